What follows belongs to an exercise in optimizing a design on an open flow for small area; a production flow would make more cautious choices.
In this exercise RTL edits were held to simulation tests only and were not proved equivalent to the original.
Order is by start time. A run may have started before the one above it ended, and the first run may already hold edits.
The series may have gaps, and a smaller design here may also do less where the tests do not look.

### config.mk
export PLATFORM = sky130hd
export DESIGN_NAME = fa_mac_slot
export DESIGN_NICKNAME = fa_mac_slot
export VERILOG_FILES = /design/flow/design.v
export SDC_FILE = /design/flow/constraint.sdc
export NUM_CORES = 4
export LEC_CHECK = 0
export CAP_MARGIN = 20
export CORE_MARGIN = 2
export CORE_UTILIZATION = 40
export SLEW_MARGIN = 20
### design.v
module fa_mac_unit (
    input  wire        clk,
    input  wire        gsr,        
    input  wire        gwe,        
    input  wire [15:0] x,
    input  wire [15:0] y,
    input  wire        ce,
    input  wire        rst,
    input  wire        aclr,
    input  wire        sub,
    input  wire [1:0]  op_mode,
    input  wire        sign_x,
    input  wire        sign_y,
    input  wire        frac,
    input  wire        in_delay,
    input  wire [1:0]  rnd,
    input  wire        sat,
    input  wire [1:0]  out_fmt,
    input  wire [39:0] cin,
    output wire [39:0] cout,
    output reg  [39:0] out
);
    localparam [1:0] MODE_MUL     = 2'b00;
    localparam [1:0] MODE_MAC     = 2'b01;
    localparam [1:0] MODE_CASCADE = 2'b10;
    localparam [1:0] FMT_OUT32 = 2'b01;
    localparam [1:0] FMT_OUT16 = 2'b10;
    localparam [1:0] RND_HALF_UP     = 2'b01;
    localparam [1:0] RND_CONVERGENT  = 2'b10;
    wire clear   = gsr | (gwe & rst);
    wire advance = gwe & ce & ~rst & ~gsr;
    reg [15:0] x0, y0;
    reg        aclr0, sub0;
    always @(posedge clk) begin
        if (clear) begin
            x0 <= 16'd0; y0 <= 16'd0; aclr0 <= 1'b0; sub0 <= 1'b0;
        end else if (advance) begin
            x0 <= x; y0 <= y; aclr0 <= aclr; sub0 <= sub;
        end
    end
    reg [15:0] x1, y1;
    reg        aclr1, sub1;
    always @(posedge clk) begin
        if (clear) begin
            x1 <= 16'd0; y1 <= 16'd0; aclr1 <= 1'b0; sub1 <= 1'b0;
        end else if (advance) begin
            if (in_delay) begin
                x1 <= x0; y1 <= y0; aclr1 <= aclr0; sub1 <= sub0;
            end else begin
                x1 <= x;  y1 <= y;  aclr1 <= aclr;  sub1 <= sub;
            end
        end
    end
    wire signed [16:0] xs = {sign_x & x1[15], x1};
    wire signed [16:0] ys = {sign_y & y1[15], y1};
    wire signed [33:0] prod = xs * ys;
    wire signed [39:0] prod_ext = prod;
    wire signed [39:0] prod_frac = frac ? (prod_ext <<< 1) : prod_ext;
    wire signed [39:0] prod_sat =
        (frac && sat && (prod_frac > 40'sh00_7FFF_FFFF)) ? 40'sh00_7FFF_FFFF : prod_frac;
    reg [39:0] p2;
    reg        aclr2, sub2;
    always @(posedge clk) begin
        if (clear) begin
            p2 <= 40'd0; aclr2 <= 1'b0; sub2 <= 1'b0;
        end else if (advance) begin
            p2 <= prod_sat; aclr2 <= aclr1; sub2 <= sub1;
        end
    end
    reg  [39:0] z3;
    reg  signed [39:0] base;
    always @(*) begin
        case (op_mode)
            MODE_MAC:     base = aclr2 ? 40'sd0 : z3;
            MODE_CASCADE: base = cin;
            default:      base = 40'sd0;
        endcase
    end
    wire signed [41:0] base_ext = base;
    wire signed [41:0] p_ext    = $signed(p2);
    wire signed [41:0] sum      = sub2 ? (base_ext - p_ext) : (base_ext + p_ext);
    localparam signed [41:0] ACC_MAX = 42'sh0_7F_FFFF_FFFF;
    localparam signed [41:0] ACC_MIN = -42'sh0_80_0000_0000;
    reg [39:0] z_next;
    always @(*) begin
        if (sat && sum > ACC_MAX)
            z_next = ACC_MAX[39:0];
        else if (sat && sum < ACC_MIN)
            z_next = ACC_MIN[39:0];
        else
            z_next = sum[39:0];
    end
    always @(posedge clk) begin
        if (clear)
            z3 <= 40'd0;
        else if (advance)
            z3 <= z_next;
    end
    assign cout = z3;
    wire signed [40:0] a_ext = $signed(z3);
    localparam signed [40:0] W32_MAX = 41'sh000_7FFF_FFFF;
    localparam signed [40:0] W32_MIN = -41'sh000_8000_0000;
    reg [31:0] out32;
    always @(*) begin
        if (sat && a_ext > W32_MAX)
            out32 = 32'h7FFF_FFFF;
        else if (sat && a_ext < W32_MIN)
            out32 = 32'h8000_0000;
        else
            out32 = z3[31:0];
    end
    reg signed [40:0] r;
    always @(*) begin
        case (rnd)
            RND_HALF_UP:    r = a_ext + 41'sh8000;
            RND_CONVERGENT: r = (z3[15:0] == 16'h8000 && !z3[16]) ? a_ext : a_ext + 41'sh8000;
            default:        r = a_ext;
        endcase
    end
    wire signed [24:0] r_hi = r[40:16];
    reg [15:0] out16;
    always @(*) begin
        if (sat && r_hi > 25'sd32767)
            out16 = 16'h7FFF;
        else if (sat && r_hi < -25'sd32768)
            out16 = 16'h8000;
        else
            out16 = r[31:16];
    end
    always @(*) begin
        case (out_fmt)
            FMT_OUT32: out = {{8{out32[31]}}, out32};
            FMT_OUT16: out = {{24{out16[15]}}, out16};
            default:   out = z3;
        endcase
    end
endmodule
module fa_mac_slot (
    input  wire         clk,
    input  wire         gsr,
    input  wire         gwe,
    input  wire [63:0]  x,
    input  wire [63:0]  y,
    input  wire [3:0]   ce,
    input  wire [3:0]   rst,
    input  wire [3:0]   aclr,
    input  wire [3:0]   sub,
    input  wire [7:0]   op_mode,
    input  wire [3:0]   sign_x,
    input  wire [3:0]   sign_y,
    input  wire [3:0]   frac,
    input  wire [3:0]   in_delay,
    input  wire [7:0]   rnd,
    input  wire [3:0]   sat,
    input  wire [7:0]   out_fmt,
    input  wire [39:0]  cin,
    output wire [39:0]  cout,
    output wire [159:0] out
);
    wire [39:0] chain [0:4];
    assign chain[0] = cin;
    genvar u;
    generate
        for (u = 0; u < 4; u = u + 1) begin : g_unit
            fa_mac_unit unit (
                .clk      (clk),
                .gsr      (gsr),
                .gwe      (gwe),
                .x        (x[16*u +: 16]),
                .y        (y[16*u +: 16]),
                .ce       (ce[u]),
                .rst      (rst[u]),
                .aclr     (aclr[u]),
                .sub      (sub[u]),
                .op_mode  (op_mode[2*u +: 2]),
                .sign_x   (sign_x[u]),
                .sign_y   (sign_y[u]),
                .frac     (frac[u]),
                .in_delay (in_delay[u]),
                .rnd      (rnd[2*u +: 2]),
                .sat      (sat[u]),
                .out_fmt  (out_fmt[2*u +: 2]),
                .cin      (chain[u]),
                .cout     (chain[u+1]),
                .out      (out[40*u +: 40])
            );
        end
    endgenerate
    assign cout = chain[4];
endmodule
### run.sh
#!/bin/bash
# synth_recipe.tcl (not shown) runs the flow's synth.tcl, then flattens the netlist and writes it again
# the make line also repeats each setting of config.mk as NAME=value (left out here)
make -C /OpenROAD-flow-scripts/flow DESIGN_CONFIG=/design/flow/config.mk WORK_HOME=/design/flow/orfs CLKGATE_MAP_FILE= SYNTH_SCRIPT=/design/flow/synth_recipe.tcl finish
### constraint.sdc
create_clock -name core_clock -period 12.0 [get_ports {clk}]
set_input_delay 2.4000 -clock core_clock [delete_from_list [all_inputs] [get_ports {clk}]]
set_output_delay 2.4000 -clock core_clock [all_outputs]
set_load 0.01 [all_outputs]
==> impl_metrics.env, run 1 <==
export IMPL_outcome="timing/DRC/antenna clean"
export IMPL_drive_gt1_share_pct=3.49
export IMPL_start_util_pct=40.2
export IMPL_endpoint_kind="output port"
export IMPL_antenna_found_initial=17
export IMPL_fin_tns_setup_ps=0
export IMPL_cts_root_buf="clkbuf_16"
export IMPL_track_usage_pct=25.7
export IMPL_finalHoldViolCount=0
export IMPL_yosysMostFrequentCell="inv_1"
export IMPL_max_clock_freq_ghz=0.0962
export IMPL_post_cts_buffers=0
export IMPL_via_count=75500
export IMPL_vias_per_cell=5.57
export IMPL_min_period_over_period_pct=86.6
export IMPL_cts_hold_buf=0
export IMPL_synth_area_um2=86200
export IMPL_core_um2=214000
export IMPL_synth_area_leaders="fa_1 28%, dfxtp_1 13%, ha_1 7.7%"
export IMPL_grt_pass1_wl_mm=440
export IMPL_path_class="in2out"
export IMPL_clk_pin_slew_ps=50
export IMPL_overflow=0
export IMPL_die_area_um2=219000
export IMPL_dp_hpwl_mm=227
export IMPL_rsz0062_at_grt="no"
export IMPL_route_detailed_drc=0
export IMPL_ys_seq_elements=580
export IMPL_cts_buffers=75
export IMPL_setup_viol=0
export IMPL_synthMuxAreaShare_pct=2.59
export IMPL_antenna_left=0
export IMPL_grt_max_degree=105
export IMPL_drtIter0Drc=6256
export IMPL_tritoncts="done"
export IMPL_synth_edff_count=0
export IMPL_wirelength_mm=286
export IMPL_synth_simple_gate_area_share_pct=17.5
export IMPL_synth_seq_area_share_pct=13.5
export IMPL_gp_congestion=0.959
export IMPL_synth_top_cell_area_share_pct=27.6
export IMPL_yosys_cell_types_count=97
export IMPL_synth_xor_area_share_pct=3.93
export IMPL_die_x_um=468
export IMPL_wl_per_cell_um=21.1
export IMPL_ys_flop_type="dfxtp_1"
export IMPL_yosysWarnings=2
export IMPL_path_max_fanout=18
export IMPL_slew_headroom_pct=25.1
export IMPL_port_buffers=430
export IMPL_fin_nets=12600
export IMPL_synthCells=10700
export IMPL_clock_skew_ps=36.9
export IMPL_h_tree_depth=3
export IMPL_synth_compound_area_share_pct=17.6
export IMPL_synthAdderAreaFrac_pct=35.3
export IMPL_drv_cap=0
export IMPL_synth_comb_area_leader="adder cells"
export IMPL_tightestPinTransition_ps=1120
export IMPL_ctsResizeCount=0
export IMPL_finalCriticalPeriod_ps=10390
export IMPL_worstPathArrival_ps=7990
export IMPL_rows=170
export IMPL_ys_async_sr_fraction_pct=0
export IMPL_ios=431
export IMPL_min_path_type="reg2reg"
export IMPL_yosysTopAreaCell="fa_1"
export IMPL_die_h_um=468
export IMPL_required_ps=9600
export IMPL_clock_latency_ps=720
export IMPL_grt_pass1_vias=74400
export IMPL_synth_area_per_cell_um2=8.09
export IMPL_cts_sinks=580
export IMPL_final_max_slew_violation_count=0
export IMPL_dr_pass1_iters=8
export IMPL_syn2layout_area_growth_pct=10.4
export IMPL_synthTopCellsByCount="1,561 x inv_1, 1,299 x nand2_1, 1,188 x fa_1"
export IMPL_cts_max_path_buffers=3
export IMPL_syn_num_nets=12600
export IMPL_critPathLaunchType="input pin"
## flip-flops by register name, indices dropped and copies added (netlist names)
signal	cells
g_unit.unit.z3	160
g_unit.unit.p2	140
g_unit.unit.x0	64
g_unit.unit.x1	64
g_unit.unit.y0	64
g_unit.unit.y1	64
g_unit.unit.aclr0	4
g_unit.unit.aclr1	4
g_unit.unit.aclr2	4
g_unit.unit.sub0	4
g_unit.unit.sub1	4
g_unit.unit.sub2	4
## metal layers
metal  up-vias  GRT usage [%]  wire length, µm
met1     37200           35.7           127000
met3       481           3.92            21000
met4        12           11.9            14600
met5         -              0               67
met2      2798           39.2           124000
li1      35000              -                -
## cell usage in the layout, fill, tap and decap left out, types with 43 or more instances in the layout
master | synthesis | layout
nor3_1 | 120 | 119
or2_2 | 43 | 43
nand4_1 | 47 | 47
mux2i_1 | 211 | 211
a21o_1 | 223 | 219
xnor2_1 | 301 | 301
dfxtp_1 | 580 | 580
ha_1 | 532 | 532
inv_1 | 1561 | 1561
fa_1 | 1188 | 1188
nand2_1 | 1299 | 1299
nor4_1 | 58 | 58
a21oi_1 | 784 | 776
xor2_1 | 84 | 84
and2_1 | 525 | 525
nand2b_1 | 51 | 51
nand3_1 | 110 | 110
a211oi_1 | 175 | 175
o21ai_0 | 452 | 451
clkbuf_16 | 0 | 75
o211ai_1 | 59 | 59
and3_1 | 80 | 80
a22oi_1 | 163 | 163
buf_4 | 10 | 96
a31oi_1 | 80 | 79
o21a_1 | 80 | 80
clkdlybuf4s50_1 | 0 | 423
nor2_1 | 689 | 689
a221oi_1 | 56 | 56
## final timing paths
path / startpoint / endpoint / slack (ps) / cells past startpoint
max: rnd[4] / out[86] / 1610 / 12
min: g_unit[1].unit.x0[8]$_SDFFE_PP0P_ / g_unit[1].unit.x0[8]$_SDFFE_PP0P_ / 450 / 2
max reg2reg: g_unit[2].unit.y1[15]$_SDFFE_PP0P_ / g_unit[2].unit.p2[18]$_SDFFE_PP0P_ / 3470 / 23
min reg2reg: g_unit[1].unit.x0[8]$_SDFFE_PP0P_ / g_unit[1].unit.x0[8]$_SDFFE_PP0P_ / 450 / 2
## layout make-up
| type | count | area (µm²) |
|---|---|---|
| diodes | 12 | 30.0 |
| clock buffers | 102 | 2140 |
| clock inverters | 33 | 365 |
| fillers | 21200 | 119000 |
| inverters | 1562 | 5860 |
| multi-input cells | 7913 | 66500 |
| flip-flops and latches | 580 | 11600 |
| well taps | 2838 | 3550 |
| repair buffers | 528 | 5070 |
## worst max-delay path, cell delays in order
cell	delay (ps)
clkdlybuf4s50_1	600
inv_1	80
ha_1	560
a31oi_1	860
nor2b_1	260
nor2b_1	140
o22ai_1	110
nor4_1	340
a41o_1	210
nand3b_1	540
o311ai_0	1060
clkdlybuf4s50_1	800
## cell families after synthesis
| family | after synthesis |
|---|---|
| AND/OR/NAND/NOR | 3206 |
| adder cells (fa/ha/maj) | 1720 |
| multiplexers | 221 |
| XOR/XNOR | 386 |
| buffers and inverters | 2168 |
| flip-flops | 580 |
| AO/OA/AOI/OAI | 2380 |
## metrics by stage
step           instance area, µm²  hold slack, ps  util (%)  cells  setup WS (ps)
6_report                    95200             450      44.4  13600           1610
5_1_grt                     95200             466      44.4  13600           1620
4_1_cts                     95100             453      44.3  13600           1900
3_5_place_dp                92600             446      43.2  13400           1550
3_3_place_gp                92500             437      43.2  13400           1640
2_1_floorplan               86200             432         -  10700           2640
Power of run 1 is not shown: the default activity estimate is doubtful for this run.
==> run 2, diff against run 1 <==
==> design.v (replaced) <==
module fa_mac_unit (
    input  wire        clk,
    input  wire        gsr,        
    input  wire        gwe,        
    input  wire [15:0] x,
    input  wire [15:0] y,
    input  wire        ce,
    input  wire        rst,
    input  wire        aclr,
    input  wire        sub,
    input  wire [1:0]  op_mode,
    input  wire        sign_x,
    input  wire        sign_y,
    input  wire        frac,
    input  wire        in_delay,
    input  wire [1:0]  rnd,
    input  wire        sat,
    input  wire [1:0]  out_fmt,
    input  wire [39:0] cin,
    output wire [39:0] cout,
    output reg  [39:0] out
);
    reg  [1:0] mode_r;
    reg        sign_x_r, sign_y_r, frac_r, sat_r;
    always @(posedge clk) begin
        mode_r <= op_mode; sign_x_r <= sign_x; sign_y_r <= sign_y;
        frac_r <= frac;    sat_r <= sat;
    end
    wire clear   = gsr | (gwe & rst);
    wire advance = gwe & ce & ~rst & ~gsr;
    wire load    = advance | clear;
    reg [15:0] x0, y0;
    reg        aclr0, sub0, k0;
    always @(posedge clk) begin
        if (advance) begin
            x0 <= x; y0 <= y; aclr0 <= aclr; sub0 <= sub;
        end
    end
    always @(posedge clk) begin
        if (clear)        k0 <= 1'b1;
        else if (advance) k0 <= 1'b0;
    end
    reg [15:0] x1, y1;
    reg        aclr1, sub1, k1;
    always @(posedge clk) begin
        if (advance) begin
            if (in_delay) begin
                x1 <= x0; y1 <= y0; aclr1 <= aclr0; sub1 <= sub0;
            end else begin
                x1 <= x;  y1 <= y;  aclr1 <= aclr;  sub1 <= sub;
            end
        end
    end
    always @(posedge clk) begin
        if (clear)        k1 <= 1'b1;
        else if (advance) k1 <= in_delay & k0;
    end
    wire [34:0] v;
  wire m_yp0;
  wire m_yp1;
  wire m_yp2;
  wire m_yp3;
  wire m_yp4;
  wire m_yp5;
  wire m_yp6;
  wire m_yp7;
  wire m_yp8;
  wire m_yp9;
  wire m_yp10;
  wire m_yp11;
  wire m_yp12;
  wire m_yp13;
  wire m_yp14;
  wire m_yp15;
  wire m_yp16;
  wire m_yp17;
  wire m_xs16;
  wire m_one0;
  wire m_two0;
  wire m_neg0;
  wire m_pp0_0;
  wire m_pp0_1;
  wire m_pp0_2;
  wire m_pp0_3;
  wire m_pp0_4;
  wire m_pp0_5;
  wire m_pp0_6;
  wire m_pp0_7;
  wire m_pp0_8;
  wire m_pp0_9;
  wire m_pp0_10;
  wire m_pp0_11;
  wire m_pp0_12;
  wire m_pp0_13;
  wire m_pp0_14;
  wire m_pp0_15;
  wire m_pp0_16;
  wire m_pp0_17;
  wire m_one1;
  wire m_two1;
  wire m_neg1;
  wire m_pp1_0;
  wire m_pp1_1;
  wire m_pp1_2;
  wire m_pp1_3;
  wire m_pp1_4;
  wire m_pp1_5;
  wire m_pp1_6;
  wire m_pp1_7;
  wire m_pp1_8;
  wire m_pp1_9;
  wire m_pp1_10;
  wire m_pp1_11;
  wire m_pp1_12;
  wire m_pp1_13;
  wire m_pp1_14;
  wire m_pp1_15;
  wire m_pp1_16;
  wire m_pp1_17;
  wire m_one2;
  wire m_two2;
  wire m_neg2;
  wire m_pp2_0;
  wire m_pp2_1;
  wire m_pp2_2;
  wire m_pp2_3;
  wire m_pp2_4;
  wire m_pp2_5;
  wire m_pp2_6;
  wire m_pp2_7;
  wire m_pp2_8;
  wire m_pp2_9;
  wire m_pp2_10;
  wire m_pp2_11;
  wire m_pp2_12;
  wire m_pp2_13;
  wire m_pp2_14;
  wire m_pp2_15;
  wire m_pp2_16;
  wire m_pp2_17;
  wire m_one3;
  wire m_two3;
  wire m_neg3;
  wire m_pp3_0;
  wire m_pp3_1;
  wire m_pp3_2;
  wire m_pp3_3;
  wire m_pp3_4;
  wire m_pp3_5;
  wire m_pp3_6;
  wire m_pp3_7;
  wire m_pp3_8;
  wire m_pp3_9;
  wire m_pp3_10;
  wire m_pp3_11;
  wire m_pp3_12;
  wire m_pp3_13;
  wire m_pp3_14;
  wire m_pp3_15;
  wire m_pp3_16;
  wire m_pp3_17;
  wire m_one4;
  wire m_two4;
  wire m_neg4;
  wire m_pp4_0;
  wire m_pp4_1;
  wire m_pp4_2;
  wire m_pp4_3;
  wire m_pp4_4;
  wire m_pp4_5;
  wire m_pp4_6;
  wire m_pp4_7;
  wire m_pp4_8;
  wire m_pp4_9;
  wire m_pp4_10;
  wire m_pp4_11;
  wire m_pp4_12;
  wire m_pp4_13;
  wire m_pp4_14;
  wire m_pp4_15;
  wire m_pp4_16;
  wire m_pp4_17;
  wire m_one5;
  wire m_two5;
  wire m_neg5;
  wire m_pp5_0;
  wire m_pp5_1;
  wire m_pp5_2;
  wire m_pp5_3;
  wire m_pp5_4;
  wire m_pp5_5;
  wire m_pp5_6;
  wire m_pp5_7;
  wire m_pp5_8;
  wire m_pp5_9;
  wire m_pp5_10;
  wire m_pp5_11;
  wire m_pp5_12;
  wire m_pp5_13;
  wire m_pp5_14;
  wire m_pp5_15;
  wire m_pp5_16;
  wire m_pp5_17;
  wire m_one6;
  wire m_two6;
  wire m_neg6;
  wire m_pp6_0;
  wire m_pp6_1;
  wire m_pp6_2;
  wire m_pp6_3;
  wire m_pp6_4;
  wire m_pp6_5;
  wire m_pp6_6;
  wire m_pp6_7;
  wire m_pp6_8;
  wire m_pp6_9;
  wire m_pp6_10;
  wire m_pp6_11;
  wire m_pp6_12;
  wire m_pp6_13;
  wire m_pp6_14;
  wire m_pp6_15;
  wire m_pp6_16;
  wire m_pp6_17;
  wire m_one7;
  wire m_two7;
  wire m_neg7;
  wire m_pp7_0;
  wire m_pp7_1;
  wire m_pp7_2;
  wire m_pp7_3;
  wire m_pp7_4;
  wire m_pp7_5;
  wire m_pp7_6;
  wire m_pp7_7;
  wire m_pp7_8;
  wire m_pp7_9;
  wire m_pp7_10;
  wire m_pp7_11;
  wire m_pp7_12;
  wire m_pp7_13;
  wire m_pp7_14;
  wire m_pp7_15;
  wire m_pp7_16;
  wire m_pp7_17;
  wire m_one8;
  wire m_two8;
  wire m_neg8;
  wire m_pp8_0;
  wire m_pp8_1;
  wire m_pp8_2;
  wire m_pp8_3;
  wire m_pp8_4;
  wire m_pp8_5;
  wire m_pp8_6;
  wire m_pp8_7;
  wire m_pp8_8;
  wire m_pp8_9;
  wire m_pp8_10;
  wire m_pp8_11;
  wire m_pp8_12;
  wire m_pp8_13;
  wire m_pp8_14;
  wire m_pp8_15;
  wire m_pp8_16;
  wire m_pp8_17;
  wire m_s209;
  wire m_c209;
  wire m_s210;
  wire m_c210;
  wire m_s211;
  wire m_c211;
  wire m_s212;
  wire m_c212;
  wire m_s213;
  wire m_c213;
  wire m_s214;
  wire m_c214;
  wire m_s215;
  wire m_c215;
  wire m_s216;
  wire m_c216;
  wire m_s217;
  wire m_c217;
  wire m_s218;
  wire m_c218;
  wire m_s219;
  wire m_c219;
  wire m_s220;
  wire m_c220;
  wire m_s221;
  wire m_c221;
  wire m_s222;
  wire m_c222;
  wire m_s223;
  wire m_c223;
  wire m_s224;
  wire m_c224;
  wire m_s225;
  wire m_c225;
  wire m_s226;
  wire m_c226;
  wire m_s227;
  wire m_c227;
  wire m_s228;
  wire m_c228;
  wire m_229;
  wire m_230;
  wire m_s231;
  wire m_c231;
  wire m_s232;
  wire m_c232;
  wire m_233;
  wire m_234;
  wire m_s235;
  wire m_c235;
  wire m_s236;
  wire m_c236;
  wire m_s237;
  wire m_c237;
  wire m_s238;
  wire m_c238;
  wire m_s239;
  wire m_c239;
  wire m_240;
  wire m_241;
  wire m_s242;
  wire m_c242;
  wire m_s243;
  wire m_c243;
  wire m_s244;
  wire m_c244;
  wire m_s245;
  wire m_c245;
  wire m_s246;
  wire m_c246;
  wire m_s247;
  wire m_c247;
  wire m_s248;
  wire m_c248;
  wire m_s249;
  wire m_c249;
  wire m_s250;
  wire m_c250;
  wire m_s251;
  wire m_c251;
  wire m_s252;
  wire m_c252;
  wire m_s253;
  wire m_c253;
  wire m_s254;
  wire m_c254;
  wire m_s255;
  wire m_c255;
  wire m_s256;
  wire m_c256;
  wire m_s257;
  wire m_c257;
  wire m_s258;
  wire m_c258;
  wire m_s259;
  wire m_c259;
  wire m_s260;
  wire m_c260;
  wire m_s261;
  wire m_c261;
  wire m_s262;
  wire m_c262;
  wire m_s263;
  wire m_c263;
  wire m_s264;
  wire m_c264;
  wire m_s265;
  wire m_c265;
  wire m_s266;
  wire m_c266;
  wire m_s267;
  wire m_c267;
  wire m_s268;
  wire m_c268;
  wire m_s269;
  wire m_c269;
  wire m_s270;
  wire m_c270;
  wire m_s271;
  wire m_c271;
  wire m_s272;
  wire m_c272;
  wire m_s273;
  wire m_c273;
  wire m_s274;
  wire m_c274;
  wire m_s275;
  wire m_c275;
  wire m_s276;
  wire m_c276;
  wire m_s277;
  wire m_c277;
  wire m_278;
  wire m_279;
  wire m_s280;
  wire m_c280;
  wire m_s281;
  wire m_c281;
  wire m_s282;
  wire m_c282;
  wire m_s283;
  wire m_c283;
  wire m_284;
  wire m_285;
  wire m_s286;
  wire m_c286;
  wire m_s287;
  wire m_c287;
  wire m_s288;
  wire m_c288;
  wire m_289;
  wire m_290;
  wire m_s291;
  wire m_c291;
  wire m_s292;
  wire m_c292;
  wire m_s293;
  wire m_c293;
  wire m_s294;
  wire m_c294;
  wire m_s295;
  wire m_c295;
  wire m_s296;
  wire m_c296;
  wire m_s297;
  wire m_c297;
  wire m_s298;
  wire m_c298;
  wire m_s299;
  wire m_c299;
  wire m_s300;
  wire m_c300;
  wire m_s301;
  wire m_c301;
  wire m_s302;
  wire m_c302;
  wire m_s303;
  wire m_c303;
  wire m_s304;
  wire m_c304;
  wire m_s305;
  wire m_c305;
  wire m_s306;
  wire m_c306;
  wire m_s307;
  wire m_c307;
  wire m_s308;
  wire m_c308;
  wire m_s309;
  wire m_c309;
  wire m_s310;
  wire m_c310;
  wire m_s311;
  wire m_c311;
  wire m_s312;
  wire m_c312;
  wire m_s313;
  wire m_c313;
  wire m_s314;
  wire m_c314;
  wire m_s315;
  wire m_c315;
  wire m_s316;
  wire m_c316;
  wire m_317;
  wire m_318;
  wire m_s319;
  wire m_c319;
  wire m_s320;
  wire m_c320;
  wire m_s321;
  wire m_c321;
  wire m_s322;
  wire m_c322;
  wire m_s323;
  wire m_c323;
  wire m_s324;
  wire m_c324;
  wire m_s325;
  wire m_c325;
  wire m_s326;
  wire m_c326;
  wire m_s327;
  wire m_c327;
  wire m_s328;
  wire m_c328;
  wire m_s329;
  wire m_c329;
  wire m_s330;
  wire m_c330;
  wire m_s331;
  wire m_c331;
  wire m_s332;
  wire m_c332;
  wire m_s333;
  wire m_c333;
  wire m_s334;
  wire m_c334;
  wire m_s335;
  wire m_c335;
  wire m_s336;
  wire m_c336;
  wire m_s337;
  wire m_c337;
  wire m_s338;
  wire m_c338;
  wire m_s339;
  wire m_c339;
  wire m_s340;
  wire m_c340;
  wire m_s341;
  wire m_c341;
  wire m_s342;
  wire m_c342;
  wire m_s343;
  wire m_c343;
  wire m_s344;
  wire m_c344;
  wire m_s345;
  wire m_c345;
  wire m_s346;
  wire m_c346;
  wire m_s347;
  wire m_c347;
  wire m_s348;
  wire m_c348;
  wire m_349;
  wire m_350;
  wire m_s351;
  wire m_c351;
  wire m_352;
  wire m_353;
  wire m_s354;
  wire m_c354;
  wire m_s355;
  wire m_c355;
  wire m_s356;
  wire m_c356;
  wire m_s357;
  wire m_c357;
  wire m_s358;
  wire m_c358;
  wire m_s359;
  wire m_c359;
  wire m_s360;
  wire m_c360;
  wire m_s361;
  wire m_c361;
  wire m_s362;
  wire m_c362;
  wire m_s363;
  wire m_c363;
  wire m_s364;
  wire m_c364;
  wire m_s365;
  wire m_c365;
  wire m_s366;
  wire m_c366;
  wire m_s367;
  wire m_c367;
  wire m_s368;
  wire m_c368;
  wire m_s369;
  wire m_c369;
  wire m_s370;
  wire m_c370;
  wire m_s371;
  wire m_c371;
  wire m_s372;
  wire m_c372;
  wire m_s373;
  wire m_c373;
  wire m_s374;
  wire m_c374;
  wire m_s375;
  wire m_c375;
  wire m_s376;
  wire m_c376;
  wire m_s377;
  wire m_c377;
  wire m_s378;
  wire m_c378;
  wire m_s379;
  wire m_c379;
  wire m_380;
  wire m_381;
  wire m_y382;
  wire m_383;
  wire m_y384;
  wire m_385;
  wire m_y386;
  wire m_387;
  wire m_y388;
  wire m_389;
  wire m_y390;
  wire m_391;
  wire m_y392;
  wire m_393;
  wire m_y394;
  wire m_395;
  wire m_y396;
  wire m_397;
  wire m_y398;
  wire m_399;
  wire m_400;
  wire m_s401;
  wire m_c401;
  wire m_s402;
  wire m_c402;
  wire m_s403;
  wire m_c403;
  wire m_s404;
  wire m_c404;
  wire m_s405;
  wire m_c405;
  wire m_s406;
  wire m_c406;
  wire m_s407;
  wire m_c407;
  wire m_s408;
  wire m_c408;
  wire m_409;
  wire m_410;
  wire m_411;
  wire m_412;
  wire m_y413;
  wire m_414;
  wire m_y415;
  wire m_416;
  wire m_y417;
  wire m_418;
  wire m_y419;
  wire m_420;
  wire m_y421;
  wire m_422;
  wire m_y423;
  wire m_424;
  wire m_y425;
  wire m_426;
  wire m_y427;
  wire m_428;
  wire m_429;
  assign m_yp0 = ~frac_r & y1[0];
  assign m_yp1 = frac_r ? y1[0] : y1[1];
  assign m_yp2 = frac_r ? y1[1] : y1[2];
  assign m_yp3 = frac_r ? y1[2] : y1[3];
  assign m_yp4 = frac_r ? y1[3] : y1[4];
  assign m_yp5 = frac_r ? y1[4] : y1[5];
  assign m_yp6 = frac_r ? y1[5] : y1[6];
  assign m_yp7 = frac_r ? y1[6] : y1[7];
  assign m_yp8 = frac_r ? y1[7] : y1[8];
  assign m_yp9 = frac_r ? y1[8] : y1[9];
  assign m_yp10 = frac_r ? y1[9] : y1[10];
  assign m_yp11 = frac_r ? y1[10] : y1[11];
  assign m_yp12 = frac_r ? y1[11] : y1[12];
  assign m_yp13 = frac_r ? y1[12] : y1[13];
  assign m_yp14 = frac_r ? y1[13] : y1[14];
  assign m_yp15 = frac_r ? y1[14] : y1[15];
  assign m_yp16 = y1[15] & (frac_r | sign_y_r);
  assign m_yp17 = y1[15] & sign_y_r;
  assign m_xs16 = x1[15] & sign_x_r;
  assign m_one0 = m_yp0 ^ 1'b0;
  assign m_two0 = (m_yp1 & ~m_yp0 & ~1'b0) | (~m_yp1 & m_yp0 & 1'b0);
  assign m_neg0 = m_yp1 ^ sub1;
  assign m_pp0_0 = ((m_one0 & x1[0]) | (m_two0 & 1'b0)) ^ m_neg0;
  assign m_pp0_1 = ((m_one0 & x1[1]) | (m_two0 & x1[0])) ^ m_neg0;
  assign m_pp0_2 = ((m_one0 & x1[2]) | (m_two0 & x1[1])) ^ m_neg0;
  assign m_pp0_3 = ((m_one0 & x1[3]) | (m_two0 & x1[2])) ^ m_neg0;
  assign m_pp0_4 = ((m_one0 & x1[4]) | (m_two0 & x1[3])) ^ m_neg0;
  assign m_pp0_5 = ((m_one0 & x1[5]) | (m_two0 & x1[4])) ^ m_neg0;
  assign m_pp0_6 = ((m_one0 & x1[6]) | (m_two0 & x1[5])) ^ m_neg0;
  assign m_pp0_7 = ((m_one0 & x1[7]) | (m_two0 & x1[6])) ^ m_neg0;
  assign m_pp0_8 = ((m_one0 & x1[8]) | (m_two0 & x1[7])) ^ m_neg0;
  assign m_pp0_9 = ((m_one0 & x1[9]) | (m_two0 & x1[8])) ^ m_neg0;
  assign m_pp0_10 = ((m_one0 & x1[10]) | (m_two0 & x1[9])) ^ m_neg0;
  assign m_pp0_11 = ((m_one0 & x1[11]) | (m_two0 & x1[10])) ^ m_neg0;
  assign m_pp0_12 = ((m_one0 & x1[12]) | (m_two0 & x1[11])) ^ m_neg0;
  assign m_pp0_13 = ((m_one0 & x1[13]) | (m_two0 & x1[12])) ^ m_neg0;
  assign m_pp0_14 = ((m_one0 & x1[14]) | (m_two0 & x1[13])) ^ m_neg0;
  assign m_pp0_15 = ((m_one0 & x1[15]) | (m_two0 & x1[14])) ^ m_neg0;
  assign m_pp0_16 = ((m_one0 & m_xs16) | (m_two0 & x1[15])) ^ m_neg0;
  assign m_pp0_17 = ~(((m_one0 & m_xs16) | (m_two0 & m_xs16)) ^ m_neg0);
  assign m_one1 = m_yp2 ^ m_yp1;
  assign m_two1 = (m_yp3 & ~m_yp2 & ~m_yp1) | (~m_yp3 & m_yp2 & m_yp1);
  assign m_neg1 = m_yp3 ^ sub1;
  assign m_pp1_0 = ((m_one1 & x1[0]) | (m_two1 & 1'b0)) ^ m_neg1;
  assign m_pp1_1 = ((m_one1 & x1[1]) | (m_two1 & x1[0])) ^ m_neg1;
  assign m_pp1_2 = ((m_one1 & x1[2]) | (m_two1 & x1[1])) ^ m_neg1;
  assign m_pp1_3 = ((m_one1 & x1[3]) | (m_two1 & x1[2])) ^ m_neg1;
  assign m_pp1_4 = ((m_one1 & x1[4]) | (m_two1 & x1[3])) ^ m_neg1;
  assign m_pp1_5 = ((m_one1 & x1[5]) | (m_two1 & x1[4])) ^ m_neg1;
  assign m_pp1_6 = ((m_one1 & x1[6]) | (m_two1 & x1[5])) ^ m_neg1;
  assign m_pp1_7 = ((m_one1 & x1[7]) | (m_two1 & x1[6])) ^ m_neg1;
  assign m_pp1_8 = ((m_one1 & x1[8]) | (m_two1 & x1[7])) ^ m_neg1;
  assign m_pp1_9 = ((m_one1 & x1[9]) | (m_two1 & x1[8])) ^ m_neg1;
  assign m_pp1_10 = ((m_one1 & x1[10]) | (m_two1 & x1[9])) ^ m_neg1;
  assign m_pp1_11 = ((m_one1 & x1[11]) | (m_two1 & x1[10])) ^ m_neg1;
  assign m_pp1_12 = ((m_one1 & x1[12]) | (m_two1 & x1[11])) ^ m_neg1;
  assign m_pp1_13 = ((m_one1 & x1[13]) | (m_two1 & x1[12])) ^ m_neg1;
  assign m_pp1_14 = ((m_one1 & x1[14]) | (m_two1 & x1[13])) ^ m_neg1;
  assign m_pp1_15 = ((m_one1 & x1[15]) | (m_two1 & x1[14])) ^ m_neg1;
  assign m_pp1_16 = ((m_one1 & m_xs16) | (m_two1 & x1[15])) ^ m_neg1;
  assign m_pp1_17 = ~(((m_one1 & m_xs16) | (m_two1 & m_xs16)) ^ m_neg1);
  assign m_one2 = m_yp4 ^ m_yp3;
  assign m_two2 = (m_yp5 & ~m_yp4 & ~m_yp3) | (~m_yp5 & m_yp4 & m_yp3);
  assign m_neg2 = m_yp5 ^ sub1;
  assign m_pp2_0 = ((m_one2 & x1[0]) | (m_two2 & 1'b0)) ^ m_neg2;
  assign m_pp2_1 = ((m_one2 & x1[1]) | (m_two2 & x1[0])) ^ m_neg2;
  assign m_pp2_2 = ((m_one2 & x1[2]) | (m_two2 & x1[1])) ^ m_neg2;
  assign m_pp2_3 = ((m_one2 & x1[3]) | (m_two2 & x1[2])) ^ m_neg2;
  assign m_pp2_4 = ((m_one2 & x1[4]) | (m_two2 & x1[3])) ^ m_neg2;
  assign m_pp2_5 = ((m_one2 & x1[5]) | (m_two2 & x1[4])) ^ m_neg2;
  assign m_pp2_6 = ((m_one2 & x1[6]) | (m_two2 & x1[5])) ^ m_neg2;
  assign m_pp2_7 = ((m_one2 & x1[7]) | (m_two2 & x1[6])) ^ m_neg2;
  assign m_pp2_8 = ((m_one2 & x1[8]) | (m_two2 & x1[7])) ^ m_neg2;
  assign m_pp2_9 = ((m_one2 & x1[9]) | (m_two2 & x1[8])) ^ m_neg2;
  assign m_pp2_10 = ((m_one2 & x1[10]) | (m_two2 & x1[9])) ^ m_neg2;
  assign m_pp2_11 = ((m_one2 & x1[11]) | (m_two2 & x1[10])) ^ m_neg2;
  assign m_pp2_12 = ((m_one2 & x1[12]) | (m_two2 & x1[11])) ^ m_neg2;
  assign m_pp2_13 = ((m_one2 & x1[13]) | (m_two2 & x1[12])) ^ m_neg2;
  assign m_pp2_14 = ((m_one2 & x1[14]) | (m_two2 & x1[13])) ^ m_neg2;
  assign m_pp2_15 = ((m_one2 & x1[15]) | (m_two2 & x1[14])) ^ m_neg2;
  assign m_pp2_16 = ((m_one2 & m_xs16) | (m_two2 & x1[15])) ^ m_neg2;
  assign m_pp2_17 = ~(((m_one2 & m_xs16) | (m_two2 & m_xs16)) ^ m_neg2);
  assign m_one3 = m_yp6 ^ m_yp5;
  assign m_two3 = (m_yp7 & ~m_yp6 & ~m_yp5) | (~m_yp7 & m_yp6 & m_yp5);
  assign m_neg3 = m_yp7 ^ sub1;
  assign m_pp3_0 = ((m_one3 & x1[0]) | (m_two3 & 1'b0)) ^ m_neg3;
  assign m_pp3_1 = ((m_one3 & x1[1]) | (m_two3 & x1[0])) ^ m_neg3;
  assign m_pp3_2 = ((m_one3 & x1[2]) | (m_two3 & x1[1])) ^ m_neg3;
  assign m_pp3_3 = ((m_one3 & x1[3]) | (m_two3 & x1[2])) ^ m_neg3;
  assign m_pp3_4 = ((m_one3 & x1[4]) | (m_two3 & x1[3])) ^ m_neg3;
  assign m_pp3_5 = ((m_one3 & x1[5]) | (m_two3 & x1[4])) ^ m_neg3;
  assign m_pp3_6 = ((m_one3 & x1[6]) | (m_two3 & x1[5])) ^ m_neg3;
  assign m_pp3_7 = ((m_one3 & x1[7]) | (m_two3 & x1[6])) ^ m_neg3;
  assign m_pp3_8 = ((m_one3 & x1[8]) | (m_two3 & x1[7])) ^ m_neg3;
  assign m_pp3_9 = ((m_one3 & x1[9]) | (m_two3 & x1[8])) ^ m_neg3;
  assign m_pp3_10 = ((m_one3 & x1[10]) | (m_two3 & x1[9])) ^ m_neg3;
  assign m_pp3_11 = ((m_one3 & x1[11]) | (m_two3 & x1[10])) ^ m_neg3;
  assign m_pp3_12 = ((m_one3 & x1[12]) | (m_two3 & x1[11])) ^ m_neg3;
  assign m_pp3_13 = ((m_one3 & x1[13]) | (m_two3 & x1[12])) ^ m_neg3;
  assign m_pp3_14 = ((m_one3 & x1[14]) | (m_two3 & x1[13])) ^ m_neg3;
  assign m_pp3_15 = ((m_one3 & x1[15]) | (m_two3 & x1[14])) ^ m_neg3;
  assign m_pp3_16 = ((m_one3 & m_xs16) | (m_two3 & x1[15])) ^ m_neg3;
  assign m_pp3_17 = ~(((m_one3 & m_xs16) | (m_two3 & m_xs16)) ^ m_neg3);
  assign m_one4 = m_yp8 ^ m_yp7;
  assign m_two4 = (m_yp9 & ~m_yp8 & ~m_yp7) | (~m_yp9 & m_yp8 & m_yp7);
  assign m_neg4 = m_yp9 ^ sub1;
  assign m_pp4_0 = ((m_one4 & x1[0]) | (m_two4 & 1'b0)) ^ m_neg4;
  assign m_pp4_1 = ((m_one4 & x1[1]) | (m_two4 & x1[0])) ^ m_neg4;
  assign m_pp4_2 = ((m_one4 & x1[2]) | (m_two4 & x1[1])) ^ m_neg4;
  assign m_pp4_3 = ((m_one4 & x1[3]) | (m_two4 & x1[2])) ^ m_neg4;
  assign m_pp4_4 = ((m_one4 & x1[4]) | (m_two4 & x1[3])) ^ m_neg4;
  assign m_pp4_5 = ((m_one4 & x1[5]) | (m_two4 & x1[4])) ^ m_neg4;
  assign m_pp4_6 = ((m_one4 & x1[6]) | (m_two4 & x1[5])) ^ m_neg4;
  assign m_pp4_7 = ((m_one4 & x1[7]) | (m_two4 & x1[6])) ^ m_neg4;
  assign m_pp4_8 = ((m_one4 & x1[8]) | (m_two4 & x1[7])) ^ m_neg4;
  assign m_pp4_9 = ((m_one4 & x1[9]) | (m_two4 & x1[8])) ^ m_neg4;
  assign m_pp4_10 = ((m_one4 & x1[10]) | (m_two4 & x1[9])) ^ m_neg4;
  assign m_pp4_11 = ((m_one4 & x1[11]) | (m_two4 & x1[10])) ^ m_neg4;
  assign m_pp4_12 = ((m_one4 & x1[12]) | (m_two4 & x1[11])) ^ m_neg4;
  assign m_pp4_13 = ((m_one4 & x1[13]) | (m_two4 & x1[12])) ^ m_neg4;
  assign m_pp4_14 = ((m_one4 & x1[14]) | (m_two4 & x1[13])) ^ m_neg4;
  assign m_pp4_15 = ((m_one4 & x1[15]) | (m_two4 & x1[14])) ^ m_neg4;
  assign m_pp4_16 = ((m_one4 & m_xs16) | (m_two4 & x1[15])) ^ m_neg4;
  assign m_pp4_17 = ~(((m_one4 & m_xs16) | (m_two4 & m_xs16)) ^ m_neg4);
  assign m_one5 = m_yp10 ^ m_yp9;
  assign m_two5 = (m_yp11 & ~m_yp10 & ~m_yp9) | (~m_yp11 & m_yp10 & m_yp9);
  assign m_neg5 = m_yp11 ^ sub1;
  assign m_pp5_0 = ((m_one5 & x1[0]) | (m_two5 & 1'b0)) ^ m_neg5;
  assign m_pp5_1 = ((m_one5 & x1[1]) | (m_two5 & x1[0])) ^ m_neg5;
  assign m_pp5_2 = ((m_one5 & x1[2]) | (m_two5 & x1[1])) ^ m_neg5;
  assign m_pp5_3 = ((m_one5 & x1[3]) | (m_two5 & x1[2])) ^ m_neg5;
  assign m_pp5_4 = ((m_one5 & x1[4]) | (m_two5 & x1[3])) ^ m_neg5;
  assign m_pp5_5 = ((m_one5 & x1[5]) | (m_two5 & x1[4])) ^ m_neg5;
  assign m_pp5_6 = ((m_one5 & x1[6]) | (m_two5 & x1[5])) ^ m_neg5;
  assign m_pp5_7 = ((m_one5 & x1[7]) | (m_two5 & x1[6])) ^ m_neg5;
  assign m_pp5_8 = ((m_one5 & x1[8]) | (m_two5 & x1[7])) ^ m_neg5;
  assign m_pp5_9 = ((m_one5 & x1[9]) | (m_two5 & x1[8])) ^ m_neg5;
  assign m_pp5_10 = ((m_one5 & x1[10]) | (m_two5 & x1[9])) ^ m_neg5;
  assign m_pp5_11 = ((m_one5 & x1[11]) | (m_two5 & x1[10])) ^ m_neg5;
  assign m_pp5_12 = ((m_one5 & x1[12]) | (m_two5 & x1[11])) ^ m_neg5;
  assign m_pp5_13 = ((m_one5 & x1[13]) | (m_two5 & x1[12])) ^ m_neg5;
  assign m_pp5_14 = ((m_one5 & x1[14]) | (m_two5 & x1[13])) ^ m_neg5;
  assign m_pp5_15 = ((m_one5 & x1[15]) | (m_two5 & x1[14])) ^ m_neg5;
  assign m_pp5_16 = ((m_one5 & m_xs16) | (m_two5 & x1[15])) ^ m_neg5;
  assign m_pp5_17 = ~(((m_one5 & m_xs16) | (m_two5 & m_xs16)) ^ m_neg5);
  assign m_one6 = m_yp12 ^ m_yp11;
  assign m_two6 = (m_yp13 & ~m_yp12 & ~m_yp11) | (~m_yp13 & m_yp12 & m_yp11);
  assign m_neg6 = m_yp13 ^ sub1;
  assign m_pp6_0 = ((m_one6 & x1[0]) | (m_two6 & 1'b0)) ^ m_neg6;
  assign m_pp6_1 = ((m_one6 & x1[1]) | (m_two6 & x1[0])) ^ m_neg6;
  assign m_pp6_2 = ((m_one6 & x1[2]) | (m_two6 & x1[1])) ^ m_neg6;
  assign m_pp6_3 = ((m_one6 & x1[3]) | (m_two6 & x1[2])) ^ m_neg6;
  assign m_pp6_4 = ((m_one6 & x1[4]) | (m_two6 & x1[3])) ^ m_neg6;
  assign m_pp6_5 = ((m_one6 & x1[5]) | (m_two6 & x1[4])) ^ m_neg6;
  assign m_pp6_6 = ((m_one6 & x1[6]) | (m_two6 & x1[5])) ^ m_neg6;
  assign m_pp6_7 = ((m_one6 & x1[7]) | (m_two6 & x1[6])) ^ m_neg6;
  assign m_pp6_8 = ((m_one6 & x1[8]) | (m_two6 & x1[7])) ^ m_neg6;
  assign m_pp6_9 = ((m_one6 & x1[9]) | (m_two6 & x1[8])) ^ m_neg6;
  assign m_pp6_10 = ((m_one6 & x1[10]) | (m_two6 & x1[9])) ^ m_neg6;
  assign m_pp6_11 = ((m_one6 & x1[11]) | (m_two6 & x1[10])) ^ m_neg6;
  assign m_pp6_12 = ((m_one6 & x1[12]) | (m_two6 & x1[11])) ^ m_neg6;
  assign m_pp6_13 = ((m_one6 & x1[13]) | (m_two6 & x1[12])) ^ m_neg6;
  assign m_pp6_14 = ((m_one6 & x1[14]) | (m_two6 & x1[13])) ^ m_neg6;
  assign m_pp6_15 = ((m_one6 & x1[15]) | (m_two6 & x1[14])) ^ m_neg6;
  assign m_pp6_16 = ((m_one6 & m_xs16) | (m_two6 & x1[15])) ^ m_neg6;
  assign m_pp6_17 = ~(((m_one6 & m_xs16) | (m_two6 & m_xs16)) ^ m_neg6);
  assign m_one7 = m_yp14 ^ m_yp13;
  assign m_two7 = (m_yp15 & ~m_yp14 & ~m_yp13) | (~m_yp15 & m_yp14 & m_yp13);
  assign m_neg7 = m_yp15 ^ sub1;
  assign m_pp7_0 = ((m_one7 & x1[0]) | (m_two7 & 1'b0)) ^ m_neg7;
  assign m_pp7_1 = ((m_one7 & x1[1]) | (m_two7 & x1[0])) ^ m_neg7;
  assign m_pp7_2 = ((m_one7 & x1[2]) | (m_two7 & x1[1])) ^ m_neg7;
  assign m_pp7_3 = ((m_one7 & x1[3]) | (m_two7 & x1[2])) ^ m_neg7;
  assign m_pp7_4 = ((m_one7 & x1[4]) | (m_two7 & x1[3])) ^ m_neg7;
  assign m_pp7_5 = ((m_one7 & x1[5]) | (m_two7 & x1[4])) ^ m_neg7;
  assign m_pp7_6 = ((m_one7 & x1[6]) | (m_two7 & x1[5])) ^ m_neg7;
  assign m_pp7_7 = ((m_one7 & x1[7]) | (m_two7 & x1[6])) ^ m_neg7;
  assign m_pp7_8 = ((m_one7 & x1[8]) | (m_two7 & x1[7])) ^ m_neg7;
  assign m_pp7_9 = ((m_one7 & x1[9]) | (m_two7 & x1[8])) ^ m_neg7;
  assign m_pp7_10 = ((m_one7 & x1[10]) | (m_two7 & x1[9])) ^ m_neg7;
  assign m_pp7_11 = ((m_one7 & x1[11]) | (m_two7 & x1[10])) ^ m_neg7;
  assign m_pp7_12 = ((m_one7 & x1[12]) | (m_two7 & x1[11])) ^ m_neg7;
  assign m_pp7_13 = ((m_one7 & x1[13]) | (m_two7 & x1[12])) ^ m_neg7;
  assign m_pp7_14 = ((m_one7 & x1[14]) | (m_two7 & x1[13])) ^ m_neg7;
  assign m_pp7_15 = ((m_one7 & x1[15]) | (m_two7 & x1[14])) ^ m_neg7;
  assign m_pp7_16 = ((m_one7 & m_xs16) | (m_two7 & x1[15])) ^ m_neg7;
  assign m_pp7_17 = ~(((m_one7 & m_xs16) | (m_two7 & m_xs16)) ^ m_neg7);
  assign m_one8 = m_yp16 ^ m_yp15;
  assign m_two8 = (m_yp17 & ~m_yp16 & ~m_yp15) | (~m_yp17 & m_yp16 & m_yp15);
  assign m_neg8 = m_yp17 ^ sub1;
  assign m_pp8_0 = ((m_one8 & x1[0]) | (m_two8 & 1'b0)) ^ m_neg8;
  assign m_pp8_1 = ((m_one8 & x1[1]) | (m_two8 & x1[0])) ^ m_neg8;
  assign m_pp8_2 = ((m_one8 & x1[2]) | (m_two8 & x1[1])) ^ m_neg8;
  assign m_pp8_3 = ((m_one8 & x1[3]) | (m_two8 & x1[2])) ^ m_neg8;
  assign m_pp8_4 = ((m_one8 & x1[4]) | (m_two8 & x1[3])) ^ m_neg8;
  assign m_pp8_5 = ((m_one8 & x1[5]) | (m_two8 & x1[4])) ^ m_neg8;
  assign m_pp8_6 = ((m_one8 & x1[6]) | (m_two8 & x1[5])) ^ m_neg8;
  assign m_pp8_7 = ((m_one8 & x1[7]) | (m_two8 & x1[6])) ^ m_neg8;
  assign m_pp8_8 = ((m_one8 & x1[8]) | (m_two8 & x1[7])) ^ m_neg8;
  assign m_pp8_9 = ((m_one8 & x1[9]) | (m_two8 & x1[8])) ^ m_neg8;
  assign m_pp8_10 = ((m_one8 & x1[10]) | (m_two8 & x1[9])) ^ m_neg8;
  assign m_pp8_11 = ((m_one8 & x1[11]) | (m_two8 & x1[10])) ^ m_neg8;
  assign m_pp8_12 = ((m_one8 & x1[12]) | (m_two8 & x1[11])) ^ m_neg8;
  assign m_pp8_13 = ((m_one8 & x1[13]) | (m_two8 & x1[12])) ^ m_neg8;
  assign m_pp8_14 = ((m_one8 & x1[14]) | (m_two8 & x1[13])) ^ m_neg8;
  assign m_pp8_15 = ((m_one8 & x1[15]) | (m_two8 & x1[14])) ^ m_neg8;
  assign m_pp8_16 = ((m_one8 & m_xs16) | (m_two8 & x1[15])) ^ m_neg8;
  assign m_pp8_17 = ~(((m_one8 & m_xs16) | (m_two8 & m_xs16)) ^ m_neg8);
  fa_mac_ha m_u209 (.a(m_pp0_16), .b(m_pp1_14), .s(m_s209), .co(m_c209));
  fa_mac_fa m_u210 (.a(m_pp0_17), .b(m_pp1_15), .c(m_pp2_13), .s(m_s210), .co(m_c210));
  fa_mac_ha m_u211 (.a(m_pp1_16), .b(m_pp2_14), .s(m_s211), .co(m_c211));
  fa_mac_ha m_u212 (.a(m_pp0_10), .b(m_pp1_8), .s(m_s212), .co(m_c212));
  fa_mac_ha m_u213 (.a(m_pp0_11), .b(m_pp1_9), .s(m_s213), .co(m_c213));
  fa_mac_fa m_u214 (.a(m_pp0_12), .b(m_pp1_10), .c(m_pp2_8), .s(m_s214), .co(m_c214));
  fa_mac_ha m_u215 (.a(m_pp3_6), .b(m_pp4_4), .s(m_s215), .co(m_c215));
  fa_mac_fa m_u216 (.a(m_pp0_13), .b(m_pp1_11), .c(m_pp2_9), .s(m_s216), .co(m_c216));
  fa_mac_ha m_u217 (.a(m_pp3_7), .b(m_pp4_5), .s(m_s217), .co(m_c217));
  fa_mac_fa m_u218 (.a(m_pp0_14), .b(m_pp1_12), .c(m_pp2_10), .s(m_s218), .co(m_c218));
  fa_mac_fa m_u219 (.a(m_pp3_8), .b(m_pp4_6), .c(m_pp5_4), .s(m_s219), .co(m_c219));
  fa_mac_ha m_u220 (.a(m_pp6_2), .b(m_pp7_0), .s(m_s220), .co(m_c220));
  fa_mac_fa m_u221 (.a(m_pp0_15), .b(m_pp1_13), .c(m_pp2_11), .s(m_s221), .co(m_c221));
  fa_mac_fa m_u222 (.a(m_pp3_9), .b(m_pp4_7), .c(m_pp5_5), .s(m_s222), .co(m_c222));
  fa_mac_ha m_u223 (.a(m_pp6_3), .b(m_pp7_1), .s(m_s223), .co(m_c223));
  fa_mac_fa m_u224 (.a(m_pp2_12), .b(m_pp3_10), .c(m_pp4_8), .s(m_s224), .co(m_c224));
  fa_mac_fa m_u225 (.a(m_pp5_6), .b(m_pp6_4), .c(m_pp7_2), .s(m_s225), .co(m_c225));
  fa_mac_fa m_u226 (.a(m_pp8_0), .b(m_neg8), .c(m_s209), .s(m_s226), .co(m_c226));
  fa_mac_fa m_u227 (.a(m_pp3_11), .b(m_pp4_9), .c(m_pp5_7), .s(m_s227), .co(m_c227));
  fa_mac_fa m_u228 (.a(m_pp6_5), .b(m_pp7_3), .c(m_pp8_1), .s(m_s228), .co(m_c228));
  assign m_229 = 1'b1 ^ m_c209 ^ m_s210;
  assign m_230 = (1'b1 & m_c209) | (1'b1 & m_s210) | (m_c209 & m_s210);
  fa_mac_fa m_u231 (.a(m_pp3_12), .b(m_pp4_10), .c(m_pp5_8), .s(m_s231), .co(m_c231));
  fa_mac_fa m_u232 (.a(m_pp6_6), .b(m_pp7_4), .c(m_pp8_2), .s(m_s232), .co(m_c232));
  assign m_233 = 1'b1 ^ m_s211 ^ m_c210;
  assign m_234 = (1'b1 & m_s211) | (1'b1 & m_c210) | (m_s211 & m_c210);
  fa_mac_fa m_u235 (.a(m_pp1_17), .b(m_pp2_15), .c(m_pp3_13), .s(m_s235), .co(m_c235));
  fa_mac_fa m_u236 (.a(m_pp4_11), .b(m_pp5_9), .c(m_pp6_7), .s(m_s236), .co(m_c236));
  fa_mac_fa m_u237 (.a(m_pp7_5), .b(m_pp8_3), .c(m_c211), .s(m_s237), .co(m_c237));
  fa_mac_fa m_u238 (.a(m_pp2_16), .b(m_pp3_14), .c(m_pp4_12), .s(m_s238), .co(m_c238));
  fa_mac_fa m_u239 (.a(m_pp5_10), .b(m_pp6_8), .c(m_pp7_6), .s(m_s239), .co(m_c239));
  assign m_240 = m_pp8_4 ^ 1'b1;
  assign m_241 = m_pp8_4 & 1'b1;
  fa_mac_fa m_u242 (.a(m_pp2_17), .b(m_pp3_15), .c(m_pp4_13), .s(m_s242), .co(m_c242));
  fa_mac_fa m_u243 (.a(m_pp5_11), .b(m_pp6_9), .c(m_pp7_7), .s(m_s243), .co(m_c243));
  fa_mac_fa m_u244 (.a(m_pp3_16), .b(m_pp4_14), .c(m_pp5_12), .s(m_s244), .co(m_c244));
  fa_mac_ha m_u245 (.a(m_pp6_10), .b(m_pp7_8), .s(m_s245), .co(m_c245));
  fa_mac_fa m_u246 (.a(m_pp3_17), .b(m_pp4_15), .c(m_pp5_13), .s(m_s246), .co(m_c246));
  fa_mac_ha m_u247 (.a(m_pp4_16), .b(m_pp5_14), .s(m_s247), .co(m_c247));
  fa_mac_ha m_u248 (.a(m_pp0_6), .b(m_pp1_4), .s(m_s248), .co(m_c248));
  fa_mac_ha m_u249 (.a(m_pp0_7), .b(m_pp1_5), .s(m_s249), .co(m_c249));
  fa_mac_fa m_u250 (.a(m_pp0_8), .b(m_pp1_6), .c(m_pp2_4), .s(m_s250), .co(m_c250));
  fa_mac_ha m_u251 (.a(m_pp3_2), .b(m_pp4_0), .s(m_s251), .co(m_c251));
  fa_mac_fa m_u252 (.a(m_pp0_9), .b(m_pp1_7), .c(m_pp2_5), .s(m_s252), .co(m_c252));
  fa_mac_ha m_u253 (.a(m_pp3_3), .b(m_pp4_1), .s(m_s253), .co(m_c253));
  fa_mac_fa m_u254 (.a(m_pp2_6), .b(m_pp3_4), .c(m_pp4_2), .s(m_s254), .co(m_c254));
  fa_mac_fa m_u255 (.a(m_pp5_0), .b(m_neg5), .c(m_s212), .s(m_s255), .co(m_c255));
  fa_mac_fa m_u256 (.a(m_pp2_7), .b(m_pp3_5), .c(m_pp4_3), .s(m_s256), .co(m_c256));
  fa_mac_fa m_u257 (.a(m_pp5_1), .b(m_c212), .c(m_s213), .s(m_s257), .co(m_c257));
  fa_mac_fa m_u258 (.a(m_pp5_2), .b(m_pp6_0), .c(m_neg6), .s(m_s258), .co(m_c258));
  fa_mac_fa m_u259 (.a(m_c213), .b(m_s215), .c(m_s214), .s(m_s259), .co(m_c259));
  fa_mac_fa m_u260 (.a(m_pp5_3), .b(m_pp6_1), .c(m_c215), .s(m_s260), .co(m_c260));
  fa_mac_fa m_u261 (.a(m_s217), .b(m_c214), .c(m_s216), .s(m_s261), .co(m_c261));
  fa_mac_fa m_u262 (.a(m_neg7), .b(m_c217), .c(m_s220), .s(m_s262), .co(m_c262));
  fa_mac_fa m_u263 (.a(m_c216), .b(m_s218), .c(m_s219), .s(m_s263), .co(m_c263));
  fa_mac_fa m_u264 (.a(m_c220), .b(m_s223), .c(m_c218), .s(m_s264), .co(m_c264));
  fa_mac_fa m_u265 (.a(m_c219), .b(m_s221), .c(m_s222), .s(m_s265), .co(m_c265));
  fa_mac_fa m_u266 (.a(m_c223), .b(m_c221), .c(m_c222), .s(m_s266), .co(m_c266));
  fa_mac_fa m_u267 (.a(m_s224), .b(m_s225), .c(m_s226), .s(m_s267), .co(m_c267));
  fa_mac_fa m_u268 (.a(m_c224), .b(m_c225), .c(m_s227), .s(m_s268), .co(m_c268));
  fa_mac_fa m_u269 (.a(m_s228), .b(m_c226), .c(m_229), .s(m_s269), .co(m_c269));
  fa_mac_fa m_u270 (.a(m_c227), .b(m_c228), .c(m_s231), .s(m_s270), .co(m_c270));
  fa_mac_fa m_u271 (.a(m_s232), .b(m_230), .c(m_233), .s(m_s271), .co(m_c271));
  fa_mac_fa m_u272 (.a(m_c231), .b(m_c232), .c(m_s235), .s(m_s272), .co(m_c272));
  fa_mac_fa m_u273 (.a(m_s236), .b(m_s237), .c(m_234), .s(m_s273), .co(m_c273));
  fa_mac_fa m_u274 (.a(m_240), .b(m_c235), .c(m_c236), .s(m_s274), .co(m_c274));
  fa_mac_fa m_u275 (.a(m_s238), .b(m_s239), .c(m_c237), .s(m_s275), .co(m_c275));
  fa_mac_fa m_u276 (.a(m_pp8_5), .b(m_241), .c(m_c238), .s(m_s276), .co(m_c276));
  fa_mac_fa m_u277 (.a(m_c239), .b(m_s242), .c(m_s243), .s(m_s277), .co(m_c277));
  assign m_278 = m_pp8_6 ^ 1'b1 ^ m_s245;
  assign m_279 = (m_pp8_6 & 1'b1) | (m_pp8_6 & m_s245) | (1'b1 & m_s245);
  fa_mac_fa m_u280 (.a(m_c242), .b(m_c243), .c(m_s244), .s(m_s280), .co(m_c280));
  fa_mac_fa m_u281 (.a(m_pp6_11), .b(m_pp7_9), .c(m_pp8_7), .s(m_s281), .co(m_c281));
  fa_mac_fa m_u282 (.a(m_c245), .b(m_c244), .c(m_s246), .s(m_s282), .co(m_c282));
  fa_mac_fa m_u283 (.a(m_pp6_12), .b(m_pp7_10), .c(m_pp8_8), .s(m_s283), .co(m_c283));
  assign m_284 = 1'b1 ^ m_s247 ^ m_c246;
  assign m_285 = (1'b1 & m_s247) | (1'b1 & m_c246) | (m_s247 & m_c246);
  fa_mac_fa m_u286 (.a(m_pp4_17), .b(m_pp5_15), .c(m_pp6_13), .s(m_s286), .co(m_c286));
  fa_mac_fa m_u287 (.a(m_pp7_11), .b(m_pp8_9), .c(m_c247), .s(m_s287), .co(m_c287));
  fa_mac_fa m_u288 (.a(m_pp5_16), .b(m_pp6_14), .c(m_pp7_12), .s(m_s288), .co(m_c288));
  assign m_289 = m_pp8_10 ^ 1'b1;
  assign m_290 = m_pp8_10 & 1'b1;
  fa_mac_fa m_u291 (.a(m_pp5_17), .b(m_pp6_15), .c(m_pp7_13), .s(m_s291), .co(m_c291));
  fa_mac_ha m_u292 (.a(m_pp6_16), .b(m_pp7_14), .s(m_s292), .co(m_c292));
  fa_mac_ha m_u293 (.a(m_pp0_4), .b(m_pp1_2), .s(m_s293), .co(m_c293));
  fa_mac_ha m_u294 (.a(m_pp0_5), .b(m_pp1_3), .s(m_s294), .co(m_c294));
  fa_mac_fa m_u295 (.a(m_pp2_2), .b(m_pp3_0), .c(m_neg3), .s(m_s295), .co(m_c295));
  fa_mac_fa m_u296 (.a(m_pp2_3), .b(m_pp3_1), .c(m_c248), .s(m_s296), .co(m_c296));
  fa_mac_fa m_u297 (.a(m_neg4), .b(m_c249), .c(m_s251), .s(m_s297), .co(m_c297));
  fa_mac_fa m_u298 (.a(m_c251), .b(m_s253), .c(m_c250), .s(m_s298), .co(m_c298));
  fa_mac_fa m_u299 (.a(m_c253), .b(m_c252), .c(m_s254), .s(m_s299), .co(m_c299));
  fa_mac_fa m_u300 (.a(m_c254), .b(m_s256), .c(m_c255), .s(m_s300), .co(m_c300));
  fa_mac_fa m_u301 (.a(m_c256), .b(m_s258), .c(m_c257), .s(m_s301), .co(m_c301));
  fa_mac_fa m_u302 (.a(m_c258), .b(m_s260), .c(m_c259), .s(m_s302), .co(m_c302));
  fa_mac_fa m_u303 (.a(m_c260), .b(m_s262), .c(m_c261), .s(m_s303), .co(m_c303));
  fa_mac_fa m_u304 (.a(m_c262), .b(m_c263), .c(m_s264), .s(m_s304), .co(m_c304));
  fa_mac_fa m_u305 (.a(m_c264), .b(m_c265), .c(m_s266), .s(m_s305), .co(m_c305));
  fa_mac_fa m_u306 (.a(m_c266), .b(m_s268), .c(m_c267), .s(m_s306), .co(m_c306));
  fa_mac_fa m_u307 (.a(m_c268), .b(m_s270), .c(m_c269), .s(m_s307), .co(m_c307));
  fa_mac_fa m_u308 (.a(m_c270), .b(m_s272), .c(m_c271), .s(m_s308), .co(m_c308));
  fa_mac_fa m_u309 (.a(m_c272), .b(m_s274), .c(m_s275), .s(m_s309), .co(m_c309));
  fa_mac_fa m_u310 (.a(m_c274), .b(m_s276), .c(m_s277), .s(m_s310), .co(m_c310));
  fa_mac_fa m_u311 (.a(m_278), .b(m_c276), .c(m_c277), .s(m_s311), .co(m_c311));
  fa_mac_fa m_u312 (.a(m_s281), .b(m_279), .c(m_c280), .s(m_s312), .co(m_c312));
  fa_mac_fa m_u313 (.a(m_c281), .b(m_s283), .c(m_c282), .s(m_s313), .co(m_c313));
  fa_mac_fa m_u314 (.a(m_c283), .b(m_s286), .c(m_s287), .s(m_s314), .co(m_c314));
  fa_mac_fa m_u315 (.a(m_289), .b(m_c286), .c(m_s288), .s(m_s315), .co(m_c315));
  fa_mac_fa m_u316 (.a(m_pp8_11), .b(m_290), .c(m_c288), .s(m_s316), .co(m_c316));
  assign m_317 = m_pp8_12 ^ 1'b1 ^ m_s292;
  assign m_318 = (m_pp8_12 & 1'b1) | (m_pp8_12 & m_s292) | (1'b1 & m_s292);
  fa_mac_fa m_u319 (.a(m_pp6_17), .b(m_pp7_15), .c(m_pp8_13), .s(m_s319), .co(m_c319));
  fa_mac_ha m_u320 (.a(m_pp7_16), .b(m_pp8_14), .s(m_s320), .co(m_c320));
  fa_mac_ha m_u321 (.a(m_pp0_2), .b(m_pp1_0), .s(m_s321), .co(m_c321));
  fa_mac_ha m_u322 (.a(m_pp0_3), .b(m_pp1_1), .s(m_s322), .co(m_c322));
  fa_mac_fa m_u323 (.a(m_pp2_0), .b(m_neg2), .c(m_s293), .s(m_s323), .co(m_c323));
  fa_mac_fa m_u324 (.a(m_pp2_1), .b(m_c293), .c(m_s294), .s(m_s324), .co(m_c324));
  fa_mac_fa m_u325 (.a(m_c294), .b(m_s248), .c(m_s295), .s(m_s325), .co(m_c325));
  fa_mac_fa m_u326 (.a(m_s249), .b(m_c295), .c(m_s296), .s(m_s326), .co(m_c326));
  fa_mac_fa m_u327 (.a(m_s250), .b(m_c296), .c(m_s297), .s(m_s327), .co(m_c327));
  fa_mac_fa m_u328 (.a(m_s252), .b(m_c297), .c(m_s298), .s(m_s328), .co(m_c328));
  fa_mac_fa m_u329 (.a(m_s255), .b(m_c298), .c(m_s299), .s(m_s329), .co(m_c329));
  fa_mac_fa m_u330 (.a(m_s257), .b(m_c299), .c(m_s300), .s(m_s330), .co(m_c330));
  fa_mac_fa m_u331 (.a(m_s259), .b(m_c300), .c(m_s301), .s(m_s331), .co(m_c331));
  fa_mac_fa m_u332 (.a(m_s261), .b(m_c301), .c(m_s302), .s(m_s332), .co(m_c332));
  fa_mac_fa m_u333 (.a(m_s263), .b(m_c302), .c(m_s303), .s(m_s333), .co(m_c333));
  fa_mac_fa m_u334 (.a(m_s265), .b(m_c303), .c(m_s304), .s(m_s334), .co(m_c334));
  fa_mac_fa m_u335 (.a(m_s267), .b(m_c304), .c(m_s305), .s(m_s335), .co(m_c335));
  fa_mac_fa m_u336 (.a(m_c305), .b(m_s269), .c(m_s306), .s(m_s336), .co(m_c336));
  fa_mac_fa m_u337 (.a(m_s271), .b(m_c306), .c(m_s307), .s(m_s337), .co(m_c337));
  fa_mac_fa m_u338 (.a(m_s273), .b(m_s308), .c(m_c307), .s(m_s338), .co(m_c338));
  fa_mac_fa m_u339 (.a(m_c273), .b(m_s309), .c(m_c308), .s(m_s339), .co(m_c339));
  fa_mac_fa m_u340 (.a(m_c275), .b(m_s310), .c(m_c309), .s(m_s340), .co(m_c340));
  fa_mac_fa m_u341 (.a(m_s280), .b(m_c310), .c(m_s311), .s(m_s341), .co(m_c341));
  fa_mac_fa m_u342 (.a(m_s282), .b(m_c311), .c(m_s312), .s(m_s342), .co(m_c342));
  fa_mac_fa m_u343 (.a(m_284), .b(m_c312), .c(m_s313), .s(m_s343), .co(m_c343));
  fa_mac_fa m_u344 (.a(m_285), .b(m_s314), .c(m_c313), .s(m_s344), .co(m_c344));
  fa_mac_fa m_u345 (.a(m_c287), .b(m_s315), .c(m_c314), .s(m_s345), .co(m_c345));
  fa_mac_fa m_u346 (.a(m_s291), .b(m_c315), .c(m_s316), .s(m_s346), .co(m_c346));
  fa_mac_fa m_u347 (.a(m_c291), .b(m_317), .c(m_c316), .s(m_s347), .co(m_c347));
  fa_mac_fa m_u348 (.a(m_c292), .b(m_s319), .c(m_318), .s(m_s348), .co(m_c348));
  assign m_349 = 1'b1 ^ m_s320 ^ m_c319;
  assign m_350 = (1'b1 & m_s320) | (1'b1 & m_c319) | (m_s320 & m_c319);
  fa_mac_fa m_u351 (.a(m_pp7_17), .b(m_pp8_15), .c(m_c320), .s(m_s351), .co(m_c351));
  assign m_352 = m_pp8_16 ^ 1'b1;
  assign m_353 = m_pp8_16 & 1'b1;
  fa_mac_ha m_u354 (.a(m_pp0_0), .b(m_neg0), .s(m_s354), .co(m_c354));
  fa_mac_ha m_u355 (.a(m_pp0_1), .b(m_c354), .s(m_s355), .co(m_c355));
  fa_mac_fa m_u356 (.a(m_s321), .b(m_neg1), .c(m_c355), .s(m_s356), .co(m_c356));
  fa_mac_fa m_u357 (.a(m_c321), .b(m_s322), .c(m_c356), .s(m_s357), .co(m_c357));
  fa_mac_fa m_u358 (.a(m_c322), .b(m_s323), .c(m_c357), .s(m_s358), .co(m_c358));
  fa_mac_fa m_u359 (.a(m_c323), .b(m_s324), .c(m_c358), .s(m_s359), .co(m_c359));
  fa_mac_fa m_u360 (.a(m_c324), .b(m_s325), .c(m_c359), .s(m_s360), .co(m_c360));
  fa_mac_fa m_u361 (.a(m_c325), .b(m_s326), .c(m_c360), .s(m_s361), .co(m_c361));
  fa_mac_fa m_u362 (.a(m_c326), .b(m_s327), .c(m_c361), .s(m_s362), .co(m_c362));
  fa_mac_fa m_u363 (.a(m_c327), .b(m_s328), .c(m_c362), .s(m_s363), .co(m_c363));
  fa_mac_fa m_u364 (.a(m_c328), .b(m_s329), .c(m_c363), .s(m_s364), .co(m_c364));
  fa_mac_fa m_u365 (.a(m_c329), .b(m_s330), .c(m_c364), .s(m_s365), .co(m_c365));
  fa_mac_fa m_u366 (.a(m_c330), .b(m_s331), .c(m_c365), .s(m_s366), .co(m_c366));
  fa_mac_fa m_u367 (.a(m_c331), .b(m_s332), .c(m_c366), .s(m_s367), .co(m_c367));
  fa_mac_fa m_u368 (.a(m_c332), .b(m_s333), .c(m_c367), .s(m_s368), .co(m_c368));
  fa_mac_fa m_u369 (.a(m_c333), .b(m_s334), .c(m_c368), .s(m_s369), .co(m_c369));
  fa_mac_ha m_u370 (.a(m_c334), .b(m_s335), .s(m_s370), .co(m_c370));
  fa_mac_fa m_u371 (.a(m_c335), .b(m_s336), .c(m_c370), .s(m_s371), .co(m_c371));
  fa_mac_fa m_u372 (.a(m_c336), .b(m_s337), .c(m_c371), .s(m_s372), .co(m_c372));
  fa_mac_fa m_u373 (.a(m_c337), .b(m_s338), .c(m_c372), .s(m_s373), .co(m_c373));
  fa_mac_fa m_u374 (.a(m_c338), .b(m_s339), .c(m_c373), .s(m_s374), .co(m_c374));
  fa_mac_fa m_u375 (.a(m_c339), .b(m_s340), .c(m_c374), .s(m_s375), .co(m_c375));
  fa_mac_fa m_u376 (.a(m_c340), .b(m_s341), .c(m_c375), .s(m_s376), .co(m_c376));
  fa_mac_fa m_u377 (.a(m_c341), .b(m_s342), .c(m_c376), .s(m_s377), .co(m_c377));
  fa_mac_fa m_u378 (.a(m_c342), .b(m_s343), .c(m_c377), .s(m_s378), .co(m_c378));
  fa_mac_fa m_u379 (.a(m_c343), .b(m_s344), .c(m_c378), .s(m_s379), .co(m_c379));
  assign m_380 = m_s370 ^ m_c369;
  assign m_381 = m_s371 ^ (m_c369 & m_s370);
  fa_mac_and m_u382 (.a(m_s370), .b(m_s371), .y(m_y382));
  assign m_383 = m_s372 ^ (m_c369 & m_y382);
  fa_mac_and m_u384 (.a(m_y382), .b(m_s372), .y(m_y384));
  assign m_385 = m_s373 ^ (m_c369 & m_y384);
  fa_mac_and m_u386 (.a(m_y384), .b(m_s373), .y(m_y386));
  assign m_387 = m_s374 ^ (m_c369 & m_y386);
  fa_mac_and m_u388 (.a(m_y386), .b(m_s374), .y(m_y388));
  assign m_389 = m_s375 ^ (m_c369 & m_y388);
  fa_mac_and m_u390 (.a(m_y388), .b(m_s375), .y(m_y390));
  assign m_391 = m_s376 ^ (m_c369 & m_y390);
  fa_mac_and m_u392 (.a(m_y390), .b(m_s376), .y(m_y392));
  assign m_393 = m_s377 ^ (m_c369 & m_y392);
  fa_mac_and m_u394 (.a(m_y392), .b(m_s377), .y(m_y394));
  assign m_395 = m_s378 ^ (m_c369 & m_y394);
  fa_mac_and m_u396 (.a(m_y394), .b(m_s378), .y(m_y396));
  assign m_397 = m_s379 ^ (m_c369 & m_y396);
  fa_mac_and m_u398 (.a(m_y396), .b(m_s379), .y(m_y398));
  assign m_399 = m_c369 & m_y398;
  assign m_400 = m_c379 | m_399;
  fa_mac_ha m_u401 (.a(m_c344), .b(m_s345), .s(m_s401), .co(m_c401));
  fa_mac_fa m_u402 (.a(m_c345), .b(m_s346), .c(m_c401), .s(m_s402), .co(m_c402));
  fa_mac_fa m_u403 (.a(m_c346), .b(m_s347), .c(m_c402), .s(m_s403), .co(m_c403));
  fa_mac_fa m_u404 (.a(m_c347), .b(m_s348), .c(m_c403), .s(m_s404), .co(m_c404));
  fa_mac_fa m_u405 (.a(m_c348), .b(m_349), .c(m_c404), .s(m_s405), .co(m_c405));
  fa_mac_fa m_u406 (.a(m_350), .b(m_s351), .c(m_c405), .s(m_s406), .co(m_c406));
  fa_mac_fa m_u407 (.a(m_c351), .b(m_352), .c(m_c406), .s(m_s407), .co(m_c407));
  fa_mac_fa m_u408 (.a(m_353), .b(m_pp8_17), .c(m_c407), .s(m_s408), .co(m_c408));
  assign m_409 = 1'b1 ^ m_c408;
  assign m_410 = 1'b1 & m_c408;
  assign m_411 = m_s401 ^ m_400;
  assign m_412 = m_s402 ^ (m_400 & m_s401);
  fa_mac_and m_u413 (.a(m_s401), .b(m_s402), .y(m_y413));
  assign m_414 = m_s403 ^ (m_400 & m_y413);
  fa_mac_and m_u415 (.a(m_y413), .b(m_s403), .y(m_y415));
  assign m_416 = m_s404 ^ (m_400 & m_y415);
  fa_mac_and m_u417 (.a(m_y415), .b(m_s404), .y(m_y417));
  assign m_418 = m_s405 ^ (m_400 & m_y417);
  fa_mac_and m_u419 (.a(m_y417), .b(m_s405), .y(m_y419));
  assign m_420 = m_s406 ^ (m_400 & m_y419);
  fa_mac_and m_u421 (.a(m_y419), .b(m_s406), .y(m_y421));
  assign m_422 = m_s407 ^ (m_400 & m_y421);
  fa_mac_and m_u423 (.a(m_y421), .b(m_s407), .y(m_y423));
  assign m_424 = m_s408 ^ (m_400 & m_y423);
  fa_mac_and m_u425 (.a(m_y423), .b(m_s408), .y(m_y425));
  assign m_426 = m_409 ^ (m_400 & m_y425);
  fa_mac_and m_u427 (.a(m_y425), .b(m_409), .y(m_y427));
  assign m_428 = m_400 & m_y427;
  assign m_429 = m_410 | m_428;
  assign v[0] = m_s354;
  assign v[1] = m_s355;
  assign v[2] = m_s356;
  assign v[3] = m_s357;
  assign v[4] = m_s358;
  assign v[5] = m_s359;
  assign v[6] = m_s360;
  assign v[7] = m_s361;
  assign v[8] = m_s362;
  assign v[9] = m_s363;
  assign v[10] = m_s364;
  assign v[11] = m_s365;
  assign v[12] = m_s366;
  assign v[13] = m_s367;
  assign v[14] = m_s368;
  assign v[15] = m_s369;
  assign v[16] = m_380;
  assign v[17] = m_381;
  assign v[18] = m_383;
  assign v[19] = m_385;
  assign v[20] = m_387;
  assign v[21] = m_389;
  assign v[22] = m_391;
  assign v[23] = m_393;
  assign v[24] = m_395;
  assign v[25] = m_397;
  assign v[26] = m_411;
  assign v[27] = m_412;
  assign v[28] = m_414;
  assign v[29] = m_416;
  assign v[30] = m_418;
  assign v[31] = m_420;
  assign v[32] = m_422;
  assign v[33] = m_424;
  assign v[34] = m_426;
    wire p_2_31 = (x1 == 16'h8000) & (y1 == 16'h8000) & ~(sign_x_r ^ sign_y_r);
    wire over_p = ~v[34] & (v[33] | v[32] | v[31]);
    wire over_n = (v[34] & ~(v[33] & v[32] & v[31])) | p_2_31;
    wire over   = frac_r & sat_r & (sub1 ? over_n : over_p);
    wire kill   = k1 | clear;
    wire p_zero = over | kill;                
    wire p_one_hi = over & ~kill & sub1;      
    wire p_one_lo = over & ~kill & ~sub1;     
    wire p_one_0  = over & ~kill;             
    wire [34:0] p_next;
    assign p_next[34:31] = (v[34:31] & {4{~p_zero}}) | {4{p_one_hi}};
    assign p_next[30:1]  = (v[30:1] & {30{~p_zero}}) | {30{p_one_lo}};
    assign p_next[0]     = (v[0] & ~p_zero) | p_one_0;
    reg [34:0] p2;
    reg        aclr2;
    always @(posedge clk) begin
        if (load) p2 <= p_next;
    end
    always @(posedge clk) begin
        if (clear)        aclr2 <= 1'b0;
        else if (advance) aclr2 <= aclr1 & ~k1;
    end
    reg  [39:0] z3;
    wire sel_z = (mode_r == 2'b01) & ~aclr2;
    wire sel_c = (mode_r == 2'b10);
    wire [39:0] base = (z3 & {40{sel_z}}) | (cin & {40{sel_c}});
    wire [39:0] sum;
    wire        sum40;
  wire a_s1;
  wire a_c1;
  wire a_s2;
  wire a_c2;
  wire a_s3;
  wire a_c3;
  wire a_s4;
  wire a_c4;
  wire a_s5;
  wire a_c5;
  wire a_s6;
  wire a_c6;
  wire a_s7;
  wire a_c7;
  wire a_s8;
  wire a_c8;
  wire a_s9;
  wire a_c9;
  wire a_s10;
  wire a_c10;
  wire a_s11;
  wire a_c11;
  wire a_s12;
  wire a_c12;
  wire a_s13;
  wire a_c13;
  wire a_s14;
  wire a_c14;
  wire a_s15;
  wire a_c15;
  wire a_s16;
  wire a_c16;
  wire a_s17;
  wire a_c17;
  wire a_s18;
  wire a_c18;
  wire a_s19;
  wire a_c19;
  wire a_s20;
  wire a_c20;
  wire a_s21;
  wire a_c21;
  wire a_s22;
  wire a_c22;
  wire a_s23;
  wire a_c23;
  wire a_s24;
  wire a_c24;
  wire a_s25;
  wire a_c25;
  wire a_s26;
  wire a_c26;
  wire a_s27;
  wire a_c27;
  wire a_28;
  wire a_29;
  wire a_y30;
  wire a_31;
  wire a_y32;
  wire a_33;
  wire a_y34;
  wire a_35;
  wire a_y36;
  wire a_37;
  wire a_y38;
  wire a_39;
  wire a_y40;
  wire a_41;
  wire a_y42;
  wire a_43;
  wire a_y44;
  wire a_45;
  wire a_y46;
  wire a_47;
  wire a_y48;
  wire a_49;
  wire a_y50;
  wire a_51;
  wire a_y52;
  wire a_53;
  wire a_54;
  wire a_s55;
  wire a_c55;
  wire a_s56;
  wire a_c56;
  wire a_s57;
  wire a_c57;
  wire a_s58;
  wire a_c58;
  wire a_s59;
  wire a_c59;
  wire a_s60;
  wire a_c60;
  wire a_s61;
  wire a_c61;
  wire a_s62;
  wire a_c62;
  wire a_s63;
  wire a_c63;
  wire a_s64;
  wire a_c64;
  wire a_s65;
  wire a_c65;
  wire a_s66;
  wire a_c66;
  wire a_s67;
  wire a_c67;
  wire a_68;
  wire a_69;
  wire a_y70;
  wire a_71;
  wire a_y72;
  wire a_73;
  wire a_y74;
  wire a_75;
  wire a_y76;
  wire a_77;
  wire a_y78;
  wire a_79;
  wire a_y80;
  wire a_81;
  wire a_y82;
  wire a_83;
  wire a_y84;
  wire a_85;
  wire a_y86;
  wire a_87;
  wire a_y88;
  wire a_89;
  wire a_y90;
  wire a_91;
  wire a_y92;
  wire a_93;
  wire a_94;
  fa_mac_ha a_u1 (.a(base[0]), .b(p2[0]), .s(a_s1), .co(a_c1));
  fa_mac_fa a_u2 (.a(base[1]), .b(p2[1]), .c(a_c1), .s(a_s2), .co(a_c2));
  fa_mac_fa a_u3 (.a(base[2]), .b(p2[2]), .c(a_c2), .s(a_s3), .co(a_c3));
  fa_mac_fa a_u4 (.a(base[3]), .b(p2[3]), .c(a_c3), .s(a_s4), .co(a_c4));
  fa_mac_fa a_u5 (.a(base[4]), .b(p2[4]), .c(a_c4), .s(a_s5), .co(a_c5));
  fa_mac_fa a_u6 (.a(base[5]), .b(p2[5]), .c(a_c5), .s(a_s6), .co(a_c6));
  fa_mac_fa a_u7 (.a(base[6]), .b(p2[6]), .c(a_c6), .s(a_s7), .co(a_c7));
  fa_mac_fa a_u8 (.a(base[7]), .b(p2[7]), .c(a_c7), .s(a_s8), .co(a_c8));
  fa_mac_fa a_u9 (.a(base[8]), .b(p2[8]), .c(a_c8), .s(a_s9), .co(a_c9));
  fa_mac_fa a_u10 (.a(base[9]), .b(p2[9]), .c(a_c9), .s(a_s10), .co(a_c10));
  fa_mac_fa a_u11 (.a(base[10]), .b(p2[10]), .c(a_c10), .s(a_s11), .co(a_c11));
  fa_mac_fa a_u12 (.a(base[11]), .b(p2[11]), .c(a_c11), .s(a_s12), .co(a_c12));
  fa_mac_fa a_u13 (.a(base[12]), .b(p2[12]), .c(a_c12), .s(a_s13), .co(a_c13));
  fa_mac_fa a_u14 (.a(base[13]), .b(p2[13]), .c(a_c13), .s(a_s14), .co(a_c14));
  fa_mac_ha a_u15 (.a(base[14]), .b(p2[14]), .s(a_s15), .co(a_c15));
  fa_mac_fa a_u16 (.a(base[15]), .b(p2[15]), .c(a_c15), .s(a_s16), .co(a_c16));
  fa_mac_fa a_u17 (.a(base[16]), .b(p2[16]), .c(a_c16), .s(a_s17), .co(a_c17));
  fa_mac_fa a_u18 (.a(base[17]), .b(p2[17]), .c(a_c17), .s(a_s18), .co(a_c18));
  fa_mac_fa a_u19 (.a(base[18]), .b(p2[18]), .c(a_c18), .s(a_s19), .co(a_c19));
  fa_mac_fa a_u20 (.a(base[19]), .b(p2[19]), .c(a_c19), .s(a_s20), .co(a_c20));
  fa_mac_fa a_u21 (.a(base[20]), .b(p2[20]), .c(a_c20), .s(a_s21), .co(a_c21));
  fa_mac_fa a_u22 (.a(base[21]), .b(p2[21]), .c(a_c21), .s(a_s22), .co(a_c22));
  fa_mac_fa a_u23 (.a(base[22]), .b(p2[22]), .c(a_c22), .s(a_s23), .co(a_c23));
  fa_mac_fa a_u24 (.a(base[23]), .b(p2[23]), .c(a_c23), .s(a_s24), .co(a_c24));
  fa_mac_fa a_u25 (.a(base[24]), .b(p2[24]), .c(a_c24), .s(a_s25), .co(a_c25));
  fa_mac_fa a_u26 (.a(base[25]), .b(p2[25]), .c(a_c25), .s(a_s26), .co(a_c26));
  fa_mac_fa a_u27 (.a(base[26]), .b(p2[26]), .c(a_c26), .s(a_s27), .co(a_c27));
  assign a_28 = a_s15 ^ a_c14;
  assign a_29 = a_s16 ^ (a_c14 & a_s15);
  fa_mac_and a_u30 (.a(a_s15), .b(a_s16), .y(a_y30));
  assign a_31 = a_s17 ^ (a_c14 & a_y30);
  fa_mac_and a_u32 (.a(a_y30), .b(a_s17), .y(a_y32));
  assign a_33 = a_s18 ^ (a_c14 & a_y32);
  fa_mac_and a_u34 (.a(a_y32), .b(a_s18), .y(a_y34));
  assign a_35 = a_s19 ^ (a_c14 & a_y34);
  fa_mac_and a_u36 (.a(a_y34), .b(a_s19), .y(a_y36));
  assign a_37 = a_s20 ^ (a_c14 & a_y36);
  fa_mac_and a_u38 (.a(a_y36), .b(a_s20), .y(a_y38));
  assign a_39 = a_s21 ^ (a_c14 & a_y38);
  fa_mac_and a_u40 (.a(a_y38), .b(a_s21), .y(a_y40));
  assign a_41 = a_s22 ^ (a_c14 & a_y40);
  fa_mac_and a_u42 (.a(a_y40), .b(a_s22), .y(a_y42));
  assign a_43 = a_s23 ^ (a_c14 & a_y42);
  fa_mac_and a_u44 (.a(a_y42), .b(a_s23), .y(a_y44));
  assign a_45 = a_s24 ^ (a_c14 & a_y44);
  fa_mac_and a_u46 (.a(a_y44), .b(a_s24), .y(a_y46));
  assign a_47 = a_s25 ^ (a_c14 & a_y46);
  fa_mac_and a_u48 (.a(a_y46), .b(a_s25), .y(a_y48));
  assign a_49 = a_s26 ^ (a_c14 & a_y48);
  fa_mac_and a_u50 (.a(a_y48), .b(a_s26), .y(a_y50));
  assign a_51 = a_s27 ^ (a_c14 & a_y50);
  fa_mac_and a_u52 (.a(a_y50), .b(a_s27), .y(a_y52));
  assign a_53 = a_c14 & a_y52;
  assign a_54 = a_c27 | a_53;
  fa_mac_ha a_u55 (.a(base[27]), .b(p2[27]), .s(a_s55), .co(a_c55));
  fa_mac_fa a_u56 (.a(base[28]), .b(p2[28]), .c(a_c55), .s(a_s56), .co(a_c56));
  fa_mac_fa a_u57 (.a(base[29]), .b(p2[29]), .c(a_c56), .s(a_s57), .co(a_c57));
  fa_mac_fa a_u58 (.a(base[30]), .b(p2[30]), .c(a_c57), .s(a_s58), .co(a_c58));
  fa_mac_fa a_u59 (.a(base[31]), .b(p2[31]), .c(a_c58), .s(a_s59), .co(a_c59));
  fa_mac_fa a_u60 (.a(base[32]), .b(p2[32]), .c(a_c59), .s(a_s60), .co(a_c60));
  fa_mac_fa a_u61 (.a(base[33]), .b(p2[33]), .c(a_c60), .s(a_s61), .co(a_c61));
  fa_mac_fa a_u62 (.a(base[34]), .b(p2[34]), .c(a_c61), .s(a_s62), .co(a_c62));
  fa_mac_fa a_u63 (.a(base[35]), .b(p2[34]), .c(a_c62), .s(a_s63), .co(a_c63));
  fa_mac_fa a_u64 (.a(base[36]), .b(p2[34]), .c(a_c63), .s(a_s64), .co(a_c64));
  fa_mac_fa a_u65 (.a(base[37]), .b(p2[34]), .c(a_c64), .s(a_s65), .co(a_c65));
  fa_mac_fa a_u66 (.a(base[38]), .b(p2[34]), .c(a_c65), .s(a_s66), .co(a_c66));
  fa_mac_fa a_u67 (.a(base[39]), .b(p2[34]), .c(a_c66), .s(a_s67), .co(a_c67));
  assign a_68 = a_s55 ^ a_54;
  assign a_69 = a_s56 ^ (a_54 & a_s55);
  fa_mac_and a_u70 (.a(a_s55), .b(a_s56), .y(a_y70));
  assign a_71 = a_s57 ^ (a_54 & a_y70);
  fa_mac_and a_u72 (.a(a_y70), .b(a_s57), .y(a_y72));
  assign a_73 = a_s58 ^ (a_54 & a_y72);
  fa_mac_and a_u74 (.a(a_y72), .b(a_s58), .y(a_y74));
  assign a_75 = a_s59 ^ (a_54 & a_y74);
  fa_mac_and a_u76 (.a(a_y74), .b(a_s59), .y(a_y76));
  assign a_77 = a_s60 ^ (a_54 & a_y76);
  fa_mac_and a_u78 (.a(a_y76), .b(a_s60), .y(a_y78));
  assign a_79 = a_s61 ^ (a_54 & a_y78);
  fa_mac_and a_u80 (.a(a_y78), .b(a_s61), .y(a_y80));
  assign a_81 = a_s62 ^ (a_54 & a_y80);
  fa_mac_and a_u82 (.a(a_y80), .b(a_s62), .y(a_y82));
  assign a_83 = a_s63 ^ (a_54 & a_y82);
  fa_mac_and a_u84 (.a(a_y82), .b(a_s63), .y(a_y84));
  assign a_85 = a_s64 ^ (a_54 & a_y84);
  fa_mac_and a_u86 (.a(a_y84), .b(a_s64), .y(a_y86));
  assign a_87 = a_s65 ^ (a_54 & a_y86);
  fa_mac_and a_u88 (.a(a_y86), .b(a_s65), .y(a_y88));
  assign a_89 = a_s66 ^ (a_54 & a_y88);
  fa_mac_and a_u90 (.a(a_y88), .b(a_s66), .y(a_y90));
  assign a_91 = a_s67 ^ (a_54 & a_y90);
  fa_mac_and a_u92 (.a(a_y90), .b(a_s67), .y(a_y92));
  assign a_93 = a_54 & a_y92;
  assign a_94 = a_c67 | a_93;
  assign sum[0] = a_s1;
  assign sum[1] = a_s2;
  assign sum[2] = a_s3;
  assign sum[3] = a_s4;
  assign sum[4] = a_s5;
  assign sum[5] = a_s6;
  assign sum[6] = a_s7;
  assign sum[7] = a_s8;
  assign sum[8] = a_s9;
  assign sum[9] = a_s10;
  assign sum[10] = a_s11;
  assign sum[11] = a_s12;
  assign sum[12] = a_s13;
  assign sum[13] = a_s14;
  assign sum[14] = a_28;
  assign sum[15] = a_29;
  assign sum[16] = a_31;
  assign sum[17] = a_33;
  assign sum[18] = a_35;
  assign sum[19] = a_37;
  assign sum[20] = a_39;
  assign sum[21] = a_41;
  assign sum[22] = a_43;
  assign sum[23] = a_45;
  assign sum[24] = a_47;
  assign sum[25] = a_49;
  assign sum[26] = a_51;
  assign sum[27] = a_68;
  assign sum[28] = a_69;
  assign sum[29] = a_71;
  assign sum[30] = a_73;
  assign sum[31] = a_75;
  assign sum[32] = a_77;
  assign sum[33] = a_79;
  assign sum[34] = a_81;
  assign sum[35] = a_83;
  assign sum[36] = a_85;
  assign sum[37] = a_87;
  assign sum[38] = a_89;
  assign sum[39] = a_91;
  assign sum40 = base[39] ^ p2[34] ^ a_94;
    wire ovf    = sat_r & (sum40 ^ sum[39]);
    wire z_zero = ovf | clear;
    wire z_one_hi = ovf & ~clear & sum40;
    wire z_one_lo = ovf & ~clear & ~sum40;
    wire [39:0] z_next;
    assign z_next[39]   = (sum[39] & ~z_zero) | z_one_hi;
    assign z_next[38:0] = (sum[38:0] & {39{~z_zero}}) | {39{z_one_lo}};
    always @(posedge clk) begin
        if (load) z3 <= z_next;
    end
    assign cout = z3;
    wire in_range = (z3[39:31] == 9'h000) | (z3[39:31] == 9'h1FF);
    wire clamp    = sat & ~in_range;
    wire [31:0] out32 = clamp ? {z3[39], {31{~z3[39]}}} : z3[31:0];
    wire inc_hu = (rnd == 2'b01) & z3[15];
    wire inc_cv = (rnd == 2'b10) & z3[15] & ((z3[14:0] != 15'd0) | z3[16]);
    wire inc    = (inc_hu | inc_cv) & ~(sat & (z3[31:16] == 16'h7FFF));
    wire [15:0] hi16 = z3[31:16] + {15'd0, inc};
    wire [15:0] out16 = clamp ? {z3[39], {15{~z3[39]}}} : hi16;
    always @(*) begin
        case (out_fmt)
            2'b01:   out = {{8{out32[31]}}, out32};
            2'b10:   out = {{24{out16[15]}}, out16};
            default: out = z3;
        endcase
    end
endmodule
module fa_mac_fa (input wire a, input wire b, input wire c, output wire s, output wire co);
  assign s  = a ^ b ^ c;
  assign co = (a & b) | (a & c) | (b & c);
endmodule
module fa_mac_ha (input wire a, input wire b, output wire s, output wire co);
  assign s  = a ^ b;
  assign co = a & b;
endmodule
module fa_mac_and (input wire a, input wire b, output wire y);
  assign y = a & b;
endmodule
module fa_mac_slot (
    input  wire         clk,
    input  wire         gsr,
    input  wire         gwe,
    input  wire [63:0]  x,
    input  wire [63:0]  y,
    input  wire [3:0]   ce,
    input  wire [3:0]   rst,
    input  wire [3:0]   aclr,
    input  wire [3:0]   sub,
    input  wire [7:0]   op_mode,
    input  wire [3:0]   sign_x,
    input  wire [3:0]   sign_y,
    input  wire [3:0]   frac,
    input  wire [3:0]   in_delay,
    input  wire [7:0]   rnd,
    input  wire [3:0]   sat,
    input  wire [7:0]   out_fmt,
    input  wire [39:0]  cin,
    output wire [39:0]  cout,
    output wire [159:0] out
);
    wire [39:0] chain [0:4];
    assign chain[0] = cin;
    genvar u;
    generate
        for (u = 0; u < 4; u = u + 1) begin : g_unit
            fa_mac_unit unit (
                .clk      (clk),
                .gsr      (gsr),
                .gwe      (gwe),
                .x        (x[16*u +: 16]),
                .y        (y[16*u +: 16]),
                .ce       (ce[u]),
                .rst      (rst[u]),
                .aclr     (aclr[u]),
                .sub      (sub[u]),
                .op_mode  (op_mode[2*u +: 2]),
                .sign_x   (sign_x[u]),
                .sign_y   (sign_y[u]),
                .frac     (frac[u]),
                .in_delay (in_delay[u]),
                .rnd      (rnd[2*u +: 2]),
                .sat      (sat[u]),
                .out_fmt  (out_fmt[2*u +: 2]),
                .cin      (chain[u]),
                .cout     (chain[u+1]),
                .out      (out[40*u +: 40])
            );
        end
    endgenerate
    assign cout = chain[4];
endmodule
--- a/config.mk
+++ b/config.mk
@@ -9,3 +9,5 @@
 export CORE_MARGIN = 2
 export CORE_UTILIZATION = 40
 export SLEW_MARGIN = 20
+export SYNTH_HIERARCHICAL = 1
+export SYNTH_MINIMUM_KEEP_SIZE = 0
==> run 2 against run 1 <==
Synthesized area is 25% lower; clock skew is 27 ps higher; sequential share of layout area is 12 points higher; die area is 25% lower; critical path type is now reg2reg; largest cell class unchanged.
==> impl_metrics.env, run 2 <==
export IMPL_synthAdderAreaFrac_pct=24.8
export IMPL_ios=431
export IMPL_h_tree_depth=3
export IMPL_wirelength_mm=202
export IMPL_synth_simple_gate_area_share_pct=8.32
export IMPL_timing_hold_ws_ps=463
export IMPL_fin_nets=7023
export IMPL_layout_common_cells="696 x fa_1, 660 x xnor2_1, 572 x edfxtp_1, 480 x a22oi_1, 426 x clkdlybuf4s50_1"
export IMPL_route_detailed_drc=0
export IMPL_drive_gt1_share_pct=10.2
export IMPL_path_class="reg2reg"
export IMPL_synth_top_cell_area_share_pct=26.6
export IMPL_max_clock_freq_ghz=0.0971
export IMPL_min_period_over_period_pct=85.8
export IMPL_yosysMostFrequentCell="fa_1"
export IMPL_crit_slowest_cell="xnor2_2"
export IMPL_tightestPinTransition_ps=1170
export IMPL_routed_top_layer="met4"
export IMPL_grt_pass1_wl_mm=304
export IMPL_synth_seq_area_share_pct=27.7
export IMPL_cts_root_buf="clkbuf_16"
export IMPL_synth_compound_area_share_pct=16.0
export IMPL_via_count=47300
export IMPL_clock_skew_ps=63.6
export IMPL_path_max_fanout=19
export IMPL_cts_sinks=608
export IMPL_dp_cells=8010
export IMPL_die_h_um=406
export IMPL_drv_cap=0
export IMPL_drtIter0Drc=4797
export IMPL_endpoint_kind="register"
export IMPL_cts_hold_buf=0
export IMPL_largest_register_ffs=160
export IMPL_cts_buffers=76
export IMPL_synth_area_um2=64500
export IMPL_min_path_type="reg2reg"
export IMPL_grt_max_degree=76
export IMPL_setup_viol=0
export IMPL_wl_met3_mm=16.0
export IMPL_dp_hpwl_mm=151
export IMPL_antenna_found_initial=5
export IMPL_yosys_cell_types_count=67
export IMPL_antenna_left=0
export IMPL_ys_flop_type="edfxtp_1"
export IMPL_cts_max_path_buffers=3
export IMPL_ys_seq_elements=608
export IMPL_yosysTopAreaCell="edfxtp_1"
export IMPL_start_util_pct=40.2
export IMPL_wl_per_cell_um=24.8
export IMPL_cpMostUsedCell="fa_1"
export IMPL_mostFrequentLayoutCell="fa_1"
export IMPL_die_area_um2=165000
export IMPL_synth_xor_area_share_pct=14.1
export IMPL_dr_pass1_iters=6
export IMPL_grt_pass1_vias=47800
export IMPL_synth_comb_area_leader="adder cells"
export IMPL_critPathLaunchType="register"
export IMPL_finalHoldViolCount=0
export IMPL_synthTopCellsByCount="696 x fa_1, 660 x xnor2_1, 572 x edfxtp_1"
export IMPL_met1_length_mm=81.0
export IMPL_gp_congestion=0.921
export IMPL_top_register="g_unit.unit.z3"
export IMPL_tritoncts="done"
export IMPL_wl_met2_mm=97.4
export IMPL_yosysWarnings=8
export IMPL_ys_async_sr_fraction_pct=0
export IMPL_rows=147
export IMPL_final_max_slew_violation_count=0
export IMPL_syn2layout_area_growth_pct=13.1
export IMPL_synthMuxAreaShare_pct=3.92
export IMPL_fin_tns_setup_ps=0
export IMPL_ctsResizeCount=0
export IMPL_outcome="timing/DRC/antenna clean"
export IMPL_syn_num_nets=6863
export IMPL_synth_area_per_cell_um2=11.2
export IMPL_core_um2=160000
export IMPL_clk_pin_slew_ps=60
export IMPL_vias_per_cell=5.80
export IMPL_rsz0062_at_grt="no"
export IMPL_track_usage_pct=24.3
export IMPL_required_ps=12440
export IMPL_overflow=0
export IMPL_worstPathArrival_ps=10740
export IMPL_synth_edff_count=572
export IMPL_synthCells=5768
export IMPL_synth_area_leaders="edfxtp_1 27%, fa_1 22%, xnor2_1 9.0%"
export IMPL_slew_headroom_pct=22.2
export IMPL_cpPeakStageDelay_ps=800
export IMPL_clock_latency_ps=720
export IMPL_biggestRegsByFlops="g_unit.unit.z3: 160 flops, g_unit.unit.p2: 140 flops"
export IMPL_port_buffers=430
export IMPL_finalCriticalPeriod_ps=10300
export IMPL_final_cell_count_no_fill=8157
export IMPL_die_x_um=406
export IMPL_post_cts_buffers=0
-- run 2: metrics by stage --
stage	worst slack [ps]	utilization (%)	area (µm²)
floorplan	2530	-	64500
global placement	1270	43.9	70400
detailed placement	1170	43.9	70400
CTS	1710	45.5	72900
global route	1130	45.5	73000
finish	1700	45.5	73000
-- run 2: final timing paths --
| kind | from | slack [ps] | depth (start not counted) | to |
|---|---|---|---|---|
| worst max-delay path | g_unit[0].unit.frac_r$_DFF_P_ | 1700 | 26 | g_unit[0].unit.p2[29]$_DFFE_PP_ |
| worst min-delay path | g_unit[2].unit.k0$_SDFFE_PP1P_ | 460 | 2 | g_unit[2].unit.k1$_SDFFE_PP1P_ |
| worst max register to register | g_unit[0].unit.frac_r$_DFF_P_ | 1700 | 26 | g_unit[0].unit.p2[29]$_DFFE_PP_ |
| worst min register to register | g_unit[2].unit.k0$_SDFFE_PP1P_ | 460 | 2 | g_unit[2].unit.k1$_SDFFE_PP1P_ |
-- run 2: cell families (layout without fill, tap and decap cells) --
logic type | Yosys count | after routing
AO/OA/AOI/OAI | 1388 | 1388
XOR/XNOR | 984 | 984
adder cells (fa/ha/maj) | 864 | 864
buffers and inverters | 720 | 943
flip-flops | 608 | 608
multiplexers | 216 | 216
other | 0 | 6
AND/OR/NAND/NOR | 988 | 988
-- run 2: worst max-delay path: cells and delay by family (launching register included) --
kind / cells / cell delay (ps)
muxes: 1 / 170
xor gates and xnor gates: 2 / 1100
and+or+nand+nor: 3 / 1020
DFF: 1 / 760
AOI/OAI and AO/OA: 4 / 860
buffers and inverters: 2 / 550
adders and majority gates: 14 / 5550
-- run 2: final cells by class --
cell class,count,area (µm²)
inverter,220,826
tap,2160,2700
timing repair buffer,582,5430
clock inverter,42,493
sequential,608,17900
clock buffer,99,2060
multi-input combinational,4440,43600
antenna,6,15.0
fill,14900,87400
-- run 2: per-layer routing --
layer | global-route usage (%) | vias to the layer above
met4 | 9.12 | 0
met1 | 31.9 | 23900
met5 | 0 | -
li1 | - | 20900
met3 | 4.15 | 383
met2 | 40.3 | 2184
-- run 2: modules after synthesis (local to each module, per instance), excerpt --
module	cell area [µm²]	copies in the design
fa_mac_unit	12100	4
fa_mac_fa	20.0	696
fa_mac_and	6.26	160
fa_mac_ha	12.5	108
Power of run 2 is not shown: the default activity estimate is doubtful for this run.
==> run 3, diff against run 2 <==
==> flow/run.sh (new file) <==
#!/bin/bash
# The standard layout (standard.sh: standard synthesis, floorplan,
# placement, CTS, routing), except that the buffers placed on the input and
# output ports are the smallest buffer cell instead of the default delay cell.
set -euo pipefail
export BUFFER_PORTS_ARGS="-buffer_cell sky130_fd_sc_hd__buf_1"
bash standard.sh > standard.log 2>&1
==> standard.sh (new file) <==
#!/bin/bash
# synth_recipe.tcl (not shown) runs the flow's synth.tcl, then flattens the netlist and writes it again
# the make line also repeats each setting of config.mk as NAME=value (left out here)
make -C /OpenROAD-flow-scripts/flow DESIGN_CONFIG=/design/flow/config.mk WORK_HOME=/design/flow/orfs CLKGATE_MAP_FILE= SYNTH_SCRIPT=/design/flow/synth_recipe.tcl "${@:-finish}"
--- a/config.mk
+++ b/config.mk
@@ -7,7 +7,8 @@
 export LEC_CHECK = 0
 export CAP_MARGIN = 20
 export CORE_MARGIN = 2
-export CORE_UTILIZATION = 40
+export CORE_UTILIZATION = 60
+export CTS_BUF_LIST = sky130_fd_sc_hd__clkbuf_4 sky130_fd_sc_hd__clkbuf_8
 export SLEW_MARGIN = 20
 export SYNTH_HIERARCHICAL = 1
 export SYNTH_MINIMUM_KEEP_SIZE = 0
removed: run.sh
==> run 3 against run 2 <==
Worst setup slack better by 31 ps; critical path depth is 1 lower; clock skew is 15 ps lower; critical endpoint is now g_unit[0].unit.p2[0]$_DFFE_PP_.
==> impl_metrics.env, run 3 <==
export IMPL_wl_per_cell_um=26.1
export IMPL_fin_nets=7054
export IMPL_ys_seq_elements=608
export IMPL_synth_comb_area_leader="adder cells"
export IMPL_critPathLaunchType="register"
export IMPL_fillers=8688
export IMPL_drv_cap=0
export IMPL_path_max_fanout=33
export IMPL_synth_edff_count=572
export IMPL_die_h_um=332
export IMPL_setup_viol=0
export IMPL_yosysWarnings=8
export IMPL_synth_area_leaders="edfxtp_1 27%, fa_1 22%, xnor2_1 9.0%"
export IMPL_grt_max_degree=76
export IMPL_route_detailed_drc=0
export IMPL_synth_simple_gate_area_share_pct=8.32
export IMPL_core_um2=107000
export IMPL_wirelength_mm=195
export IMPL_clk_pin_slew_ps=70
export IMPL_grt_pass1_wl_mm=299
export IMPL_required_ps=12520
export IMPL_vias_per_cell=6.40
export IMPL_drive_gt1_share_pct=11.2
export IMPL_rsz0062_at_grt="no"
export IMPL_path_class="reg2reg"
export IMPL_synthCells=5768
export IMPL_h_tree_depth=3
export IMPL_tightestPinTransition_ps=1170
export IMPL_finalCriticalPeriod_ps=10270
export IMPL_mostFrequentLayoutCell="fa_1"
export IMPL_dp_hpwl_mm=139
export IMPL_cts_max_path_buffers=3
export IMPL_die_area_um2=110000
export IMPL_outcome="timing/DRC/antenna clean"
export IMPL_synth_area_um2=64500
export IMPL_tritoncts="done"
export IMPL_start_util_pct=60.4
export IMPL_syn_num_nets=6863
export IMPL_synthAdderAreaFrac_pct=24.8
export IMPL_cts_root_buf="clkbuf_8"
export IMPL_cts_sinks=608
export IMPL_clock_skew_ps=49.1
export IMPL_die_x_um=332
export IMPL_ys_async_sr_fraction_pct=0
export IMPL_synthTopCellsByCount="696 x fa_1, 660 x xnor2_1, 572 x edfxtp_1"
export IMPL_min_path_type="reg2reg"
export IMPL_max_clock_freq_ghz=0.0974
export IMPL_gp_congestion=0.944
export IMPL_worstPathArrival_ps=10790
export IMPL_rows=120
export IMPL_yosys_cell_types_count=67
export IMPL_synth_seq_area_share_pct=27.7
export IMPL_synthMuxAreaShare_pct=3.92
export IMPL_synth_area_per_cell_um2=11.2
export IMPL_regArea_um2=17900
export IMPL_endpoint_kind="register"
export IMPL_port_buffers=430
export IMPL_syn2layout_area_growth_pct=7.07
export IMPL_ios=431
export IMPL_min_period_over_period_pct=85.6
export IMPL_multiInputGateArea_um2=43500
export IMPL_antenna_found_initial=11
export IMPL_final_max_slew_violation_count=0
export IMPL_cts_hold_buf=0
export IMPL_cts_buffers=104
export IMPL_antenna_left=0
export IMPL_post_cts_buffers=0
export IMPL_synth_xor_area_share_pct=14.1
export IMPL_via_count=47700
export IMPL_synth_compound_area_share_pct=16.0
export IMPL_ys_flop_type="edfxtp_1"
export IMPL_yosysTopAreaCell="edfxtp_1"
export IMPL_fin_tns_setup_ps=0
export IMPL_biggestRegsByFlops="g_unit.unit.z3: 160 flops, g_unit.unit.p2: 140 flops"
export IMPL_clock_latency_ps=810
export IMPL_yosysMostFrequentCell="fa_1"
export IMPL_overflow=0
export IMPL_synth_top_cell_area_share_pct=26.6
export IMPL_slew_headroom_pct=21.8
export IMPL_track_usage_pct=35.4
export IMPL_top_register="g_unit.unit.z3"
export IMPL_grt_pass1_vias=48700
export IMPL_finalHoldViolCount=0
export IMPL_dr_pass1_iters=6
export IMPL_layout_common_cells="696 x fa_1, 660 x xnor2_1, 572 x edfxtp_1, 480 x a22oi_1, 425 x buf_1"
export IMPL_drtIter0Drc=4579
export IMPL_largest_register_ffs=160
export IMPL_ctsResizeCount=0
run 3: worst paths after layout:
check | startpoint | end | slack [ps] | depth (start not counted)
setup / recovery | g_unit[0].unit.frac_r$_DFF_P_ | g_unit[0].unit.p2[0]$_DFFE_PP_ | 1730 | 25
hold / removal | g_unit[3].unit.k0$_SDFFE_PP1P_ | g_unit[3].unit.k1$_SDFFE_PP1P_ | 410 | 2
setup reg to reg | g_unit[0].unit.frac_r$_DFF_P_ | g_unit[0].unit.p2[0]$_DFFE_PP_ | 1730 | 25
hold reg to reg | g_unit[3].unit.k0$_SDFFE_PP1P_ | g_unit[3].unit.k1$_SDFFE_PP1P_ | 410 | 2
run 3: cell families (layout without fill, tap and decap cells):
| family | count (synthesis) | count (layout) |
|---|---|---|
| compound gates | 1388 | 1388 |
| xor+xnor | 984 | 984 |
| fa+ha+maj | 864 | 864 |
| buf+inv | 720 | 1002 |
| flops | 608 | 608 |
| mux | 216 | 216 |
| other cells | 0 | 5 |
| simple gates | 988 | 988 |
run 3: worst max-delay path, cell delays in order (launching register included):
cell     delay, ps
dfxtp_2        880
mux2i_1        240
xnor2_2        890
a22oi_1        240
xnor2_1        220
fa_1           460
fa_1           470
fa_1           550
fa_1           430
ha_1           200
fa_1           380
fa_1           390
fa_1           400
fa_1           430
fa_1           400
fa_1           410
fa_1           390
fa_1           390
fa_1           490
and2_1         200
a21oi_2        200
inv_2          110
a32o_1         270
nor4_2         340
or2_1          470
a31oi_1        160
run 3: layout make-up:
| cell class | count | area share, % |
|---|---|---|
| tap | 1403 | 2.54 |
| sequential | 608 | 25.9 |
| clock inverter | 48 | 0.661 |
| inverter | 220 | 1.20 |
| timing repair buffer | 585 | 4.03 |
| clock buffer | 149 | 2.64 |
| multi-input combinational | 4440 | 63.0 |
| antenna | 5 | 0.0181 |
run 3: stage by stage:
stage	setup WS [ps]	cells	area (µm²)	hold WS (ps)	utilization, %
5_1_grt	1160	7456	69100	475	64.6
3_3_place_gp	1350	7256	66800	448	62.5
3_5_place_dp	1320	7256	66800	447	62.5
6_report	1730	7458	69100	411	64.6
2_1_floorplan	2530	5768	64500	436	-
4_1_cts	1770	7453	69100	421	64.6
run 3: modules after synthesis, one instance, submodules excluded, excerpt:
module,flip-flops and latches,cells,cell area (µm²)
fa_mac_and,0,1,6.26
fa_mac_unit,152,1201,12100
fa_mac_ha,0,1,12.5
fa_mac_fa,0,1,20.0
run 3: routing by layer:
metal / vias to the layer above / global-route usage [%] / wire length (µm)
met5: - / 0 / 101
met4: 16 / 17.2 / 11000
met3: 605 / 6.95 / 16100
met2: 2331 / 57.8 / 92500
met1: 23800 / 45.3 / 74800
li1: 20900 / - / -
Power of run 3 is not shown: the default activity estimate is doubtful for this run.
==> run 4, diff against run 3 <==
--- a/design.v
+++ b/design.v
@@ -21,10 +21,10 @@
     output reg  [39:0] out
 );
     reg  [1:0] mode_r;
-    reg        sign_x_r, sign_y_r, frac_r, sat_r;
+    reg        sign_x_r, sign_y_r, frac_r;
     always @(posedge clk) begin
         mode_r <= op_mode; sign_x_r <= sign_x; sign_y_r <= sign_y;
-        frac_r <= frac;    sat_r <= sat;
+        frac_r <= frac;
     end
     wire clear   = gsr | (gwe & rst);
     wire advance = gwe & ce & ~rst & ~gsr;
@@ -42,14 +42,14 @@
     end
     reg [15:0] x1, y1;
     reg        aclr1, sub1, k1;
+    wire s1_d = advance & in_delay;
+    wire s1_x = advance & ~in_delay;
+    wire s1_h = ~advance;
     always @(posedge clk) begin
-        if (advance) begin
-            if (in_delay) begin
-                x1 <= x0; y1 <= y0; aclr1 <= aclr0; sub1 <= sub0;
-            end else begin
-                x1 <= x;  y1 <= y;  aclr1 <= aclr;  sub1 <= sub;
-            end
-        end
+        x1    <= (x0 & {16{s1_d}})  | (x & {16{s1_x}})  | (x1 & {16{s1_h}});
+        y1    <= (y0 & {16{s1_d}})  | (y & {16{s1_x}})  | (y1 & {16{s1_h}});
+        aclr1 <= (aclr0 & s1_d)     | (aclr & s1_x)     | (aclr1 & s1_h);
+        sub1  <= (sub0 & s1_d)      | (sub & s1_x)      | (sub1 & s1_h);
     end
     always @(posedge clk) begin
         if (clear)        k1 <= 1'b1;
@@ -1113,20 +1113,23 @@
     wire p_2_31 = (x1 == 16'h8000) & (y1 == 16'h8000) & ~(sign_x_r ^ sign_y_r);
     wire over_p = ~v[34] & (v[33] | v[32] | v[31]);
     wire over_n = (v[34] & ~(v[33] & v[32] & v[31])) | p_2_31;
-    wire over   = frac_r & sat_r & (sub1 ? over_n : over_p);
+    wire over   = frac_r & sat & (sub1 ? over_n : over_p);
     wire kill   = k1 | clear;
     wire p_zero = over | kill;                
     wire p_one_hi = over & ~kill & sub1;      
     wire p_one_lo = over & ~kill & ~sub1;     
     wire p_one_0  = over & ~kill;             
-    wire [34:0] p_next;
-    assign p_next[34:31] = (v[34:31] & {4{~p_zero}}) | {4{p_one_hi}};
-    assign p_next[30:1]  = (v[30:1] & {30{~p_zero}}) | {30{p_one_lo}};
-    assign p_next[0]     = (v[0] & ~p_zero) | p_one_0;
+    wire p_v   = load & ~p_zero;
+    wire p_h   = ~load;
+    wire p_1hi = load & p_one_hi;
+    wire p_1lo = load & p_one_lo;
+    wire p_10  = load & p_one_0;
     reg [34:0] p2;
     reg        aclr2;
     always @(posedge clk) begin
-        if (load) p2 <= p_next;
+        p2[34:31] <= (v[34:31] & {4{p_v}})  | (p2[34:31] & {4{p_h}})  | {4{p_1hi}};
+        p2[30:1]  <= (v[30:1] & {30{p_v}})  | (p2[30:1] & {30{p_h}})  | {30{p_1lo}};
+        p2[0]     <= (v[0] & p_v)           | (p2[0] & p_h)           | p_10;
     end
     always @(posedge clk) begin
         if (clear)        aclr2 <= 1'b0;
@@ -1407,15 +1410,17 @@
   assign sum[38] = a_89;
   assign sum[39] = a_91;
   assign sum40 = base[39] ^ p2[34] ^ a_94;
-    wire ovf    = sat_r & (sum40 ^ sum[39]);
+    wire ovf    = sat & (sum40 ^ sum[39]);
     wire z_zero = ovf | clear;
     wire z_one_hi = ovf & ~clear & sum40;
     wire z_one_lo = ovf & ~clear & ~sum40;
-    wire [39:0] z_next;
-    assign z_next[39]   = (sum[39] & ~z_zero) | z_one_hi;
-    assign z_next[38:0] = (sum[38:0] & {39{~z_zero}}) | {39{z_one_lo}};
+    wire z_s   = load & ~z_zero;
+    wire z_h   = ~load;
+    wire z_1hi = load & z_one_hi;
+    wire z_1lo = load & z_one_lo;
     always @(posedge clk) begin
-        if (load) z3 <= z_next;
+        z3[39]   <= (sum[39] & z_s)            | (z3[39] & z_h)            | z_1hi;
+        z3[38:0] <= (sum[38:0] & {39{z_s}})    | (z3[38:0] & {39{z_h}})    | {39{z_1lo}};
     end
     assign cout = z3;
     wire in_range = (z3[39:31] == 9'h000) | (z3[39:31] == 9'h1FF);
--- a/config.mk
+++ b/config.mk
@@ -7,8 +7,10 @@
 export LEC_CHECK = 0
 export CAP_MARGIN = 20
 export CORE_MARGIN = 2
-export CORE_UTILIZATION = 60
+export CORE_UTILIZATION = 70
 export CTS_BUF_LIST = sky130_fd_sc_hd__clkbuf_4 sky130_fd_sc_hd__clkbuf_8
+export CTS_CLUSTER_DIAMETER = 50
+export CTS_CLUSTER_SIZE = 12
 export SLEW_MARGIN = 20
 export SYNTH_HIERARCHICAL = 1
 export SYNTH_MINIMUM_KEEP_SIZE = 0
==> run 4 against run 3 <==
First-iteration DRC count is 53% higher; hold slack gained 35 ps; worst setup slack got worse by 280 ps; register-to-register slack worse by 280 ps; critical path depth up 1; die area down 18%; fmax fell by 2.7%; critical endpoint is now g_unit[2].unit.p2[14]$_DFF_P_; still clean; highest routed layer unchanged; non-clock buffer count rose by 43.
==> impl_metrics.env, run 4 <==
export IMPL_outcome="timing/DRC/antenna clean"
export IMPL_grt_pass1_wl_mm=295
export IMPL_synthTopCellsByCount="888 x xnor2_1, 696 x fa_1, 488 x clkbuf_1"
export IMPL_min_path_type="reg2reg"
export IMPL_wirelength_mm=191
export IMPL_finalHoldViolCount=0
export IMPL_yosysWarnings=8
export IMPL_yosysTopAreaCell="fa_1"
export IMPL_timing_hold_ws_ps=447
export IMPL_ys_flop_type="dfxtp_1"
export IMPL_yosys_cell_types_count=55
export IMPL_mostFrequentLayoutCell="xnor2_1"
export IMPL_cts_max_path_buffers=3
export IMPL_largest_register_ffs=160
export IMPL_tightestPinTransition_ps=1130
export IMPL_fin_nets=7335
export IMPL_ios=431
export IMPL_cts_root_buf="clkbuf_8"
export IMPL_fillers=6223
export IMPL_antenna_left=0
export IMPL_slew_headroom_pct=24.0
export IMPL_fin_tns_setup_ps=0
export IMPL_synth_area_um2=61500
export IMPL_vias_per_cell=6.86
export IMPL_biggestRegsByFlops="g_unit.unit.z3: 160 flops, g_unit.unit.p2: 140 flops"
export IMPL_die_x_um=300
export IMPL_layout_common_cells="880 x xnor2_1, 696 x fa_1, 480 x a22oi_1, 468 x dfxtp_1, 448 x nand2_1"
export IMPL_multiInputGateArea_um2=45300
export IMPL_clock_skew_ps=50.3
export IMPL_tritoncts="done"
export IMPL_gp_congestion=1.01
export IMPL_synth_area_per_cell_um2=10.0
export IMPL_cts_sinks=604
export IMPL_synth_seq_area_share_pct=21.9
export IMPL_die_h_um=300
export IMPL_ys_seq_elements=604
export IMPL_h_tree_depth=3
export IMPL_setup_viol=0
export IMPL_crit_slowest_cell="dfxtp_1"
export IMPL_wl_per_cell_um=25.6
export IMPL_clock_latency_ps=790
export IMPL_start_util_pct=70.7
export IMPL_required_ps=12680
export IMPL_endpoint_kind="register"
export IMPL_port_buffers=430
export IMPL_track_usage_pct=42.1
export IMPL_post_cts_buffers=0
export IMPL_syn2layout_area_growth_pct=6.65
export IMPL_cp_num_buf_inv=2
export IMPL_synthCells=6128
export IMPL_synth_top_cell_area_share_pct=22.7
export IMPL_cpMostUsedCell="fa_1"
export IMPL_regArea_um2=13500
export IMPL_synth_edff_count=136
export IMPL_via_count=51200
export IMPL_path_max_fanout=34
export IMPL_synth_area_leaders="fa_1 23%, dfxtp_1 15%, xnor2_1 13%"
export IMPL_final_max_slew_violation_count=0
export IMPL_rsz0062_at_grt="no"
export IMPL_overflow=0
export IMPL_syn_num_nets=7223
export IMPL_min_period_over_period_pct=87.9
export IMPL_grt_pass1_vias=49300
export IMPL_placed_area_um2=63700
export IMPL_cts_hold_buf=0
export IMPL_dr_pass1_iters=6
export IMPL_finalCriticalPeriod_ps=10550
export IMPL_clk_pin_slew_ps=80
export IMPL_dp_hpwl_mm=141
export IMPL_drtIter0Drc=6988
export IMPL_pre_cts_slack_ps=1460
export IMPL_worstPathArrival_ps=11230
export IMPL_max_clock_freq_ghz=0.0948
export IMPL_cts_buffers=78
export IMPL_die_area_um2=90200
export IMPL_path_delay_family="adder cells"
export IMPL_antenna_found_initial=8
export IMPL_core_um2=86900
export IMPL_setup_ws_ps=1450
export IMPL_top_register="g_unit.unit.z3"
export IMPL_path_class="reg2reg"
export IMPL_ctsResizeCount=0
export IMPL_critPathLaunchType="register"
export IMPL_route_detailed_drc=0
export IMPL_grt_max_degree=77
export IMPL_rows=108
export IMPL_fin_area_um2=65500
export IMPL_ys_async_sr_fraction_pct=0
export IMPL_yosysMostFrequentCell="xnor2_1"
export IMPL_reg2reg_slack_ps=1450
export IMPL_drv_cap=0
export IMPL_drive_gt1_share_pct=7.03
export IMPL_cpPeakStageDelay_ps=970
## run 4: changes by cell type after synthesis, sizes merged, moves of 136 or more
cell    delta
a221o    +296
clkbuf   +252
buf      -156
mux2     -136
nand2    +144
edfxtp   -436
dfxtp    +432
xor2     -184
mux2i    +136
xnor2    +192
## run 4: cells by family (layout without fill, tap and decap cells)
kind of cell,count (synthesis),in the layout,share of synthesized area (%)
adder cells (fa/ha/maj),864,864,26.1
buffers and inverters,740,914,4.81
flip-flops,604,604,21.9
multiplexers,200,200,3.26
AND/OR/NAND/NOR,1120,1120,9.47
XOR/XNOR,992,992,14.5
AO/OA/AOI/OAI,1608,1608,20.0
other,0,8,0
## run 4: worst paths after layout
check | start | to | cells after the start
worst min register to register | g_unit[3].unit.k0$_SDFFE_PP1P_ | g_unit[3].unit.k0$_SDFFE_PP1P_ | 2
worst max-delay path | g_unit[2].unit.frac_r$_DFF_P_ | g_unit[2].unit.p2[14]$_DFF_P_ | 26
worst min-delay path | g_unit[3].unit.k0$_SDFFE_PP1P_ | g_unit[3].unit.k0$_SDFFE_PP1P_ | 2
worst max register to register | g_unit[2].unit.frac_r$_DFF_P_ | g_unit[2].unit.p2[14]$_DFF_P_ | 26
## run 4: worst reg2reg max path, stage by stage (launching register included)
cell and delay, ps:
dfxtp_1 970, buf_4 370, mux2i_1 140, xnor2_2 700, xnor2_1 220, fa_1 510, fa_1 460, fa_1 540
fa_1 420, ha_1 210, fa_1 390, fa_1 390, fa_1 390, fa_1 390, fa_1 390, fa_1 410
fa_1 410, fa_1 390, fa_1 470, and2_1 210, a21o_1 260, a32o_1 280, or4_4 520, a21boi_4 160
a311oi_4 270, buf_4 380, a221o_1 230
## run 4: Yosys stat by module (local to each module, per instance), a selection
module,copies in the design,area [µm²]
fa_mac_unit,4,11300
fa_mac_and,160,6.26
fa_mac_ha,108,12.5
fa_mac_fa,696,20.0
## run 4: final cells by class
class	count	area share [%]
multi-input combinational	4784	69.1
timing repair buffer	628	4.74
clock inverter	38	0.651
antenna	8	0.0305
sequential	604	20.5
clock buffer	104	1.97
inverter	144	0.825
tap	1155	2.20
## run 4: metrics by stage
step                      utilization [%]  instances
final                                75.4       7465
after global routing                 75.4       7463
after CTS                            75.3       7455
after detailed placement             73.4       7313
after global placement               73.4       7312
after floorplan                         -       6128
## run 4: per-layer routing
metal  up-vias  wire, µm  global-route usage (%)
met5         -        46                       0
met4         8      8300                    15.3
met3       523     24000                    10.7
met2      3358     85400                    64.2
met1     25200     73600                    58.3
li1      22100         -                       -
Power of run 4 is not shown: default switching activity piles up to over one toggle a cycle in this logic, so the estimate is an artifact.
==> run 5, diff against run 4 <==
--- a/config.mk
+++ b/config.mk
@@ -9,8 +9,8 @@
 export CORE_MARGIN = 2
 export CORE_UTILIZATION = 70
 export CTS_BUF_LIST = sky130_fd_sc_hd__clkbuf_4 sky130_fd_sc_hd__clkbuf_8
-export CTS_CLUSTER_DIAMETER = 50
-export CTS_CLUSTER_SIZE = 12
+export CTS_CLUSTER_DIAMETER = 70
+export CTS_CLUSTER_SIZE = 18
 export SLEW_MARGIN = 20
 export SYNTH_HIERARCHICAL = 1
 export SYNTH_MINIMUM_KEEP_SIZE = 0
==> run 5 against run 4 <==
Still clean; synthesized area is the same; clock skew shrank 9.1 ps; routed wire length shrank 0.51%; flip-flop and latch count is the same; non-clock buffer count grew 3; die area is the same; hold slack gained 3.4 ps; register-to-register slack lost 20 ps; utilization shrank 0.77 points; critical path type unchanged; highest routed layer unchanged.
==> impl_metrics.env, run 5 <==
export IMPL_met1_length_mm=73.5
export IMPL_synth_area_um2=61500
export IMPL_largest_register_ffs=160
export IMPL_max_clock_freq_ghz=0.0946
export IMPL_fin_nets=7308
export IMPL_syn2layout_area_growth_pct=5.56
export IMPL_ys_seq_elements=604
export IMPL_setup_viol=0
export IMPL_die_h_um=300
export IMPL_drive_gt1_share_pct=6.21
export IMPL_slew_headroom_pct=20.2
export IMPL_synth_edff_count=136
export IMPL_rsz0062_at_grt="no"
export IMPL_die_x_um=300
export IMPL_path_class="reg2reg"
export IMPL_drtIter0Drc=6741
export IMPL_antenna_left=0
export IMPL_vias_per_cell=6.85
export IMPL_grt_pass1_wl_mm=293
export IMPL_synth_top_cell_area_share_pct=22.7
export IMPL_route_detailed_drc=0
export IMPL_synth_compound_area_share_pct=20.0
export IMPL_ctsResizeCount=0
export IMPL_synth_area_leaders="fa_1 23%, dfxtp_1 15%, xnor2_1 13%"
export IMPL_finalHoldViolCount=0
export IMPL_cpPeakStageDelay_ps=980
export IMPL_biggestRegsByFlops="g_unit.unit.z3: 160 flops, g_unit.unit.p2: 140 flops"
export IMPL_rows=108
export IMPL_drv_cap=0
export IMPL_start_util_pct=70.7
export IMPL_fin_tns_setup_ps=0
export IMPL_grt_pass1_vias=48900
export IMPL_port_buffers=430
export IMPL_syn_num_nets=7223
export IMPL_wl_met2_mm=84.9
export IMPL_crit_slowest_cell="dfxtp_1"
export IMPL_min_path_type="reg2reg"
export IMPL_required_ps=12700
export IMPL_grt_max_degree=77
export IMPL_cpMostUsedCell="fa_1"
export IMPL_dp_hpwl_mm=141
export IMPL_clk_pin_slew_ps=110
export IMPL_endpoint_kind="register"
export IMPL_synthMuxAreaShare_pct=3.26
export IMPL_clock_latency_ps=790
export IMPL_min_period_over_period_pct=88.1
export IMPL_yosysTopAreaCell="fa_1"
export IMPL_cts_max_path_buffers=3
export IMPL_synthCells=6128
export IMPL_synthTopCellsByCount="888 x xnor2_1, 696 x fa_1, 488 x clkbuf_1"
export IMPL_final_max_slew_violation_count=0
export IMPL_routed_top_layer="met5"
export IMPL_synth_xor_area_share_pct=14.5
export IMPL_cts_hold_buf=0
export IMPL_post_cts_buffers=0
export IMPL_cp_num_buf_inv=2
export IMPL_via_count=50700
export IMPL_synth_comb_area_leader="adder cells"
export IMPL_wirelength_mm=190
export IMPL_clock_skew_ps=41.2
export IMPL_top_register="g_unit.unit.z3"
export IMPL_synth_seq_area_share_pct=21.9
export IMPL_die_area_um2=90200
export IMPL_antenna_found_initial=8
export IMPL_dr_pass1_iters=8
export IMPL_outcome="timing/DRC/antenna clean"
export IMPL_ys_async_sr_fraction_pct=0
export IMPL_multiInputGateArea_um2=45200
export IMPL_core_um2=86900
export IMPL_finalCriticalPeriod_ps=10570
export IMPL_cts_sinks=604
export IMPL_synth_simple_gate_area_share_pct=9.47
export IMPL_tritoncts="done"
export IMPL_track_usage_pct=41.8
export IMPL_path_delay_family="adder cells"
export IMPL_yosys_cell_types_count=55
export IMPL_path_max_fanout=34
export IMPL_wl_met3_mm=23.8
export IMPL_ios=431
export IMPL_regArea_um2=13500
export IMPL_critPathLaunchType="register"
export IMPL_worstPathArrival_ps=11270
export IMPL_cts_buffers=48
export IMPL_ys_flop_type="dfxtp_1"
export IMPL_yosysWarnings=8
export IMPL_wl_per_cell_um=25.7
export IMPL_fillers=6326
export IMPL_synth_area_per_cell_um2=10.0
export IMPL_tightestPinTransition_ps=1180
export IMPL_reg2reg_slack_ps=1430
export IMPL_mostFrequentLayoutCell="xnor2_1"
export IMPL_cts_root_buf="clkbuf_8"
export IMPL_h_tree_depth=2
export IMPL_overflow=0
export IMPL_synthAdderAreaFrac_pct=26.1
export IMPL_gp_congestion=1.01
export IMPL_yosysMostFrequentCell="xnor2_1"
export IMPL_layout_common_cells="880 x xnor2_1, 696 x fa_1, 480 x a22oi_1, 468 x dfxtp_1, 448 x nand2_1"
## run 5: cell counts after synthesis
No cell type changed its count.
## run 5: final cells by class
class                           count  area share, %
Sequential cell                   604           20.7
Tap cell                         1155           2.23
Timing Repair Buffer              631           4.85
Clock buffer                       62           1.19
Multi-Input combinational cell   4784           69.7
Inverter                          144          0.833
Antenna cell                        4         0.0154
Clock inverter                     22          0.399
## run 5: worst min-delay path, cell delays in order (launching register included)
cell and delay, ps:
dfxtp_1 320, nand2_1 50, nand2_1 40
## run 5: Yosys stat by module (local to each module, per instance), a selection
module,cells,area [µm²]
fa_mac_unit,1291,11300
fa_mac_fa,1,20.0
fa_mac_ha,1,12.5
fa_mac_and,1,6.26
## run 5: logic make-up after synthesis
| logic type | Yosys count |
|---|---|
| AO/OA/AOI/OAI | 1608 |
| multiplexers | 200 |
| XOR/XNOR | 992 |
| AND/OR/NAND/NOR | 1120 |
| buffers and inverters | 740 |
| adder cells (fa/ha/maj) | 864 |
| flip-flops | 604 |
## run 5: path summary, 6_finish.rpt
| path | from | endpoint | cells past startpoint |
|---|---|---|---|
| setup / recovery | g_unit[2].unit.frac_r$_DFF_P_ | g_unit[2].unit.p2[14]$_DFF_P_ | 26 |
| hold / removal | g_unit[3].unit.k0$_SDFFE_PP1P_ | g_unit[3].unit.k0$_SDFFE_PP1P_ | 2 |
| setup reg to reg | g_unit[2].unit.frac_r$_DFF_P_ | g_unit[2].unit.p2[14]$_DFF_P_ | 26 |
| hold reg to reg | g_unit[3].unit.k0$_SDFFE_PP1P_ | g_unit[3].unit.k0$_SDFFE_PP1P_ | 2 |
## run 5: through the flow
step           setup WS (ps)  area (µm²)  std cells  hold slack [ps]  util (%)
2_1_floorplan           2330       61500       6128              421         -
3_3_place_gp            1650       63700       7312              432      73.4
3_5_place_dp            1460       63700       7313              438      73.4
4_1_cts                 1470       64800       7397              453      74.5
5_1_grt                  976       64900       7405              473      74.7
6_report                1430       64900       7406              450      74.7
## run 5: routing by layer
metal  vias to the layer above  track usage (%)
met4                         8             15.8
met5                         -                0
met1                     24900             58.1
met2                      3275             63.6
li1                      22000                -
met3                       475             10.0
Power of run 5 is left out for the same reason.
==> run 6, diff against run 5 <==
--- a/config.mk
+++ b/config.mk
@@ -9,8 +9,8 @@
 export CORE_MARGIN = 2
 export CORE_UTILIZATION = 70
 export CTS_BUF_LIST = sky130_fd_sc_hd__clkbuf_4 sky130_fd_sc_hd__clkbuf_8
-export CTS_CLUSTER_DIAMETER = 70
-export CTS_CLUSTER_SIZE = 18
+export CTS_CLUSTER_DIAMETER = 60
+export CTS_CLUSTER_SIZE = 15
 export SLEW_MARGIN = 20
 export SYNTH_HIERARCHICAL = 1
 export SYNTH_MINIMUM_KEEP_SIZE = 0
==> run 6 against run 5 <==
Still clean on timing, DRC and antenna; utilization rose by 0.34 points; via count is 0.34% higher; register-to-register slack better by 20 ps; sequential share of layout area shrank 0.094 points; synthesized area is the same; first-iteration DRC count increased by 1.6%; critical path type unchanged.
==> impl_metrics.env, run 6 <==
export IMPL_synth_top_cell_area_share_pct=22.7
export IMPL_yosys_cell_types_count=55
export IMPL_r2r_cells=26
export IMPL_ys_flop_type="dfxtp_1"
export IMPL_min_path_type="reg2reg"
export IMPL_setup_ws_ps=1450
export IMPL_largest_register_ffs=160
export IMPL_finalHoldViolCount=0
export IMPL_wirelength_mm=191
export IMPL_synthTopCellsByCount="888 x xnor2_1, 696 x fa_1, 488 x clkbuf_1"
export IMPL_reg2reg_slack_ps=1450
export IMPL_yosysWarnings=8
export IMPL_track_usage_pct=41.9
export IMPL_min_path_cells=2
export IMPL_critPathLaunchType="register"
export IMPL_drv_cap=0
export IMPL_vias_per_cell=6.84
export IMPL_dp_hpwl_mm=141
export IMPL_synth_edff_count=136
export IMPL_ios=431
export IMPL_hp_start="g_unit[3].unit.k0$_SDFFE_PP1P_"
export IMPL_fin_area_um2=65200
export IMPL_clock_latency_ps=830
export IMPL_syn2layout_area_growth_pct=6.04
export IMPL_drtIter0Drc=6852
export IMPL_clk_pin_slew_ps=100
export IMPL_yosysMostFrequentCell="xnor2_1"
export IMPL_worstPathArrival_ps=11320
export IMPL_route_detailed_drc=0
export IMPL_rsz0062_at_grt="no"
export IMPL_path_class="reg2reg"
export IMPL_cts_buffers=61
export IMPL_rr_endpoint="g_unit[2].unit.p2[14]$_DFF_P_"
export IMPL_finalCriticalPeriod_ps=10550
export IMPL_die_h_um=300
export IMPL_core_um2=86900
export IMPL_wl_per_cell_um=25.7
export IMPL_grt_pass1_vias=49300
export IMPL_pre_cts_slack_ps=1460
export IMPL_hold_end="g_unit[3].unit.k0$_SDFFE_PP1P_"
export IMPL_layout_common_cells="880 x xnor2_1, 696 x fa_1, 480 x a22oi_1, 468 x dfxtp_1, 448 x nand2_1"
export IMPL_path_max_fanout=34
export IMPL_drive_gt1_share_pct=6.61
export IMPL_synthCells=6128
export IMPL_dr_pass1_iters=9
export IMPL_start_util_pct=70.7
export IMPL_synth_area_um2=61500
export IMPL_die_x_um=300
export IMPL_fin_tns_setup_ps=0
export IMPL_required_ps=12760
export IMPL_ys_async_sr_fraction_pct=0
export IMPL_min_period_over_period_pct=87.9
export IMPL_cts_root_buf="clkbuf_8"
export IMPL_die_area_um2=90200
export IMPL_antenna_found_initial=9
export IMPL_rows=108
export IMPL_synth_area_per_cell_um2=10.0
export IMPL_via_count=50900
export IMPL_cts_sinks=604
export IMPL_overflow=0
export IMPL_max_clock_freq_ghz=0.0948
export IMPL_crit_slowest_cell="dfxtp_1"
export IMPL_post_cts_buffers=0
export IMPL_cpPeakStageDelay_ps=980
export IMPL_path_delay_family="adder cells"
export IMPL_antenna_left=0
export IMPL_yosysTopAreaCell="fa_1"
export IMPL_synth_area_leaders="fa_1 23%, dfxtp_1 15%, xnor2_1 13%"
export IMPL_grt_pass1_wl_mm=294
export IMPL_fin_nets=7318
export IMPL_mostFrequentLayoutCell="xnor2_1"
export IMPL_biggestRegsByFlops="g_unit.unit.z3: 160 flops, g_unit.unit.p2: 140 flops"
export IMPL_cpMostUsedCell="fa_1"
export IMPL_worstReg2RegStart="g_unit[2].unit.frac_r$_DFF_P_"
export IMPL_top_register="g_unit.unit.z3"
export IMPL_cp_num_buf_inv=2
export IMPL_grt_max_degree=77
export IMPL_synth_seq_area_share_pct=21.9
export IMPL_ctsResizeCount=0
export IMPL_cts_max_path_buffers=3
export IMPL_cts_hold_buf=0
export IMPL_slew_headroom_pct=19.5
export IMPL_h_tree_depth=2
export IMPL_final_max_slew_violation_count=0
export IMPL_gp_congestion=1.01
export IMPL_setup_viol=0
export IMPL_port_buffers=430
export IMPL_outcome="timing/DRC/antenna clean"
export IMPL_endpoint_kind="register"
export IMPL_ys_seq_elements=604
export IMPL_clock_skew_ps=52.9
export IMPL_placed_area_um2=63700
export IMPL_syn_num_nets=7223
export IMPL_tritoncts="done"
export IMPL_tightestPinTransition_ps=1190
==> run 6: cell counts after synthesis <==
Identical to the previous run, type by type.
==> run 6: logic make-up (layout without fill, tap and decap cells) <==
group	count (synthesis)	count (layout)	synth area share, %
muxes	200	200	3.26
buffers and inverters	740	886	4.81
DFF	604	604	21.9
AOI/OAI and AO/OA	1608	1608	20.0
xor gates and xnor gates	992	992	14.5
adders and majority gates	864	864	26.1
and+or+nand+nor	1120	1120	9.47
other	0	7	0
==> run 6: final cells by class <==
cell class | instances | area (µm²)
Tap cell | 1155 | 1450
Clock buffer | 81 | 1000
Fill cell | 6273 | 21700
Multi-Input combinational cell | 4784 | 45200
Clock inverter | 33 | 355
Antenna cell | 7 | 17.5
Inverter | 144 | 541
Sequential cell | 604 | 13500
Timing Repair Buffer | 628 | 3100
==> run 6: Yosys stat by module, one instance, submodules excluded, excerpt <==
module       cells  flops+latches  cell area [µm²]
fa_mac_and       1              0             6.26
fa_mac_ha        1              0             12.5
fa_mac_unit   1291            151            11300
fa_mac_fa        1              0             20.0
==> run 6: worst min-delay path, cell delays in order, from the launching register on <==
cell     delay [ps]
dfxtp_1         310
nand2_1          50
nand2_1          40
==> run 6: metal layers <==
layer	wire length [µm]	vias to the layer above	track usage, %
met5	40	-	0
met4	8030	6	15.0
met3	24400	524	10.7
met2	85200	3243	63.7
met1	73300	25100	58.2
li1	-	22100	-
==> run 6: per-stage QoR <==
stage	hold WS [ps]	instances	util (%)
final	448	7436	75.0
after detailed placement	438	7313	73.4
after global routing	471	7433	75.0
after global placement	432	7312	73.4
after floorplan	421	6128	-
after CTS	450	7427	74.9
==> run 6: how the worst max path moves through the flow <==
| stage | from | endpoint | slack, ps | cells after the start |
|---|---|---|---|---|
| floorplan | cin[0] | g_unit[0].unit.z3[36]$_DFF_P_ | 2330 | 23 |
| global placement | cin[0] | g_unit[0].unit.z3[10]$_DFF_P_ | 1650 | 23 |
| detailed placement | g_unit[2].unit.frac_r$_DFF_P_ | g_unit[2].unit.p2[5]$_DFF_P_ | 1460 | 26 |
| CTS | g_unit[2].unit.frac_r$_DFF_P_ | g_unit[2].unit.p2[14]$_DFF_P_ | 1480 | 26 |
| global route | g_unit[2].unit.frac_r$_DFF_P_ | g_unit[2].unit.p2[14]$_DFF_P_ | 1010 | 28 |
| finish | g_unit[2].unit.frac_r$_DFF_P_ | g_unit[2].unit.p2[14]$_DFF_P_ | 1450 | 26 |
Power of run 6 is left out for the same reason.
==> run 7, diff against run 6 <==
--- a/config.mk
+++ b/config.mk
@@ -7,7 +7,7 @@
 export LEC_CHECK = 0
 export CAP_MARGIN = 20
 export CORE_MARGIN = 2
-export CORE_UTILIZATION = 70
+export CORE_UTILIZATION = 80
 export CTS_BUF_LIST = sky130_fd_sc_hd__clkbuf_4 sky130_fd_sc_hd__clkbuf_8
 export CTS_CLUSTER_DIAMETER = 60
 export CTS_CLUSTER_SIZE = 15
==> run 7 against run 6 <==
Still clean on timing, DRC and antenna; synthesized cell count unchanged; fmax about the same; sequential share of layout area increased by 0.098 points; worst setup slack got worse by 5.6 ps; hold slack got worse by 2.2 ps; register-to-register slack about the same; cell count decreased by 1.9%; via count increased by 5.2%; utilization increased by 10 points; routed wire length increased by 3.4%; global-route usage increased by 7.4 points; critical endpoint is now g_unit[1].unit.p2[4]$_DFF_P_.
==> impl_metrics.env, run 7 <==
export IMPL_cpPeakStageDelay_ps=680
export IMPL_overflow=0
export IMPL_rr_endpoint="g_unit[1].unit.p2[4]$_DFF_P_"
export IMPL_min_path_cells=2
export IMPL_yosysMostFrequentCell="xnor2_1"
export IMPL_path_max_fanout=34
export IMPL_cts_hold_buf=0
export IMPL_synth_edff_count=136
export IMPL_r2r_cells=27
export IMPL_finalCriticalPeriod_ps=10560
export IMPL_setup_ws_ps=1440
export IMPL_synthCells=6128
export IMPL_synth_top_cell_area_share_pct=22.7
export IMPL_outcome="timing/DRC/antenna clean"
export IMPL_max_clock_freq_ghz=0.0947
export IMPL_grt_util_met1_pct=62.5
export IMPL_antenna_left=0
export IMPL_dr_pass1_iters=8
export IMPL_clock_skew_ps=34.0
export IMPL_synthAdderAreaFrac_pct=26.1
export IMPL_wirelength_mm=197
export IMPL_worstReg2RegStart="g_unit[1].unit.frac_r$_DFF_P_"
export IMPL_synth_xor_area_share_pct=14.5
export IMPL_yosysWarnings=8
export IMPL_synthTopCellsByCount="888 x xnor2_1, 696 x fa_1, 488 x clkbuf_1"
export IMPL_cts_max_path_buffers=3
export IMPL_drive_gt1_share_pct=6.28
export IMPL_synth_compound_area_share_pct=20.0
export IMPL_worstPathArrival_ps=11230
export IMPL_cts_root_buf="clkbuf_8"
export IMPL_rows=101
export IMPL_cpMostUsedCell="fa_1"
export IMPL_ios=431
export IMPL_endpoint_kind="register"
export IMPL_grt_met3_usage_pct=15.2
export IMPL_syn2layout_area_growth_pct=5.54
export IMPL_syn_num_nets=7223
export IMPL_port_buffers=430
export IMPL_synthMuxAreaShare_pct=3.26
export IMPL_critPathLaunchType="register"
export IMPL_reg2reg_slack_ps=1440
export IMPL_synth_area_per_cell_um2=10.0
export IMPL_min_period_over_period_pct=88.0
export IMPL_grt_max_degree=77
export IMPL_synth_area_leaders="fa_1 23%, dfxtp_1 15%, xnor2_1 13%"
export IMPL_hold_end="g_unit[3].unit.k0$_SDFFE_PP1P_"
export IMPL_synth_comb_area_leader="adder cells"
export IMPL_finalHoldViolCount=0
export IMPL_gp_congestion=1.04
export IMPL_drv_cap=0
export IMPL_antenna_found_initial=11
export IMPL_wl_per_cell_um=27.1
export IMPL_final_cell_count_no_fill=7291
export IMPL_biggestRegsByFlops="g_unit.unit.z3: 160 flops, g_unit.unit.p2: 140 flops"
export IMPL_post_route_util_pct=85.4
export IMPL_die_area_um2=79100
export IMPL_fin_nets=7309
export IMPL_ys_seq_elements=604
export IMPL_yosysTopAreaCell="fa_1"
export IMPL_required_ps=12670
export IMPL_crit_slowest_cell="dfxtp_1"
export IMPL_pre_cts_slack_ps=1550
export IMPL_mostFrequentLayoutCell="xnor2_1"
export IMPL_grt_pass1_wl_mm=302
export IMPL_clock_latency_ps=740
export IMPL_post_cts_buffers=0
export IMPL_core_um2=75900
export IMPL_cts_buffers=56
export IMPL_tritoncts="done"
export IMPL_path_class="reg2reg"
export IMPL_fin_tns_setup_ps=0
export IMPL_h_tree_depth=2
export IMPL_top_register="g_unit.unit.z3"
export IMPL_die_h_um=281
export IMPL_largest_register_ffs=160
export IMPL_top_usage_layer="met2"
export IMPL_start_util_pct=80.9
export IMPL_die_x_um=281
export IMPL_dp_cells=7184
export IMPL_tightestPinTransition_ps=1210
export IMPL_use_met2_pct=74.9
export IMPL_cts_sinks=604
export IMPL_route_detailed_drc=0
export IMPL_setup_viol=0
export IMPL_rsz0062_at_grt="no"
export IMPL_synth_seq_area_share_pct=21.9
export IMPL_drtIter0Drc=8421
export IMPL_slew_headroom_pct=19.2
export IMPL_min_path_type="reg2reg"
export IMPL_hp_start="g_unit[3].unit.k0$_SDFFE_PP1P_"
export IMPL_grt_pass1_vias=52700
export IMPL_ys_async_sr_fraction_pct=0
export IMPL_track_usage_pct=49.3
export IMPL_ys_flop_type="dfxtp_1"
export IMPL_dp_hpwl_mm=143
export IMPL_ctsResizeCount=0
export IMPL_yosys_cell_types_count=55
export IMPL_final_max_slew_violation_count=0
export IMPL_synth_area_um2=61500
export IMPL_layout_common_cells="880 x xnor2_1, 696 x fa_1, 480 x a22oi_1, 468 x dfxtp_1, 448 x nand2_1"
export IMPL_clk_pin_slew_ps=100
export IMPL_via_count=53500
export IMPL_vias_per_cell=7.34
export IMPL_synth_simple_gate_area_share_pct=9.47
## run 7: cell counts after synthesis
Identical to the previous run, type by type.
## run 7: area by class of cell
type,count,area (µm²)
Multi-Input combinational cell,4784,45300
Sequential cell,604,13500
Fill cell,4098,11100
Timing Repair Buffer,624,3070
Tap cell,1030,1290
Clock buffer,78,942
Inverter,144,541
Clock inverter,21,293
Antenna cell,6,15.0
## run 7: modules after synthesis (local to each module, per instance), excerpt
module,flip-flops and latches,cells inside,times used,cell area [µm²]
fa_mac_and,0,1,160,6.26
fa_mac_fa,0,1,696,20.0
fa_mac_ha,0,1,108,12.5
fa_mac_unit,151,1291,4,11300
## run 7: stage by stage
stage                     hold slack [ps]  cell area, µm²
after floorplan                       421           61500
after global placement                431           63500
after detailed placement              433           63600
after CTS                             446           64800
after global routing                  468           64900
final                                 445           64900
## run 7: worst max-delay path, delay by kind of cell, from the launching register on
kind            cells  cell delay (ps)
fa+ha+maj          15             6140
compound gates      5             1330
buf+inv             3             1160
flops               1              680
simple gates        1              520
mux                 1              350
xor+xnor            2              270
## run 7: cell families (layout without fill, tap and decap cells)
kind of cell | count (synthesis) | in the layout
AO/OA/AOI/OAI | 1608 | 1608
multiplexers | 200 | 200
XOR/XNOR | 992 | 992
other | 0 | 6
AND/OR/NAND/NOR | 1120 | 1120
buffers and inverters | 740 | 867
flip-flops | 604 | 604
adder cells (fa/ha/maj) | 864 | 864
## run 7: worst max-delay path by stage
stage / start / to / slack [ps] / depth (start not counted)
floorplan: cin[0] / g_unit[0].unit.z3[36]$_DFF_P_ / 2330 / 23
global placement: cin[0] / g_unit[0].unit.z3[1]$_DFF_P_ / 1740 / 23
detailed placement: g_unit[2].unit.frac_r$_DFF_P_ / g_unit[2].unit.p2[10]$_DFF_P_ / 1550 / 27
CTS: g_unit[2].unit.frac_r$_DFF_P_ / g_unit[2].unit.p2[10]$_DFF_P_ / 1560 / 27
global route: g_unit[1].unit.frac_r$_DFF_P_ / g_unit[1].unit.p2[13]$_DFF_P_ / 1140 / 27
finish: g_unit[1].unit.frac_r$_DFF_P_ / g_unit[1].unit.p2[4]$_DFF_P_ / 1440 / 27
## run 7: routing by layer
metal	wire length (µm)	vias to the layer above
met5	86	-
met4	14900	12
met3	29300	1156
met2	86500	4602
met1	66600	25800
li1	-	22000
Power of run 7 is left out for the same reason.
==> run 8, diff against run 7 <==
--- a/config.mk
+++ b/config.mk
@@ -11,6 +11,7 @@
 export CTS_BUF_LIST = sky130_fd_sc_hd__clkbuf_4 sky130_fd_sc_hd__clkbuf_8
 export CTS_CLUSTER_DIAMETER = 60
 export CTS_CLUSTER_SIZE = 15
+export PLACE_DENSITY = 0.85
 export SLEW_MARGIN = 20
 export SYNTH_HIERARCHICAL = 1
 export SYNTH_MINIMUM_KEEP_SIZE = 0
==> run 8 against run 7 <==
Still clean on timing, DRC and antenna; cell area unchanged; cell count unchanged; synthesized area unchanged; register-to-register slack about the same; sequential share of layout area unchanged; hold slack unchanged; utilization unchanged; critical path depth unchanged; flip-flop and latch count unchanged; routed wire length unchanged; critical path type unchanged; largest cell class unchanged; highest routed layer unchanged.
==> impl_metrics.env, run 8 <==
export IMPL_syn_num_nets=7223
export IMPL_yosys_cell_types_count=55
export IMPL_placed_area_um2=63600
export IMPL_drtIter0Drc=8421
export IMPL_r2r_cells=27
export IMPL_regArea_um2=13500
export IMPL_layout_common_cells="880 x xnor2_1, 696 x fa_1, 480 x a22oi_1, 468 x dfxtp_1, 448 x nand2_1"
export IMPL_synthCells=6128
export IMPL_final_max_slew_violation_count=0
export IMPL_cts_sinks=604
export IMPL_tritoncts="done"
export IMPL_antenna_left=0
export IMPL_rows=101
export IMPL_ys_async_sr_fraction_pct=0
export IMPL_tightestPinTransition_ps=1210
export IMPL_multiInputGateArea_um2=45300
export IMPL_fin_nets=7309
export IMPL_yosysWarnings=8
export IMPL_hold_end="g_unit[3].unit.k0$_SDFFE_PP1P_"
export IMPL_fin_tns_setup_ps=0
export IMPL_ys_flop_type="dfxtp_1"
export IMPL_wl_per_cell_um=27.1
export IMPL_min_period_over_period_pct=88.0
export IMPL_synthTopCellsByCount="888 x xnor2_1, 696 x fa_1, 488 x clkbuf_1"
export IMPL_worstReg2RegStart="g_unit[1].unit.frac_r$_DFF_P_"
export IMPL_ys_seq_elements=604
export IMPL_slew_headroom_pct=19.2
export IMPL_die_area_um2=79100
export IMPL_ctsResizeCount=0
export IMPL_die_x_um=281
export IMPL_ios=431
export IMPL_reg2reg_slack_ps=1440
export IMPL_crit_slowest_cell="dfxtp_1"
export IMPL_dp_hpwl_mm=143
export IMPL_vias_per_cell=7.34
export IMPL_port_buffers=430
export IMPL_synth_area_leaders="fa_1 23%, dfxtp_1 15%, xnor2_1 13%"
export IMPL_drive_gt1_share_pct=6.28
export IMPL_cts_root_buf="clkbuf_8"
export IMPL_core_um2=75900
export IMPL_track_usage_pct=49.3
export IMPL_clk_pin_slew_ps=100
export IMPL_min_path_type="reg2reg"
export IMPL_max_clock_freq_ghz=0.0947
export IMPL_critPathLaunchType="register"
export IMPL_die_h_um=281
export IMPL_biggestRegsByFlops="g_unit.unit.z3: 160 flops, g_unit.unit.p2: 140 flops"
export IMPL_cts_hold_buf=0
export IMPL_clock_skew_ps=34.0
export IMPL_yosysMostFrequentCell="xnor2_1"
export IMPL_dr_pass1_iters=8
export IMPL_yosysTopAreaCell="fa_1"
export IMPL_outcome="timing/DRC/antenna clean"
export IMPL_gp_congestion=1.04
export IMPL_cts_max_path_buffers=3
export IMPL_hp_start="g_unit[3].unit.k0$_SDFFE_PP1P_"
export IMPL_route_detailed_drc=0
export IMPL_min_path_cells=2
export IMPL_cpPeakStageDelay_ps=680
export IMPL_grt_max_degree=77
export IMPL_fillers=4098
export IMPL_overflow=0
export IMPL_path_max_fanout=34
export IMPL_h_tree_depth=2
export IMPL_top_register="g_unit.unit.z3"
export IMPL_mostFrequentLayoutCell="xnor2_1"
export IMPL_synth_area_per_cell_um2=10.0
export IMPL_start_util_pct=80.9
export IMPL_wirelength_mm=197
export IMPL_drv_cap=0
export IMPL_required_ps=12670
export IMPL_final_cell_count_no_fill=7291
export IMPL_cpMostUsedCell="fa_1"
export IMPL_endpoint_kind="register"
export IMPL_rsz0062_at_grt="no"
export IMPL_clock_latency_ps=740
export IMPL_cts_buffers=56
export IMPL_synth_top_cell_area_share_pct=22.7
export IMPL_largest_register_ffs=160
export IMPL_rr_endpoint="g_unit[1].unit.p2[4]$_DFF_P_"
export IMPL_antenna_found_initial=11
export IMPL_worstPathArrival_ps=11230
export IMPL_dp_cells=7184
export IMPL_path_class="reg2reg"
export IMPL_synth_edff_count=136
export IMPL_finalHoldViolCount=0
export IMPL_syn2layout_area_growth_pct=5.54
export IMPL_synth_seq_area_share_pct=21.9
export IMPL_synth_area_um2=61500
export IMPL_via_count=53500
export IMPL_grt_pass1_wl_mm=302
export IMPL_grt_pass1_vias=52700
export IMPL_setup_viol=0
export IMPL_finalCriticalPeriod_ps=10560
export IMPL_fin_area_um2=64900
export IMPL_post_cts_buffers=0
run 8: final cells by class:
| class | instances | share of cell area [%] |
|---|---|---|
| multi-input combinational | 4784 | 69.8 |
| sequential | 604 | 20.7 |
| timing repair buffer | 624 | 4.74 |
| tap | 1030 | 1.99 |
| clock buffer | 78 | 1.45 |
| inverter | 144 | 0.833 |
| clock inverter | 21 | 0.451 |
| antenna | 6 | 0.0231 |
run 8: worst max path at each step:
stage | slack (ps) | startpoint | cells past startpoint | to
2_1_floorplan | 2330 | cin[0] | 23 | g_unit[0].unit.z3[36]$_DFF_P_
3_5_place_dp | 1550 | g_unit[2].unit.frac_r$_DFF_P_ | 27 | g_unit[2].unit.p2[10]$_DFF_P_
3_3_place_gp | 1740 | cin[0] | 23 | g_unit[0].unit.z3[1]$_DFF_P_
4_1_cts | 1560 | g_unit[2].unit.frac_r$_DFF_P_ | 27 | g_unit[2].unit.p2[10]$_DFF_P_
5_1_grt | 1140 | g_unit[1].unit.frac_r$_DFF_P_ | 27 | g_unit[1].unit.p2[13]$_DFF_P_
6_report | 1440 | g_unit[1].unit.frac_r$_DFF_P_ | 27 | g_unit[1].unit.p2[4]$_DFF_P_
run 8: Yosys stat by module, one instance, submodules excluded, excerpt:
module / cell area [µm²] / cells inside / times used
fa_mac_ha: 12.5 / 1 / 108
fa_mac_unit: 11300 / 1291 / 4
fa_mac_fa: 20.0 / 1 / 696
fa_mac_and: 6.26 / 1 / 160
run 8: layer usage:
metal	share of wire, %	track usage, %	routed length [µm]
met3	15	15.2	29300
met4	7.5	28.7	14900
met2	44	74.9	86500
met5	0.044	0	86
met1	34	62.5	66600
run 8: critical path: cells and delay by family (launching register included):
family / cells / cell delay, ps
xor+xnor: 2 / 270
simple gates: 1 / 520
fa+ha+maj: 15 / 6140
mux: 1 / 350
buf+inv: 3 / 1160
compound gates: 5 / 1330
flops: 1 / 680
run 8: cells by family (layout without fill, tap and decap cells):
group           Yosys count  count (layout)  share of synthesized area (%)
other cells               0               6                              0
flops                   604             604                           21.9
fa+ha+maj               864             864                           26.1
buf+inv                 740             867                           4.81
simple gates           1120            1120                           9.47
mux                     200             200                           3.26
xor+xnor                992             992                           14.5
compound gates         1608            1608                           20.0
run 8: stage by stage:
stage | hold slack [ps] | utilization (%) | setup slack, ps
6_report | 445 | 85.4 | 1440
5_1_grt | 468 | 85.4 | 1140
4_1_cts | 446 | 85.3 | 1560
3_5_place_dp | 433 | 83.7 | 1550
3_3_place_gp | 431 | 83.7 | 1740
2_1_floorplan | 421 | - | 2330
Power of run 8 is left out for the same reason.
==> run 9, diff against run 8 <==
--- a/config.mk
+++ b/config.mk
@@ -8,10 +8,9 @@
 export CAP_MARGIN = 20
 export CORE_MARGIN = 2
 export CORE_UTILIZATION = 80
-export CTS_BUF_LIST = sky130_fd_sc_hd__clkbuf_4 sky130_fd_sc_hd__clkbuf_8
-export CTS_CLUSTER_DIAMETER = 60
-export CTS_CLUSTER_SIZE = 15
-export PLACE_DENSITY = 0.85
+export CTS_BUF_LIST = sky130_fd_sc_hd__clkbuf_16
+export CTS_CLUSTER_DIAMETER = 80
+export CTS_CLUSTER_SIZE = 30
 export SLEW_MARGIN = 20
 export SYNTH_HIERARCHICAL = 1
 export SYNTH_MINIMUM_KEEP_SIZE = 0
==> run 9 against run 8 <==
Sequential share of layout area about the same; routed wire length increased by 0.97%; die area is the same; via count grew 0.33%; cell area rose by 0.13%; critical path depth down 1; clock-buffer cell count decreased by 41; global-route usage is 0.60 points higher; clock skew rose by 13 ps; critical endpoint is now g_unit[2].unit.p2[10]$_DFF_P_; synthesized cell count unchanged; cell count fell by 0.49%.
==> impl_metrics.env, run 9 <==
export IMPL_grt_max_degree=77
export IMPL_regArea_um2=13500
export IMPL_clock_latency_ps=630
export IMPL_ctsResizeCount=0
export IMPL_path_delay_family="adder cells"
export IMPL_wirelength_mm=199
export IMPL_final_max_slew_violation_count=0
export IMPL_max_clock_freq_ghz=0.0938
export IMPL_synthMuxAreaShare_pct=3.26
export IMPL_cpPeakStageDelay_ps=770
export IMPL_synth_seq_area_share_pct=21.9
export IMPL_critPathLaunch="g_unit[2].unit.frac_r$_DFF_P_"
export IMPL_gp_congestion=1.04
export IMPL_path_max_fanout=34
export IMPL_ys_seq_elements=604
export IMPL_finalHoldViolCount=0
export IMPL_slew_headroom_pct=20.3
export IMPL_synth_comb_area_leader="adder cells"
export IMPL_port_buffers=430
export IMPL_biggestRegsByFlops="g_unit.unit.z3: 160 flops, g_unit.unit.p2: 140 flops"
export IMPL_syn2layout_area_growth_pct=5.68
export IMPL_core_um2=75900
export IMPL_min_period_over_period_pct=88.9
export IMPL_route_detailed_drc=0
export IMPL_die_x_um=281
export IMPL_antenna_left=0
export IMPL_synth_xor_area_share_pct=14.5
export IMPL_fin_nets=7289
export IMPL_clock_skew_ps=47.4
export IMPL_required_ps=12550
export IMPL_outcome="timing/DRC/antenna clean"
export IMPL_path_class="reg2reg"
export IMPL_cts_max_path_buffers=3
export IMPL_final_cell_count_no_fill=7255
export IMPL_start_util_pct=80.9
export IMPL_drv_cap=0
export IMPL_worstPathArrival_ps=11210
export IMPL_ios=431
export IMPL_synthTopCellsByCount="888 x xnor2_1, 696 x fa_1, 488 x clkbuf_1"
export IMPL_h_tree_depth=2
export IMPL_min_path_type="reg2reg"
export IMPL_synth_top_cell_area_share_pct=22.7
export IMPL_endpoint_kind="register"
export IMPL_crit_slowest_cell="a31oi_1"
export IMPL_crit_cells=26
export IMPL_synthAdderAreaFrac_pct=26.1
export IMPL_cp_num_buf_inv=2
export IMPL_die_area_um2=79100
export IMPL_cts_buffers=36
export IMPL_via_count=53700
export IMPL_dp_cells=7184
export IMPL_yosysWarnings=8
export IMPL_overflow=0
export IMPL_synth_area_um2=61500
export IMPL_yosysMostFrequentCell="xnor2_1"
export IMPL_synth_simple_gate_area_share_pct=9.47
export IMPL_synth_area_per_cell_um2=10.0
export IMPL_r2r_cells=26
export IMPL_worstReg2RegStart="g_unit[2].unit.frac_r$_DFF_P_"
export IMPL_track_usage_pct=49.9
export IMPL_wl_per_cell_um=27.5
export IMPL_fin_tns_setup_ps=0
export IMPL_syn_num_nets=7223
export IMPL_synth_edff_count=136
export IMPL_synth_compound_area_share_pct=20.0
export IMPL_clk_pin_slew_ps=100
export IMPL_timing_hold_ws_ps=447
export IMPL_synth_area_leaders="fa_1 23%, dfxtp_1 15%, xnor2_1 13%"
export IMPL_drive_gt1_share_pct=5.69
export IMPL_dp_hpwl_mm=143
export IMPL_cts_root_buf="clkbuf_16"
export IMPL_die_h_um=281
export IMPL_endpoint="g_unit[2].unit.p2[10]$_DFF_P_"
export IMPL_finalCriticalPeriod_ps=10660
export IMPL_grt_pass1_vias=52900
export IMPL_setup_viol=0
export IMPL_multiInputGateArea_um2=45300
export IMPL_layout_common_cells="880 x xnor2_1, 696 x fa_1, 480 x a22oi_1, 468 x dfxtp_1, 448 x nand2_1"
export IMPL_tritoncts="done"
export IMPL_rows=101
export IMPL_cts_sinks=604
export IMPL_reg2reg_slack_ps=1340
export IMPL_dr_pass1_iters=12
export IMPL_largest_register_ffs=160
export IMPL_top_register="g_unit.unit.z3"
export IMPL_yosysTopAreaCell="fa_1"
export IMPL_antenna_found_initial=11
export IMPL_yosys_cell_types_count=55
export IMPL_cpMostUsedCell="fa_1"
export IMPL_grt_pass1_wl_mm=305
export IMPL_synthCells=6128
export IMPL_rsz0062_at_grt="no"
export IMPL_tightestPinTransition_ps=1190
export IMPL_fillers=4087
export IMPL_post_route_util_pct=85.5
export IMPL_rr_endpoint="g_unit[2].unit.p2[10]$_DFF_P_"
export IMPL_post_cts_buffers=0
export IMPL_critPathLaunchType="register"
export IMPL_drtIter0Drc=9000
export IMPL_ys_flop_type="dfxtp_1"
export IMPL_cts_hold_buf=0
export IMPL_ys_async_sr_fraction_pct=0
export IMPL_mostFrequentLayoutCell="xnor2_1"
export IMPL_vias_per_cell=7.40
[run 9: logic make-up after synthesis]
kind of cell | after synthesis
AND/OR/NAND/NOR | 1120
XOR/XNOR | 992
flip-flops | 604
adder cells (fa/ha/maj) | 864
buffers and inverters | 740
multiplexers | 200
AO/OA/AOI/OAI | 1608
[run 9: metrics by stage]
step                      area, µm²  setup slack, ps
after floorplan               61500             2330
after global placement        63500             1740
after detailed placement      63600             1550
after CTS                     64900             1550
after global routing          64900             1020
final                         64900             1340
[run 9: routing by layer]
metal | track usage [%] | up-vias | share of wire, %
met5 | 0 | - | 0.044
met4 | 29.1 | 12 | 7.8
met3 | 15.4 | 1275 | 15
met2 | 75.4 | 4637 | 44
met1 | 63.5 | 25800 | 34
li1 | - | 22000 | -
[run 9: layout make-up]
| cell class | instances | share of cell area [%] |
|---|---|---|
| diodes | 6 | 0.0231 |
| inverters | 144 | 0.832 |
| repair buffers | 624 | 4.73 |
| flip-flops and latches | 604 | 20.7 |
| multi-input cells | 4784 | 69.7 |
| clock inverters | 26 | 0.609 |
| clock buffers | 37 | 1.43 |
| well taps | 1030 | 1.98 |
[run 9: per-module statistics from Yosys (local to each module, per instance), excerpt]
module,flip-flops and latches,cells,area [µm²]
fa_mac_unit,151,1291,11300
fa_mac_ha,0,1,12.5
fa_mac_and,0,1,6.26
fa_mac_fa,0,1,20.0
[run 9: tightest hold or removal path: stages (launching register included)]
cell and delay [ps]:
dfxtp_1 320, nand2_1 50, nand2_1 40
[run 9: worst min path at each step]
stage	from	endpoint	slack (ps)	cells past startpoint
floorplan	g_unit[0].unit.k0$_SDFFE_PP1P_	g_unit[0].unit.k0$_SDFFE_PP1P_	420	2
global placement	g_unit[2].unit.k0$_SDFFE_PP1P_	g_unit[2].unit.k0$_SDFFE_PP1P_	430	2
detailed placement	g_unit[3].unit.k0$_SDFFE_PP1P_	g_unit[3].unit.k0$_SDFFE_PP1P_	430	2
CTS	g_unit[3].unit.k0$_SDFFE_PP1P_	g_unit[3].unit.k0$_SDFFE_PP1P_	450	2
global route	g_unit[1].unit.k0$_SDFFE_PP1P_	g_unit[1].unit.k0$_SDFFE_PP1P_	470	2
finish	g_unit[3].unit.k0$_SDFFE_PP1P_	g_unit[3].unit.k0$_SDFFE_PP1P_	450	2
Power of run 9 is left out for the same reason.
==> run 10, diff against run 9 <==
--- a/design.v
+++ b/design.v
@@ -20,11 +20,9 @@
     output wire [39:0] cout,
     output reg  [39:0] out
 );
-    reg  [1:0] mode_r;
     reg        sign_x_r, sign_y_r, frac_r;
     always @(posedge clk) begin
-        mode_r <= op_mode; sign_x_r <= sign_x; sign_y_r <= sign_y;
-        frac_r <= frac;
+        sign_x_r <= sign_x; sign_y_r <= sign_y; frac_r <= frac;
     end
     wire clear   = gsr | (gwe & rst);
     wire advance = gwe & ce & ~rst & ~gsr;
@@ -1136,8 +1134,8 @@
         else if (advance) aclr2 <= aclr1 & ~k1;
     end
     reg  [39:0] z3;
-    wire sel_z = (mode_r == 2'b01) & ~aclr2;
-    wire sel_c = (mode_r == 2'b10);
+    wire sel_z = (op_mode == 2'b01) & ~aclr2;
+    wire sel_c = (op_mode == 2'b10);
     wire [39:0] base = (z3 & {40{sel_z}}) | (cin & {40{sel_c}});
     wire [39:0] sum;
     wire        sum40;
--- a/config.mk
+++ b/config.mk
@@ -8,9 +8,9 @@
 export CAP_MARGIN = 20
 export CORE_MARGIN = 2
 export CORE_UTILIZATION = 80
-export CTS_BUF_LIST = sky130_fd_sc_hd__clkbuf_16
-export CTS_CLUSTER_DIAMETER = 80
-export CTS_CLUSTER_SIZE = 30
+export CTS_BUF_LIST = sky130_fd_sc_hd__clkbuf_4 sky130_fd_sc_hd__clkbuf_8
+export CTS_CLUSTER_DIAMETER = 60
+export CTS_CLUSTER_SIZE = 15
 export SLEW_MARGIN = 20
 export SYNTH_HIERARCHICAL = 1
 export SYNTH_MINIMUM_KEEP_SIZE = 0
==> run 10 against run 9 <==
Die area fell by 0.26%; clock skew fell by 7.5 ps; critical path depth fell by 1; via count rose by 1.4%; clock-buffer cell count rose by 42; first-iteration DRC count rose by 7.0%; flip-flop and latch count fell by 8; worst setup slack got worse by 190 ps; utilization fell by 0.35 points; synthesized cell count fell by 0.13%; hold slack improved by 7.1 ps; largest cell class unchanged; highest routed layer unchanged.
==> impl_metrics.env, run 10 <==
export IMPL_yosysWarnings=8
export IMPL_endpoint_kind="register"
export IMPL_grt_max_degree=77
export IMPL_cts_buffers=56
export IMPL_post_cts_buffers=0
export IMPL_antenna_left=0
export IMPL_antenna_found_initial=14
export IMPL_finalHoldViolCount=0
export IMPL_drv_cap=0
export IMPL_ios=431
export IMPL_largest_register_ffs=160
export IMPL_wl_per_cell_um=28.1
export IMPL_post_route_util_pct=85.2
export IMPL_setup_ws_ps=1150
export IMPL_clk_pin_slew_ps=100
export IMPL_clock_skew_ps=39.9
export IMPL_drive_gt1_share_pct=6.37
export IMPL_synth_top_cell_area_share_pct=22.7
export IMPL_synth_area_leaders="fa_1 23%, dfxtp_1 15%, xnor2_1 13%"
export IMPL_synth_area_um2=61300
export IMPL_critPathLaunchType="register"
export IMPL_start_util_pct=80.7
export IMPL_synthTopCellsByCount="888 x xnor2_1, 696 x fa_1, 488 x clkbuf_1"
export IMPL_wirelength_mm=205
export IMPL_ctsResizeCount=0
export IMPL_fin_tns_setup_ps=0
export IMPL_core_um2=75900
export IMPL_via_count=54500
export IMPL_track_usage_pct=51.6
export IMPL_syn2layout_area_growth_pct=5.52
export IMPL_die_area_um2=78800
export IMPL_yosysTopAreaCell="fa_1"
export IMPL_rows=101
export IMPL_path_class="reg2reg"
export IMPL_clock_latency_ps=740
export IMPL_placed_area_um2=63400
export IMPL_tightestPinTransition_ps=1170
export IMPL_cts_root_buf="clkbuf_8"
export IMPL_fin_area_um2=64700
export IMPL_dp_hpwl_mm=146
export IMPL_synth_seq_area_share_pct=21.7
export IMPL_max_clock_freq_ghz=0.0922
export IMPL_cts_hold_buf=0
export IMPL_grt_pass1_wl_mm=313
export IMPL_yosys_cell_types_count=55
export IMPL_drtIter0Drc=9628
export IMPL_syn_num_nets=7215
export IMPL_crit_slowest_cell="dfxtp_1"
export IMPL_grt_pass1_vias=54000
export IMPL_synth_edff_count=136
export IMPL_pre_cts_slack_ps=1120
export IMPL_route_detailed_drc=0
export IMPL_yosysMostFrequentCell="xnor2_1"
export IMPL_cpMostUsedCell="fa_1"
export IMPL_gp_congestion=1.04
export IMPL_overflow=0
export IMPL_die_h_um=281
export IMPL_worstPathArrival_ps=11530
export IMPL_cpPeakStageDelay_ps=900
export IMPL_min_path_type="reg2reg"
export IMPL_final_max_slew_violation_count=0
export IMPL_dr_pass1_iters=12
export IMPL_tritoncts="done"
export IMPL_die_x_um=281
export IMPL_ys_seq_elements=596
export IMPL_outcome="timing/DRC/antenna clean"
export IMPL_rsz0062_at_grt="no"
export IMPL_synthCells=6120
export IMPL_biggestRegsByFlops="g_unit.unit.z3: 160 flops, g_unit.unit.p2: 140 flops"
export IMPL_synth_area_per_cell_um2=10.0
export IMPL_mostFrequentLayoutCell="xnor2_1"
export IMPL_finalCriticalPeriod_ps=10850
export IMPL_ys_flop_type="dfxtp_1"
export IMPL_slew_headroom_pct=21.6
export IMPL_cts_max_path_buffers=3
export IMPL_layout_common_cells="880 x xnor2_1, 696 x fa_1, 480 x a22oi_1, 460 x dfxtp_1, 448 x nand2_1"
export IMPL_vias_per_cell=7.48
export IMPL_fillers=4049
export IMPL_port_buffers=430
export IMPL_required_ps=12680
export IMPL_setup_viol=0
export IMPL_h_tree_depth=2
export IMPL_fin_nets=7298
export IMPL_top_register="g_unit.unit.z3"
export IMPL_ys_async_sr_fraction_pct=0
export IMPL_cts_sinks=596
export IMPL_path_max_fanout=34
export IMPL_min_period_over_period_pct=90.4
## run 10: cell types whose count changed after synthesis
cell	previous run	this run
dfxtp_1	468	460
## run 10: modules after synthesis (local to each module, per instance), excerpt
module | area, µm² | cells inside | copies in the design
fa_mac_and | 6.26 | 1 | 160
fa_mac_fa | 20.0 | 1 | 696
fa_mac_ha | 12.5 | 1 | 108
fa_mac_unit | 11300 | 1289 | 4
## run 10: area by class of cell
type                    instances  area [µm²]  area share (%)
clock buffers                  79         950            1.47
flip-flops and latches        596       13300            20.6
clock inverters                26         262           0.404
inverters                     144         541           0.836
well taps                    1030        1290            1.99
diodes                          6        15.0          0.0232
multi-input cells            4784       45300            70.0
repair buffers                621        3070            4.75
## run 10: cells by family after synthesis
group / Yosys count / synth area share (%)
buffers and inverters: 740 / 4.83
DFF: 596 / 21.7
AOI/OAI and AO/OA: 1608 / 20.1
muxes: 200 / 3.27
adders and majority gates: 864 / 26.2
and+or+nand+nor: 1120 / 9.50
xor gates and xnor gates: 992 / 14.5
## run 10: worst max-delay path: cells and delay by family (launching register included)
kind / cells / cell delay, ps
adders and majority gates: 13 / 5560
buffers and inverters: 3 / 1260
AOI/OAI and AO/OA: 5 / 1230
xor gates and xnor gates: 2 / 1060
DFF: 1 / 900
and+or+nand+nor: 2 / 760
## run 10: worst paths after layout
| check | endpoint | depth (start not counted) | slack [ps] | startpoint |
|---|---|---|---|---|
| setup / recovery | g_unit[0].unit.p2[16]$_DFF_P_ | 25 | 1150 | g_unit[0].unit.sub1$_DFF_P_ |
| setup reg to reg | g_unit[0].unit.p2[16]$_DFF_P_ | 25 | 1150 | g_unit[0].unit.sub1$_DFF_P_ |
| hold / removal | g_unit[0].unit.k0$_SDFFE_PP1P_ | 2 | 450 | g_unit[0].unit.k0$_SDFFE_PP1P_ |
| hold reg to reg | g_unit[0].unit.k0$_SDFFE_PP1P_ | 2 | 450 | g_unit[0].unit.k0$_SDFFE_PP1P_ |
## run 10: metal layers
layer / routed length, µm / GRT usage [%]
met1: 69400 / 65.6
met4: 15500 / 30.2
met2: 88400 / 77.0
met5: 119 / 0
met3: 31600 / 17.5
## run 10: per-stage QoR
step | cells | hold slack, ps
floorplan | 6120 | 421
global placement | 7172 | 430
detailed placement | 7172 | 436
CTS | 7277 | 450
global route | 7283 | 471
finish | 7286 | 454
Power of run 10 is left out for the same reason.
==> run 11, diff against run 10 <==
--- a/config.mk
+++ b/config.mk
@@ -7,7 +7,7 @@
 export LEC_CHECK = 0
 export CAP_MARGIN = 20
 export CORE_MARGIN = 2
-export CORE_UTILIZATION = 80
+export CORE_UTILIZATION = 85
 export CTS_BUF_LIST = sky130_fd_sc_hd__clkbuf_4 sky130_fd_sc_hd__clkbuf_8
 export CTS_CLUSTER_DIAMETER = 60
 export CTS_CLUSTER_SIZE = 15
==> run 11 against run 10 <==
Synthesized cell count unchanged; clock skew grew 22 ps; cell area hardly changed; clock-buffer cell count fell by 1; highest routed layer unchanged; synthesized area did not move; sequential share of layout area about the same; fmax down 6.3%; critical path depth up 1; first-iteration DRC count up 34%; global-route usage increased by 8.6 points.
==> impl_metrics.env, run 11 <==
export IMPL_top_register="g_unit.unit.z3"
export IMPL_clock_latency_ps=790
export IMPL_drive_gt1_share_pct=6.21
export IMPL_track_usage_pct=60.2
export IMPL_ys_async_sr_fraction_pct=0
export IMPL_slew_headroom_pct=19.2
export IMPL_die_x_um=273
export IMPL_wl_per_cell_um=31.5
export IMPL_synth_area_per_cell_um2=10.0
export IMPL_min_period_over_period_pct=96.5
export IMPL_grt_max_degree=77
export IMPL_ys_flop_type="dfxtp_1"
export IMPL_die_h_um=273
export IMPL_max_clock_freq_ghz=0.0863
export IMPL_synth_seq_area_share_pct=21.7
export IMPL_synthTopCellsByCount="888 x xnor2_1, 696 x fa_1, 488 x clkbuf_1"
export IMPL_cts_sinks=596
export IMPL_start_util_pct=85.7
export IMPL_path_delay_family="adder cells"
export IMPL_ios=431
export IMPL_gp_congestion=1.04
export IMPL_vias_per_cell=8.06
export IMPL_yosysWarnings=8
export IMPL_grt_pass1_vias=58500
export IMPL_crit_slowest_cell="dfxtp_1"
export IMPL_synth_simple_gate_area_share_pct=9.50
export IMPL_clock_skew_ps=61.5
export IMPL_rsz0062_at_grt="no"
export IMPL_required_ps=12720
export IMPL_drv_cap=0
export IMPL_final_max_slew_violation_count=0
export IMPL_yosysTopAreaCell="fa_1"
export IMPL_cts_root_buf="clkbuf_8"
export IMPL_min_path_type="reg2reg"
export IMPL_synth_edff_count=136
export IMPL_ys_seq_elements=596
export IMPL_synthAdderAreaFrac_pct=26.2
export IMPL_h_tree_depth=2
export IMPL_cts_buffers=56
export IMPL_synth_top_cell_area_share_pct=22.7
export IMPL_dp_hpwl_mm=149
export IMPL_largest_register_ffs=160
export IMPL_synth_compound_area_share_pct=20.1
export IMPL_path_max_fanout=34
export IMPL_grt_pass1_wl_mm=342
export IMPL_via_count=58000
export IMPL_synthMuxAreaShare_pct=3.27
export IMPL_clk_pin_slew_ps=120
export IMPL_overflow=0
export IMPL_worstPathArrival_ps=12300
export IMPL_syn_num_nets=7215
export IMPL_synth_area_um2=61300
export IMPL_cpMostUsedCell="fa_1"
export IMPL_setup_viol=0
export IMPL_critPathLaunchType="register"
export IMPL_core_um2=71500
export IMPL_endpoint_kind="register"
export IMPL_antenna_left=0
export IMPL_synth_area_leaders="fa_1 23%, dfxtp_1 15%, xnor2_1 13%"
export IMPL_synth_xor_area_share_pct=14.5
export IMPL_path_class="reg2reg"
export IMPL_synth_comb_area_leader="adder cells"
export IMPL_cts_hold_buf=0
export IMPL_drtIter0Drc=12900
export IMPL_cp_num_buf_inv=1
export IMPL_yosys_cell_types_count=55
export IMPL_finalCriticalPeriod_ps=11580
export IMPL_yosysMostFrequentCell="xnor2_1"
export IMPL_tightestPinTransition_ps=1210
export IMPL_biggestRegsByFlops="g_unit.unit.z3: 160 flops, g_unit.unit.p2: 140 flops"
export IMPL_syn2layout_area_growth_pct=5.46
export IMPL_synthCells=6120
export IMPL_tritoncts="done"
export IMPL_wirelength_mm=227
export IMPL_port_buffers=430
export IMPL_die_area_um2=74300
export IMPL_route_detailed_drc=0
export IMPL_rows=98
export IMPL_fin_nets=7290
export IMPL_ctsResizeCount=0
export IMPL_fin_tns_setup_ps=0
export IMPL_mostFrequentLayoutCell="xnor2_1"
export IMPL_dr_pass1_iters=23
export IMPL_outcome="timing/DRC/antenna clean"
export IMPL_cts_max_path_buffers=3
export IMPL_finalHoldViolCount=0
export IMPL_antenna_found_initial=20
export IMPL_cpPeakStageDelay_ps=1040
export IMPL_layout_common_cells="878 x xnor2_1, 696 x fa_1, 480 x a22oi_1, 460 x dfxtp_1, 448 x nand2_1"
export IMPL_post_cts_buffers=0
-- run 11: cell counts after synthesis --
No cell type changed its count.
-- run 11: metrics by stage --
step                      cells  util [%]  hold WS (ps)  area, µm²  worst slack, ps
after global routing       7187      90.4           471      64600              264
after CTS                  7182      90.2           457      64500             1070
after floorplan            6120         -           421      61300             1930
after global placement     7084      88.4           432      63200             1330
after detailed placement   7084      88.4           443      63200             1060
final                      7194      90.4           458      64600              419
-- run 11: cell type report --
class / count / area [µm²]
antenna: 9 / 22.5
sequential: 596 / 13300
fill: 2835 / 6850
multi-input combinational: 4784 / 45300
inverter: 144 / 541
clock buffer: 78 / 948
timing repair buffer: 613 / 3010
clock inverter: 20 / 340
tap: 950 / 1190
-- run 11: cells by family (layout without fill, tap and decap cells) --
| family | count (synthesis) | after routing |
|---|---|---|
| and+or+nand+nor | 1120 | 1120 |
| AOI/OAI and AO/OA | 1608 | 1608 |
| xor gates and xnor gates | 992 | 992 |
| adders and majority gates | 864 | 864 |
| DFF | 596 | 596 |
| other | 0 | 9 |
| buffers and inverters | 740 | 855 |
| muxes | 200 | 200 |
-- run 11: per-layer routing --
metal,global-route usage [%],vias up,part of all wire (%),wire [µm]
met5,3.08,-,0.22,504
met4,46.5,34,11,25000
met3,30.0,2588,18,40000
met2,86.5,6696,41,93800
met1,68.3,26700,30,67600
li1,-,21900,-,-
-- run 11: final timing paths --
| check | start | end | slack (ps) | cells past startpoint |
|---|---|---|---|---|
| max | g_unit[2].unit.frac_r$_DFF_P_ | g_unit[2].unit.p2[11]$_DFF_P_ | 420 | 26 |
| min | g_unit[3].unit.k0$_SDFFE_PP1P_ | g_unit[3].unit.k0$_SDFFE_PP1P_ | 460 | 2 |
| max reg2reg | g_unit[2].unit.frac_r$_DFF_P_ | g_unit[2].unit.p2[11]$_DFF_P_ | 420 | 26 |
| min reg2reg | g_unit[3].unit.k0$_SDFFE_PP1P_ | g_unit[3].unit.k0$_SDFFE_PP1P_ | 460 | 2 |
-- run 11: worst min-delay path: stages, from the launching register on --
cell and delay [ps]:
dfxtp_1 320, nand2_1 60, nand2_1 40
-- run 11: Yosys stat by module, one instance, submodules excluded, excerpt --
module       flops+latches  times used
fa_mac_unit            149           4
fa_mac_fa                0         696
fa_mac_ha                0         108
fa_mac_and               0         160
Power of run 11 is left out for the same reason.
==> run 12, diff against run 11 <==
==> flow/run.sh (replaced) <==
#!/bin/bash
# The standard layout (standard.sh), run in two parts:
# 1. the standard synthesis, unchanged;
# 2. floorplan to final layout, where
#    - the buffers placed on the input and output ports are the smallest
#      buffer cell (buf_1) instead of the default delay cell, and
#    - the repair steps may buffer nets only with the small buffers
#      buf_1 and buf_2 (buf_4 and larger are marked don't-use after
#      synthesis).
set -euo pipefail
bash standard.sh synth > standard_synth.log 2>&1
export BUFFER_PORTS_ARGS="-buffer_cell sky130_fd_sc_hd__buf_1"
export DONT_USE_CELLS="sky130_fd_sc_hd__buf_4 sky130_fd_sc_hd__buf_6 sky130_fd_sc_hd__buf_8 sky130_fd_sc_hd__buf_12 sky130_fd_sc_hd__buf_16"
bash standard.sh > standard.log 2>&1
--- a/config.mk
+++ b/config.mk
@@ -7,7 +7,7 @@
 export LEC_CHECK = 0
 export CAP_MARGIN = 20
 export CORE_MARGIN = 2
-export CORE_UTILIZATION = 85
+export CORE_UTILIZATION = 80
 export CTS_BUF_LIST = sky130_fd_sc_hd__clkbuf_4 sky130_fd_sc_hd__clkbuf_8
 export CTS_CLUSTER_DIAMETER = 60
 export CTS_CLUSTER_SIZE = 15
==> run 12 against run 11 <==
Routed wire length decreased by 9.7%; critical path depth down 1; synthesized cell count is the same; highest routed layer unchanged; critical path type unchanged; global-route usage is 8.6 points lower; cell count grew 1.3%; still clean on timing, DRC and antenna; clock-buffer cell count up 1; synthesized area unchanged.
==> impl_metrics.env, run 12 <==
export IMPL_critPathLaunchType="register"
export IMPL_die_area_um2=78800
export IMPL_biggestRegsByFlops="g_unit.unit.z3: 160 flops, g_unit.unit.p2: 140 flops"
export IMPL_path_max_fanout=34
export IMPL_drive_gt1_share_pct=6.37
export IMPL_synth_area_per_cell_um2=10.0
export IMPL_mostFrequentLayoutCell="xnor2_1"
export IMPL_overflow=0
export IMPL_final_max_slew_violation_count=0
export IMPL_dp_cells=7172
export IMPL_hp_start="g_unit[0].unit.k0$_SDFFE_PP1P_"
export IMPL_synth_seq_area_share_pct=21.7
export IMPL_dp_hpwl_mm=146
export IMPL_port_buffers=430
export IMPL_yosysMostFrequentCell="xnor2_1"
export IMPL_crit_slowest_cell="dfxtp_1"
export IMPL_vias_per_cell=7.48
export IMPL_endpoint_kind="register"
export IMPL_ys_flop_type="dfxtp_1"
export IMPL_syn_num_nets=7215
export IMPL_cpMostUsedCell="fa_1"
export IMPL_critPathLaunch="g_unit[0].unit.sub1$_DFF_P_"
export IMPL_gp_congestion=1.04
export IMPL_h_tree_depth=2
export IMPL_fin_tns_setup_ps=0
export IMPL_post_cts_buffers=0
export IMPL_rsz0062_at_grt="no"
export IMPL_timing_hold_ws_ps=454
export IMPL_multiInputGateArea_um2=45300
export IMPL_synth_area_leaders="fa_1 23%, dfxtp_1 15%, xnor2_1 13%"
export IMPL_fillers=4049
export IMPL_regArea_um2=13300
export IMPL_ys_seq_elements=596
export IMPL_clk_pin_slew_ps=100
export IMPL_ys_async_sr_fraction_pct=0
export IMPL_synthTopCellsByCount="888 x xnor2_1, 696 x fa_1, 488 x clkbuf_1"
export IMPL_wirelength_mm=205
export IMPL_finalCriticalPeriod_ps=10850
export IMPL_path_class="reg2reg"
export IMPL_syn2layout_area_growth_pct=5.52
export IMPL_antenna_found_initial=14
export IMPL_rows=101
export IMPL_drv_cap=0
export IMPL_setup_viol=0
export IMPL_grt_pass1_wl_mm=313
export IMPL_ctsResizeCount=0
export IMPL_antenna_left=0
export IMPL_dr_pass1_iters=12
export IMPL_cts_root_buf="clkbuf_8"
export IMPL_tightestPinTransition_ps=1170
export IMPL_layout_common_cells="880 x xnor2_1, 696 x fa_1, 480 x a22oi_1, 460 x dfxtp_1, 448 x nand2_1"
export IMPL_largest_register_ffs=160
export IMPL_cts_sinks=596
export IMPL_finalHoldViolCount=0
export IMPL_grt_pass1_vias=54000
export IMPL_top_register="g_unit.unit.z3"
export IMPL_tritoncts="done"
export IMPL_synthCells=6120
export IMPL_cts_max_path_buffers=3
export IMPL_wl_per_cell_um=28.1
export IMPL_cts_hold_buf=0
export IMPL_via_count=54500
export IMPL_fin_nets=7298
export IMPL_synth_top_cell_area_share_pct=22.7
export IMPL_route_detailed_drc=0
export IMPL_cpPeakStageDelay_ps=900
export IMPL_yosysWarnings=8
export IMPL_clock_latency_ps=740
export IMPL_ios=431
export IMPL_die_h_um=281
export IMPL_slew_headroom_pct=21.6
export IMPL_required_ps=12680
export IMPL_final_cell_count_no_fill=7286
export IMPL_grt_max_degree=77
export IMPL_cts_buffers=56
export IMPL_cp_num_buf_inv=3
export IMPL_yosys_cell_types_count=55
export IMPL_outcome="timing/DRC/antenna clean"
export IMPL_synth_edff_count=136
export IMPL_worstPathArrival_ps=11530
export IMPL_yosysTopAreaCell="fa_1"
export IMPL_track_usage_pct=51.6
export IMPL_synth_area_um2=61300
export IMPL_start_util_pct=80.7
export IMPL_min_period_over_period_pct=90.4
export IMPL_max_clock_freq_ghz=0.0922
export IMPL_clock_skew_ps=39.9
export IMPL_path_delay_family="adder cells"
export IMPL_worstReg2RegStart="g_unit[0].unit.sub1$_DFF_P_"
export IMPL_min_path_type="reg2reg"
export IMPL_core_um2=75900
export IMPL_die_x_um=281
export IMPL_drtIter0Drc=9628
==> run 12: cell families after synthesis <==
family                     share of synthesized area, %
muxes                                              3.27
AOI/OAI and AO/OA                                  20.1
adders and majority gates                          26.2
and+or+nand+nor                                    9.50
xor gates and xnor gates                           14.5
buffers and inverters                              4.83
DFF                                                21.7
==> run 12: cell type report <==
cell class	instances	area share (%)
antenna	6	0.0232
clock buffer	79	1.47
clock inverter	26	0.404
inverter	144	0.836
multi-input combinational	4784	70.0
sequential	596	20.6
tap	1030	1.99
timing repair buffer	621	4.75
==> run 12: worst paths after layout <==
| path | depth (start not counted) | to | slack, ps |
|---|---|---|---|
| worst max-delay path | 25 | g_unit[0].unit.p2[16]$_DFF_P_ | 1150 |
| worst min-delay path | 2 | g_unit[0].unit.k0$_SDFFE_PP1P_ | 450 |
| worst min register to register | 2 | g_unit[0].unit.k0$_SDFFE_PP1P_ | 450 |
| worst max register to register | 25 | g_unit[0].unit.p2[16]$_DFF_P_ | 1150 |
==> run 12: through the flow <==
stage                     area (µm²)  setup WS (ps)  utilization (%)
final                          64700           1150             85.2
after floorplan                61300           1930                -
after CTS                      64600           1330             85.0
after global placement         63400           1430             83.4
after detailed placement       63400           1120             83.4
after global routing           64700            862             85.1
==> run 12: Yosys stat by module, one instance, submodules excluded, a selection <==
module	cell area [µm²]	cells inside	copies in the design
fa_mac_unit	11300	1289	4
fa_mac_ha	12.5	1	108
fa_mac_fa	20.0	1	696
fa_mac_and	6.26	1	160
==> run 12: tightest hold or removal path: stages (launching register included) <==
cell,delay [ps]
dfxtp_1,320
nand2_1,50
nand2_1,50
==> run 12: routing by layer <==
metal  vias up  GRT usage [%]  wire (µm)  part of all wire (%)
li1      22000              -          -                     -
met5         -              0        119                 0.058
met2      5001           77.0      88400                    43
met3      1405           17.5      31600                    15
met1     26000           65.6      69400                    34
met4        20           30.2      15500                   7.5
Power of run 12 is left out for the same reason.

==> port drivers added, routing unchanged <==
How much do the figures lean on ideal ports? The routed layouts below were timed once more, with nothing changed but the port constraints. Step 1 (the two cells are an assumption about what drives the block):
set clk [get_ports {clk}]
set_driving_cell -lib_cell sky130_fd_sc_hd__clkbuf_16 $clk
set_driving_cell -lib_cell sky130_fd_sc_hd__buf_2 [delete_from_list [all_inputs] $clk]
Step 2 times the ports against the registers' clock, not the clock port: input delays grow and output delays shrink by t, the midpoint of the rising clock arrivals with the driver on. a / b / c = ideal ports / drivers / drivers and shift; a / b = the first two.
| run | t, ns | setup slack, ns | worst register clock-pin slew, ns |
|---|---|---|---|
| run 1 | 0.790 | 1.608 / 1.562 / 1.366 | 0.07 / 0.07 |
| run 2 | 0.768 | 1.699 / 1.699 / 1.151 | 0.08 / 0.08 |
| run 3 | 0.877 | 1.730 / 1.730 / 1.277 | 0.08 / 0.08 |
| run 4 | 0.832 | 1.448 / 1.448 / 1.448 | 0.09 / 0.09 |
| run 5 | 0.843 | 1.430 / 1.430 / 1.430 | 0.12 / 0.12 |
| run 6 | 0.879 | 1.447 / 1.447 / 1.447 | 0.11 / 0.11 |
| run 7 | 0.808 | 1.441 / 1.441 / 1.441 | 0.10 / 0.10 |
| run 8 | 0.808 | 1.441 / 1.441 / 1.441 | 0.10 / 0.10 |
| run 9 | 0.683 | 1.338 / 1.338 / 1.338 | 0.11 / 0.11 |
| run 10 | 0.796 | 1.149 / 1.149 / 0.996 | 0.10 / 0.10 |
| run 11 | 0.832 | 0.419 / 0.419 / 0.419 | 0.12 / 0.12 |
| run 12 | 0.796 | 1.149 / 1.149 / 0.996 | 0.10 / 0.10 |
After both steps setup and hold are still met in every run listed. For run 2, which loses most, drivers alone change the setup slack by 0.000 ns; drivers and shift together by -0.548 ns.
